From an optimization exercise on the open Yosys and OpenROAD flow, aimed at small area; shortcuts taken in it are not production practice. In this exercise RTL edits were held to simulation tests only and were not proved equivalent to the original. Order is by start time. A run may have started before the one above it ended, and the first run may already hold edits. Some runs may be left out. An edit can pass the tests and still lose a function that they never use. Power and IR drop assume default switching activity.

===== flow/run.sh =====
#!/bin/bash
# synth_recipe.tcl (not shown) runs the flow's synth.tcl, then flattens the netlist and writes it again
# the make line also repeats each setting of config.mk as NAME=value (left out here)
make -C /OpenROAD-flow-scripts/flow DESIGN_CONFIG=/design/flow/config.mk WORK_HOME=/design/flow/orfs CLKGATE_MAP_FILE= SYNTH_SCRIPT=/design/flow/synth_recipe.tcl finish

===== flow/config.mk =====
export PLATFORM = sky130hd
export DESIGN_NAME = agdel_dat_rx
export DESIGN_NICKNAME = agdel_dat_rx
export VERILOG_FILES = /design/flow/design.v
export SDC_FILE = /design/flow/constraint.sdc
export NUM_CORES = 4
export LEC_CHECK = 0
export CAP_MARGIN = 20
export CORE_MARGIN = 2
export CORE_UTILIZATION = 30
export SLEW_MARGIN = 20

===== flow/constraint.sdc =====
create_clock -name core_clock -period 7.0 [get_ports {clk}]
set_input_delay 1.4000 -clock core_clock [delete_from_list [all_inputs] [get_ports {clk}]]
set_output_delay 1.4000 -clock core_clock [all_outputs]
set_load 0.01 [all_outputs]

===== flow/design.v =====
module agdel_lane_dec (
    input  wire [63:0] data_in,     
    input  wire [7:0]  check_in,    
    output wire [7:0]  syndrome,    
    output wire [63:0] data_out,    
    output wire        ce,          
    output wire        uc,          
    output wire [6:0]  ce_where     
);
    localparam [511:0] COLS = {
        8'h57, 8'h4f, 8'h3e, 8'h3d, 8'h3b, 8'h37, 8'h2f, 8'h1f,
        8'he0, 8'hd0, 8'hc8, 8'hc4, 8'hc2, 8'hc1, 8'hb0, 8'ha8,
        8'ha4, 8'ha2, 8'ha1, 8'h98, 8'h94, 8'h92, 8'h91, 8'h8c,
        8'h8a, 8'h89, 8'h86, 8'h85, 8'h83, 8'h70, 8'h68, 8'h64,
        8'h62, 8'h61, 8'h58, 8'h54, 8'h52, 8'h51, 8'h4c, 8'h4a,
        8'h49, 8'h46, 8'h45, 8'h43, 8'h38, 8'h34, 8'h32, 8'h31,
        8'h2c, 8'h2a, 8'h29, 8'h26, 8'h25, 8'h23, 8'h1c, 8'h1a,
        8'h19, 8'h16, 8'h15, 8'h13, 8'h0e, 8'h0d, 8'h0b, 8'h07
    };
    reg [7:0] recomputed;
    integer i, j;
    always @(*) begin
        recomputed = 8'h00;
        for (i = 0; i < 64; i = i + 1)
            if (data_in[i])
                recomputed = recomputed ^ COLS[8*i +: 8];
    end
    assign syndrome = check_in ^ recomputed;
    reg [63:0] hit;
    always @(*) begin
        for (i = 0; i < 64; i = i + 1)
            hit[i] = (syndrome == COLS[8*i +: 8]);
    end
    wire data_err  = |hit;
    wire check_err = ($countones(syndrome) == 1);
    assign data_out = data_in ^ hit;
    assign ce = data_err | check_err;
    assign uc = (syndrome != 8'h00) && !ce;
    reg [6:0] where;
    always @(*) begin
        where = 7'd0;
        for (i = 0; i < 64; i = i + 1)
            if (hit[i])
                where = {i[5], 1'b0, i[4:0]};
        for (j = 0; j < 8; j = j + 1)
            if (syndrome == (8'h01 << j))
                where = {j[2], 4'b1000, j[1:0]};
    end
    assign ce_where = where;
endmodule
/*verilator lint_off UNUSEDSIGNAL*/
module agdel_dat_rx (
    input  wire         clk,
    input  wire         rst,           
    input  wire [575:0] rx_data,       
    input  wire [71:0]  rx_check,      
    input  wire [1:0]   rx_frm0,       
    input  wire [1:0]   rx_frm1,       
    input  wire [8:0]   cnt_clr,       
    input  wire [3:0]   cnt_sel,       
    output reg          out_valid,     
    output reg          out_discard,   
    output reg          out_poison,    
    output reg          out_plane,     
    output reg          out_ce_frame,  
    output reg  [575:0] out_data,      
    output reg  [8:0]   out_ce,        
    output reg  [8:0]   out_uc,        
    output reg  [62:0]  out_ce_where,  
    output wire [15:0]  cnt_rd         
);
    wire [575:0] dec_data;
    wire [71:0]  syn;       
    wire [8:0]   ce, uc;
    wire [62:0]  where;
    genvar k;
    generate
        for (k = 0; k < 9; k = k + 1) begin : lane
            agdel_lane_dec u_dec (
                .data_in  (rx_data[64*k +: 64]),
                .check_in (rx_check[8*k +: 8]),
                .syndrome (syn[8*k +: 8]),
                .data_out (dec_data[64*k +: 64]),
                .ce       (ce[k]),
                .uc       (uc[k]),
                .ce_where (where[7*k +: 7])
            );
        end
    endgenerate
    wire ind_a = rx_frm0[0];
    wire ind_b = rx_frm0[1];
    wire ind_c = (syn[7:0] != 8'hFF);
    wire present = (ind_a & ind_b) | (ind_a & ind_c) | (ind_b & ind_c);
    wire frame_disagree = !((ind_a == ind_b) && (ind_b == ind_c));
    wire plane_disagree = present && (rx_frm1[0] != rx_frm1[1]);
    wire discard = present && uc[8];
    wire poison  = |uc[7:0];
    reg [575:0] flit_data;
    integer l;
    always @(*) begin
        for (l = 0; l < 9; l = l + 1)
            flit_data[64*l +: 64] = uc[l] ? rx_data[64*l +: 64] : dec_data[64*l +: 64];
    end
    always @(posedge clk) begin
        if (rst) begin
            out_valid    <= 1'b0;
            out_discard  <= 1'b0;
            out_poison   <= 1'b0;
            out_plane    <= 1'b0;
            out_ce_frame <= 1'b0;
            out_ce       <= 9'd0;
            out_uc       <= 9'd0;
            out_ce_where <= 63'd0;
        end else begin
            out_valid    <= present && !discard;
            out_discard  <= discard;
            out_poison   <= poison;
            out_plane    <= rx_frm1[0];
            out_ce_frame <= frame_disagree || plane_disagree;
            out_ce       <= present ? ce : 9'd0;
            out_uc       <= present ? uc : 9'd0;
            out_ce_where <= present ? where : 63'd0;
        end
        out_data <= flit_data;
    end
    wire [143:0] cnt;
    generate
        for (k = 0; k < 9; k = k + 1) begin : count
            reg [15:0] value;
            always @(posedge clk) begin
                if (rst || cnt_clr[k])
                    value <= 16'd0;
                else if (present && ce[k] && value != 16'hFFFF)
                    value <= value + 16'd1;
            end
            assign cnt[16*k +: 16] = value;
        end
    endgenerate
    assign cnt_rd = (cnt_sel < 4'd9) ? cnt[16*cnt_sel +: 16] : 16'd0;
endmodule

==> results.txt, run 1 <==
EDFF count, synth=0; CTS root buf=clkbuf_16; Largest stage delay, worst path=0.52 ns; cells resized by post-CTS repair=0; max-cap viol count=0; Fmax=0.1504 GHz; Port Buffers=1344; Crit path depth=22; Clock Pin Slew Worst Setup and Hold Paths=0.06 ns; sequential element share of the synthesized area=28.79%; vias per cell=5.209; final critical-path required period=6.650 ns; Final Slew Violations=0; CP Buf/Inv Count=4; number of global-route vias before repair=55860; Routed WL=277800 um; final setup fails=0; Slowest cell on crit path=xnor3_1; Layout area overhead=43.18%; Initial DRT Pass Iterations=6; final net count=9000; number of synthesized register bits=806; Die Span X=436.2 um; Die Height=436.2 um; largest net degree at the start of global routing=40; Largest delay share family, worst path=XOR/XNOR gates; Req. time, crit path=7.65 ns; Tightest Pin Transition=0.9989 ns; core box area=185400 um^2; Syn Area/Cell=8.782 um^2; crit share post-route=95.00%; fraction of layout cells with a size suffix above 1=12.05%; critical path, cell by cell=clkdlybuf4s50_1 > buf_4 > xor2_1 > xnor3_1 > xnor3_2 > xnor2_2 > xnor2_2 > inv_2 > ha_1 > fa_1 > ha_1 > a21o_1 > fa_1 > nor2_1 > o21ai_0 > nand4_1 > nor4_4 > buf_12 > a311oi_4 > and2_0 > a21oi_1 > a31o_2; initial antenna violation count=37; gr ovfl total=0; CTS Hold Bufs=0; CTS tree=built; post-synthesis cell count=6382; Routed Antenna Nets=0; Worst Skew=0.02872 ns; Clock Path Buffers=3; post-route non-filler standard cell count=10820; Num CTS Buffers=102; Main synth FF type=dfxtp_1; setup TNS=0 ns; Hold Crit Depth=2; Post-Syn Nets=7154; Syn Std Cell Area=56050 um^2; routability cong.=1.004; CP Data Arrival Time=7.30 ns; Max FO, Critical Path=6; Synth Warn #=2; ys async rst share=0%; post-CTS setup buffer count=0; dpl hpwl=226800 um; crit path capture type=flip-flop; # IOs=1345; placed inst area=76720 um^2; Die ar.=190300 um^2; kind of critical path=in2reg; filler instances=18450; # placed instances=10600; clk sinks=806; post-DR wirelength/cell=25.68 um; Initial Utilization=30.23%; worst r2r path cells=11; initial drt markers=4909; clock latency (worst-skew pair)=0.76 ns; relative slew slack=32.90%; Synth cell types=108; worst hold path class=reg2reg; first-pass GRT wire length=395600 um; Final Hold Fails=0; CP startpoint kind=input port; GRT Resource Usage Total=27.91%; H-tree lvl count=3; status=no timing/DRC/antenna violations; DR DRC count=0; final instance area=80250 um^2; Via Count=56350; Std-Cell Rows=158; RSZ-0062 raised after global routing=false
[path summary, 6_finish.rpt]
path | slack [ns] | from | endpoint
worst min-delay path | 0.51 | count[5].value[11]$_SDFFE_PP0P_ | count[5].value[11]$_SDFFE_PP0P_
worst max register to register | 4.14 | count[2].value[3]$_SDFFE_PP0P_ | count[2].value[8]$_SDFFE_PP0P_
worst max-delay path | 0.35 | rx_data[255] | count[3].value[11]$_SDFFE_PP0P_
worst min register to register | 0.51 | count[5].value[11]$_SDFFE_PP0P_ | count[5].value[11]$_SDFFE_PP0P_
[logic make-up (layout without fill, tap and decap cells)]
kind of cell | after synthesis | count (layout) | share of synthesized area (%)
xor+xnor | 1892 | 1892 | 34.94
simple gates | 2167 | 2167 | 17.61
fa+ha+maj | 105 | 105 | 2.652
compound gates | 922 | 922 | 10.86
other cells | 0 | 29 | 0
buf+inv | 406 | 2334 | 2.909
flops | 806 | 806 | 28.79
mux | 84 | 84 | 2.243
[worst min-delay path: stages, from the launching register on]
cell	delay (ns)
dfxtp_1	0.33
o31ai_1	0.07
a21oi_1	0.06
[state kept, by name, indices dropped and copies added (netlist names)]
signal	flops
count.value	144
out_ce	9
out_ce_frame	1
out_ce_where	63
out_data	576
out_discard	1
out_plane	1
out_poison	1
out_uc	9
out_valid	1
[cell usage in the layout, fill, tap and decap left out, types with 33 or more instances in the layout]
master	n
o22ai_1	43
nor4_1	33
or3_1	47
and3_1	64
a31oi_1	62
xnor3_1	192
dfxtp_1	806
nand4_1	92
mux2i_1	48
clkbuf_16	104
a211oi_1	38
a21oi_1	225
ha_1	82
nand3_1	254
nor2_1	870
inv_1	95
o21ai_0	208
o31ai_1	36
xnor2_1	945
mux4_2	33
xor2_1	720
nand2_1	463
nor3_1	198
buf_4	686
clkdlybuf4s50_1	1343
[metrics by stage]
stage | utilization, % | hold WS, ns | worst slack [ns]
CTS | 43.24 | 0.5071 | 0.4497
global placement | 41.37 | 0.4772 | -0.3058
finish | 43.28 | 0.5133 | 0.3503
global route | 43.27 | 0.5377 | 0.1623
floorplan | - | 0.4520 | -0.007728
detailed placement | 41.37 | 0.4940 | -0.3352
[synthesized netlist by cell type, drive strengths merged, types with 10 or more instances]
cell type	n	share of area (%)
xnor2	954	15
nor2	873	5.9
dfxtp	806	29
xor2	727	11
nand2	464	3.1
nand3	254	2.3
a21oi	225	2.0
o21ai	213	1.9
xnor3	200	8.1
nor3	198	1.8
clkbuf	192	1.3
inv	112	0.75
buf	101	0.86
nand4	93	1.1
ha	82	1.8
a31oi	64	0.73
and3	64	0.71
mux2i	48	0.86
or3	47	0.52
o22ai	43	0.48
a211oi	39	0.53
nor4	37	0.47
o31ai	36	0.48
mux4	33	1.3
and2	32	0.36
o32ai	32	0.50
fa	23	0.82
o2111ai	23	0.38
or2	23	0.26
a21o	22	0.29
a311oi	19	0.34
o211ai	19	0.26
a41oi	16	0.26
a2111oi	14	0.22
a32oi	14	0.22
o221ai	14	0.22
a22oi	13	0.17
o21a	13	0.17
or4	13	0.17
nand2b	12	0.15
a221oi	11	0.17
and4	11	0.17
xor3	11	0.47
nor4b	10	0.17
[cell type report]
| cell class | instances | area, um^2 | area share [%] |
|---|---|---|---|
| Tap cell | 2480 | 3103 | 3.867 |
| Clock inverter | 49 | 546.8 | 0.6813 |
| Timing Repair Buffer | 2035 | 18700 | 23.30 |
| Clock buffer | 137 | 2907 | 3.622 |
| Multi-Input combinational cell | 5170 | 38360 | 47.81 |
| Sequential cell | 806 | 16140 | 20.11 |
| Inverter | 113 | 424.2 | 0.5285 |
| Antenna cell | 29 | 72.57 | 0.09043 |
[per-layer routing]
metal | vias up | global-route usage, % | part of all wire [%]
li1 | 25700 | - | -
met1 | 27320 | 34.14 | 39
met2 | 2825 | 47.75 | 48
met3 | 514 | 4.616 | 7.2
met4 | 2 | 12.73 | 5.0
met5 | - | 0 | 0.0068
Power of run 1 is not shown: the default activity estimate is doubtful for this run.
--- run 2: outline of the changes from run 1 ---
flow/design.v: 140 -> 2371 lines; modules unchanged: 0
  agdel_lane_dec: edited, 50 -> 801 lines, not shown
  agdel_g_inv: new, 3 lines
  agdel_g_nand2: new, 3 lines
  agdel_g_nor2: new, 3 lines
  agdel_g_nand3: new, 3 lines
  agdel_g_nand4: new, 3 lines
  agdel_g_and2: new, 3 lines
  agdel_g_or2: new, 3 lines
  agdel_g_and3: new, 3 lines
  agdel_g_or3: new, 3 lines
  agdel_g_or4: new, 3 lines
  agdel_g_and4: new, 3 lines
  agdel_g_nand2b: new, 3 lines
  agdel_g_nand3b: new, 3 lines
  agdel_g_nand4b: new, 3 lines
  agdel_g_and4b: new, 3 lines
  agdel_g_o21ai: new, 3 lines
  agdel_g_o22ai: new, 3 lines
  agdel_g_a31oi: new, 3 lines
  agdel_g_a32oi: new, 3 lines
  agdel_g_a311oi: new, 3 lines
  agdel_g_o311ai: new, 3 lines
  agdel_g_o21bai: new, 3 lines
  agdel_g_a21o: new, 3 lines
  agdel_g_o21a: new, 3 lines
  agdel_g_a22o: new, 3 lines
  agdel_g_o22a: new, 3 lines
  agdel_g_a31o: new, 3 lines
  agdel_g_a211o: new, 3 lines
  agdel_g_a222oi: new, 3 lines
  agdel_dat_rx: edited, 89 -> 1474 lines, shown in part
  and 3 more new or edited modules, 3 of them shown
==> module agdel_g_inv as of run 2 <==
module agdel_g_inv (input wire a, output wire y);
    assign y = ~a;
endmodule
==> module agdel_g_nand2 as of run 2 <==
module agdel_g_nand2 (input wire a, input wire b, output wire y);
    assign y = ~(a & b);
endmodule
==> module agdel_g_nor2 as of run 2 <==
module agdel_g_nor2 (input wire a, input wire b, output wire y);
    assign y = ~(a | b);
endmodule
==> module agdel_g_nand3 as of run 2 <==
module agdel_g_nand3 (input wire a, input wire b, input wire c, output wire y);
    assign y = ~(a & b & c);
endmodule
==> module agdel_g_nand4 as of run 2 <==
module agdel_g_nand4 (input wire a, input wire b, input wire c, input wire d, output wire y);
    assign y = ~(a & b & c & d);
endmodule
==> module agdel_g_and2 as of run 2 <==
module agdel_g_and2 (input wire a, input wire b, output wire y);
    assign y = a & b;
endmodule
==> module agdel_g_or2 as of run 2 <==
module agdel_g_or2 (input wire a, input wire b, output wire y);
    assign y = a | b;
endmodule
==> module agdel_g_and3 as of run 2 <==
module agdel_g_and3 (input wire a, input wire b, input wire c, output wire y);
    assign y = a & b & c;
endmodule
==> module agdel_g_or3 as of run 2 <==
module agdel_g_or3 (input wire a, input wire b, input wire c, output wire y);
    assign y = a | b | c;
endmodule
==> module agdel_g_or4 as of run 2 <==
module agdel_g_or4 (input wire a, input wire b, input wire c, input wire d, output wire y);
    assign y = a | b | c | d;
endmodule
==> module agdel_g_and4 as of run 2 <==
module agdel_g_and4 (input wire a, input wire b, input wire c, input wire d, output wire y);
    assign y = a & b & c & d;
endmodule
==> module agdel_g_nand2b as of run 2 <==
module agdel_g_nand2b (input wire a, input wire b, output wire y);
    assign y = ~(~a & b);
endmodule
==> module agdel_g_nand3b as of run 2 <==
module agdel_g_nand3b (input wire a, input wire b, input wire c, output wire y);
    assign y = ~(~a & b & c);
endmodule
==> module agdel_g_nand4b as of run 2 <==
module agdel_g_nand4b (input wire a, input wire b, input wire c, input wire d, output wire y);
    assign y = ~(~a & b & c & d);
endmodule
==> module agdel_g_and4b as of run 2 <==
module agdel_g_and4b (input wire a, input wire b, input wire c, input wire d, output wire y);
    assign y = ~a & b & c & d;
endmodule
==> module agdel_g_o21ai as of run 2 <==
module agdel_g_o21ai (input wire a, input wire b, input wire c, output wire y);
    assign y = ~((a | b) & c);
endmodule
==> module agdel_g_o22ai as of run 2 <==
module agdel_g_o22ai (input wire a, input wire b, input wire c, input wire d, output wire y);
    assign y = ~((a | b) & (c | d));
endmodule
==> module agdel_g_a31oi as of run 2 <==
module agdel_g_a31oi (input wire a, input wire b, input wire c, input wire d, output wire y);
    assign y = ~((a & b & c) | d);
endmodule
==> module agdel_g_a32oi as of run 2 <==
module agdel_g_a32oi (input wire a, input wire b, input wire c, input wire d, input wire e, output wire y);
    assign y = ~((a & b & c) | (d & e));
endmodule
==> module agdel_g_a311oi as of run 2 <==
module agdel_g_a311oi (input wire a, input wire b, input wire c, input wire d, input wire e, output wire y);
    assign y = ~((a & b & c) | d | e);
endmodule
==> module agdel_g_o311ai as of run 2 <==
module agdel_g_o311ai (input wire a, input wire b, input wire c, input wire d, input wire e, output wire y);
    assign y = ~((a | b | c) & d & e);
endmodule
==> module agdel_g_o21bai as of run 2 <==
module agdel_g_o21bai (input wire a, input wire b, input wire c, output wire y);
    assign y = ~((a | b) & ~c);
endmodule
==> module agdel_g_a21o as of run 2 <==
module agdel_g_a21o (input wire a, input wire b, input wire c, output wire y);
    assign y = (a & b) | c;
endmodule
==> module agdel_g_o21a as of run 2 <==
module agdel_g_o21a (input wire a, input wire b, input wire c, output wire y);
    assign y = (a | b) & c;
endmodule
==> module agdel_g_a22o as of run 2 <==
module agdel_g_a22o (input wire a, input wire b, input wire c, input wire d, output wire y);
    assign y = (a & b) | (c & d);
endmodule
==> module agdel_g_o22a as of run 2 <==
module agdel_g_o22a (input wire a, input wire b, input wire c, input wire d, output wire y);
    assign y = (a | b) & (c | d);
endmodule
==> module agdel_g_a31o as of run 2 <==
module agdel_g_a31o (input wire a, input wire b, input wire c, input wire d, output wire y);
    assign y = (a & b & c) | d;
endmodule
==> module agdel_g_a211o as of run 2 <==
module agdel_g_a211o (input wire a, input wire b, input wire c, input wire d, output wire y);
    assign y = (a & b) | c | d;
endmodule
==> module agdel_g_a222oi as of run 2 <==
module agdel_g_a222oi (input wire a, input wire b, input wire c, input wire d, input wire e, input wire f, output wire y);
    assign y = ~((a & b) | (c & d) | (e & f));
endmodule
==> module agdel_g_mux2i as of run 2 <==
module agdel_g_mux2i (input wire a, input wire b, input wire s, output wire y);
    assign y = ~((a & ~s) | (b & s));
endmodule
==> module agdel_g_xor2 as of run 2 <==
module agdel_g_xor2 (input wire a, input wire b, output wire y);
    assign y = (a & ~b) | (~a & b);
endmodule
==> module agdel_g_xnor2 as of run 2 <==
module agdel_g_xnor2 (input wire a, input wire b, output wire y);
    assign y = (a & b) | (~a & ~b);
endmodule
==> module agdel_dat_rx, changes in run 2, first 69 of 1499 lines <==
@@ -20,7 +20,11 @@
 );
     wire [575:0] dec_data;
-    wire [71:0]  syn;       
-    wire [8:0]   ce, uc;
+    wire [71:0]  syn_all;
+    wire [7:0]   syn = syn_all[7:0];   
+    wire [8:0]   ce, uc;                
     wire [62:0]  where;
+    wire         g;                     
+    wire         ce_frame_d, valid_d, poison_d;
+    wire [143:0] cnt_q, cnt_d;
     genvar k;
     generate
@@ -29,5 +33,6 @@
                 .data_in  (rx_data[64*k +: 64]),
                 .check_in (rx_check[8*k +: 8]),
-                .syndrome (syn[8*k +: 8]),
+                .g        (g),
+                .syndrome (syn_all[8*k +: 8]),
                 .data_out (dec_data[64*k +: 64]),
                 .ce       (ce[k]),
@@ -37,53 +42,1433 @@
         end
     endgenerate
-    wire ind_a = rx_frm0[0];
-    wire ind_b = rx_frm0[1];
-    wire ind_c = (syn[7:0] != 8'hFF);
-    wire present = (ind_a & ind_b) | (ind_a & ind_c) | (ind_b & ind_c);
-    wire frame_disagree = !((ind_a == ind_b) && (ind_b == ind_c));
-    wire plane_disagree = present && (rx_frm1[0] != rx_frm1[1]);
-    wire discard = present && uc[8];
-    wire poison  = |uc[7:0];
-    reg [575:0] flit_data;
-    integer l;
-    always @(*) begin
-        for (l = 0; l < 9; l = l + 1)
-            flit_data[64*l +: 64] = uc[l] ? rx_data[64*l +: 64] : dec_data[64*l +: 64];
-    end
+    wire t1;
+    wire t2;
+    wire t3;
+    wire t4;
+    wire t5;
+    wire t6;
+    wire t7;
+    wire t8;
+    wire t9;
+    wire t10;
+    wire t11;
+    wire t12;
+    wire t13;
+    wire t14;
+    wire t15;
+    wire t16;
+    wire t17;
+    wire t18;
+    wire t19;
+    wire t20;
+    wire t21;
+    wire t22;
+    wire t23;
+    wire t24;
+    wire t25;
+    wire t26;
+    wire t27;
+    wire t28;
+    wire t29;
+    wire t30;
--- a/flow/config.mk
+++ b/flow/config.mk
@@ -10,2 +10,3 @@
 export CORE_UTILIZATION = 30
 export SLEW_MARGIN = 20
+export SYNTH_HIERARCHICAL = 1
==> run 2 against run 1 <==
Final cell count shrank 11%; synthesized area shrank 18%; clock-buffer cell count is 12 lower; wire length shrank 9.5%; critical path depth rose by 10; synthesized cell count is 12% lower; first-iteration DRC count decreased by 18%; register-to-register slack better by 0.64 ns; critical path type unchanged.
==> results.txt, run 2 <==
Synth Warn #=7; final core utilization=45.10%; GRT Max-Usage Layer=met2; setup TNS=0 ns; Clock Pin Slew Worst Setup and Hold Paths=0.06 ns; top cells by area, synth=dfxtp_1 35%, xor2_1 26%, xnor2_1 11%; Syn Std Cell Area=45910 um^2; grt met3 use=6.657%; worst reg2reg setup slack=4.78 ns; status=no timing/DRC/antenna violations; Main synth FF type=dfxtp_1; CP startpoint kind=input port; pwr dens=475.6 nW/um^2; vias per cell=4.827; largest registers=out_data (576), count.value (144), out_ce_where (63); area of the multi-input gates=27920 um^2; Worst path most repeated cell=xor2_1; H-tree lvl count=3; Layout area overhead=49.24%; Final Hold Fails=0; placed inst area=65170 um^2; first-pass GRT wire length=346000 um; initial drt markers=4046; crit share post-route=91.97%; CP Data Arrival Time=7.07 ns; power after layout=32.59 mW; Tightest Pin Transition=1.108 ns; post-synthesis cell count=5644; fraction of layout cells with a size suffix above 1=7.774%; Std-Cell Rows=143; Die Span X=395.2 um; ys async rst share=0%; cells resized by post-CTS repair=0; Synth top cells by count=1350 x xor2_1, 855 x nand2_1, 805 x dfxtp_1; commonest non-fill, non-tap cell in the layout=xor2_1; cell taking the most area after synthesis=dfxtp_1; Max IR drop VDD=256.1 uV; Port Buffers=1344; final critical-path required period=6.438 ns; crit path capture type=flip-flop; P_leak=27.94 nW; dpl hpwl=214100 um; Initial DRT Pass Iterations=7; clock latency (worst-skew pair)=0.72 ns; Req. time, crit path=7.63 ns; sequential element share of the synthesized area=35.10%; final net count=8185; max-cap viol count=0; number of global-route vias before repair=46850; Num CTS Buffers=96; CTS Hold Bufs=0; worst r2r src=count[5].value[5]$_DFF_P_; Storage cell area=16120 um^2; Largest stage delay, worst path=0.64 ns; clk sinks=805; Post-Syn Nets=6311; worst r2r path cells=17; Clock Path Buffers=3; Max FO, Critical Path=4; Yosys top cell area share=35.10%; top-count cell post-synth=xor2_1; Via Count=46630; Hold Crit Depth=1; GRT Resource Usage Total=30.80%; gr ovfl total=0; post-DR wirelength/cell=26.02 um; max FFs per register=576; # IOs=1345; kind of critical path=in2reg; final setup fails=0; number of synthesized register bits=805; Fmax=0.1553 GHz; Worst Skew=0.02855 ns; CTS tree=built; routability cong.=1.047; EDFF count, synth=0; hold_sp=count[6].value[10]$_DFF_P_; met1 Track Usage GR=34.26%; Die ar.=156200 um^2; Die Height=395.2 um; Routed WL=251300 um; Syn Area/Cell=8.134 um^2; relative slew slack=25.87%; RR Endpoint=count[5].value[10]$_DFF_P_; Final Slew Violations=0; core box area=151900 um^2; worst hold path class=reg2reg; filler instances=14960; Slowest cell on crit path=clkdlybuf4s50_1; CTS root buf=clkbuf_16; GR Layer Usage met2=53.39%; Initial Utilization=30.22%; Routed Antenna Nets=0; DR DRC count=0; Hold EP=count[6].value[10]$_DFF_P_; post-CTS setup buffer count=0; initial antenna violation count=68; Top reg by flops=out_data; largest net degree at the start of global routing=20; RSZ-0062 raised after global routing=false; final instance area=68510 um^2; most frequent cells in the layout=1348 x xor2_1, 1344 x clkdlybuf4s50_1, 855 x nand2_1; Synth cell types=25
==> run 2: worst max-delay path by stage <==
| stage | from | to | slack (ns) | cells past startpoint |
|---|---|---|---|---|
| 3_5_place_dp | rx_data[191] | count[2].value[14]$_DFF_P_ | -0.25 | 33 |
| 4_1_cts | rx_data[191] | count[2].value[14]$_DFF_P_ | 0.49 | 33 |
| 6_report | rx_data[440] | count[6].value[10]$_DFF_P_ | 0.56 | 32 |
| 5_1_grt | rx_data[191] | count[2].value[14]$_DFF_P_ | 0.04 | 33 |
| 3_3_place_gp | rx_data[191] | count[2].value[14]$_DFF_P_ | -0.13 | 33 |
| 2_1_floorplan | rx_data[63] | count[0].value[14]$_DFF_P_ | 1.14 | 31 |
==> run 2: kinds of logic after synthesis <==
group,share of synthesized area [%]
AOI/OAI and AO/OA,6.271
buffers and inverters,4.137
and+or+nand+nor,17.73
xor gates and xnor gates,36.76
DFF,35.10
==> run 2: modules after synthesis, one instance, submodules excluded, a selection <==
module          flip-flops and latches  cell area (um^2)  cells  times used
agdel_g_xnor2                        0             8.758      1         577
agdel_g_nand3                        0             5.005      1          70
agdel_g_a31oi                        0             6.256      1         109
agdel_g_and4b                        0             10.01      1           9
agdel_g_and2                         0             6.256      1           9
agdel_g_a311oi                       0             8.758      1          27
agdel_g_nor2                         0             3.754      1         797
==> run 2: layer usage <==
metal	wire length [um]	part of all wire [%]
met1	94320	38
met2	121300	48
met3	17780	7.1
met4	17840	7.1
met5	135	0.054
==> run 2: layout make-up <==
| type | count | share of cell area (%) |
|---|---|---|
| timing repair buffer | 1777 | 24.40 |
| antenna | 41 | 0.1497 |
| multi-input combinational | 4334 | 40.75 |
| clock inverter | 44 | 0.8401 |
| sequential | 805 | 23.52 |
| tap | 2030 | 3.707 |
| inverter | 504 | 2.761 |
| clock buffer | 125 | 3.872 |
==> run 2: where the power goes <==
part           leakage [nW]  internal (mW)  switching, mW  total, mW
logic                  19.7           7.66           14.3       21.9
registers              6.71           5.19          0.235       5.43
clock network          1.56           3.05           2.20       5.25
==> run 2: metrics by stage <==
stage / hold WS [ns] / setup slack, ns / instances
after floorplan: 0.4535 / 1.137 / 5644
after global placement: 0.4782 / -0.1331 / 9450
after detailed placement: 0.4896 / -0.2528 / 9450
after CTS: 0.5034 / 0.4908 / 9619
after global routing: 0.5237 / 0.04397 / 9650
final: 0.5051 / 0.5624 / 9660
==> run 2: critical path, delay by kind of cell <==
kind,cells,cell delay [ns]
xor+xnor,9,2.01
simple gates,10,1.65
buf+inv,9,1.49
compound gates,4,0.53
==> inputs of run 3 (changes only) <==
==> flow/flow/run.sh (new file) <==
#!/bin/bash
# Standard layout, except that the port buffers are the smallest buffer cell (buf_1)
# instead of the one buffer_ports picks by default. Each tool's output goes to its own log
# (ORFS keeps per-step logs under orfs/logs/); the make output goes to flow_make.log.
set -euo pipefail
export BUFFER_PORTS_ARGS="-buffer_cell sky130_fd_sc_hd__buf_1"
bash standard.sh > flow_make.log 2>&1
==> flow/standard.sh (new file) <==
#!/bin/bash
# synth_recipe.tcl (not shown) runs the flow's synth.tcl, then flattens the netlist and writes it again
# the make line also repeats each setting of config.mk as NAME=value (left out here)
make -C /OpenROAD-flow-scripts/flow DESIGN_CONFIG=/design/flow/config.mk WORK_HOME=/design/flow/orfs CLKGATE_MAP_FILE= SYNTH_SCRIPT=/design/flow/synth_recipe.tcl "${@:-finish}"
removed: flow/run.sh
==> run 3 against run 2 <==
Still clean on timing, DRC and antenna; critical path depth decreased by 3; sequential power about the same; hold slack got worse by 0.0012 ns; worst setup slack improved by 0.16 ns; critical endpoint is now count[5].value[14]$_DFF_P_; largest cell class unchanged.
==> results.txt, run 3 <==
core box area=151900 um^2; Initial Utilization=30.22%; Std-Cell Rows=143; relative slew slack=27.10%; routability cong.=1.061; CP Data Arrival Time=6.86 ns; Syn Std Cell Area=45910 um^2; max FFs per register=576; status=no timing/DRC/antenna violations; Layout area overhead=28.67%; commonest non-fill, non-tap cell in the layout=xor2_1; number of global-route vias before repair=45520; post-DR wirelength/cell=25.29 um; kind of critical path=in2reg; Syn Area/Cell=8.134 um^2; most frequent cells in the layout=1348 x xor2_1, 1344 x buf_1, 855 x nand2_1; Reg power frac=17.8%; Port Buffers=1344; Via Count=46470; largest net degree at the start of global routing=17; post-CTS setup buffer count=0; Post-Syn Nets=6311; first-pass GRT wire length=331200 um; initial drt markers=4399; CTS root buf=clkbuf_16; P_sw=16.47 mW; Int Pwr=14.16 mW; Top reg by flops=out_data; pwr dens=518.6 nW/um^2; Routed Antenna Nets=0; DP Worst Slack=-0.1928 ns; Synth cell types=25; ys async rst share=0%; final setup fails=0; Die Height=395.2 um; CP startpoint kind=input port; worst r2r src=count[5].value[5]$_DFF_P_; max-cap viol count=0; sequential element share of the synthesized area=35.10%; clk sinks=805; dpl hpwl=205700 um; hold_sp=count[5].value[15]$_DFF_P_; Worst Skew=0.02272 ns; Routed WL=241200 um; Final Slew Violations=0; Slowest cell on crit path=xor2_1; top-count cell post-synth=xor2_1; Tightest Pin Transition=1.089 ns; Clock Power Share=17.1%; Req. time, crit path=7.59 ns; PnR worst setup slack=0.7256 ns; GRT Resource Usage Total=29.41%; Clock Path Buffers=3; CTS tree=built; Max FO, Critical Path=5; Die ar.=156200 um^2; H-tree lvl count=3; top cells by area, synth=dfxtp_1 35%, xor2_1 26%, xnor2_1 11%; DR DRC count=0; EDFF count, synth=0; worst hold path class=reg2reg; CP startpoint=rx_data[381]; Yosys top cell area share=35.10%; crit share post-route=89.63%; switching part of the total power=53.77%; Clock Pin Slew Worst Setup and Hold Paths=0.06 ns; power after layout=30.63 mW; P_leak=23.61 nW; vias per cell=4.871; cell taking the most area after synthesis=dfxtp_1; RSZ-0062 raised after global routing=false; Max IR drop VDD=309.1 uV; final net count=8040; post-synthesis cell count=5644; CTS Hold Bufs=0; largest registers=out_data (576), count.value (144), out_ce_where (63); # IOs=1345; Synth top cells by count=1350 x xor2_1, 855 x nand2_1, 805 x dfxtp_1; Main synth FF type=dfxtp_1; Die Span X=395.2 um; Comb pwr share=65.2%; gr ovfl total=0; Synth Warn #=7; clock latency (worst-skew pair)=0.71 ns; initial antenna violation count=88; Initial DRT Pass Iterations=8; Largest delay share family, worst path=XOR/XNOR gates; CP Buf/Inv Count=6; Fmax=0.1594 GHz; crit path capture type=flip-flop; Final Hold Fails=0; fraction of layout cells with a size suffix above 1=6.013%; number of synthesized register bits=805; final critical-path required period=6.274 ns; Largest stage delay, worst path=0.50 ns; Num CTS Buffers=95
==> run 3: per-layer routing <==
| metal | part of all wire [%] | global-route usage (%) |
|---|---|---|
| met1 | 37 | 33.15 |
| met2 | 47 | 49.31 |
| met3 | 7.9 | 6.010 |
| met4 | 8.1 | 21.27 |
| met5 | 0.043 | 0 |
==> run 3: per-stage QoR <==
step                      std cells  area, um^2  util, %  hold slack (ns)  TNS (ns)
after floorplan                5644       45910        -           0.4535         0
after global placement         9306       55660    36.64           0.4821   -0.5029
after detailed placement       9306       55670    36.65           0.4767   -0.4030
after CTS                      9480       58900    38.77           0.4904         0
after global routing           9525       59030    38.86           0.5243         0
final                          9540       59070    38.89           0.5039         0
==> run 3: kinds of logic (layout without fill, tap and decap cells) <==
logic type | after synthesis | count (layout) | share of synthesized area (%)
AO/OA/AOI/OAI | 446 | 446 | 6.271
XOR/XNOR | 1927 | 1927 | 36.76
AND/OR/NAND/NOR | 1961 | 1961 | 17.73
other | 0 | 60 | 0
flip-flops | 805 | 805 | 35.10
buffers and inverters | 505 | 2311 | 4.137
==> run 3: cell type report <==
class                           count  area (um^2)
Timing Repair Buffer             1633         7214
Clock inverter                     41        548.0
Multi-Input combinational cell   4334        27930
Inverter                          504         1892
Antenna cell                       60        150.1
Clock buffer                      133         2681
Sequential cell                   805        16120
Fill cell                       16000        92830
Tap cell                         2030         2540
==> run 3: repair_timing <==
| item | in CTS | in global routing |
|---|---|---|
| setup endpoints to repair | 0 | 3 |
| gates resized for setup | 0 | 2 |
| endpoints found under the hold margin | 0 | 0 |
==> run 3: worst paths after layout <==
check / endpoint / slack [ns] / depth (start not counted)
setup / recovery: count[5].value[14]$_DFF_P_ / 0.73 / 29
hold / removal: count[5].value[15]$_DFF_P_ / 0.50 / 1
setup reg to reg: count[5].value[14]$_DFF_P_ / 4.72 / 18
hold reg to reg: count[5].value[15]$_DFF_P_ / 0.50 / 1
==> run 3: worst register-to-register path: stages, from the launching register on <==
cell and delay (ns):
dfxtp_1 0.31, inv_1 0.08, nor2_1 0.07, nand3_1 0.12
nor2_1 0.08, nand3_1 0.08, nand3_1 0.11, nor2_1 0.14
inv_1 0.08, nor2_1 0.13, inv_1 0.10, nor2_1 0.09
inv_1 0.08, nor2_1 0.12, inv_1 0.07, nor2_1 0.17
and2_1 0.18, nor2_1 0.05, o21a_1 0.10
==> run 3: per-module statistics from Yosys (local to each module, per instance), excerpt <==
| module | times used | cells | area, um^2 |
|---|---|---|---|
| agdel_dat_rx | 1 | 806 | 16120 |
| agdel_g_and4b | 9 | 1 | 10.01 |
| agdel_g_a222oi | 48 | 1 | 10.01 |
| agdel_g_xor2 | 1350 | 1 | 8.758 |
| agdel_g_a311oi | 27 | 1 | 8.758 |
| agdel_g_o21a | 27 | 1 | 7.507 |
| agdel_g_or4 | 10 | 1 | 7.507 |
| agdel_g_nand2b | 18 | 1 | 6.256 |
| agdel_g_nand4 | 20 | 1 | 6.256 |
| agdel_g_or2 | 9 | 1 | 6.256 |
| agdel_g_or3 | 29 | 1 | 6.256 |
| agdel_g_o22ai | 9 | 1 | 6.256 |
| agdel_g_o21ai | 199 | 1 | 5.005 |
| agdel_g_nand3 | 70 | 1 | 5.005 |
| agdel_g_nand2 | 855 | 1 | 3.754 |
| agdel_g_nor2 | 797 | 1 | 3.754 |
==> run 3: power groups by stage <==
| stage | registers (mW) | logic (mW) | clock network, mW |
|---|---|---|---|
| 6_report | 5.44 | 20.0 | 5.23 |
| 2_1_floorplan | 5.72 | 10.9 | 0 |
| 5_1_grt | 5.48 | 21.4 | 5.50 |
| 4_1_cts | 5.44 | 19.6 | 5.33 |
| 3_5_place_dp | 5.52 | 19.5 | 0 |
| 3_3_place_gp | 5.53 | 19.8 | 0 |
==> inputs of run 4 (changes only) <==
==> flow/flow/run.sh (replaced) <==
#!/bin/bash
# Standard layout, except: the port buffers are the smallest buffer cell (buf_1) instead of
# the one buffer_ports picks by default, and clock tree synthesis uses small clock buffers
# without dummy loads. ORFS keeps each step's log under orfs/logs/; make's output goes to
# flow_make.log.
set -euo pipefail
export BUFFER_PORTS_ARGS="-buffer_cell sky130_fd_sc_hd__buf_1"
export CTS_ARGS="-sink_clustering_enable -repair_clock_nets -dont_use_dummy_load -buf_list {sky130_fd_sc_hd__clkbuf_4 sky130_fd_sc_hd__clkbuf_8}"
bash standard.sh > flow_make.log 2>&1
--- a/flow/config.mk
+++ b/flow/config.mk
@@ -6,7 +6,7 @@
 export NUM_CORES = 4
 export LEC_CHECK = 0
-export CAP_MARGIN = 20
+export CAP_MARGIN = 0
 export CORE_MARGIN = 2
 export CORE_UTILIZATION = 30
-export SLEW_MARGIN = 20
+export SLEW_MARGIN = 0
 export SYNTH_HIERARCHICAL = 1
==> run 4 against run 3 <==
First-iteration DRC count shrank 1.6%; clock power shrank 27%; via count grew 0.16%; sequential share of layout area grew 0.56 points; flip-flop and latch count is the same; worst setup slack lost 0.0021 ns; final cell count shrank 0.35%; register-to-register slack gained 0.02 ns; total power shrank 4.6%; hold slack lost 0.036 ns; synthesized cell count is the same; critical path depth grew 3; critical path type unchanged.
==> results.txt, run 4 <==
clk sinks=805; cell taking the most area after synthesis=dfxtp_1; pwr dens=505.0 nW/um^2; initial antenna violation count=87; Synth Warn #=7; Final Hold Fails=0; Port Buffers=1344; Req. time, crit path=7.75 ns; post-CTS setup buffer count=0; Via Count=46540; Die Height=395.2 um; P_leak=23.13 nW; RSZ-0062 raised after global routing=false; largest registers=out_data (576), count.value (144), out_ce_where (63); Yosys top cell area share=35.10%; ys async rst share=0%; Synth cell types=25; final setup fails=0; worst reg2reg setup slack=4.74 ns; worst hold path class=reg2reg; DR DRC count=0; CP startpoint kind=input port; Synth top cells by count=1350 x xor2_1, 855 x nand2_1, 805 x dfxtp_1; max FFs per register=576; Clock Path Buffers=3; Max FO, Critical Path=5; Syn Std Cell Area=45910 um^2; CP Data Arrival Time=7.03 ns; Largest stage delay, worst path=0.49 ns; Worst path most repeated cell=xor2_1; Std-Cell Rows=143; CTS Hold Bufs=0; final instance area=57880 um^2; max-cap viol count=0; Fmax=0.1593 GHz; Die Span X=395.2 um; routability cong.=1.061; Routed Antenna Nets=0; number of global-route vias before repair=45900; vias per cell=4.895; crit path capture type=flip-flop; filler instances=16110; setup TNS=0 ns; Initial Utilization=30.22%; first-pass GRT wire length=332100 um; Final Slew Violations=0; Main synth FF type=dfxtp_1; CP startpoint=rx_data[511]; initial drt markers=4330; fraction of layout cells with a size suffix above 1=5.950%; Layout area overhead=26.07%; Syn Area/Cell=8.134 um^2; # IOs=1345; kind of critical path=in2reg; cells resized by post-CTS repair=0; Worst Skew=0.08615 ns; post-DR wirelength/cell=25.38 um; top cells by area, synth=dfxtp_1 35%, xor2_1 26%, xnor2_1 11%; GRT Resource Usage Total=29.58%; placed inst area=55660 um^2; final net count=8097; status=no timing/DRC/antenna violations; largest net degree at the start of global routing=17; CTS root buf=clkbuf_8; post-route non-filler standard cell count=9507; gr ovfl total=0; Num CTS Buffers=152; CP endpoint=count[7].value[10]$_DFF_P_; Tightest Pin Transition=1.187 ns; Die ar.=156200 um^2; dpl hpwl=205500 um; relative slew slack=20.60%; Slowest cell on crit path=xor2_1; most frequent cells in the layout=1350 x xor2_1, 1344 x buf_1, 855 x nand2_1; core box area=151900 um^2; Post-Syn Nets=6311; crit share post-route=89.66%; commonest non-fill, non-tap cell in the layout=xor2_1; sequential element share of the synthesized area=35.10%; EDFF count, synth=0; Storage cell area=16120 um^2; CTS tree=built; Routed WL=241300 um; Clock Pin Slew Worst Setup and Hold Paths=0.06 ns; H-tree lvl count=4; clock latency (worst-skew pair)=0.91 ns; top-count cell post-synth=xor2_1; worst r2r src=count[4].value[5]$_DFF_P_; Max IR drop VDD=262.8 uV; # placed instances=9306; number of synthesized register bits=805; area of the multi-input gates=27900 um^2; worst r2r path cells=17; post-synthesis cell count=5644; final critical-path required period=6.277 ns; RR Endpoint=count[4].value[10]$_DFF_P_; power after layout=29.23 mW; Initial DRT Pass Iterations=7; Top reg by flops=out_data
## run 4: cell counts after synthesis
No cell type changed its count.
## run 4: Yosys stat by module (local to each module, per instance), a selection
module          cell area [um^2]  times used
agdel_g_a32oi              8.758          18
agdel_g_nand4              6.256          20
agdel_g_xnor2              8.758         577
agdel_g_xor2               8.758        1350
agdel_g_and4               8.758          18
agdel_g_a311oi             8.758          27
agdel_g_and3               6.256         117
agdel_g_a222oi             10.01          48
agdel_g_and2               6.256           9
agdel_g_or2                6.256           9
agdel_g_a31oi              6.256         109
agdel_g_or3                6.256          29
agdel_g_o21ai              5.005         199
## run 4: worst min path at each step
stage	cells after the start	startpoint	end
3_3_place_gp	1	count[2].value[15]$_DFF_P_	count[2].value[15]$_DFF_P_
2_1_floorplan	1	count[0].value[15]$_DFF_P_	count[0].value[15]$_DFF_P_
3_5_place_dp	1	count[2].value[15]$_DFF_P_	count[2].value[15]$_DFF_P_
5_1_grt	1	count[8].value[9]$_DFF_P_	count[8].value[10]$_DFF_P_
4_1_cts	1	count[8].value[9]$_DFF_P_	count[8].value[10]$_DFF_P_
6_report	1	count[8].value[9]$_DFF_P_	count[8].value[10]$_DFF_P_
## run 4: cell type report
| class | count | area share (%) |
|---|---|---|
| repair buffers | 1633 | 12.46 |
| well taps | 2030 | 4.388 |
| flip-flops and latches | 805 | 27.84 |
| diodes | 49 | 0.2119 |
| inverters | 504 | 3.269 |
| multi-input cells | 4334 | 48.21 |
| clock buffers | 152 | 3.615 |
## run 4: critical path, delay by kind of cell
| family | cells | cell delay, ns |
|---|---|---|
| XOR/XNOR | 9 | 2.44 |
| AND/OR/NAND/NOR | 11 | 1.95 |
| buffers and inverters | 9 | 0.93 |
| AO/OA/AOI/OAI | 3 | 0.32 |
## run 4: through the flow
step	hold slack, ns	util [%]	worst slack, ns
after detailed placement	0.4853	36.64	-0.2005
after global placement	0.4821	36.64	-0.2004
after floorplan	0.4535	-	1.137
final	0.4675	38.10	0.7235
after CTS	0.4592	38.02	0.7562
after global routing	0.4973	38.09	0.09017
## run 4: per-layer routing
| metal | wire length (um) | vias to the layer above | track usage, % |
|---|---|---|---|
| li1 | - | 21330 | - |
| met1 | 89910 | 22080 | 33.42 |
| met2 | 114800 | 2465 | 50.01 |
| met3 | 18200 | 649 | 6.195 |
| met4 | 18340 | 16 | 20.06 |
| met5 | 105 | - | 0 |
## run 4: report_power, final
part	internal, mW	leakage (nW)	switching [mW]
Combinational	5.94	15.3	14.0
Clock	1.90	1.09	1.92
Sequential	5.20	6.71	0.242
Total	13.0	23.1	16.2
## run 4: cells by family (layout without fill, tap and decap cells)
family | Yosys count | in the layout | synth area share, %
xor+xnor | 1927 | 1927 | 36.76
flops | 805 | 805 | 35.10
simple gates | 1961 | 1961 | 17.73
other cells | 0 | 49 | 0
buf+inv | 505 | 2289 | 4.137
compound gates | 446 | 446 | 6.271
==> inputs of run 5 (changes only) <==
--- a/flow/design.v
+++ b/flow/design.v
@@ -316,487 +316,423 @@
     wire n305;
     wire n306;
-    wire n307;
-    wire n308;
-    wire n309;
-    wire n310;
-    wire n311;
-    wire n312;
-    wire n313;
-    wire n314;
-    wire n315;
-    wire n316;
-    wire n317;
-    wire n318;
-    wire n319;
-    wire n320;
-    wire n321;
-    wire n322;
-    wire n323;
-    wire n324;
-    wire n325;
-    wire n326;
-    wire n327;
-    wire n328;
-    wire n329;
-    wire n330;
-    wire n331;
-    wire n332;
-    wire n333;
-    wire n334;
-    wire n335;
-    wire n336;
-    wire n337;
-    wire n338;
-    agdel_g_xor2 un0 (.a(data_in[56]), .b(data_in[63]), .y(n1));
-    agdel_g_xor2 un1 (.a(data_in[58]), .b(n1), .y(n2));
-    agdel_g_xor2 un2 (.a(data_in[59]), .b(data_in[61]), .y(n3));
-    agdel_g_xor2 un3 (.a(data_in[57]), .b(data_in[62]), .y(n4));
-    agdel_g_xor2 un4 (.a(data_in[9]), .b(data_in[60]), .y(n5));
-    agdel_g_xor2 un5 (.a(data_in[4]), .b(n2), .y(n6));
-    agdel_g_xor2 un6 (.a(data_in[19]), .b(n3), .y(n7));
-    agdel_g_xor2 un7 (.a(data_in[1]), .b(n4), .y(n8));
-    agdel_g_xor2 un8 (.a(data_in[47]), .b(data_in[48]), .y(n9));
-    agdel_g_xor2 un9 (.a(data_in[22]), .b(data_in[52]), .y(n10));
-    agdel_g_xor2 un10 (.a(data_in[14]), .b(n7), .y(n11));
-    agdel_g_xor2 un11 (.a(data_in[35]), .b(data_in[45]), .y(n12));
-    agdel_g_xor2 un12 (.a(data_in[16]), .b(data_in[18]), .y(n13));
-    agdel_g_xor2 un13 (.a(data_in[44]), .b(data_in[49]), .y(n14));
-    agdel_g_xor2 un14 (.a(data_in[17]), .b(data_in[42]), .y(n15));
-    agdel_g_xor2 un15 (.a(data_in[0]), .b(data_in[5]), .y(n16));
-    agdel_g_xor2 un16 (.a(data_in[2]), .b(data_in[21]), .y(n17));
-    agdel_g_xor2 un17 (.a(data_in[27]), .b(n6), .y(n18));
-    agdel_g_xor2 un18 (.a(data_in[29]), .b(data_in[53]), .y(n19));
-    agdel_g_xor2 un19 (.a(data_in[25]), .b(data_in[32]), .y(n20));
-    agdel_g_xor2 un20 (.a(data_in[11]), .b(n17), .y(n21));
-    agdel_g_xor2 un21 (.a(data_in[38]), .b(data_in[41]), .y(n22));
-    agdel_g_xor2 un22 (.a(data_in[20]), .b(data_in[31]), .y(n23));
-    agdel_g_xor2 un23 (.a(data_in[46]), .b(data_in[55]), .y(n24));
-    agdel_g_xor2 un24 (.a(data_in[3]), .b(data_in[6]), .y(n25));
-    agdel_g_xor2 un25 (.a(data_in[43]), .b(n14), .y(n26));
-    agdel_g_xor2 un26 (.a(data_in[10]), .b(data_in[30]), .y(n27));
-    agdel_g_xor2 un27 (.a(data_in[13]), .b(data_in[33]), .y(n28));
-    agdel_g_xor2 un28 (.a(data_in[23]), .b(n19), .y(n29));
-    agdel_g_xor2 un29 (.a(data_in[37]), .b(data_in[40]), .y(n30));
-    agdel_g_xor2 un30 (.a(data_in[15]), .b(n5), .y(n31));
-    agdel_g_xor2 un31 (.a(data_in[26]), .b(data_in[50]), .y(n32));
-    agdel_g_xor2 un32 (.a(n15), .b(n18), .y(n33));
-    agdel_g_xor2 un33 (.a(data_in[54]), .b(n26), .y(n34));
-    agdel_g_xor2 un34 (.a(data_in[36]), .b(n30), .y(n35));
-    agdel_g_xor2 un35 (.a(n16), .b(n21), .y(n36));
-    agdel_g_xor2 un36 (.a(n11), .b(n28), .y(n37));
-    agdel_g_xor2 un37 (.a(data_in[24]), .b(n23), .y(n38));
-    agdel_g_xor2 un38 (.a(data_in[7]), .b(n8), .y(n39));
-    agdel_g_xor2 un39 (.a(data_in[8]), .b(data_in[39]), .y(n40));
-    agdel_g_xor2 un40 (.a(n12), .b(n22), .y(n41));
-    agdel_g_xor2 un41 (.a(data_in[12]), .b(n25), .y(n42));
-    agdel_g_xor2 un42 (.a(data_in[60]), .b(n27), .y(n43));
-    agdel_g_xor2 un43 (.a(n10), .b(n20), .y(n44));
-    agdel_g_xor2 un44 (.a(data_in[28]), .b(n44), .y(n45));
-    agdel_g_xor2 un45 (.a(n9), .b(n24), .y(n46));
-    agdel_g_xor2 un46 (.a(data_in[34]), .b(n13), .y(n47));
-    agdel_g_xor2 un47 (.a(data_in[51]), .b(n38), .y(n48));
-    agdel_g_xor2 un48 (.a(check_in[0]), .b(data_in[13]), .y(n49));
-    agdel_g_xor2 un49 (.a(data_in[16]), .b(data_in[20]), .y(n50));
-    agdel_g_xor2 un50 (.a(data_in[23]), .b(data_in[36]), .y(n51));
-    agdel_g_xor2 un51 (.a(data_in[59]), .b(n6), .y(n52));
-    agdel_g_xor2 un52 (.a(n32), .b(n36), .y(n53));
-    agdel_g_xor2 un53 (.a(n39), .b(n41), .y(n54));
-    agdel_g_xor2 un54 (.a(n49), .b(n50), .y(n55));
-    agdel_g_xor2 un55 (.a(n51), .b(n52), .y(n56));
-    agdel_g_xor2 un56 (.a(n53), .b(n54), .y(n57));
-    agdel_g_xor2 un57 (.a(n55), .b(n56), .y(n58));
-    agdel_g_xor2 un58 (.a(n57), .b(n43), .y(n59));
-    agdel_g_xor2 un59 (.a(n58), .b(n59), .y(syndrome[0]));
-    agdel_g_xor2 un60 (.a(check_in[1]), .b(data_in[0]), .y(n60));
-    agdel_g_xor2 un61 (.a(data_in[10]), .b(data_in[14]), .y(n61));
-    agdel_g_xor2 un62 (.a(data_in[22]), .b(data_in[35]), .y(n62));
-    agdel_g_xor2 un63 (.a(data_in[37]), .b(data_in[46]), .y(n63));
-    agdel_g_xor2 un64 (.a(n3), .b(n8), .y(n64));
-    agdel_g_xor2 un65 (.a(n33), .b(n40), .y(n65));
-    agdel_g_xor2 un66 (.a(n42), .b(n48), .y(n66));
-    agdel_g_xor2 un67 (.a(n60), .b(n61), .y(n67));
-    agdel_g_xor2 un68 (.a(n62), .b(n63), .y(n68));
-    agdel_g_xor2 un69 (.a(n64), .b(n65), .y(n69));
-    agdel_g_xor2 un70 (.a(n67), .b(n68), .y(n70));
-    agdel_g_xor2 un71 (.a(n69), .b(n66), .y(n71));
-    agdel_g_xor2 un72 (.a(n70), .b(n71), .y(syndrome[1]));
-    agdel_g_xor2 un73 (.a(check_in[2]), .b(data_in[18]), .y(n72));
-    agdel_g_xor2 un74 (.a(data_in[43]), .b(data_in[47]), .y(n73));
-    agdel_g_xor2 un75 (.a(data_in[61]), .b(n2), .y(n74));
-    agdel_g_xor2 un76 (.a(n4), .b(n31), .y(n75));
-    agdel_g_xor2 un77 (.a(n35), .b(n36), .y(n76));
-    agdel_g_xor2 un78 (.a(n42), .b(n45), .y(n77));
-    agdel_g_xor2 un79 (.a(n72), .b(n73), .y(n78));
-    agdel_g_xor2 un80 (.a(n74), .b(n75), .y(n79));
-    agdel_g_xor2 un81 (.a(n76), .b(n77), .y(n80));
-    agdel_g_xor2 un82 (.a(n78), .b(n79), .y(n81));
-    agdel_g_xor2 un83 (.a(n81), .b(n80), .y(syndrome[2]));
-    agdel_g_xor2 un84 (.a(check_in[3]), .b(data_in[2]), .y(n82));
-    agdel_g_xor2 un85 (.a(data_in[3]), .b(data_in[24]), .y(n83));
-    agdel_g_xor2 un86 (.a(data_in[25]), .b(data_in[38]), .y(n84));
-    agdel_g_xor2 un87 (.a(data_in[40]), .b(data_in[44]), .y(n85));
-    agdel_g_xor2 un88 (.a(data_in[48]), .b(data_in[56]), .y(n86));
-    agdel_g_xor2 un89 (.a(n29), .b(n31), .y(n87));
-    agdel_g_xor2 un90 (.a(n37), .b(n39), .y(n88));
-    agdel_g_xor2 un91 (.a(n82), .b(n83), .y(n89));
-    agdel_g_xor2 un92 (.a(n84), .b(n85), .y(n90));
-    agdel_g_xor2 un93 (.a(n86), .b(n87), .y(n91));
-    agdel_g_xor2 un94 (.a(n88), .b(n40), .y(n92));
-    agdel_g_xor2 un95 (.a(n89), .b(n90), .y(n93));
-    agdel_g_xor2 un96 (.a(n91), .b(n92), .y(n94));
-    agdel_g_xor2 un97 (.a(n93), .b(n94), .y(syndrome[3]));
-    agdel_g_xor2 un98 (.a(check_in[4]), .b(data_in[5]), .y(n95));
-    agdel_g_xor2 un99 (.a(data_in[6]), .b(data_in[7]), .y(n96));
-    agdel_g_xor2 un100 (.a(data_in[8]), .b(data_in[26]), .y(n97));
-    agdel_g_xor2 un101 (.a(data_in[28]), .b(data_in[29]), .y(n98));
-    agdel_g_xor2 un102 (.a(data_in[41]), .b(n5), .y(n99));
-    agdel_g_xor2 un103 (.a(n7), .b(n33), .y(n100));
-    agdel_g_xor2 un104 (.a(n34), .b(n47), .y(n101));
-    agdel_g_xor2 un105 (.a(n95), .b(n96), .y(n102));
-    agdel_g_xor2 un106 (.a(n97), .b(n98), .y(n103));
-    agdel_g_xor2 un107 (.a(n99), .b(n100), .y(n104));
-    agdel_g_xor2 un108 (.a(n102), .b(n103), .y(n105));
-    agdel_g_xor2 un109 (.a(n104), .b(n101), .y(n106));
-    agdel_g_xor2 un110 (.a(n105), .b(n106), .y(syndrome[4]));
-    agdel_g_xor2 un111 (.a(check_in[5]), .b(data_in[11]), .y(n107));
-    agdel_g_xor2 un112 (.a(data_in[12]), .b(data_in[15]), .y(n108));
-    agdel_g_xor2 un113 (.a(data_in[17]), .b(data_in[31]), .y(n109));
-    agdel_g_xor2 un114 (.a(data_in[32]), .b(data_in[45]), .y(n110));
-    agdel_g_xor2 un115 (.a(data_in[49]), .b(data_in[57]), .y(n111));
-    agdel_g_xor2 un116 (.a(data_in[58]), .b(n37), .y(n112));
-    agdel_g_xor2 un117 (.a(n43), .b(n46), .y(n113));
-    agdel_g_xor2 un118 (.a(n107), .b(n108), .y(n114));
-    agdel_g_xor2 un119 (.a(n109), .b(n110), .y(n115));
-    agdel_g_xor2 un120 (.a(n111), .b(n112), .y(n116));
-    agdel_g_xor2 un121 (.a(n113), .b(n47), .y(n117));
-    agdel_g_xor2 un122 (.a(n114), .b(n115), .y(n118));
-    agdel_g_xor2 un123 (.a(n116), .b(n117), .y(n119));
-    agdel_g_xor2 un124 (.a(n118), .b(n119), .y(syndrome[5]));
-    agdel_g_xor2 un125 (.a(check_in[6]), .b(data_in[21]), .y(n120));
-    agdel_g_xor2 un126 (.a(data_in[27]), .b(data_in[30]), .y(n121));
-    agdel_g_xor2 un127 (.a(data_in[33]), .b(data_in[34]), .y(n122));
-    agdel_g_xor2 un128 (.a(data_in[54]), .b(data_in[55]), .y(n123));
-    agdel_g_xor2 un129 (.a(data_in[62]), .b(data_in[63]), .y(n124));
-    agdel_g_xor2 un130 (.a(n29), .b(n32), .y(n125));
-    agdel_g_xor2 un131 (.a(n45), .b(n48), .y(n126));
-    agdel_g_xor2 un132 (.a(n120), .b(n121), .y(n127));
-    agdel_g_xor2 un133 (.a(n122), .b(n123), .y(n128));
-    agdel_g_xor2 un134 (.a(n124), .b(n125), .y(n129));
-    agdel_g_xor2 un135 (.a(n127), .b(n128), .y(n130));
-    agdel_g_xor2 un136 (.a(n129), .b(n126), .y(n131));
-    agdel_g_xor2 un137 (.a(n130), .b(n131), .y(syndrome[6]));
-    agdel_g_xor2 un138 (.a(check_in[7]), .b(data_in[39]), .y(n132));
-    agdel_g_xor2 un139 (.a(data_in[42]), .b(data_in[50]), .y(n133));
-    agdel_g_xor2 un140 (.a(data_in[51]), .b(data_in[52]), .y(n134));
-    agdel_g_xor2 un141 (.a(data_in[53]), .b(n34), .y(n135));
-    agdel_g_xor2 un142 (.a(n35), .b(n41), .y(n136));
-    agdel_g_xor2 un143 (.a(n132), .b(n133), .y(n137));
-    agdel_g_xor2 un144 (.a(n134), .b(n135), .y(n138));
-    agdel_g_xor2 un145 (.a(n136), .b(n46), .y(n139));
-    agdel_g_xor2 un146 (.a(n137), .b(n138), .y(n140));
-    agdel_g_xor2 un147 (.a(n140), .b(n139), .y(syndrome[7]));
+    agdel_g_xor2 un0 (.a(data_in[13]), .b(data_in[60]), .y(n1));
+    agdel_g_xor2 un1 (.a(data_in[8]), .b(data_in[56]), .y(n2));
+    agdel_g_xor2 un2 (.a(data_in[57]), .b(data_in[61]), .y(n3));
+    agdel_g_xor2 un3 (.a(data_in[58]), .b(data_in[59]), .y(n4));
+    agdel_g_xor2 un4 (.a(data_in[2]), .b(data_in[62]), .y(n5));
+    agdel_g_xor2 un5 (.a(data_in[15]), .b(n3), .y(n6));
+    agdel_g_xor2 un6 (.a(data_in[22]), .b(data_in[63]), .y(n7));
+    agdel_g_xor2 un7 (.a(data_in[17]), .b(n4), .y(n8));
+    agdel_g_xor2 un8 (.a(data_in[53]), .b(data_in[54]), .y(n9));
+    agdel_g_xor2 un9 (.a(data_in[46]), .b(data_in[48]), .y(n10));
+    agdel_g_xor2 un10 (.a(data_in[5]), .b(data_in[41]), .y(n11));
+    agdel_g_xor2 un11 (.a(data_in[30]), .b(data_in[33]), .y(n12));
+    agdel_g_xor2 un12 (.a(data_in[6]), .b(n2), .y(n13));
+    agdel_g_xor2 un13 (.a(data_in[11]), .b(n5), .y(n14));
+    agdel_g_xor2 un14 (.a(data_in[25]), .b(data_in[40]), .y(n15));
+    agdel_g_xor2 un15 (.a(data_in[1]), .b(data_in[4]), .y(n16));
+    agdel_g_xor2 un16 (.a(data_in[3]), .b(data_in[14]), .y(n17));
+    agdel_g_xor2 un17 (.a(data_in[18]), .b(data_in[43]), .y(n18));
+    agdel_g_xor2 un18 (.a(data_in[49]), .b(n10), .y(n19));
+    agdel_g_xor2 un19 (.a(data_in[31]), .b(data_in[51]), .y(n20));
+    agdel_g_xor2 un20 (.a(data_in[27]), .b(data_in[42]), .y(n21));
+    agdel_g_xor2 un21 (.a(data_in[20]), .b(data_in[35]), .y(n22));
+    agdel_g_xor2 un22 (.a(data_in[23]), .b(n1), .y(n23));
+    agdel_g_xor2 un23 (.a(data_in[47]), .b(n19), .y(n24));
+    agdel_g_xor2 un24 (.a(data_in[45]), .b(data_in[55]), .y(n25));
+    agdel_g_xor2 un25 (.a(data_in[9]), .b(n18), .y(n26));
+    agdel_g_xor2 un26 (.a(data_in[28]), .b(data_in[52]), .y(n27));
+    agdel_g_xor2 un27 (.a(data_in[24]), .b(data_in[62]), .y(n28));
+    agdel_g_xor2 un28 (.a(n7), .b(n27), .y(n29));
+    agdel_g_xor2 un29 (.a(data_in[38]), .b(n23), .y(n30));
+    agdel_g_xor2 un30 (.a(data_in[29]), .b(data_in[34]), .y(n31));
+    agdel_g_xor2 un31 (.a(n20), .b(n28), .y(n32));
+    agdel_g_xor2 un32 (.a(data_in[21]), .b(data_in[36]), .y(n33));
+    agdel_g_xor2 un33 (.a(data_in[10]), .b(n22), .y(n34));
+    agdel_g_xor2 un34 (.a(data_in[7]), .b(data_in[19]), .y(n35));
+    agdel_g_xor2 un35 (.a(data_in[12]), .b(data_in[37]), .y(n36));
+    agdel_g_xor2 un36 (.a(n8), .b(n13), .y(n37));
+    agdel_g_xor2 un37 (.a(n21), .b(n37), .y(n38));
+    agdel_g_xor2 un38 (.a(data_in[0]), .b(n34), .y(n39));
+    agdel_g_xor2 un39 (.a(data_in[44]), .b(n35), .y(n40));
+    agdel_g_xor2 un40 (.a(data_in[56]), .b(n33), .y(n41));
+    agdel_g_xor2 un41 (.a(data_in[26]), .b(data_in[63]), .y(n42));
+    agdel_g_xor2 un42 (.a(data_in[50]), .b(n9), .y(n43));
+    agdel_g_xor2 un43 (.a(n14), .b(n41), .y(n44));
+    agdel_g_xor2 un44 (.a(data_in[32]), .b(n29), .y(n45));
+    agdel_g_xor2 un45 (.a(data_in[16]), .b(n42), .y(n46));
+    agdel_g_xor2 un46 (.a(data_in[60]), .b(n26), .y(n47));
+    agdel_g_xor2 un47 (.a(n6), .b(n15), .y(n48));
+    agdel_g_xor2 un48 (.a(n24), .b(n25), .y(n49));
+    agdel_g_xor2 un49 (.a(data_in[39]), .b(n17), .y(n50));
+    agdel_g_xor2 un50 (.a(n11), .b(n46), .y(n51));
+    agdel_g_xor2 un51 (.a(n16), .b(n39), .y(n52));
+    agdel_g_xor2 un52 (.a(check_in[0]), .b(data_in[7]), .y(n53));
+    agdel_g_xor2 un53 (.a(data_in[30]), .b(data_in[45]), .y(n54));
+    agdel_g_xor2 un54 (.a(data_in[50]), .b(data_in[57]), .y(n55));
+    agdel_g_xor2 un55 (.a(n4), .b(n30), .y(n56));
+    agdel_g_xor2 un56 (.a(n44), .b(n51), .y(n57));
+    agdel_g_xor2 un57 (.a(n53), .b(n54), .y(n58));
+    agdel_g_xor2 un58 (.a(n55), .b(n56), .y(n59));
+    agdel_g_xor2 un59 (.a(n57), .b(n52), .y(n60));
+    agdel_g_xor2 un60 (.a(n58), .b(n59), .y(n61));
+    agdel_g_xor2 un61 (.a(n61), .b(n60), .y(syndrome[0]));
+    agdel_g_xor2 un62 (.a(check_in[1]), .b(data_in[46]), .y(n62));
+    agdel_g_xor2 un63 (.a(n3), .b(n7), .y(n63));
+    agdel_g_xor2 un64 (.a(n32), .b(n36), .y(n64));
+    agdel_g_xor2 un65 (.a(n38), .b(n50), .y(n65));
+    agdel_g_xor2 un66 (.a(n62), .b(n63), .y(n66));
+    agdel_g_xor2 un67 (.a(n64), .b(n65), .y(n67));
+    agdel_g_xor2 un68 (.a(n66), .b(n67), .y(n68));
+    agdel_g_xor2 un69 (.a(n68), .b(n52), .y(syndrome[1]));
+    agdel_g_xor2 un70 (.a(check_in[2]), .b(data_in[0]), .y(n69));
+    agdel_g_xor2 un71 (.a(data_in[3]), .b(data_in[5]), .y(n70));
+    agdel_g_xor2 un72 (.a(data_in[6]), .b(data_in[47]), .y(n71));
+    agdel_g_xor2 un73 (.a(data_in[58]), .b(n36), .y(n72));
+    agdel_g_xor2 un74 (.a(n44), .b(n45), .y(n73));
+    agdel_g_xor2 un75 (.a(n47), .b(n48), .y(n74));
+    agdel_g_xor2 un76 (.a(n69), .b(n70), .y(n75));
+    agdel_g_xor2 un77 (.a(n71), .b(n72), .y(n76));
+    agdel_g_xor2 un78 (.a(n73), .b(n74), .y(n77));
+    agdel_g_xor2 un79 (.a(n75), .b(n76), .y(n78));
+    agdel_g_xor2 un80 (.a(n78), .b(n77), .y(syndrome[2]));
+    agdel_g_xor2 un81 (.a(check_in[3]), .b(data_in[1]), .y(n79));
+    agdel_g_xor2 un82 (.a(data_in[9]), .b(data_in[24]), .y(n80));
+    agdel_g_xor2 un83 (.a(data_in[29]), .b(data_in[33]), .y(n81));
+    agdel_g_xor2 un84 (.a(data_in[48]), .b(data_in[53]), .y(n82));
+    agdel_g_xor2 un85 (.a(data_in[59]), .b(n2), .y(n83));
+    agdel_g_xor2 un86 (.a(n5), .b(n30), .y(n84));
+    agdel_g_xor2 un87 (.a(n40), .b(n48), .y(n85));
+    agdel_g_xor2 un88 (.a(n79), .b(n80), .y(n86));
+    agdel_g_xor2 un89 (.a(n81), .b(n82), .y(n87));
+    agdel_g_xor2 un90 (.a(n83), .b(n84), .y(n88));
+    agdel_g_xor2 un91 (.a(n85), .b(n50), .y(n89));
+    agdel_g_xor2 un92 (.a(n86), .b(n87), .y(n90));
+    agdel_g_xor2 un93 (.a(n88), .b(n89), .y(n91));
+    agdel_g_xor2 un94 (.a(n90), .b(n91), .y(syndrome[3]));
+    agdel_g_xor2 un95 (.a(check_in[4]), .b(data_in[4]), .y(n92));
+    agdel_g_xor2 un96 (.a(data_in[28]), .b(data_in[49]), .y(n93));
+    agdel_g_xor2 un97 (.a(data_in[54]), .b(data_in[61]), .y(n94));
+    agdel_g_xor2 un98 (.a(n31), .b(n38), .y(n95));
+    agdel_g_xor2 un99 (.a(n40), .b(n47), .y(n96));
+    agdel_g_xor2 un100 (.a(n92), .b(n93), .y(n97));
+    agdel_g_xor2 un101 (.a(n94), .b(n95), .y(n98));
+    agdel_g_xor2 un102 (.a(n96), .b(n51), .y(n99));
+    agdel_g_xor2 un103 (.a(n97), .b(n98), .y(n100));
+    agdel_g_xor2 un104 (.a(n100), .b(n99), .y(syndrome[4]));
+    agdel_g_xor2 un105 (.a(check_in[5]), .b(data_in[10]), .y(n101));
+    agdel_g_xor2 un106 (.a(data_in[11]), .b(data_in[12]), .y(n102));
+    agdel_g_xor2 un107 (.a(data_in[14]), .b(data_in[16]), .y(n103));
+    agdel_g_xor2 un108 (.a(data_in[18]), .b(data_in[19]), .y(n104));
+    agdel_g_xor2 un109 (.a(data_in[31]), .b(data_in[32]), .y(n105));
+    agdel_g_xor2 un110 (.a(data_in[34]), .b(n1), .y(n106));
+    agdel_g_xor2 un111 (.a(n6), .b(n8), .y(n107));
+    agdel_g_xor2 un112 (.a(n12), .b(n49), .y(n108));
+    agdel_g_xor2 un113 (.a(n101), .b(n102), .y(n109));
+    agdel_g_xor2 un114 (.a(n103), .b(n104), .y(n110));
+    agdel_g_xor2 un115 (.a(n105), .b(n106), .y(n111));
+    agdel_g_xor2 un116 (.a(n107), .b(n108), .y(n112));
+    agdel_g_xor2 un117 (.a(n109), .b(n110), .y(n113));
+    agdel_g_xor2 un118 (.a(n111), .b(n112), .y(n114));
+    agdel_g_xor2 un119 (.a(n113), .b(n114), .y(syndrome[5]));
+    agdel_g_xor2 un120 (.a(check_in[6]), .b(data_in[20]), .y(n115));
+    agdel_g_xor2 un121 (.a(data_in[21]), .b(data_in[23]), .y(n116));
+    agdel_g_xor2 un122 (.a(data_in[25]), .b(data_in[26]), .y(n117));
+    agdel_g_xor2 un123 (.a(data_in[27]), .b(data_in[55]), .y(n118));
+    agdel_g_xor2 un124 (.a(n12), .b(n31), .y(n119));
+    agdel_g_xor2 un125 (.a(n32), .b(n43), .y(n120));
+    agdel_g_xor2 un126 (.a(n115), .b(n116), .y(n121));
+    agdel_g_xor2 un127 (.a(n117), .b(n118), .y(n122));
+    agdel_g_xor2 un128 (.a(n119), .b(n120), .y(n123));
+    agdel_g_xor2 un129 (.a(n121), .b(n122), .y(n124));
+    agdel_g_xor2 un130 (.a(n123), .b(n45), .y(n125));
+    agdel_g_xor2 un131 (.a(n124), .b(n125), .y(syndrome[6]));
+    agdel_g_xor2 un132 (.a(check_in[7]), .b(data_in[35]), .y(n126));
+    agdel_g_xor2 un133 (.a(data_in[36]), .b(data_in[37]), .y(n127));
+    agdel_g_xor2 un134 (.a(data_in[38]), .b(data_in[39]), .y(n128));
+    agdel_g_xor2 un135 (.a(data_in[40]), .b(data_in[41]), .y(n129));
+    agdel_g_xor2 un136 (.a(data_in[42]), .b(data_in[43]), .y(n130));
+    agdel_g_xor2 un137 (.a(data_in[44]), .b(data_in[51]), .y(n131));
+    agdel_g_xor2 un138 (.a(data_in[52]), .b(n43), .y(n132));
+    agdel_g_xor2 un139 (.a(n126), .b(n127), .y(n133));
+    agdel_g_xor2 un140 (.a(n128), .b(n129), .y(n134));
+    agdel_g_xor2 un141 (.a(n130), .b(n131), .y(n135));
+    agdel_g_xor2 un142 (.a(n132), .b(n49), .y(n136));
+    agdel_g_xor2 un143 (.a(n133), .b(n134), .y(n137));
+    agdel_g_xor2 un144 (.a(n135), .b(n136), .y(n138));
+    agdel_g_xor2 un145 (.a(n137), .b(n138), .y(syndrome[7]));
+    agdel_g_nor2 un146 (.a(syndrome[3]), .b(syndrome[2]), .y(n139));
+    agdel_g_inv un147 (.a(n139), .y(n140));
     agdel_g_nor2 un148 (.a(syndrome[1]), .b(syndrome[0]), .y(n141));
     agdel_g_inv un149 (.a(n141), .y(n142));
-    agdel_g_nor2 un150 (.a(syndrome[3]), .b(syndrome[2]), .y(n143));
-    agdel_g_inv un151 (.a(n143), .y(n144));
-    agdel_g_nor2 un152 (.a(n144), .b(n142), .y(lo[0]));
-    agdel_g_inv un153 (.a(syndrome[0]), .y(n145));
-    agdel_g_nor2 un154 (.a(syndrome[1]), .b(n145), .y(n146));
-    agdel_g_inv un155 (.a(n146), .y(n147));
-    agdel_g_nor2 un156 (.a(n147), .b(n144), .y(lo[1]));
-    agdel_g_inv un157 (.a(syndrome[1]), .y(n148));
-    agdel_g_nor2 un158 (.a(n148), .b(syndrome[0]), .y(n149));
-    agdel_g_inv un159 (.a(n149), .y(n150));
-    agdel_g_nor2 un160 (.a(n150), .b(n144), .y(lo[2]));
-    agdel_g_nor2 un161 (.a(n148), .b(n145), .y(n151));
-    agdel_g_inv un162 (.a(n151), .y(n152));
-    agdel_g_nor2 un163 (.a(n152), .b(n144), .y(lo[3]));
-    agdel_g_inv un164 (.a(syndrome[2]), .y(n153));
-    agdel_g_nor2 un165 (.a(syndrome[3]), .b(n153), .y(n154));
-    agdel_g_inv un166 (.a(n154), .y(n155));
-    agdel_g_nor2 un167 (.a(n155), .b(n142), .y(lo[4]));
-    agdel_g_nor2 un168 (.a(n155), .b(n147), .y(lo[5]));
-    agdel_g_nor2 un169 (.a(n155), .b(n150), .y(lo[6]));
-    agdel_g_nor2 un170 (.a(n155), .b(n152), .y(lo[7]));
-    agdel_g_inv un171 (.a(syndrome[3]), .y(n156));
-    agdel_g_nor2 un172 (.a(n156), .b(syndrome[2]), .y(n157));
-    agdel_g_inv un173 (.a(n157), .y(n158));
-    agdel_g_nor2 un174 (.a(n158), .b(n142), .y(lo[8]));
-    agdel_g_nor2 un175 (.a(n158), .b(n147), .y(lo[9]));
-    agdel_g_nor2 un176 (.a(n158), .b(n150), .y(lo[10]));
-    agdel_g_nor2 un177 (.a(n158), .b(n152), .y(lo[11]));
-    agdel_g_nor2 un178 (.a(n156), .b(n153), .y(n159));
-    agdel_g_inv un179 (.a(n159), .y(n160));
-    agdel_g_nor2 un180 (.a(n160), .b(n142), .y(lo[12]));
-    agdel_g_nor2 un181 (.a(n160), .b(n147), .y(lo[13]));
-    agdel_g_nor2 un182 (.a(n160), .b(n150), .y(lo[14]));
-    agdel_g_nor2 un183 (.a(n160), .b(n152), .y(lo[15]));
-    agdel_g_nor2 un184 (.a(syndrome[7]), .b(syndrome[6]), .y(n161));
-    agdel_g_inv un185 (.a(n161), .y(n162));
-    agdel_g_nor2 un186 (.a(syndrome[5]), .b(syndrome[4]), .y(n163));
-    agdel_g_inv un187 (.a(n163), .y(n164));
-    agdel_g_nor2 un188 (.a(n164), .b(n162), .y(hi[0]));
-    agdel_g_inv un189 (.a(syndrome[4]), .y(n165));
-    agdel_g_nor2 un190 (.a(syndrome[5]), .b(n165), .y(n166));
-    agdel_g_inv un191 (.a(n166), .y(n167));
-    agdel_g_nor2 un192 (.a(n167), .b(n162), .y(hi[1]));
-    agdel_g_inv un193 (.a(syndrome[5]), .y(n168));
-    agdel_g_nor2 un194 (.a(n168), .b(syndrome[4]), .y(n169));
-    agdel_g_inv un195 (.a(n169), .y(n170));
-    agdel_g_nor2 un196 (.a(n170), .b(n162), .y(hi[2]));
-    agdel_g_nor2 un197 (.a(n168), .b(n165), .y(n171));
-    agdel_g_inv un198 (.a(n171), .y(n172));
-    agdel_g_nor2 un199 (.a(n172), .b(n162), .y(hi[3]));
-    agdel_g_inv un200 (.a(syndrome[6]), .y(n173));
-    agdel_g_nor2 un201 (.a(syndrome[7]), .b(n173), .y(n174));
-    agdel_g_inv un202 (.a(n174), .y(n175));
-    agdel_g_nor2 un203 (.a(n175), .b(n164), .y(hi[4]));
-    agdel_g_nor2 un204 (.a(n175), .b(n167), .y(hi[5]));
-    agdel_g_nor2 un205 (.a(n175), .b(n170), .y(hi[6]));
-    agdel_g_nor2 un206 (.a(n175), .b(n172), .y(hi[7]));
-    agdel_g_inv un207 (.a(syndrome[7]), .y(n176));
-    agdel_g_nor2 un208 (.a(n176), .b(syndrome[6]), .y(n177));
-    agdel_g_inv un209 (.a(n177), .y(n178));
-    agdel_g_nor2 un210 (.a(n178), .b(n164), .y(hi[8]));
-    agdel_g_nor2 un211 (.a(n178), .b(n167), .y(hi[9]));
-    agdel_g_nor2 un212 (.a(n178), .b(n170), .y(hi[10]));
-    agdel_g_nor2 un213 (.a(n178), .b(n172), .y(hi[11]));
-    agdel_g_nor2 un214 (.a(n176), .b(n173), .y(n179));
-    agdel_g_inv un215 (.a(n179), .y(n180));
-    agdel_g_nor2 un216 (.a(n180), .b(n164), .y(hi[12]));
-    agdel_g_nor2 un217 (.a(n180), .b(n167), .y(hi[13]));
-    agdel_g_nor2 un218 (.a(n180), .b(n170), .y(hi[14]));
-    agdel_g_nor2 un219 (.a(n180), .b(n172), .y(hi[15]));
-    agdel_g_inv un220 (.a(g), .y(n181));
-    agdel_g_nor2 un221 (.a(n149), .b(n146), .y(n182));
-    agdel_g_inv un222 (.a(n182), .y(n183));
-    agdel_g_nand2 un223 (.a(n183), .b(n143), .y(n184));
-    agdel_g_nor2 un224 (.a(n157), .b(n154), .y(n185));
-    agdel_g_o21ai un225 (.a(n185), .b(n142), .c(n184), .y(n186));
-    agdel_g_inv un226 (.a(hi[10]), .y(n187));
-    agdel_g_o21ai un227 (.a(n178), .b(n167), .c(n187), .y(n188));
-    agdel_g_inv un228 (.a(hi[5]), .y(n189));
-    agdel_g_inv un229 (.a(hi[6]), .y(n190));
-    agdel_g_inv un230 (.a(hi[12]), .y(n191));
-    agdel_g_nand3 un231 (.a(n191), .b(n190), .c(n189), .y(n192));
-    agdel_g_o21ai un232 (.a(n192), .b(n188), .c(n186), .y(n193));
-    agdel_g_xor2 un233 (.a(n185), .b(n182), .y(n194));
-    agdel_g_inv un234 (.a(hi[3]), .y(n195));
-    agdel_g_o21ai un235 (.a(n164), .b(n162), .c(n195), .y(n196));
-    agdel_g_a32oi un236 (.a(hi[5]), .b(n154), .c(n151), .d(n196), .e(n194), .y(n197));
-    agdel_g_nor2 un237 (.a(hi[14]), .b(hi[13]), .y(n198));
-    agdel_g_o21ai un238 (.a(n175), .b(n172), .c(n198), .y(n199));
-    agdel_g_o21ai un239 (.a(n199), .b(hi[11]), .c(lo[0]), .y(n200));
-    agdel_g_inv un240 (.a(hi[2]), .y(n201));
-    agdel_g_nor2 un241 (.a(hi[4]), .b(hi[1]), .y(n202));
-    agdel_g_inv un242 (.a(lo[15]), .y(n203));
-    agdel_g_nand2 un243 (.a(hi[8]), .b(n203), .y(n204));
-    agdel_g_a31oi un244 (.a(n204), .b(n202), .c(n201), .d(n194), .y(n205));
-    agdel_g_and4b un245 (.a(n205), .b(n200), .c(n197), .d(n193), .y(n206));
-    agdel_g_nor2 un246 (.a(n206), .b(n181), .y(ce));
-    agdel_g_nand2 un247 (.a(hi[0]), .b(lo[0]), .y(n207));
-    agdel_g_and3 un248 (.a(n207), .b(n206), .c(g), .y(uc));
-    agdel_g_inv un249 (.a(ce), .y(n208));
-    agdel_g_o21ai un250 (.a(syndrome[2]), .b(syndrome[0]), .c(n188), .y(n209));
-    agdel_g_nor2 un251 (.a(hi[14]), .b(hi[11]), .y(n210));
-    agdel_g_nand2 un252 (.a(n191), .b(n190), .y(n211));
-    agdel_g_o21ai un253 (.a(n159), .b(n150), .c(n144), .y(n212));
-    agdel_g_and3 un254 (.a(n212), .b(n184), .c(hi[8]), .y(n213));
-    agdel_g_or3 un255 (.a(lo[14]), .b(lo[11]), .c(lo[8]), .y(n214));
-    agdel_g_o21ai un256 (.a(n214), .b(lo[2]), .c(n196), .y(n215));
-    agdel_g_inv un257 (.a(n202), .y(n216));
-    agdel_g_inv un258 (.a(lo[12]), .y(n217));
-    agdel_g_o21ai un259 (.a(n185), .b(n147), .c(n217), .y(n218));
-    agdel_g_nand2 un260 (.a(n218), .b(n216), .y(n219));
-    agdel_g_o21ai un261 (.a(n144), .b(n142), .c(n203), .y(n220));
-    agdel_g_o21ai un262 (.a(n220), .b(n218), .c(hi[2]), .y(n221));
-    agdel_g_o21ai un263 (.a(syndrome[3]), .b(syndrome[1]), .c(hi[5]), .y(n222));
-    agdel_g_nand4 un264 (.a(n222), .b(n221), .c(n219), .d(n215), .y(n223));
-    agdel_g_a311oi un265 (.a(n211), .b(n153), .c(n145), .d(n223), .e(n213), .y(n224));
-    agdel_g_a31oi un266 (.a(n224), .b(n210), .c(n209), .d(n208), .y(ce_where[0]));
-    agdel_g_o21a un267 (.a(lo[9]), .b(lo[6]), .c(hi[1]), .y(n225));
-    agdel_g_a311oi un268 (.a(n188), .b(n156), .c(n145), .d(n225), .e(n199), .y(n226));
-    agdel_g_nor2 un269 (.a(n185), .b(n142), .y(n227));
-    agdel_g_nor2 un270 (.a(n182), .b(n160), .y(n228));
-    agdel_g_o21ai un271 (.a(n228), .b(n227), .c(hi[0]), .y(n229));
-    agdel_g_nand2 un272 (.a(n192), .b(n142), .y(n230));
-    agdel_g_nand2 un273 (.a(hi[8]), .b(n153), .y(n231));
-    agdel_g_nand2 un274 (.a(n182), .b(hi[3]), .y(n232));
-    agdel_g_xor2 un275 (.a(syndrome[3]), .b(syndrome[0]), .y(n233));
-    agdel_g_inv un276 (.a(hi[4]), .y(n234));
-    agdel_g_nor2 un277 (.a(n233), .b(n234), .y(n235));
-    agdel_g_a31oi un278 (.a(n233), .b(n169), .c(n161), .d(n235), .y(n236));
-    agdel_g_and4 un279 (.a(n236), .b(n232), .c(n231), .d(n230), .y(n237));
-    agdel_g_a31oi un280 (.a(n237), .b(n229), .c(n226), .d(n208), .y(ce_where[1]));
-    agdel_g_nand2 un281 (.a(n183), .b(hi[8]), .y(n238));
-    agdel_g_o21ai un282 (.a(n191), .b(n142), .c(n238), .y(n239));
-    agdel_g_a31oi un283 (.a(hi[3]), .b(syndrome[3]), .c(syndrome[2]), .d(n239), .y(n240));
-    agdel_g_nor2 un284 (.a(n187), .b(syndrome[3]), .y(n241));
-    agdel_g_nor2 un285 (.a(n190), .b(n141), .y(n242));
-    agdel_g_nor2 un286 (.a(n242), .b(n241), .y(n243));
-    agdel_g_nand2 un287 (.a(hi[4]), .b(lo[15]), .y(n244));
-    agdel_g_and3 un288 (.a(n244), .b(n243), .c(n198), .y(n245));
-    agdel_g_inv un289 (.a(lo[10]), .y(n246));
-    agdel_g_nor2 un290 (.a(lo[9]), .b(lo[6]), .y(n247));
-    agdel_g_a31oi un291 (.a(n247), .b(n217), .c(n246), .d(n201), .y(n248));
-    agdel_g_or4 un292 (.a(lo[9]), .b(lo[6]), .c(lo[5]), .d(lo[3]), .y(n249));
-    agdel_g_nand2 un293 (.a(n249), .b(n216), .y(n250));
-    agdel_g_nand2 un294 (.a(hi[9]), .b(syndrome[3]), .y(n251));
-    agdel_g_a21o un295 (.a(n251), .b(n189), .c(n143), .y(n252));
-    agdel_g_nand2 un296 (.a(n252), .b(n250), .y(n253));
-    agdel_g_nor2 un297 (.a(n253), .b(n248), .y(n254));
-    agdel_g_a31oi un298 (.a(n254), .b(n245), .c(n240), .d(n208), .y(ce_where[2]));
-    agdel_g_nand3 un299 (.a(n203), .b(n217), .c(n246), .y(n255));
-    agdel_g_o21ai un300 (.a(n255), .b(n249), .c(hi[2]), .y(n256));
-    agdel_g_nand2 un301 (.a(n255), .b(n216), .y(n257));
-    agdel_g_nor2 un302 (.a(n185), .b(n152), .y(n258));
-    agdel_g_o21ai un303 (.a(n258), .b(n228), .c(hi[3]), .y(n259));
-    agdel_g_nand2 un304 (.a(hi[8]), .b(n159), .y(n260));
-    agdel_g_nor2 un305 (.a(hi[9]), .b(hi[5]), .y(n261));
-    agdel_g_and4 un306 (.a(n261), .b(n260), .c(n259), .d(n243), .y(n262));
-    agdel_g_a31oi un307 (.a(n262), .b(n257), .c(n256), .d(n208), .y(ce_where[3]));
-    agdel_g_o21ai un308 (.a(n255), .b(n249), .c(hi[4]), .y(n263));
-    agdel_g_o21ai un309 (.a(hi[2]), .b(hi[1]), .c(lo[15]), .y(n264));
-    agdel_g_nor2 un310 (.a(n180), .b(n171), .y(n265));
-    agdel_g_nor2 un311 (.a(n265), .b(hi[5]), .y(n266));
-    agdel_g_o21ai un312 (.a(n172), .b(syndrome[6]), .c(n266), .y(n267));
-    agdel_g_a311oi un313 (.a(n177), .b(n169), .c(syndrome[3]), .d(n267), .e(n242), .y(n268));
-    agdel_g_a31oi un314 (.a(n268), .b(n264), .c(n263), .d(n208), .y(ce_where[4]));
-    agdel_g_or3 un315 (.a(n216), .b(hi[8]), .c(hi[2]), .y(n269));
-    agdel_g_a32oi un316 (.a(n269), .b(n143), .c(n141), .d(n186), .e(hi[0]), .y(n270));
-    agdel_g_nor2 un317 (.a(n270), .b(n208), .y(ce_where[5]));
-    agdel_g_o21ai un318 (.a(n216), .b(hi[2]), .c(n220), .y(n271));
-    agdel_g_or3 un319 (.a(n265), .b(n177), .c(hi[7]), .y(n272));
-    agdel_g_o22ai un320 (.a(n190), .b(n142), .c(n189), .d(n152), .y(n273));
-    agdel_g_nor2 un321 (.a(n273), .b(n272), .y(n274));
-    agdel_g_a31oi un322 (.a(n274), .b(n271), .c(n259), .d(n208), .y(ce_where[6]));
-    agdel_g_nand2 un323 (.a(lo[7]), .b(hi[0]), .y(n275));
-    agdel_g_xnor2 un324 (.a(data_in[0]), .b(n275), .y(data_out[0]));
-    agdel_g_nand2 un325 (.a(lo[11]), .b(hi[0]), .y(n276));
-    agdel_g_xnor2 un326 (.a(data_in[1]), .b(n276), .y(data_out[1]));
-    agdel_g_nand2 un327 (.a(lo[13]), .b(hi[0]), .y(n277));
-    agdel_g_xnor2 un328 (.a(data_in[2]), .b(n277), .y(data_out[2]));
-    agdel_g_nand2 un329 (.a(lo[14]), .b(hi[0]), .y(n278));
-    agdel_g_xnor2 un330 (.a(data_in[3]), .b(n278), .y(data_out[3]));
-    agdel_g_nand2 un331 (.a(lo[3]), .b(hi[1]), .y(n279));
-    agdel_g_xnor2 un332 (.a(data_in[4]), .b(n279), .y(data_out[4]));
-    agdel_g_nand2 un333 (.a(lo[5]), .b(hi[1]), .y(n280));
-    agdel_g_xnor2 un334 (.a(data_in[5]), .b(n280), .y(data_out[5]));
-    agdel_g_nand2 un335 (.a(lo[6]), .b(hi[1]), .y(n281));
-    agdel_g_xnor2 un336 (.a(data_in[6]), .b(n281), .y(data_out[6]));
-    agdel_g_nand2 un337 (.a(lo[9]), .b(hi[1]), .y(n282));
-    agdel_g_xnor2 un338 (.a(data_in[7]), .b(n282), .y(data_out[7]));
-    agdel_g_nand2 un339 (.a(lo[10]), .b(hi[1]), .y(n283));
-    agdel_g_xnor2 un340 (.a(data_in[8]), .b(n283), .y(data_out[8]));
-    agdel_g_nand2 un341 (.a(lo[12]), .b(hi[1]), .y(n284));
-    agdel_g_xnor2 un342 (.a(data_in[9]), .b(n284), .y(data_out[9]));
-    agdel_g_nand2 un343 (.a(lo[3]), .b(hi[2]), .y(n285));
-    agdel_g_xnor2 un344 (.a(data_in[10]), .b(n285), .y(data_out[10]));
-    agdel_g_nand2 un345 (.a(lo[5]), .b(hi[2]), .y(n286));
-    agdel_g_xnor2 un346 (.a(data_in[11]), .b(n286), .y(data_out[11]));
-    agdel_g_nand2 un347 (.a(lo[6]), .b(hi[2]), .y(n287));
-    agdel_g_xnor2 un348 (.a(data_in[12]), .b(n287), .y(data_out[12]));
-    agdel_g_nand2 un349 (.a(lo[9]), .b(hi[2]), .y(n288));
-    agdel_g_xnor2 un350 (.a(data_in[13]), .b(n288), .y(data_out[13]));
-    agdel_g_nand2 un351 (.a(lo[10]), .b(hi[2]), .y(n289));
-    agdel_g_xnor2 un352 (.a(data_in[14]), .b(n289), .y(data_out[14]));
-    agdel_g_nand2 un353 (.a(lo[12]), .b(hi[2]), .y(n290));
-    agdel_g_xnor2 un354 (.a(data_in[15]), .b(n290), .y(data_out[15]));
-    agdel_g_nand2 un355 (.a(lo[1]), .b(hi[3]), .y(n291));
-    agdel_g_xnor2 un356 (.a(data_in[16]), .b(n291), .y(data_out[16]));
-    agdel_g_nand2 un357 (.a(lo[2]), .b(hi[3]), .y(n292));
-    agdel_g_xnor2 un358 (.a(data_in[17]), .b(n292), .y(data_out[17]));
-    agdel_g_nand2 un359 (.a(lo[4]), .b(hi[3]), .y(n293));
-    agdel_g_xnor2 un360 (.a(data_in[18]), .b(n293), .y(data_out[18]));
-    agdel_g_nand2 un361 (.a(lo[8]), .b(hi[3]), .y(n294));
-    agdel_g_xnor2 un362 (.a(data_in[19]), .b(n294), .y(data_out[19]));
-    agdel_g_nand2 un363 (.a(lo[3]), .b(hi[4]), .y(n295));
-    agdel_g_xnor2 un364 (.a(data_in[20]), .b(n295), .y(data_out[20]));
-    agdel_g_nand2 un365 (.a(lo[5]), .b(hi[4]), .y(n296));
-    agdel_g_xnor2 un366 (.a(data_in[21]), .b(n296), .y(data_out[21]));
-    agdel_g_nand2 un367 (.a(lo[6]), .b(hi[4]), .y(n297));
-    agdel_g_xnor2 un368 (.a(data_in[22]), .b(n297), .y(data_out[22]));
-    agdel_g_nand2 un369 (.a(lo[9]), .b(hi[4]), .y(n298));
-    agdel_g_xnor2 un370 (.a(data_in[23]), .b(n298), .y(data_out[23]));
-    agdel_g_nand2 un371 (.a(lo[10]), .b(hi[4]), .y(n299));
-    agdel_g_xnor2 un372 (.a(data_in[24]), .b(n299), .y(data_out[24]));
-    agdel_g_nand2 un373 (.a(lo[12]), .b(hi[4]), .y(n300));
-    agdel_g_xnor2 un374 (.a(data_in[25]), .b(n300), .y(data_out[25]));
-    agdel_g_nand2 un375 (.a(lo[1]), .b(hi[5]), .y(n301));
-    agdel_g_xnor2 un376 (.a(data_in[26]), .b(n301), .y(data_out[26]));
-    agdel_g_nand2 un377 (.a(lo[2]), .b(hi[5]), .y(n302));
-    agdel_g_xnor2 un378 (.a(data_in[27]), .b(n302), .y(data_out[27]));
-    agdel_g_nand2 un379 (.a(lo[4]), .b(hi[5]), .y(n303));
-    agdel_g_xnor2 un380 (.a(data_in[28]), .b(n303), .y(data_out[28]));
-    agdel_g_nand2 un381 (.a(lo[8]), .b(hi[5]), .y(n304));
-    agdel_g_xnor2 un382 (.a(data_in[29]), .b(n304), .y(data_out[29]));
-    agdel_g_nand2 un383 (.a(lo[1]), .b(hi[6]), .y(n305));
-    agdel_g_xnor2 un384 (.a(data_in[30]), .b(n305), .y(data_out[30]));
-    agdel_g_nand2 un385 (.a(lo[2]), .b(hi[6]), .y(n306));
-    agdel_g_xnor2 un386 (.a(data_in[31]), .b(n306), .y(data_out[31]));
-    agdel_g_nand2 un387 (.a(lo[4]), .b(hi[6]), .y(n307));
-    agdel_g_xnor2 un388 (.a(data_in[32]), .b(n307), .y(data_out[32]));
-    agdel_g_nand2 un389 (.a(lo[8]), .b(hi[6]), .y(n308));
-    agdel_g_xnor2 un390 (.a(data_in[33]), .b(n308), .y(data_out[33]));
-    agdel_g_nand2 un391 (.a(lo[0]), .b(hi[7]), .y(n309));
-    agdel_g_xnor2 un392 (.a(data_in[34]), .b(n309), .y(data_out[34]));
-    agdel_g_nand2 un393 (.a(lo[3]), .b(hi[8]), .y(n310));
-    agdel_g_xnor2 un394 (.a(data_in[35]), .b(n310), .y(data_out[35]));
-    agdel_g_nand2 un395 (.a(lo[5]), .b(hi[8]), .y(n311));
-    agdel_g_xnor2 un396 (.a(data_in[36]), .b(n311), .y(data_out[36]));
-    agdel_g_nand2 un397 (.a(lo[6]), .b(hi[8]), .y(n312));
-    agdel_g_xnor2 un398 (.a(data_in[37]), .b(n312), .y(data_out[37]));
-    agdel_g_nand2 un399 (.a(lo[9]), .b(hi[8]), .y(n313));
-    agdel_g_xnor2 un400 (.a(data_in[38]), .b(n313), .y(data_out[38]));
-    agdel_g_nand2 un401 (.a(lo[10]), .b(hi[8]), .y(n314));
-    agdel_g_xnor2 un402 (.a(data_in[39]), .b(n314), .y(data_out[39]));
-    agdel_g_nand2 un403 (.a(lo[12]), .b(hi[8]), .y(n315));
-    agdel_g_xnor2 un404 (.a(data_in[40]), .b(n315), .y(data_out[40]));
-    agdel_g_nand2 un405 (.a(lo[1]), .b(hi[9]), .y(n316));
-    agdel_g_xnor2 un406 (.a(data_in[41]), .b(n316), .y(data_out[41]));
-    agdel_g_nand2 un407 (.a(lo[2]), .b(hi[9]), .y(n317));
-    agdel_g_xnor2 un408 (.a(data_in[42]), .b(n317), .y(data_out[42]));
-    agdel_g_nand2 un409 (.a(lo[4]), .b(hi[9]), .y(n318));
-    agdel_g_xnor2 un410 (.a(data_in[43]), .b(n318), .y(data_out[43]));
-    agdel_g_nand2 un411 (.a(lo[8]), .b(hi[9]), .y(n319));
-    agdel_g_xnor2 un412 (.a(data_in[44]), .b(n319), .y(data_out[44]));
-    agdel_g_nand2 un413 (.a(lo[1]), .b(hi[10]), .y(n320));
-    agdel_g_xnor2 un414 (.a(data_in[45]), .b(n320), .y(data_out[45]));
-    agdel_g_nand2 un415 (.a(lo[2]), .b(hi[10]), .y(n321));
-    agdel_g_xnor2 un416 (.a(data_in[46]), .b(n321), .y(data_out[46]));
-    agdel_g_nand2 un417 (.a(lo[4]), .b(hi[10]), .y(n322));
-    agdel_g_xnor2 un418 (.a(data_in[47]), .b(n322), .y(data_out[47]));
-    agdel_g_nand2 un419 (.a(lo[8]), .b(hi[10]), .y(n323));
-    agdel_g_xnor2 un420 (.a(data_in[48]), .b(n323), .y(data_out[48]));
-    agdel_g_nand2 un421 (.a(lo[0]), .b(hi[11]), .y(n324));
-    agdel_g_xnor2 un422 (.a(data_in[49]), .b(n324), .y(data_out[49]));
-    agdel_g_nand2 un423 (.a(lo[1]), .b(hi[12]), .y(n325));
-    agdel_g_xnor2 un424 (.a(data_in[50]), .b(n325), .y(data_out[50]));
-    agdel_g_nand2 un425 (.a(lo[2]), .b(hi[12]), .y(n326));
-    agdel_g_xnor2 un426 (.a(data_in[51]), .b(n326), .y(data_out[51]));
-    agdel_g_nand2 un427 (.a(lo[4]), .b(hi[12]), .y(n327));
-    agdel_g_xnor2 un428 (.a(data_in[52]), .b(n327), .y(data_out[52]));
-    agdel_g_nand2 un429 (.a(lo[8]), .b(hi[12]), .y(n328));
-    agdel_g_xnor2 un430 (.a(data_in[53]), .b(n328), .y(data_out[53]));
-    agdel_g_nand2 un431 (.a(lo[0]), .b(hi[13]), .y(n329));
-    agdel_g_xnor2 un432 (.a(data_in[54]), .b(n329), .y(data_out[54]));
-    agdel_g_nand2 un433 (.a(lo[0]), .b(hi[14]), .y(n330));
-    agdel_g_xnor2 un434 (.a(data_in[55]), .b(n330), .y(data_out[55]));
-    agdel_g_nand2 un435 (.a(lo[15]), .b(hi[1]), .y(n331));
-    agdel_g_xnor2 un436 (.a(data_in[56]), .b(n331), .y(data_out[56]));
-    agdel_g_nand2 un437 (.a(lo[15]), .b(hi[2]), .y(n332));
-    agdel_g_xnor2 un438 (.a(data_in[57]), .b(n332), .y(data_out[57]));
-    agdel_g_nand2 un439 (.a(lo[7]), .b(hi[3]), .y(n333));
-    agdel_g_xnor2 un440 (.a(data_in[58]), .b(n333), .y(data_out[58]));
-    agdel_g_nand2 un441 (.a(lo[11]), .b(hi[3]), .y(n334));
-    agdel_g_xnor2 un442 (.a(data_in[59]), .b(n334), .y(data_out[59]));
-    agdel_g_nand2 un443 (.a(lo[13]), .b(hi[3]), .y(n335));
-    agdel_g_xnor2 un444 (.a(data_in[60]), .b(n335), .y(data_out[60]));
-    agdel_g_nand2 un445 (.a(lo[14]), .b(hi[3]), .y(n336));
-    agdel_g_xnor2 un446 (.a(data_in[61]), .b(n336), .y(data_out[61]));
-    agdel_g_nand2 un447 (.a(lo[15]), .b(hi[4]), .y(n337));
-    agdel_g_xnor2 un448 (.a(data_in[62]), .b(n337), .y(data_out[62]));
-    agdel_g_nand2 un449 (.a(lo[7]), .b(hi[5]), .y(n338));
-    agdel_g_xnor2 un450 (.a(data_in[63]), .b(n338), .y(data_out[63]));
+    agdel_g_nor2 un150 (.a(n142), .b(n140), .y(lo[0]));
+    agdel_g_inv un151 (.a(syndrome[0]), .y(n143));
+    agdel_g_nor2 un152 (.a(syndrome[1]), .b(n143), .y(n144));
+    agdel_g_inv un153 (.a(n144), .y(n145));
+    agdel_g_nor2 un154 (.a(n145), .b(n140), .y(lo[1]));
+    agdel_g_inv un155 (.a(syndrome[1]), .y(n146));
+    agdel_g_nor2 un156 (.a(n146), .b(syndrome[0]), .y(n147));
+    agdel_g_inv un157 (.a(n147), .y(n148));
+    agdel_g_nor2 un158 (.a(n148), .b(n140), .y(lo[2]));
+    agdel_g_nor2 un159 (.a(n146), .b(n143), .y(n149));
+    agdel_g_inv un160 (.a(n149), .y(n150));
+    agdel_g_nor2 un161 (.a(n150), .b(n140), .y(lo[3]));
+    agdel_g_inv un162 (.a(syndrome[2]), .y(n151));
+    agdel_g_nor2 un163 (.a(syndrome[3]), .b(n151), .y(n152));
+    agdel_g_inv un164 (.a(n152), .y(n153));
+    agdel_g_nor2 un165 (.a(n153), .b(n142), .y(lo[4]));
+    agdel_g_nor2 un166 (.a(n153), .b(n145), .y(lo[5]));
+    agdel_g_nand2 un167 (.a(n152), .b(n143), .y(n154));
+    agdel_g_nor2 un168 (.a(n154), .b(n146), .y(lo[6]));
+    agdel_g_nor2 un169 (.a(n153), .b(n150), .y(lo[7]));
+    agdel_g_inv un170 (.a(syndrome[3]), .y(n155));
+    agdel_g_nor2 un171 (.a(n155), .b(syndrome[2]), .y(n156));
+    agdel_g_inv un172 (.a(n156), .y(n157));
+    agdel_g_nor2 un173 (.a(n157), .b(n142), .y(lo[8]));
+    agdel_g_nor2 un174 (.a(n157), .b(n145), .y(lo[9]));
+    agdel_g_nor2 un175 (.a(n157), .b(n148), .y(lo[10]));
+    agdel_g_nor2 un176 (.a(n157), .b(n150), .y(lo[11]));
+    agdel_g_nor2 un177 (.a(n155), .b(n151), .y(n158));
+    agdel_g_inv un178 (.a(n158), .y(n159));
+    agdel_g_nor2 un179 (.a(n159), .b(n142), .y(lo[12]));
+    agdel_g_nor2 un180 (.a(n159), .b(n145), .y(lo[13]));
+    agdel_g_nor2 un181 (.a(n159), .b(n148), .y(lo[14]));
+    agdel_g_nor2 un182 (.a(n159), .b(n150), .y(lo[15]));
+    agdel_g_nor2 un183 (.a(syndrome[5]), .b(syndrome[4]), .y(n160));
+    agdel_g_inv un184 (.a(n160), .y(n161));
+    agdel_g_nor2 un185 (.a(syndrome[7]), .b(syndrome[6]), .y(n162));
+    agdel_g_inv un186 (.a(n162), .y(n163));
+    agdel_g_nor2 un187 (.a(n163), .b(n161), .y(hi[0]));
+    agdel_g_inv un188 (.a(syndrome[4]), .y(n164));
+    agdel_g_nor2 un189 (.a(syndrome[5]), .b(n164), .y(n165));
+    agdel_g_inv un190 (.a(n165), .y(n166));
+    agdel_g_nor2 un191 (.a(n166), .b(n163), .y(hi[1]));
+    agdel_g_inv un192 (.a(syndrome[5]), .y(n167));
+    agdel_g_nor2 un193 (.a(n167), .b(syndrome[4]), .y(n168));
+    agdel_g_inv un194 (.a(n168), .y(n169));
+    agdel_g_nor2 un195 (.a(n169), .b(n163), .y(hi[2]));
+    agdel_g_nor2 un196 (.a(n167), .b(n164), .y(n170));
+    agdel_g_inv un197 (.a(n170), .y(n171));
+    agdel_g_nor2 un198 (.a(n171), .b(n163), .y(hi[3]));
+    agdel_g_inv un199 (.a(syndrome[6]), .y(n172));
+    agdel_g_nor2 un200 (.a(syndrome[7]), .b(n172), .y(n173));
+    agdel_g_inv un201 (.a(n173), .y(n174));
+    agdel_g_nor2 un202 (.a(n174), .b(n161), .y(hi[4]));
+    agdel_g_nor2 un203 (.a(n174), .b(n166), .y(hi[5]));
+    agdel_g_nor2 un204 (.a(n174), .b(n169), .y(hi[6]));
+    agdel_g_nor2 un205 (.a(n174), .b(n171), .y(hi[7]));
+    agdel_g_nand2 un206 (.a(syndrome[7]), .b(n172), .y(n175));
+    agdel_g_nor2 un207 (.a(n175), .b(n161), .y(hi[8]));
+    agdel_g_nor2 un208 (.a(n175), .b(n166), .y(hi[9]));
+    agdel_g_nor2 un209 (.a(n175), .b(n169), .y(hi[10]));
+    agdel_g_nor2 un210 (.a(n175), .b(n171), .y(hi[11]));
+    agdel_g_inv un211 (.a(syndrome[7]), .y(n176));
+    agdel_g_nor2 un212 (.a(n176), .b(n172), .y(n177));
+    agdel_g_inv un213 (.a(n177), .y(n178));
+    agdel_g_nor2 un214 (.a(n178), .b(n161), .y(hi[12]));
+    agdel_g_nor2 un215 (.a(n178), .b(n166), .y(hi[13]));
+    agdel_g_nor2 un216 (.a(n178), .b(n169), .y(hi[14]));
+    agdel_g_nor2 un217 (.a(n178), .b(n171), .y(hi[15]));
+    agdel_g_nand2 un218 (.a(n163), .b(n161), .y(n179));
+    agdel_g_nand2 un219 (.a(n178), .b(n171), .y(n180));
+    agdel_g_nor2 un220 (.a(n180), .b(n179), .y(n181));
+    agdel_g_o21ai un221 (.a(n158), .b(syndrome[1]), .c(n140), .y(n182));
+    agdel_g_o21ai un222 (.a(n181), .b(hi[12]), .c(n182), .y(n183));
+    agdel_g_nand2 un223 (.a(hi[5]), .b(n155), .y(n184));
+    agdel_g_nor2 un224 (.a(hi[3]), .b(hi[0]), .y(n185));
+    agdel_g_nand3 un225 (.a(n185), .b(n184), .c(n183), .y(n186));
+    agdel_g_nand2 un226 (.a(lo[15]), .b(n176), .y(n187));
+    agdel_g_nor2 un227 (.a(n141), .b(n139), .y(n188));
+    agdel_g_nor2 un228 (.a(n158), .b(n149), .y(n189));
+    agdel_g_nand2 un229 (.a(n189), .b(n188), .y(n190));
+    agdel_g_inv un230 (.a(n189), .y(n191));
+    agdel_g_o21bai un231 (.a(n191), .b(lo[0]), .c(n188), .y(n192));
+    agdel_g_nand3 un232 (.a(n192), .b(n190), .c(n187), .y(n193));
+    agdel_g_nand2b un233 (.a(n193), .b(n186), .y(n194));
+    agdel_g_nor2 un234 (.a(n140), .b(syndrome[1]), .y(n195));
+    agdel_g_inv un235 (.a(n195), .y(n196));
+    agdel_g_or4 un236 (.a(n186), .b(hi[15]), .c(n196), .d(syndrome[0]), .y(n197));
+    agdel_g_nand3 un237 (.a(n185), .b(n179), .c(n178), .y(n198));
+    agdel_g_nand2b un238 (.a(n198), .b(n193), .y(n199));
+    agdel_g_nand3 un239 (.a(n199), .b(n197), .c(n194), .y(n200));
+    agdel_g_nand2 un240 (.a(n200), .b(g), .y(n201));
+    agdel_g_inv un241 (.a(n201), .y(ce));
+    agdel_g_nand2 un242 (.a(hi[0]), .b(lo[0]), .y(n202));
+    agdel_g_nand2 un243 (.a(n202), .b(g), .y(n203));
+    agdel_g_nor2 un244 (.a(n203), .b(n200), .y(uc));
+    agdel_g_o21ai un245 (.a(n168), .b(n159), .c(n140), .y(n204));
+    agdel_g_nand2 un246 (.a(n204), .b(syndrome[0]), .y(n205));
+    agdel_g_nand2 un247 (.a(n169), .b(n195), .y(n206));
+    agdel_g_nand3 un248 (.a(n206), .b(n205), .c(n154), .y(n207));
+    agdel_g_nor2 un249 (.a(n207), .b(lo[10]), .y(n208));
+    agdel_g_o21ai un250 (.a(lo[7]), .b(syndrome[7]), .c(n172), .y(n209));
+    agdel_g_xor2 un251 (.a(n209), .b(n208), .y(n210));
+    agdel_g_nor2 un252 (.a(n210), .b(n201), .y(ce_where[0]));
+    agdel_g_nand2 un253 (.a(n162), .b(lo[2]), .y(n211));
+    agdel_g_nor2 un254 (.a(syndrome[6]), .b(n151), .y(n212));
+    agdel_g_a31oi un255 (.a(n176), .b(n167), .c(n151), .d(n212), .y(n213));
+    agdel_g_and4 un256 (.a(n157), .b(n176), .c(n167), .d(n143), .y(n214));
+    agdel_g_o21ai un257 (.a(n214), .b(n213), .c(syndrome[1]), .y(n215));
+    agdel_g_nand2 un258 (.a(n167), .b(syndrome[3]), .y(n216));
+    agdel_g_a32oi un259 (.a(n212), .b(n216), .c(n141), .d(n162), .e(lo[8]), .y(n217));
+    agdel_g_nand2 un260 (.a(n195), .b(syndrome[6]), .y(n218));
+    agdel_g_o21ai un261 (.a(n153), .b(n143), .c(syndrome[5]), .y(n219));
+    agdel_g_and3 un262 (.a(n139), .b(syndrome[7]), .c(n143), .y(n220));
+    agdel_g_o21ai un263 (.a(n220), .b(syndrome[5]), .c(n219), .y(n221));
+    agdel_g_nand4 un264 (.a(n221), .b(n218), .c(n217), .d(n215), .y(n222));
+    agdel_g_a32oi un265 (.a(n144), .b(n167), .c(syndrome[3]), .d(n222), .e(n211), .y(n223));
+    agdel_g_nor2 un266 (.a(n223), .b(n201), .y(ce_where[1]));
+    agdel_g_and3 un267 (.a(n217), .b(n215), .c(n182), .y(n224));
+    agdel_g_nand2 un268 (.a(n224), .b(n143), .y(n225));
+    agdel_g_and3 un269 (.a(n217), .b(n215), .c(lo[10]), .y(n226));
+    agdel_g_a31oi un270 (.a(n191), .b(n188), .c(syndrome[4]), .d(lo[15]), .y(n227));
+    agdel_g_o21ai un271 (.a(n159), .b(n142), .c(n227), .y(n228));
+    agdel_g_a311oi un272 (.a(n225), .b(syndrome[5]), .c(n164), .d(n228), .e(n226), .y(n229));
+    agdel_g_o22ai un273 (.a(n219), .b(n149), .c(n172), .d(n143), .y(n230));
+    agdel_g_o21ai un274 (.a(n177), .b(n140), .c(n193), .y(n231));
+    agdel_g_nand2 un275 (.a(n231), .b(n229), .y(n232));
+    agdel_g_o21a un276 (.a(n230), .b(n229), .c(n232), .y(n233));
+    agdel_g_a31oi un277 (.a(n224), .b(n196), .c(n167), .d(n233), .y(n234));
+    agdel_g_nor2 un278 (.a(n234), .b(n201), .y(ce_where[2]));
+    agdel_g_o21a un279 (.a(n193), .b(n166), .c(n229), .y(n235));
+    agdel_g_nor2 un280 (.a(n235), .b(n201), .y(ce_where[3]));
+    agdel_g_inv un281 (.a(n233), .y(n236));
+    agdel_g_nor2 un282 (.a(n198), .b(n196), .y(n237));
+    agdel_g_a31oi un283 (.a(n236), .b(syndrome[6]), .c(syndrome[5]), .d(n237), .y(n238));
+    agdel_g_inv un284 (.a(n238), .y(n239));
+    agdel_g_nand2 un285 (.a(lo[8]), .b(syndrome[5]), .y(n240));
+    agdel_g_a31oi un286 (.a(n240), .b(n171), .c(n172), .d(n239), .y(n241));
+    agdel_g_o21a un287 (.a(n241), .b(lo[15]), .c(ce), .y(ce_where[4]));
+    agdel_g_a31oi un288 (.a(n182), .b(n162), .c(n160), .d(n237), .y(n242));
+    agdel_g_nor2 un289 (.a(n242), .b(n201), .y(ce_where[5]));
+    agdel_g_a31oi un290 (.a(n238), .b(n227), .c(n176), .d(n201), .y(ce_where[6]));
+    agdel_g_nand2 un291 (.a(lo[7]), .b(hi[0]), .y(n243));
+    agdel_g_xnor2 un292 (.a(data_in[0]), .b(n243), .y(data_out[0]));
+    agdel_g_nand2 un293 (.a(lo[11]), .b(hi[0]), .y(n244));
+    agdel_g_xnor2 un294 (.a(data_in[1]), .b(n244), .y(data_out[1]));
+    agdel_g_nand2 un295 (.a(lo[13]), .b(hi[0]), .y(n245));
+    agdel_g_xnor2 un296 (.a(data_in[2]), .b(n245), .y(data_out[2]));
+    agdel_g_nand2 un297 (.a(lo[14]), .b(hi[0]), .y(n246));
+    agdel_g_xnor2 un298 (.a(data_in[3]), .b(n246), .y(data_out[3]));
+    agdel_g_nand2 un299 (.a(lo[3]), .b(hi[1]), .y(n247));
+    agdel_g_xnor2 un300 (.a(data_in[4]), .b(n247), .y(data_out[4]));
+    agdel_g_nand2 un301 (.a(lo[5]), .b(hi[1]), .y(n248));
+    agdel_g_xnor2 un302 (.a(data_in[5]), .b(n248), .y(data_out[5]));
+    agdel_g_nand2 un303 (.a(lo[6]), .b(hi[1]), .y(n249));
+    agdel_g_xnor2 un304 (.a(data_in[6]), .b(n249), .y(data_out[6]));
+    agdel_g_nand2 un305 (.a(lo[9]), .b(hi[1]), .y(n250));
+    agdel_g_xnor2 un306 (.a(data_in[7]), .b(n250), .y(data_out[7]));
+    agdel_g_nand2 un307 (.a(lo[10]), .b(hi[1]), .y(n251));
+    agdel_g_xnor2 un308 (.a(data_in[8]), .b(n251), .y(data_out[8]));
+    agdel_g_nand2 un309 (.a(lo[12]), .b(hi[1]), .y(n252));
+    agdel_g_xnor2 un310 (.a(data_in[9]), .b(n252), .y(data_out[9]));
+    agdel_g_nand2 un311 (.a(lo[3]), .b(hi[2]), .y(n253));
+    agdel_g_xnor2 un312 (.a(data_in[10]), .b(n253), .y(data_out[10]));
+    agdel_g_nand2 un313 (.a(lo[5]), .b(hi[2]), .y(n254));
+    agdel_g_xnor2 un314 (.a(data_in[11]), .b(n254), .y(data_out[11]));
+    agdel_g_nand2 un315 (.a(lo[6]), .b(hi[2]), .y(n255));
+    agdel_g_xnor2 un316 (.a(data_in[12]), .b(n255), .y(data_out[12]));
+    agdel_g_nand2 un317 (.a(lo[9]), .b(hi[2]), .y(n256));
+    agdel_g_xnor2 un318 (.a(data_in[13]), .b(n256), .y(data_out[13]));
+    agdel_g_nand2 un319 (.a(lo[10]), .b(hi[2]), .y(n257));
+    agdel_g_xnor2 un320 (.a(data_in[14]), .b(n257), .y(data_out[14]));
+    agdel_g_nand2 un321 (.a(lo[12]), .b(hi[2]), .y(n258));
+    agdel_g_xnor2 un322 (.a(data_in[15]), .b(n258), .y(data_out[15]));
+    agdel_g_nand2 un323 (.a(lo[1]), .b(hi[3]), .y(n259));
+    agdel_g_xnor2 un324 (.a(data_in[16]), .b(n259), .y(data_out[16]));
+    agdel_g_nand2 un325 (.a(lo[2]), .b(hi[3]), .y(n260));
+    agdel_g_xnor2 un326 (.a(data_in[17]), .b(n260), .y(data_out[17]));
+    agdel_g_nand2 un327 (.a(lo[4]), .b(hi[3]), .y(n261));
+    agdel_g_xnor2 un328 (.a(data_in[18]), .b(n261), .y(data_out[18]));
+    agdel_g_nand2 un329 (.a(lo[8]), .b(hi[3]), .y(n262));
+    agdel_g_xnor2 un330 (.a(data_in[19]), .b(n262), .y(data_out[19]));
+    agdel_g_nand2 un331 (.a(lo[3]), .b(hi[4]), .y(n263));
+    agdel_g_xnor2 un332 (.a(data_in[20]), .b(n263), .y(data_out[20]));
+    agdel_g_nand2 un333 (.a(lo[5]), .b(hi[4]), .y(n264));
+    agdel_g_xnor2 un334 (.a(data_in[21]), .b(n264), .y(data_out[21]));
+    agdel_g_nand2 un335 (.a(lo[6]), .b(hi[4]), .y(n265));
+    agdel_g_xnor2 un336 (.a(data_in[22]), .b(n265), .y(data_out[22]));
+    agdel_g_nand2 un337 (.a(lo[9]), .b(hi[4]), .y(n266));
+    agdel_g_xnor2 un338 (.a(data_in[23]), .b(n266), .y(data_out[23]));
+    agdel_g_nand2 un339 (.a(lo[10]), .b(hi[4]), .y(n267));
+    agdel_g_xnor2 un340 (.a(data_in[24]), .b(n267), .y(data_out[24]));
+    agdel_g_nand2 un341 (.a(lo[12]), .b(hi[4]), .y(n268));
+    agdel_g_xnor2 un342 (.a(data_in[25]), .b(n268), .y(data_out[25]));
+    agdel_g_nand2 un343 (.a(lo[1]), .b(hi[5]), .y(n269));
+    agdel_g_xnor2 un344 (.a(data_in[26]), .b(n269), .y(data_out[26]));
+    agdel_g_nand2 un345 (.a(lo[2]), .b(hi[5]), .y(n270));
+    agdel_g_xnor2 un346 (.a(data_in[27]), .b(n270), .y(data_out[27]));
+    agdel_g_nand2 un347 (.a(lo[4]), .b(hi[5]), .y(n271));
+    agdel_g_xnor2 un348 (.a(data_in[28]), .b(n271), .y(data_out[28]));
+    agdel_g_nand2 un349 (.a(lo[8]), .b(hi[5]), .y(n272));
+    agdel_g_xnor2 un350 (.a(data_in[29]), .b(n272), .y(data_out[29]));
+    agdel_g_nand2 un351 (.a(lo[1]), .b(hi[6]), .y(n273));
+    agdel_g_xnor2 un352 (.a(data_in[30]), .b(n273), .y(data_out[30]));
+    agdel_g_nand2 un353 (.a(lo[2]), .b(hi[6]), .y(n274));
+    agdel_g_xnor2 un354 (.a(data_in[31]), .b(n274), .y(data_out[31]));
+    agdel_g_nand2 un355 (.a(lo[4]), .b(hi[6]), .y(n275));
+    agdel_g_xnor2 un356 (.a(data_in[32]), .b(n275), .y(data_out[32]));
+    agdel_g_nand2 un357 (.a(lo[8]), .b(hi[6]), .y(n276));
+    agdel_g_xnor2 un358 (.a(data_in[33]), .b(n276), .y(data_out[33]));
+    agdel_g_nand2 un359 (.a(lo[0]), .b(hi[7]), .y(n277));
+    agdel_g_xnor2 un360 (.a(data_in[34]), .b(n277), .y(data_out[34]));
+    agdel_g_nand2 un361 (.a(lo[3]), .b(hi[8]), .y(n278));
+    agdel_g_xnor2 un362 (.a(data_in[35]), .b(n278), .y(data_out[35]));
+    agdel_g_nand2 un363 (.a(lo[5]), .b(hi[8]), .y(n279));
+    agdel_g_xnor2 un364 (.a(data_in[36]), .b(n279), .y(data_out[36]));
+    agdel_g_nand2 un365 (.a(lo[6]), .b(hi[8]), .y(n280));
+    agdel_g_xnor2 un366 (.a(data_in[37]), .b(n280), .y(data_out[37]));
+    agdel_g_nand2 un367 (.a(lo[9]), .b(hi[8]), .y(n281));
+    agdel_g_xnor2 un368 (.a(data_in[38]), .b(n281), .y(data_out[38]));
+    agdel_g_nand2 un369 (.a(lo[10]), .b(hi[8]), .y(n282));
+    agdel_g_xnor2 un370 (.a(data_in[39]), .b(n282), .y(data_out[39]));
+    agdel_g_nand2 un371 (.a(lo[12]), .b(hi[8]), .y(n283));
+    agdel_g_xnor2 un372 (.a(data_in[40]), .b(n283), .y(data_out[40]));
+    agdel_g_nand2 un373 (.a(lo[1]), .b(hi[9]), .y(n284));
+    agdel_g_xnor2 un374 (.a(data_in[41]), .b(n284), .y(data_out[41]));
+    agdel_g_nand2 un375 (.a(lo[2]), .b(hi[9]), .y(n285));
+    agdel_g_xnor2 un376 (.a(data_in[42]), .b(n285), .y(data_out[42]));
+    agdel_g_nand2 un377 (.a(lo[4]), .b(hi[9]), .y(n286));
+    agdel_g_xnor2 un378 (.a(data_in[43]), .b(n286), .y(data_out[43]));
+    agdel_g_nand2 un379 (.a(lo[8]), .b(hi[9]), .y(n287));
+    agdel_g_xnor2 un380 (.a(data_in[44]), .b(n287), .y(data_out[44]));
+    agdel_g_nand2 un381 (.a(lo[1]), .b(hi[10]), .y(n288));
+    agdel_g_xnor2 un382 (.a(data_in[45]), .b(n288), .y(data_out[45]));
+    agdel_g_nand2 un383 (.a(lo[2]), .b(hi[10]), .y(n289));
+    agdel_g_xnor2 un384 (.a(data_in[46]), .b(n289), .y(data_out[46]));
+    agdel_g_nand2 un385 (.a(lo[4]), .b(hi[10]), .y(n290));
+    agdel_g_xnor2 un386 (.a(data_in[47]), .b(n290), .y(data_out[47]));
+    agdel_g_nand2 un387 (.a(lo[8]), .b(hi[10]), .y(n291));
+    agdel_g_xnor2 un388 (.a(data_in[48]), .b(n291), .y(data_out[48]));
+    agdel_g_nand2 un389 (.a(lo[0]), .b(hi[11]), .y(n292));
+    agdel_g_xnor2 un390 (.a(data_in[49]), .b(n292), .y(data_out[49]));
+    agdel_g_nand2 un391 (.a(lo[1]), .b(hi[12]), .y(n293));
+    agdel_g_xnor2 un392 (.a(data_in[50]), .b(n293), .y(data_out[50]));
+    agdel_g_nand2 un393 (.a(lo[2]), .b(hi[12]), .y(n294));
+    agdel_g_xnor2 un394 (.a(data_in[51]), .b(n294), .y(data_out[51]));
+    agdel_g_nand2 un395 (.a(lo[4]), .b(hi[12]), .y(n295));
+    agdel_g_xnor2 un396 (.a(data_in[52]), .b(n295), .y(data_out[52]));
+    agdel_g_nand2 un397 (.a(lo[8]), .b(hi[12]), .y(n296));
+    agdel_g_xnor2 un398 (.a(data_in[53]), .b(n296), .y(data_out[53]));
+    agdel_g_nand2 un399 (.a(lo[0]), .b(hi[13]), .y(n297));
+    agdel_g_xnor2 un400 (.a(data_in[54]), .b(n297), .y(data_out[54]));
+    agdel_g_nand2 un401 (.a(lo[0]), .b(hi[14]), .y(n298));
+    agdel_g_xnor2 un402 (.a(data_in[55]), .b(n298), .y(data_out[55]));
+    agdel_g_nand2 un403 (.a(lo[15]), .b(hi[1]), .y(n299));
+    agdel_g_xnor2 un404 (.a(data_in[56]), .b(n299), .y(data_out[56]));
+    agdel_g_nand2 un405 (.a(lo[15]), .b(hi[2]), .y(n300));
+    agdel_g_xnor2 un406 (.a(data_in[57]), .b(n300), .y(data_out[57]));
+    agdel_g_nand2 un407 (.a(lo[7]), .b(hi[3]), .y(n301));
+    agdel_g_xnor2 un408 (.a(data_in[58]), .b(n301), .y(data_out[58]));
+    agdel_g_nand2 un409 (.a(lo[11]), .b(hi[3]), .y(n302));
+    agdel_g_xnor2 un410 (.a(data_in[59]), .b(n302), .y(data_out[59]));
+    agdel_g_nand2 un411 (.a(lo[13]), .b(hi[3]), .y(n303));
+    agdel_g_xnor2 un412 (.a(data_in[60]), .b(n303), .y(data_out[60]));
+    agdel_g_nand2 un413 (.a(lo[14]), .b(hi[3]), .y(n304));
+    agdel_g_xnor2 un414 (.a(data_in[61]), .b(n304), .y(data_out[61]));
+    agdel_g_nand2 un415 (.a(lo[15]), .b(hi[4]), .y(n305));
+    agdel_g_xnor2 un416 (.a(data_in[62]), .b(n305), .y(data_out[62]));
+    agdel_g_nand2 un417 (.a(lo[7]), .b(hi[5]), .y(n306));
+    agdel_g_xnor2 un418 (.a(data_in[63]), .b(n306), .y(data_out[63]));
 endmodule
 module agdel_g_inv (input wire a, output wire y);
--- a/flow/config.mk
+++ b/flow/config.mk
@@ -8,5 +8,5 @@
 export CAP_MARGIN = 0
 export CORE_MARGIN = 2
-export CORE_UTILIZATION = 30
+export CORE_UTILIZATION = 50
 export SLEW_MARGIN = 0
 export SYNTH_HIERARCHICAL = 1
==> run 5 against run 4 <==
Synthesized cell count fell by 4.9%; synthesized area fell by 3.3%; the flow now stops in I/O pin placement (3_2_place_iop).
==> results.txt, run 5 <==
Synth cell types=24; Die Height=302.0 um; number of synthesized register bits=805; Initial Utilization=50.33%; Die Span X=302.0 um; ys async rst share=0%; Syn Area/Cell=8.278 um^2; top cells by area, synth=dfxtp_1 36%, xor2_1 26%, xnor2_1 11%; Syn Std Cell Area=44410 um^2; Yosys top cell area share=36.29%; Synth Warn #=7; cell taking the most area after synthesis=dfxtp_1; top-count cell post-synth=xor2_1; status=stopped before the end; Main synth FF type=dfxtp_1; Failed at=I/O pin placement (3_2_place_iop); Std-Cell Rows=109; Post-Syn Nets=6032; Synth top cells by count=1323 x xor2_1, 882 x nand2_1, 805 x dfxtp_1; EDFF count, synth=0; First Err=[ERROR PPL-0024] Number of IO pins (1345) exceeds maximum number of available positions (1088). Increase the die perimeter from 1208.12um to 1829.20um.; sequential element share of the synthesized area=36.29%; post-synthesis cell count=5365
[run 5: kinds of logic after synthesis]
logic type	Yosys count	share of synthesized area, %
and+or+nand+nor	1934	17.89
AOI/OAI and AO/OA	311	4.834
buffers and inverters	415	3.516
xor gates and xnor gates	1900	37.47
DFF	805	36.29
[run 5: per-module statistics from Yosys, one instance, submodules excluded, a selection]
module          flops+latches  copies in the design
agdel_dat_rx              805                     1
agdel_g_a311oi              0                     9
agdel_g_a32oi               0                    18
agdel_g_and2                0                     9
agdel_g_and3                0                   117
agdel_g_and4                0                     9
agdel_g_nand2               0                   882
agdel_g_nand2b              0                    36
agdel_g_nand4               0                    20
agdel_g_nor2                0                   743
agdel_g_o21bai              0                     9
agdel_g_o22ai               0                     9
agdel_g_or3                 0                     2
agdel_g_or4                 0                    10
==> inputs of run 6 (changes only) <==
--- a/flow/config.mk
+++ b/flow/config.mk
@@ -8,5 +8,5 @@
 export CAP_MARGIN = 0
 export CORE_MARGIN = 2
-export CORE_UTILIZATION = 50
+export CORE_UTILIZATION = 30
 export SLEW_MARGIN = 0
 export SYNTH_HIERARCHICAL = 1
==> run 6 against run 5 <==
Now clean on timing, DRC and antenna; synthesized cell count is the same; synthesized area is the same.
==> results.txt, run 6 <==
final critical-path required period=6.167 ns; CP Data Arrival Time=6.87 ns; final core utilization=37.63%; # IOs=1345; gr ovfl total=0; core box area=147300 um^2; P_leak=22.35 nW; most frequent cells in the layout=1344 x buf_1, 1323 x xor2_1, 882 x nand2_1; max-cap viol count=0; final setup fails=0; Slowest cell on crit path=or4_1; Final Slew Violations=0; crit share post-route=88.10%; first-pass GRT wire length=293200 um; clk sinks=805; Post-Syn Nets=6032; crit path capture type=flip-flop; sequential element share of the synthesized area=36.29%; top cells by area, synth=dfxtp_1 36%, xor2_1 26%, xnor2_1 11%; commonest non-fill, non-tap cell in the layout=buf_1; Top reg by flops=out_data; Std-Cell Rows=141; max FFs per register=576; Synth Warn #=7; post-CTS setup buffer count=0; relative slew slack=23.14%; H-tree lvl count=4; Req. time, crit path=7.70 ns; Yosys top cell area share=36.29%; Syn Std Cell Area=44410 um^2; final net count=7713; Die Height=388.8 um; Synth top cells by count=1323 x xor2_1, 882 x nand2_1, 805 x dfxtp_1; routability cong.=1.071; EDFF count, synth=0; fraction of layout cells with a size suffix above 1=4.784%; setup TNS=0 ns; Fmax=0.1622 GHz; RSZ-0062 raised after global routing=false; post-synthesis cell count=5365; Main synth FF type=dfxtp_1; clock latency (worst-skew pair)=0.84 ns; cells resized by post-CTS repair=0; vias per cell=4.848; status=no timing/DRC/antenna violations; top-count cell post-synth=xor2_1; Max IR drop VDD=304.6 uV; Via Count=43680; Largest stage delay, worst path=0.51 ns; initial drt markers=4239; DR DRC count=0; number of global-route vias before repair=42120; Die Span X=388.8 um; initial antenna violation count=75; Final Hold Fails=0; number of synthesized register bits=805; Syn Area/Cell=8.278 um^2; Routed Antenna Nets=0; Tightest Pin Transition=1.149 ns; Max FO, Critical Path=5; Initial DRT Pass Iterations=7; Synth cell types=24; CTS Hold Bufs=0; Num CTS Buffers=149; Clock Pin Slew Worst Setup and Hold Paths=0.06 ns; cell taking the most area after synthesis=dfxtp_1; GRT Resource Usage Total=26.61%; largest registers=out_data (576), count.value (144), out_ce_where (63); dpl hpwl=178800 um; final instance area=55430 um^2; Routed WL=211500 um; Die ar.=151100 um^2; post-DR wirelength/cell=23.47 um; Layout area overhead=24.81%; largest net degree at the start of global routing=17; worst hold path class=reg2reg; Worst Skew=0.04585 ns; pwr dens=524.8 nW/um^2; placed inst area=53290 um^2; CP startpoint kind=input port; CTS root buf=clkbuf_8; ys async rst share=0%; Port Buffers=1344; Initial Utilization=30.15%; kind of critical path=in2reg; CTS tree=built; Clock Path Buffers=3
==> run 6: layer usage <==
layer	share of wire (%)	vias up	track usage [%]
met3	10	408	7.368
met2	44	2346	41.38
met4	3.7	44	10.07
met5	0.13	-	0
met1	42	20810	34.88
li1	-	20080	-
==> run 6: per-stage QoR <==
step	instances	hold slack (ns)	power, mW	setup slack, ns
after global routing	8994	0.5294	31.05	0.4214
after detailed placement	8825	0.4906	24.93	0.1871
after global placement	8825	0.4819	25.25	0.2544
after floorplan	5365	0.4535	17.24	1.076
after CTS	8974	0.5038	28.84	1.081
final	9011	0.4943	29.09	0.8333
==> run 6: kinds of logic (layout without fill, tap and decap cells) <==
logic type,after synthesis,count (layout),synth area share [%]
xor gates and xnor gates,1900,1900,37.47
other,0,37,0
DFF,805,805,36.29
buffers and inverters,415,2094,3.516
and+or+nand+nor,1934,1934,17.89
AOI/OAI and AO/OA,311,311,4.834
==> run 6: area by class of cell <==
class	instances	area [um^2]
clock buffers	149	2051
multi-input cells	4145	26740
flip-flops and latches	805	16120
repair buffers	1531	6461
fillers	15610	91880
inverters	414	1554
diodes	37	92.59
well taps	1930	2415
==> run 6: path summary, 6_finish.rpt <==
| kind | depth (start not counted) | startpoint | slack, ns | endpoint |
|---|---|---|---|---|
| max | 31 | rx_data[58] | 0.83 | count[0].value[14]$_DFF_P_ |
| min | 1 | count[5].value[15]$_DFF_P_ | 0.49 | count[5].value[15]$_DFF_P_ |
| max reg2reg | 18 | count[7].value[5]$_DFF_P_ | 4.68 | count[7].value[14]$_DFF_P_ |
| min reg2reg | 1 | count[5].value[15]$_DFF_P_ | 0.49 | count[5].value[15]$_DFF_P_ |
==> run 6: modules after synthesis, one instance, submodules excluded, excerpt <==
module	flip-flops and latches	cells
agdel_g_a311oi	0	1
agdel_g_and4	0	1
agdel_g_nand4	0	1
agdel_g_or4	0	1
agdel_g_nand2b	0	1
agdel_g_or2	0	1
==> run 6: power by group <==
part | leakage (nW) | internal, mW | switching, mW
combinational | 14.6 | 6.16 | 13.7
clock | 1.07 | 1.86 | 1.90
sequential | 6.71 | 5.25 | 0.243
==> run 6: critical path: cells and delay by family <==
family / cells / cell delay (ns)
AO/OA/AOI/OAI: 2 / 0.25
AND/OR/NAND/NOR: 14 / 2.11
buffers and inverters: 7 / 0.84
XOR/XNOR: 8 / 2.25
==> inputs of run 7 (changes only) <==
==> flow/flow/run.sh (replaced) <==
#!/bin/bash
# Standard layout, except: the port buffers are the smallest buffer cell (buf_1) instead of
# the one buffer_ports picks by default; pins may sit one routing track apart, so the die can
# be smaller; and clock tree synthesis uses small clock buffers without dummy loads.
# ORFS keeps each step's log under orfs/logs/; make's output goes to flow_make.log.
set -euo pipefail
export BUFFER_PORTS_ARGS="-buffer_cell sky130_fd_sc_hd__buf_1"
export PLACE_PINS_ARGS="-min_distance 1 -min_distance_in_tracks"
export CTS_ARGS="-sink_clustering_enable -repair_clock_nets -dont_use_dummy_load -sink_clustering_size 20 -buf_list {sky130_fd_sc_hd__clkbuf_2 sky130_fd_sc_hd__clkbuf_4}"
bash standard.sh > flow_make.log 2>&1
--- a/flow/config.mk
+++ b/flow/config.mk
@@ -8,5 +8,5 @@
 export CAP_MARGIN = 0
 export CORE_MARGIN = 2
-export CORE_UTILIZATION = 30
+export CORE_UTILIZATION = 45
 export SLEW_MARGIN = 0
 export SYNTH_HIERARCHICAL = 1
==> run 7 against run 6 <==
Still clean; critical path depth fell by 1; utilization rose by 17 points; synthesized area did not move; critical path type unchanged.
==> results.txt, run 7 <==
P_leak=22.07 nW; largest net degree at the start of global routing=20; CP startpoint kind=input port; fraction of layout cells with a size suffix above 1=5.161%; largest registers=out_data (576), count.value (144), out_ce_where (63); dpl hpwl=147900 um; Clock Pin Slew Worst Setup and Hold Paths=0.06 ns; worst hold path class=in2reg; Reg power frac=19.6%; number of synthesized register bits=805; Routed WL=182500 um; top-count cell post-synth=xor2_1; clk sinks=805; Synth Warn #=7; cells resized by post-CTS repair=0; ys async rst share=0%; worst r2r src=count[8].value[5]$_DFF_P_; vias per cell=5.139; worst reg2reg setup slack=4.68 ns; Die Height=318.2 um; placed inst area=52170 um^2; Port Buffers=1344; most frequent cells in the layout=1344 x buf_1, 1323 x xor2_1, 882 x nand2_1; first-pass GRT wire length=263500 um; Std-Cell Rows=115; switching part of the total power=54.59%; Storage cell area=16120 um^2; Final Slew Violations=0; Clock Power Share=11.4%; Initial Utilization=45.26%; Die Span X=318.2 um; final instance area=53890 um^2; Via Count=43150; worst r2r path cells=18; gr ovfl total=0; RR Endpoint=count[8].value[14]$_DFF_P_; crit path capture type=flip-flop; crit share post-route=83.11%; Slowest cell on crit path=or4_1; DP Worst Slack=0.2090 ns; H-tree lvl count=4; Req. time, crit path=7.99 ns; top cells by area, synth=dfxtp_1 36%, xor2_1 26%, xnor2_1 11%; final setup fails=0; Crit path depth=30; commonest non-fill, non-tap cell in the layout=buf_1; Num CTS Buffers=217; clock latency (worst-skew pair)=1.10 ns; post-route non-filler standard cell count=8396; Syn Std Cell Area=44410 um^2; Main synth FF type=dfxtp_1; final net count=7741; relative slew slack=13.16%; # placed instances=8142; # IOs=1345; Initial DRT Pass Iterations=9; Syn Area/Cell=8.278 um^2; final critical-path required period=5.817 ns; RSZ-0062 raised after global routing=false; DR DRC count=0; kind of critical path=in2reg; Max IR drop VDD=261.0 uV; CTS Hold Bufs=0; routability cong.=0.9945; final core utilization=54.92%; Yosys top cell area share=36.29%; CP Data Arrival Time=6.81 ns; pwr dens=516.6 nW/um^2; post-synthesis cell count=5365; CP Buf/Inv Count=7; initial drt markers=3635; setup TNS=0 ns; Tightest Pin Transition=1.298 ns; Largest stage delay, worst path=0.51 ns; Comb pwr share=69.0%; CTS root buf=clkbuf_4; CTS tree=built; Post-Syn Nets=6032; EDFF count, synth=0; Int Pwr=12.64 mW; Synth cell types=24; CP startpoint=rx_data[60]; Largest delay share family, worst path=simple AND/OR/NAND/NOR gates; Fmax=0.1719 GHz; filler instances=9799; max FFs per register=576; post-CTS setup buffer count=0; PnR worst setup slack=1.183 ns; Hold Crit Depth=1; CP endpoint=count[0].value[14]$_DFF_P_; Routed Antenna Nets=0; area of the multi-input gates=26740 um^2; Clock Path Buffers=3; GRT Resource Usage Total=34.53%; sequential element share of the synthesized area=36.29%; Worst Skew=0.07403 ns; Die ar.=101200 um^2; post-DR wirelength/cell=21.74 um; cell taking the most area after synthesis=dfxtp_1; Layout area overhead=21.35%; Top reg by flops=out_data; max-cap viol count=0; core box area=98130 um^2; initial antenna violation count=29; number of global-route vias before repair=41850; Synth top cells by count=1323 x xor2_1, 882 x nand2_1, 805 x dfxtp_1; Max FO, Critical Path=6; status=no timing/DRC/antenna violations; P_sw=15.20 mW; Final Hold Fails=0
[run 7: cell types whose count changed in the layout (fill, tap and decap cells not counted), sizes merged]
cell / before / now
buf: 1531 / 1491
clkbuf: 149 / 217
[run 7: power by group through the flow]
| stage | clock, mW | combinational [mW] | sequential [mW] |
|---|---|---|---|
| floorplan | 0 | 11.4 | 5.80 |
| global placement | 0 | 18.9 | 5.54 |
| detailed placement | 0 | 18.7 | 5.54 |
| CTS | 3.28 | 18.8 | 5.45 |
| global route | 3.50 | 20.9 | 5.49 |
| finish | 3.17 | 19.2 | 5.45 |
[run 7: kinds of logic after synthesis]
| family | count (synthesis) | share of synthesized area [%] |
|---|---|---|
| and+or+nand+nor | 1934 | 17.89 |
| AOI/OAI and AO/OA | 311 | 4.834 |
| xor gates and xnor gates | 1900 | 37.47 |
| DFF | 805 | 36.29 |
| buffers and inverters | 415 | 3.516 |
[run 7: cell type report]
type	instances	area share, %
Clock buffer	217	3.023
Timing Repair Buffer	1491	11.41
Inverter	414	2.884
Sequential cell	805	29.90
Tap cell	1287	2.988
Multi-Input combinational cell	4145	49.62
Antenna cell	37	0.1718
[run 7: routing by layer]
layer / track usage, % / vias up / wire length [um]
li1: - / 20210 / -
met4: 23.40 / 6 / 13840
met2: 53.04 / 2307 / 79320
met5: 1.040 / - / 69
met1: 41.83 / 19980 / 72250
met3: 9.915 / 647 / 17050
[run 7: stage by stage]
stage | power [mW] | hold slack (ns)
after CTS | 27.52 | 0.2856
after global routing | 29.87 | 0.3378
final | 27.84 | 0.4337
after detailed placement | 24.21 | 0.4898
after floorplan | 17.24 | 0.4535
after global placement | 24.47 | 0.4714
[run 7: worst min-delay path by stage]
stage                                     startpoint                          to  slack (ns)
after global routing                      rx_frm1[0]           out_plane$_DFF_P_        0.34
after floorplan           count[0].value[15]$_DFF_P_  count[0].value[15]$_DFF_P_        0.45
final                                     rx_frm1[0]           out_plane$_DFF_P_        0.43
after global placement    count[3].value[15]$_DFF_P_  count[3].value[15]$_DFF_P_        0.47
after CTS                                 rx_frm1[0]           out_plane$_DFF_P_        0.29
after detailed placement  count[2].value[15]$_DFF_P_  count[2].value[15]$_DFF_P_        0.49
[run 7: Yosys stat by module (local to each module, per instance), excerpt]
module	area [um^2]	cells
agdel_g_o21ai	5.005	1
agdel_g_a31oi	6.256	1
agdel_g_a222oi	10.01	1
agdel_g_or3	6.256	1
agdel_g_and4	8.758	1
agdel_g_a311oi	8.758	1
agdel_g_or4	7.507	1
agdel_g_xor2	8.758	1
## Run 8: large edit since run 7, in outline
flow/design.v: 2307 -> 2049 lines; modules unchanged: 32
  agdel_lane_dec: edited, 737 -> 731 lines, not shown
  agdel_dat_rx: edited, 1474 -> 1222 lines, shown in part
==> module agdel_dat_rx as of run 8, first 64 of 1222 lines <==
module agdel_dat_rx (
    input  wire         clk,
    input  wire         rst,           
    input  wire [575:0] rx_data,       
    input  wire [71:0]  rx_check,      
    input  wire [1:0]   rx_frm0,       
    input  wire [1:0]   rx_frm1,       
    input  wire [8:0]   cnt_clr,       
    input  wire [3:0]   cnt_sel,       
    output reg          out_valid,     
    output reg          out_discard,   
    output reg          out_poison,    
    output reg          out_plane,     
    output reg          out_ce_frame,  
    output reg  [575:0] out_data,      
    output reg  [8:0]   out_ce,        
    output reg  [8:0]   out_uc,        
    output reg  [62:0]  out_ce_where,  
    output wire [15:0]  cnt_rd         
);
    wire [575:0] dec_data;
    wire [71:0]  syn_all;
    wire [7:0]   syn = syn_all[7:0];   
    wire [8:0]   ce, uc;                
    wire [62:0]  where;
    wire         g;                     
    wire         ce_frame_d, valid_d, poison_d;
    wire [143:0] cnt_q, cnt_d;
    genvar k;
    generate
        for (k = 0; k < 9; k = k + 1) begin : lane
            agdel_lane_dec u_dec (
                .data_in  (rx_data[64*k +: 64]),
                .check_in (rx_check[8*k +: 8]),
                .g        (g),
                .syndrome (syn_all[8*k +: 8]),
                .data_out (dec_data[64*k +: 64]),
                .ce       (ce[k]),
                .uc       (uc[k]),
                .ce_where (where[7*k +: 7])
            );
        end
    endgenerate
    wire t1;
    wire t2;
    wire t3;
    wire t4;
    wire t5;
    wire t6;
    wire t7;
    wire t8;
    wire t9;
    wire t10;
    wire t11;
    wire t12;
    wire t13;
    wire t14;
    wire t15;
    wire t16;
    wire t17;
    wire t18;
    wire t19;
    wire t20;
    wire t21;
==> run 8 against run 7 <==
Design area up 2.3%; register-to-register slack got worse by 0.05 ns; first-iteration DRC count is 4.1% lower; flip-flop and latch count unchanged; clock-buffer cell count up 3.
==> results.txt, run 8 <==
status=no timing/DRC/antenna violations; gr ovfl total=0; cell taking the most area after synthesis=dfxtp_1; final setup fails=0; max-cap viol count=0; Fmax=0.1601 GHz; clk sinks=805; Storage cell area=16120 um^2; Final Hold Fails=0; Post-Syn Nets=5879; filler instances=9442; CTS root buf=clkbuf_4; post-DR wirelength/cell=20.30 um; GRT Max-Usage Layer=met2; sequential element share of the synthesized area=36.71%; Routed WL=171600 um; grt met3 use=9.961%; post-CTS setup buffer count=0; final core utilization=57.00%; Routed Antenna Nets=0; Yosys top cell area share=36.71%; Clock Path Buffers=3; CTS Hold Bufs=0; Synth cell types=25; Synth Warn #=7; Std-Cell Rows=114; Worst Skew=0.07437 ns; CTS tree=built; CP startpoint kind=input port; DR DRC count=0; initial antenna violation count=20; dpl hpwl=141000 um; Num CTS Buffers=220; commonest non-fill, non-tap cell in the layout=buf_1; worst reg2reg setup slack=4.63 ns; Largest delay share family, worst path=XOR/XNOR gates; crit share post-route=89.24%; CP Buf/Inv Count=5; Req. time, crit path=7.98 ns; Hold Crit Depth=1; vias per cell=5.097; RSZ-0062 raised after global routing=false; routability cong.=1.030; Max FO, Critical Path=4; post-route non-filler standard cell count=8457; largest registers=out_data (576), count.value (144), out_ce_where (63); H-tree lvl count=4; most frequent cells in the layout=1344 x buf_1, 1296 x xor2_1, 810 x nand2_1; initial drt markers=3486; Die Span X=316.4 um; Crit path depth=35; largest net degree at the start of global routing=17; Initial DRT Pass Iterations=9; Tightest Pin Transition=1.081 ns; crit path capture type=flip-flop; area of the multi-input gates=26440 um^2; GR Layer Usage met2=50.15%; final critical-path required period=6.247 ns; # IOs=1345; max FFs per register=576; final instance area=55120 um^2; hold slack=0.4748 ns; pwr dens=530.4 nW/um^2; Syn Area/Cell=8.424 um^2; Slowest cell on crit path=or4_1; Initial Utilization=45.40%; Via Count=43110; Worst path most repeated cell=xor2_1; number of global-route vias before repair=42030; Syn Std Cell Area=43900 um^2; Largest stage delay, worst path=0.51 ns; Die ar.=100100 um^2; Die Height=316.4 um; final net count=7825; kind of critical path=in2reg; # placed instances=8212; CP Data Arrival Time=7.23 ns; met1 Track Usage GR=38.61%; fraction of layout cells with a size suffix above 1=8.413%; cells resized by post-CTS repair=0; placed inst area=53410 um^2; ys async rst share=0%; Layout area overhead=25.55%; Main synth FF type=dfxtp_1; Port Buffers=1344; top-count cell post-synth=xor2_1; Final Slew Violations=0; worst hold path class=in2reg; Top reg by flops=out_data; post-synthesis cell count=5212; power after layout=29.23 mW; Max IR drop VDD=304.1 uV; Synth top cells by count=1296 x xor2_1, 810 x nand2_1, 805 x dfxtp_1; number of synthesized register bits=805; first-pass GRT wire length=246900 um; P_leak=23.12 nW; EDFF count, synth=0; top cells by area, synth=dfxtp_1 37%, xor2_1 26%, xnor2_1 12%; GRT Resource Usage Total=32.43%; Clock Pin Slew Worst Setup and Hold Paths=0.06 ns; clock latency (worst-skew pair)=1.08 ns; worst r2r path cells=15; core box area=96710 um^2; relative slew slack=27.65%
==> run 8: stage by stage <==
| step | TNS, ns | worst slack (ns) |
|---|---|---|
| 2_1_floorplan | 0 | 0.2795 |
| 3_3_place_gp | -0.02703 | -0.02703 |
| 3_5_place_dp | -1.023 | -0.1223 |
| 4_1_cts | 0 | 1.054 |
| 5_1_grt | 0 | 0.2807 |
| 6_report | 0 | 0.7532 |
==> run 8: power by group <==
| part | switching [mW] | internal, mW | total, mW |
|---|---|---|---|
| Combinational | 13.2 | 7.35 | 20.6 |
| Sequential | 0.240 | 5.25 | 5.49 |
| Clock | 1.77 | 1.41 | 3.18 |
| Total | 15.2 | 14.0 | 29.2 |
==> run 8: area by class of cell <==
type                    instances  area share (%)
inverters                     360           2.452
flip-flops and latches        805           29.24
clock buffers                 220           2.996
repair buffers               1725           14.34
multi-input cells            4046           47.96
diodes                         25          0.1135
well taps                    1276           2.896
==> run 8: layer usage <==
layer  vias to the layer above  part of all wire, %
met5                         -               0.0076
met4                         2                  7.2
met3                       551                  9.8
met2                      2234                   44
met1                     19950                   39
li1                      20370                    -
==> run 8: per-module statistics from Yosys, one instance, submodules excluded, a selection <==
| module | flops+latches | cells inside | times used |
|---|---|---|---|
| agdel_g_or4 | 0 | 1 | 10 |
| agdel_g_a31oi | 0 | 1 | 64 |
| agdel_g_nand3 | 0 | 1 | 88 |
| agdel_g_o21bai | 0 | 1 | 9 |
| agdel_g_nor2 | 0 | 1 | 680 |
| agdel_g_a32oi | 0 | 1 | 18 |
| agdel_dat_rx | 805 | 806 | 1 |
| agdel_g_a211o | 0 | 1 | 18 |
| agdel_g_and4 | 0 | 1 | 18 |
| agdel_g_and2 | 0 | 1 | 18 |
==> run 8: cells by family (layout without fill, tap and decap cells) <==
logic type             count (synthesis)  in the layout  share of synthesized area [%]
AO/OA/AOI/OAI                        329            329                          5.172
buffers and inverters                361           2305                          3.095
other                                  0             25                              0
flip-flops                           805            805                          36.71
XOR/XNOR                            1873           1873                          37.36
AND/OR/NAND/NOR                     1844           1844                          17.66
==> run 8: worst register-to-register path, delay by kind of cell, from the launching register on <==
family | cells | cell delay [ns]
AND/OR/NAND/NOR | 12 | 1.60
flip-flops | 1 | 0.36
buffers and inverters | 2 | 0.23
AO/OA/AOI/OAI | 1 | 0.10
==> run 8: final timing paths <==
check,start,endpoint
max,rx_data[63],count[0].value[15]$_DFF_P_
max reg2reg,count[7].value[4]$_DFF_P_,count[7].value[15]$_DFF_P_
min,rx_frm1[0],out_plane$_DFF_P_
min reg2reg,count[4].value[15]$_DFF_P_,count[4].value[15]$_DFF_P_
==> inputs of run 9 (changes only) <==
--- a/flow/design.v
+++ b/flow/design.v
@@ -299,18 +299,4 @@
     wire n288;
     wire n289;
-    wire n290;
-    wire n291;
-    wire n292;
-    wire n293;
-    wire n294;
-    wire n295;
-    wire n296;
-    wire n297;
-    wire n298;
-    wire n299;
-    wire n300;
-    wire n301;
-    wire n302;
-    wire n303;
     agdel_g_xor2 un0 (.a(data_in[58]), .b(data_in[63]), .y(n1));
     agdel_g_xor2 un1 (.a(data_in[56]), .b(n1), .y(n2));
@@ -456,277 +442,263 @@
     agdel_g_xor2 un141 (.a(n133), .b(n134), .y(n135));
     agdel_g_xor2 un142 (.a(n135), .b(n132), .y(syndrome[7]));
-    agdel_g_nor2 un143 (.a(syndrome[3]), .b(syndrome[2]), .y(n136));
-    agdel_g_inv un144 (.a(n136), .y(n137));
-    agdel_g_nor2 un145 (.a(syndrome[1]), .b(syndrome[0]), .y(n138));
-    agdel_g_inv un146 (.a(n138), .y(n139));
-    agdel_g_nor2 un147 (.a(n139), .b(n137), .y(lo[0]));
-    agdel_g_inv un148 (.a(syndrome[0]), .y(n140));
-    agdel_g_nor2 un149 (.a(syndrome[1]), .b(n140), .y(n141));
-    agdel_g_inv un150 (.a(n141), .y(n142));
-    agdel_g_nor2 un151 (.a(n142), .b(n137), .y(lo[1]));
-    agdel_g_inv un152 (.a(syndrome[1]), .y(n143));
-    agdel_g_nor2 un153 (.a(n143), .b(syndrome[0]), .y(n144));
-    agdel_g_inv un154 (.a(n144), .y(n145));
-    agdel_g_nor2 un155 (.a(n145), .b(n137), .y(lo[2]));
-    agdel_g_nor2 un156 (.a(n143), .b(n140), .y(n146));
-    agdel_g_inv un157 (.a(n146), .y(n147));
-    agdel_g_nor2 un158 (.a(n147), .b(n137), .y(lo[3]));
-    agdel_g_inv un159 (.a(syndrome[2]), .y(n148));
-    agdel_g_nor2 un160 (.a(syndrome[3]), .b(n148), .y(n149));
-    agdel_g_inv un161 (.a(n149), .y(n150));
-    agdel_g_nor2 un162 (.a(n150), .b(n139), .y(lo[4]));
-    agdel_g_nor2 un163 (.a(n150), .b(n142), .y(lo[5]));
-    agdel_g_nand2 un164 (.a(n149), .b(n140), .y(n151));
-    agdel_g_nor2 un165 (.a(n151), .b(n143), .y(lo[6]));
-    agdel_g_nor2 un166 (.a(n150), .b(n147), .y(lo[7]));
-    agdel_g_inv un167 (.a(syndrome[3]), .y(n152));
-    agdel_g_nor2 un168 (.a(n152), .b(syndrome[2]), .y(n153));
-    agdel_g_inv un169 (.a(n153), .y(n154));
-    agdel_g_nor2 un170 (.a(n154), .b(n139), .y(lo[8]));
-    agdel_g_nor2 un171 (.a(n154), .b(n142), .y(lo[9]));
-    agdel_g_nor2 un172 (.a(n154), .b(n145), .y(lo[10]));
-    agdel_g_nor2 un173 (.a(n154), .b(n147), .y(lo[11]));
-    agdel_g_nor2 un174 (.a(n152), .b(n148), .y(n155));
-    agdel_g_inv un175 (.a(n155), .y(n156));
-    agdel_g_nor2 un176 (.a(n156), .b(n139), .y(lo[12]));
-    agdel_g_nor2 un177 (.a(n156), .b(n142), .y(lo[13]));
-    agdel_g_nor2 un178 (.a(n156), .b(n145), .y(lo[14]));
-    agdel_g_nor2 un179 (.a(n156), .b(n147), .y(lo[15]));
-    agdel_g_nor2 un180 (.a(syndrome[5]), .b(syndrome[4]), .y(n157));
-    agdel_g_inv un181 (.a(n157), .y(n158));
-    agdel_g_nor2 un182 (.a(syndrome[7]), .b(syndrome[6]), .y(n159));
-    agdel_g_inv un183 (.a(n159), .y(n160));
-    agdel_g_nor2 un184 (.a(n160), .b(n158), .y(hi[0]));
-    agdel_g_inv un185 (.a(syndrome[4]), .y(n161));
-    agdel_g_nor2 un186 (.a(syndrome[5]), .b(n161), .y(n162));
-    agdel_g_inv un187 (.a(n162), .y(n163));
-    agdel_g_nor2 un188 (.a(n163), .b(n160), .y(hi[1]));
-    agdel_g_inv un189 (.a(syndrome[5]), .y(n164));
-    agdel_g_nor2 un190 (.a(n164), .b(syndrome[4]), .y(n165));
-    agdel_g_inv un191 (.a(n165), .y(n166));
-    agdel_g_nor2 un192 (.a(n166), .b(n160), .y(hi[2]));
-    agdel_g_nor2 un193 (.a(n164), .b(n161), .y(n167));
-    agdel_g_inv un194 (.a(n167), .y(n168));
-    agdel_g_nor2 un195 (.a(n168), .b(n160), .y(hi[3]));
-    agdel_g_inv un196 (.a(syndrome[6]), .y(n169));
-    agdel_g_nor2 un197 (.a(syndrome[7]), .b(n169), .y(n170));
-    agdel_g_inv un198 (.a(n170), .y(n171));
-    agdel_g_nor2 un199 (.a(n171), .b(n158), .y(hi[4]));
-    agdel_g_nor2 un200 (.a(n171), .b(n163), .y(hi[5]));
-    agdel_g_nor2 un201 (.a(n171), .b(n166), .y(hi[6]));
-    agdel_g_nor2 un202 (.a(n171), .b(n168), .y(hi[7]));
-    agdel_g_nand2 un203 (.a(syndrome[7]), .b(n169), .y(n172));
-    agdel_g_nor2 un204 (.a(n172), .b(n158), .y(hi[8]));
-    agdel_g_nor2 un205 (.a(n172), .b(n163), .y(hi[9]));
-    agdel_g_nor2 un206 (.a(n172), .b(n166), .y(hi[10]));
-    agdel_g_nor2 un207 (.a(n172), .b(n168), .y(hi[11]));
-    agdel_g_inv un208 (.a(syndrome[7]), .y(n173));
-    agdel_g_nor2 un209 (.a(n173), .b(n169), .y(n174));
-    agdel_g_inv un210 (.a(n174), .y(n175));
-    agdel_g_nor2 un211 (.a(n175), .b(n158), .y(hi[12]));
-    agdel_g_nor2 un212 (.a(n175), .b(n163), .y(hi[13]));
-    agdel_g_nor2 un213 (.a(n175), .b(n166), .y(hi[14]));
-    agdel_g_nor2 un214 (.a(n175), .b(n168), .y(hi[15]));
-    agdel_g_nand2 un215 (.a(n160), .b(n158), .y(n176));
-    agdel_g_nand2 un216 (.a(n175), .b(n168), .y(n177));
-    agdel_g_nor2 un217 (.a(n177), .b(n176), .y(n178));
-    agdel_g_o21ai un218 (.a(n155), .b(syndrome[1]), .c(n137), .y(n179));
-    agdel_g_o21ai un219 (.a(n178), .b(hi[12]), .c(n179), .y(n180));
-    agdel_g_nand2 un220 (.a(hi[5]), .b(n152), .y(n181));
-    agdel_g_nor2 un221 (.a(hi[3]), .b(hi[0]), .y(n182));
-    agdel_g_nand3 un222 (.a(n182), .b(n181), .c(n180), .y(n183));
-    agdel_g_nand2 un223 (.a(lo[15]), .b(n173), .y(n184));
-    agdel_g_nor2 un224 (.a(n138), .b(n136), .y(n185));
-    agdel_g_nor2 un225 (.a(n155), .b(n146), .y(n186));
-    agdel_g_nand2 un226 (.a(n186), .b(n185), .y(n187));
-    agdel_g_inv un227 (.a(n186), .y(n188));
-    agdel_g_o21bai un228 (.a(n188), .b(lo[0]), .c(n185), .y(n189));
-    agdel_g_nand3 un229 (.a(n189), .b(n187), .c(n184), .y(n190));
-    agdel_g_nand2b un230 (.a(n190), .b(n183), .y(n191));
-    agdel_g_nor2 un231 (.a(n137), .b(syndrome[1]), .y(n192));
-    agdel_g_inv un232 (.a(n192), .y(n193));
-    agdel_g_or4 un233 (.a(n183), .b(hi[15]), .c(n193), .d(syndrome[0]), .y(n194));
-    agdel_g_nand3 un234 (.a(n182), .b(n176), .c(n175), .y(n195));
-    agdel_g_nand2b un235 (.a(n195), .b(n190), .y(n196));
-    agdel_g_nand3 un236 (.a(n196), .b(n194), .c(n191), .y(n197));
-    agdel_g_nand2 un237 (.a(n197), .b(g), .y(n198));
-    agdel_g_inv un238 (.a(n198), .y(ce));
-    agdel_g_nand2 un239 (.a(hi[0]), .b(lo[0]), .y(n199));
-    agdel_g_nand2 un240 (.a(n199), .b(g), .y(n200));
-    agdel_g_nor2 un241 (.a(n200), .b(n197), .y(uc));
-    agdel_g_o21ai un242 (.a(n165), .b(n156), .c(n137), .y(n201));
-    agdel_g_nand2 un243 (.a(n201), .b(syndrome[0]), .y(n202));
-    agdel_g_nand2 un244 (.a(n166), .b(n192), .y(n203));
-    agdel_g_nand3 un245 (.a(n203), .b(n202), .c(n151), .y(n204));
-    agdel_g_nor2 un246 (.a(n204), .b(lo[10]), .y(n205));
-    agdel_g_o21ai un247 (.a(lo[7]), .b(syndrome[7]), .c(n169), .y(n206));
-    agdel_g_xor2 un248 (.a(n206), .b(n205), .y(n207));
-    agdel_g_nor2 un249 (.a(n207), .b(n198), .y(ce_where[0]));
-    agdel_g_nand2 un250 (.a(n159), .b(lo[2]), .y(n208));
-    agdel_g_nor2 un251 (.a(syndrome[6]), .b(n148), .y(n209));
-    agdel_g_a31oi un252 (.a(n173), .b(n164), .c(n148), .d(n209), .y(n210));
-    agdel_g_and4 un253 (.a(n154), .b(n173), .c(n164), .d(n140), .y(n211));
-    agdel_g_o21ai un254 (.a(n211), .b(n210), .c(syndrome[1]), .y(n212));
-    agdel_g_nand2 un255 (.a(n164), .b(syndrome[3]), .y(n213));
-    agdel_g_a32oi un256 (.a(n209), .b(n213), .c(n138), .d(n159), .e(lo[8]), .y(n214));
-    agdel_g_nand2 un257 (.a(n192), .b(syndrome[6]), .y(n215));
-    agdel_g_o21ai un258 (.a(n150), .b(n140), .c(syndrome[5]), .y(n216));
-    agdel_g_and3 un259 (.a(n136), .b(syndrome[7]), .c(n140), .y(n217));
-    agdel_g_o21ai un260 (.a(n217), .b(syndrome[5]), .c(n216), .y(n218));
-    agdel_g_nand4 un261 (.a(n218), .b(n215), .c(n214), .d(n212), .y(n219));
-    agdel_g_a32oi un262 (.a(n141), .b(n164), .c(syndrome[3]), .d(n219), .e(n208), .y(n220));
-    agdel_g_nor2 un263 (.a(n220), .b(n198), .y(ce_where[1]));
-    agdel_g_and3 un264 (.a(n214), .b(n212), .c(n179), .y(n221));
-    agdel_g_nand2 un265 (.a(n221), .b(n140), .y(n222));
-    agdel_g_and3 un266 (.a(n214), .b(n212), .c(lo[10]), .y(n223));
-    agdel_g_a31oi un267 (.a(n188), .b(n185), .c(syndrome[4]), .d(lo[15]), .y(n224));
-    agdel_g_o21ai un268 (.a(n156), .b(n139), .c(n224), .y(n225));
-    agdel_g_a311oi un269 (.a(n222), .b(syndrome[5]), .c(n161), .d(n225), .e(n223), .y(n226));
-    agdel_g_o22ai un270 (.a(n216), .b(n146), .c(n169), .d(n140), .y(n227));
-    agdel_g_o21ai un271 (.a(n174), .b(n137), .c(n190), .y(n228));
-    agdel_g_nand2 un272 (.a(n228), .b(n226), .y(n229));
-    agdel_g_o21a un273 (.a(n227), .b(n226), .c(n229), .y(n230));
-    agdel_g_a31oi un274 (.a(n221), .b(n193), .c(n164), .d(n230), .y(n231));
-    agdel_g_nor2 un275 (.a(n231), .b(n198), .y(ce_where[2]));
-    agdel_g_o21a un276 (.a(n190), .b(n163), .c(n226), .y(n232));
-    agdel_g_nor2 un277 (.a(n232), .b(n198), .y(ce_where[3]));
-    agdel_g_inv un278 (.a(n230), .y(n233));
-    agdel_g_nor2 un279 (.a(n195), .b(n193), .y(n234));
-    agdel_g_a31oi un280 (.a(n233), .b(syndrome[6]), .c(syndrome[5]), .d(n234), .y(n235));
-    agdel_g_inv un281 (.a(n235), .y(n236));
-    agdel_g_nand2 un282 (.a(lo[8]), .b(syndrome[5]), .y(n237));
-    agdel_g_a31oi un283 (.a(n237), .b(n168), .c(n169), .d(n236), .y(n238));
-    agdel_g_o21a un284 (.a(n238), .b(lo[15]), .c(ce), .y(ce_where[4]));
-    agdel_g_a31oi un285 (.a(n179), .b(n159), .c(n157), .d(n234), .y(n239));
-    agdel_g_nor2 un286 (.a(n239), .b(n198), .y(ce_where[5]));
-    agdel_g_a31oi un287 (.a(n235), .b(n224), .c(n173), .d(n198), .y(ce_where[6]));
-    agdel_g_nand2 un288 (.a(lo[7]), .b(hi[0]), .y(n240));
-    agdel_g_xnor2 un289 (.a(data_in[0]), .b(n240), .y(data_out[0]));
-    agdel_g_nand2 un290 (.a(lo[11]), .b(hi[0]), .y(n241));
-    agdel_g_xnor2 un291 (.a(data_in[1]), .b(n241), .y(data_out[1]));
-    agdel_g_nand2 un292 (.a(lo[13]), .b(hi[0]), .y(n242));
-    agdel_g_xnor2 un293 (.a(data_in[2]), .b(n242), .y(data_out[2]));
-    agdel_g_nand2 un294 (.a(lo[14]), .b(hi[0]), .y(n243));
-    agdel_g_xnor2 un295 (.a(data_in[3]), .b(n243), .y(data_out[3]));
-    agdel_g_nand2 un296 (.a(lo[3]), .b(hi[1]), .y(n244));
-    agdel_g_xnor2 un297 (.a(data_in[4]), .b(n244), .y(data_out[4]));
-    agdel_g_nand2 un298 (.a(lo[5]), .b(hi[1]), .y(n245));
-    agdel_g_xnor2 un299 (.a(data_in[5]), .b(n245), .y(data_out[5]));
-    agdel_g_nand2 un300 (.a(lo[6]), .b(hi[1]), .y(n246));
-    agdel_g_xnor2 un301 (.a(data_in[6]), .b(n246), .y(data_out[6]));
-    agdel_g_nand2 un302 (.a(lo[9]), .b(hi[1]), .y(n247));
-    agdel_g_xnor2 un303 (.a(data_in[7]), .b(n247), .y(data_out[7]));
-    agdel_g_nand2 un304 (.a(lo[10]), .b(hi[1]), .y(n248));
-    agdel_g_xnor2 un305 (.a(data_in[8]), .b(n248), .y(data_out[8]));
-    agdel_g_nand2 un306 (.a(lo[12]), .b(hi[1]), .y(n249));
-    agdel_g_xnor2 un307 (.a(data_in[9]), .b(n249), .y(data_out[9]));
-    agdel_g_nand2 un308 (.a(lo[3]), .b(hi[2]), .y(n250));
-    agdel_g_xnor2 un309 (.a(data_in[10]), .b(n250), .y(data_out[10]));
-    agdel_g_nand2 un310 (.a(lo[5]), .b(hi[2]), .y(n251));
-    agdel_g_xnor2 un311 (.a(data_in[11]), .b(n251), .y(data_out[11]));
-    agdel_g_nand2 un312 (.a(lo[6]), .b(hi[2]), .y(n252));
-    agdel_g_xnor2 un313 (.a(data_in[12]), .b(n252), .y(data_out[12]));
-    agdel_g_nand2 un314 (.a(lo[9]), .b(hi[2]), .y(n253));
-    agdel_g_xnor2 un315 (.a(data_in[13]), .b(n253), .y(data_out[13]));
-    agdel_g_nand2 un316 (.a(lo[10]), .b(hi[2]), .y(n254));
-    agdel_g_xnor2 un317 (.a(data_in[14]), .b(n254), .y(data_out[14]));
-    agdel_g_nand2 un318 (.a(lo[12]), .b(hi[2]), .y(n255));
-    agdel_g_xnor2 un319 (.a(data_in[15]), .b(n255), .y(data_out[15]));
-    agdel_g_nand2 un320 (.a(lo[1]), .b(hi[3]), .y(n256));
-    agdel_g_xnor2 un321 (.a(data_in[16]), .b(n256), .y(data_out[16]));
-    agdel_g_nand2 un322 (.a(lo[2]), .b(hi[3]), .y(n257));
-    agdel_g_xnor2 un323 (.a(data_in[17]), .b(n257), .y(data_out[17]));
-    agdel_g_nand2 un324 (.a(lo[4]), .b(hi[3]), .y(n258));
-    agdel_g_xnor2 un325 (.a(data_in[18]), .b(n258), .y(data_out[18]));
-    agdel_g_nand2 un326 (.a(lo[8]), .b(hi[3]), .y(n259));
-    agdel_g_xnor2 un327 (.a(data_in[19]), .b(n259), .y(data_out[19]));
-    agdel_g_nand2 un328 (.a(lo[3]), .b(hi[4]), .y(n260));
-    agdel_g_xnor2 un329 (.a(data_in[20]), .b(n260), .y(data_out[20]));
-    agdel_g_nand2 un330 (.a(lo[5]), .b(hi[4]), .y(n261));
-    agdel_g_xnor2 un331 (.a(data_in[21]), .b(n261), .y(data_out[21]));
-    agdel_g_nand2 un332 (.a(lo[6]), .b(hi[4]), .y(n262));
-    agdel_g_xnor2 un333 (.a(data_in[22]), .b(n262), .y(data_out[22]));
-    agdel_g_nand2 un334 (.a(lo[9]), .b(hi[4]), .y(n263));
-    agdel_g_xnor2 un335 (.a(data_in[23]), .b(n263), .y(data_out[23]));
-    agdel_g_nand2 un336 (.a(lo[10]), .b(hi[4]), .y(n264));
-    agdel_g_xnor2 un337 (.a(data_in[24]), .b(n264), .y(data_out[24]));
-    agdel_g_nand2 un338 (.a(lo[12]), .b(hi[4]), .y(n265));
-    agdel_g_xnor2 un339 (.a(data_in[25]), .b(n265), .y(data_out[25]));
-    agdel_g_nand2 un340 (.a(lo[1]), .b(hi[5]), .y(n266));
-    agdel_g_xnor2 un341 (.a(data_in[26]), .b(n266), .y(data_out[26]));
-    agdel_g_nand2 un342 (.a(lo[2]), .b(hi[5]), .y(n267));
-    agdel_g_xnor2 un343 (.a(data_in[27]), .b(n267), .y(data_out[27]));
-    agdel_g_nand2 un344 (.a(lo[4]), .b(hi[5]), .y(n268));
-    agdel_g_xnor2 un345 (.a(data_in[28]), .b(n268), .y(data_out[28]));
-    agdel_g_nand2 un346 (.a(lo[8]), .b(hi[5]), .y(n269));
-    agdel_g_xnor2 un347 (.a(data_in[29]), .b(n269), .y(data_out[29]));
-    agdel_g_nand2 un348 (.a(lo[1]), .b(hi[6]), .y(n270));
-    agdel_g_xnor2 un349 (.a(data_in[30]), .b(n270), .y(data_out[30]));
-    agdel_g_nand2 un350 (.a(lo[2]), .b(hi[6]), .y(n271));
-    agdel_g_xnor2 un351 (.a(data_in[31]), .b(n271), .y(data_out[31]));
-    agdel_g_nand2 un352 (.a(lo[4]), .b(hi[6]), .y(n272));
-    agdel_g_xnor2 un353 (.a(data_in[32]), .b(n272), .y(data_out[32]));
-    agdel_g_nand2 un354 (.a(lo[8]), .b(hi[6]), .y(n273));
-    agdel_g_xnor2 un355 (.a(data_in[33]), .b(n273), .y(data_out[33]));
-    agdel_g_nand2 un356 (.a(lo[0]), .b(hi[7]), .y(n274));
-    agdel_g_xnor2 un357 (.a(data_in[34]), .b(n274), .y(data_out[34]));
-    agdel_g_nand2 un358 (.a(lo[3]), .b(hi[8]), .y(n275));
-    agdel_g_xnor2 un359 (.a(data_in[35]), .b(n275), .y(data_out[35]));
-    agdel_g_nand2 un360 (.a(lo[5]), .b(hi[8]), .y(n276));
-    agdel_g_xnor2 un361 (.a(data_in[36]), .b(n276), .y(data_out[36]));
-    agdel_g_nand2 un362 (.a(lo[6]), .b(hi[8]), .y(n277));
-    agdel_g_xnor2 un363 (.a(data_in[37]), .b(n277), .y(data_out[37]));
-    agdel_g_nand2 un364 (.a(lo[9]), .b(hi[8]), .y(n278));
-    agdel_g_xnor2 un365 (.a(data_in[38]), .b(n278), .y(data_out[38]));
-    agdel_g_nand2 un366 (.a(lo[10]), .b(hi[8]), .y(n279));
-    agdel_g_xnor2 un367 (.a(data_in[39]), .b(n279), .y(data_out[39]));
-    agdel_g_nand2 un368 (.a(lo[12]), .b(hi[8]), .y(n280));
-    agdel_g_xnor2 un369 (.a(data_in[40]), .b(n280), .y(data_out[40]));
-    agdel_g_nand2 un370 (.a(lo[1]), .b(hi[9]), .y(n281));
-    agdel_g_xnor2 un371 (.a(data_in[41]), .b(n281), .y(data_out[41]));
-    agdel_g_nand2 un372 (.a(lo[2]), .b(hi[9]), .y(n282));
-    agdel_g_xnor2 un373 (.a(data_in[42]), .b(n282), .y(data_out[42]));
-    agdel_g_nand2 un374 (.a(lo[4]), .b(hi[9]), .y(n283));
-    agdel_g_xnor2 un375 (.a(data_in[43]), .b(n283), .y(data_out[43]));
-    agdel_g_nand2 un376 (.a(lo[8]), .b(hi[9]), .y(n284));
-    agdel_g_xnor2 un377 (.a(data_in[44]), .b(n284), .y(data_out[44]));
-    agdel_g_nand2 un378 (.a(lo[1]), .b(hi[10]), .y(n285));
-    agdel_g_xnor2 un379 (.a(data_in[45]), .b(n285), .y(data_out[45]));
-    agdel_g_nand2 un380 (.a(lo[2]), .b(hi[10]), .y(n286));
-    agdel_g_xnor2 un381 (.a(data_in[46]), .b(n286), .y(data_out[46]));
-    agdel_g_nand2 un382 (.a(lo[4]), .b(hi[10]), .y(n287));
-    agdel_g_xnor2 un383 (.a(data_in[47]), .b(n287), .y(data_out[47]));
-    agdel_g_nand2 un384 (.a(lo[8]), .b(hi[10]), .y(n288));
-    agdel_g_xnor2 un385 (.a(data_in[48]), .b(n288), .y(data_out[48]));
-    agdel_g_nand2 un386 (.a(lo[0]), .b(hi[11]), .y(n289));
-    agdel_g_xnor2 un387 (.a(data_in[49]), .b(n289), .y(data_out[49]));
-    agdel_g_nand2 un388 (.a(lo[1]), .b(hi[12]), .y(n290));
-    agdel_g_xnor2 un389 (.a(data_in[50]), .b(n290), .y(data_out[50]));
-    agdel_g_nand2 un390 (.a(lo[2]), .b(hi[12]), .y(n291));
-    agdel_g_xnor2 un391 (.a(data_in[51]), .b(n291), .y(data_out[51]));
-    agdel_g_nand2 un392 (.a(lo[4]), .b(hi[12]), .y(n292));
-    agdel_g_xnor2 un393 (.a(data_in[52]), .b(n292), .y(data_out[52]));
-    agdel_g_nand2 un394 (.a(lo[8]), .b(hi[12]), .y(n293));
-    agdel_g_xnor2 un395 (.a(data_in[53]), .b(n293), .y(data_out[53]));
-    agdel_g_nand2 un396 (.a(lo[0]), .b(hi[13]), .y(n294));
-    agdel_g_xnor2 un397 (.a(data_in[54]), .b(n294), .y(data_out[54]));
-    agdel_g_nand2 un398 (.a(lo[0]), .b(hi[14]), .y(n295));
-    agdel_g_xnor2 un399 (.a(data_in[55]), .b(n295), .y(data_out[55]));
-    agdel_g_nand2 un400 (.a(lo[15]), .b(hi[1]), .y(n296));
-    agdel_g_xnor2 un401 (.a(data_in[56]), .b(n296), .y(data_out[56]));
-    agdel_g_nand2 un402 (.a(lo[15]), .b(hi[2]), .y(n297));
-    agdel_g_xnor2 un403 (.a(data_in[57]), .b(n297), .y(data_out[57]));
-    agdel_g_nand2 un404 (.a(lo[7]), .b(hi[3]), .y(n298));
-    agdel_g_xnor2 un405 (.a(data_in[58]), .b(n298), .y(data_out[58]));
-    agdel_g_nand2 un406 (.a(lo[11]), .b(hi[3]), .y(n299));
-    agdel_g_xnor2 un407 (.a(data_in[59]), .b(n299), .y(data_out[59]));
-    agdel_g_nand2 un408 (.a(lo[13]), .b(hi[3]), .y(n300));
-    agdel_g_xnor2 un409 (.a(data_in[60]), .b(n300), .y(data_out[60]));
-    agdel_g_nand2 un410 (.a(lo[14]), .b(hi[3]), .y(n301));
-    agdel_g_xnor2 un411 (.a(data_in[61]), .b(n301), .y(data_out[61]));
-    agdel_g_nand2 un412 (.a(lo[15]), .b(hi[4]), .y(n302));
-    agdel_g_xnor2 un413 (.a(data_in[62]), .b(n302), .y(data_out[62]));
-    agdel_g_nand2 un414 (.a(lo[7]), .b(hi[5]), .y(n303));
-    agdel_g_xnor2 un415 (.a(data_in[63]), .b(n303), .y(data_out[63]));
+    agdel_g_inv un143 (.a(syndrome[0]), .y(n136));
+    agdel_g_inv un144 (.a(syndrome[1]), .y(n137));
+    agdel_g_inv un145 (.a(syndrome[2]), .y(n138));
+    agdel_g_inv un146 (.a(syndrome[3]), .y(n139));
+    agdel_g_inv un147 (.a(syndrome[5]), .y(n140));
+    agdel_g_inv un148 (.a(syndrome[6]), .y(n141));
+    agdel_g_inv un149 (.a(syndrome[7]), .y(n142));
+    agdel_g_nor2 un150 (.a(syndrome[2]), .b(syndrome[3]), .y(n143));
+    agdel_g_inv un151 (.a(n143), .y(n144));
+    agdel_g_nand2 un152 (.a(n137), .b(n143), .y(n145));
+    agdel_g_nor2 un153 (.a(syndrome[0]), .b(syndrome[1]), .y(n146));
+    agdel_g_inv un154 (.a(n146), .y(n147));
+    agdel_g_nor2 un155 (.a(syndrome[0]), .b(n145), .y(lo[0]));
+    agdel_g_nand2 un156 (.a(syndrome[0]), .b(n137), .y(n148));
+    agdel_g_nor2 un157 (.a(n136), .b(n145), .y(lo[1]));
+    agdel_g_nand2 un158 (.a(n136), .b(syndrome[1]), .y(n149));
+    agdel_g_nor2 un159 (.a(n144), .b(n149), .y(lo[2]));
+    agdel_g_inv un160 (.a(lo[2]), .y(n150));
+    agdel_g_nor2 un161 (.a(n136), .b(n137), .y(n151));
+    agdel_g_inv un162 (.a(n151), .y(n152));
+    agdel_g_nor2 un163 (.a(n144), .b(n152), .y(lo[3]));
+    agdel_g_nand2 un164 (.a(syndrome[2]), .b(n139), .y(n153));
+    agdel_g_nand3 un165 (.a(syndrome[2]), .b(n139), .c(n136), .y(n154));
+    agdel_g_nor2 un166 (.a(syndrome[1]), .b(n154), .y(lo[4]));
+    agdel_g_nor2 un167 (.a(n148), .b(n153), .y(lo[5]));
+    agdel_g_nor2 un168 (.a(n137), .b(n154), .y(lo[6]));
+    agdel_g_nor2 un169 (.a(n152), .b(n153), .y(lo[7]));
+    agdel_g_nand2 un170 (.a(n138), .b(syndrome[3]), .y(n155));
+    agdel_g_nor2 un171 (.a(n147), .b(n155), .y(lo[8]));
+    agdel_g_nor2 un172 (.a(n148), .b(n155), .y(lo[9]));
+    agdel_g_nor2 un173 (.a(n149), .b(n155), .y(lo[10]));
+    agdel_g_inv un174 (.a(lo[10]), .y(n156));
+    agdel_g_nor2 un175 (.a(n152), .b(n155), .y(lo[11]));
+    agdel_g_nand2 un176 (.a(syndrome[2]), .b(syndrome[3]), .y(n157));
+    agdel_g_nor2 un177 (.a(n147), .b(n157), .y(lo[12]));
+    agdel_g_nor2 un178 (.a(n148), .b(n157), .y(lo[13]));
+    agdel_g_nor2 un179 (.a(n149), .b(n157), .y(lo[14]));
+    agdel_g_nor2 un180 (.a(n152), .b(n157), .y(lo[15]));
+    agdel_g_nor2 un181 (.a(syndrome[6]), .b(syndrome[7]), .y(n158));
+    agdel_g_inv un182 (.a(n158), .y(n159));
+    agdel_g_nor2 un183 (.a(syndrome[4]), .b(syndrome[5]), .y(n160));
+    agdel_g_inv un184 (.a(n160), .y(n161));
+    agdel_g_nor2 un185 (.a(n159), .b(n161), .y(hi[0]));
+    agdel_g_nand2 un186 (.a(syndrome[4]), .b(n140), .y(n162));
+    agdel_g_nor2 un187 (.a(n159), .b(n162), .y(hi[1]));
+    agdel_g_nor2 un188 (.a(syndrome[4]), .b(n140), .y(n163));
+    agdel_g_inv un189 (.a(n163), .y(n164));
+    agdel_g_nor2 un190 (.a(n159), .b(n164), .y(hi[2]));
+    agdel_g_nand2 un191 (.a(syndrome[4]), .b(syndrome[5]), .y(n165));
+    agdel_g_nor2 un192 (.a(n159), .b(n165), .y(hi[3]));
+    agdel_g_nand2 un193 (.a(syndrome[6]), .b(n142), .y(n166));
+    agdel_g_nor2 un194 (.a(n161), .b(n166), .y(hi[4]));
+    agdel_g_nor2 un195 (.a(n162), .b(n166), .y(hi[5]));
+    agdel_g_nor2 un196 (.a(n164), .b(n166), .y(hi[6]));
+    agdel_g_nor2 un197 (.a(n165), .b(n166), .y(hi[7]));
+    agdel_g_nand2 un198 (.a(n141), .b(syndrome[7]), .y(n167));
+    agdel_g_nor2 un199 (.a(n161), .b(n167), .y(hi[8]));
+    agdel_g_nor2 un200 (.a(n162), .b(n167), .y(hi[9]));
+    agdel_g_nor2 un201 (.a(n164), .b(n167), .y(hi[10]));
+    agdel_g_nor2 un202 (.a(n165), .b(n167), .y(hi[11]));
+    agdel_g_nand2 un203 (.a(syndrome[6]), .b(syndrome[7]), .y(n168));
+    agdel_g_nor2 un204 (.a(n161), .b(n168), .y(hi[12]));
+    agdel_g_nor2 un205 (.a(n162), .b(n168), .y(hi[13]));
+    agdel_g_nor2 un206 (.a(n164), .b(n168), .y(hi[14]));
+    agdel_g_nor2 un207 (.a(n165), .b(n168), .y(hi[15]));
+    agdel_g_inv un208 (.a(hi[15]), .y(n169));
+    agdel_g_o21ai un209 (.a(n137), .b(n143), .c(n157), .y(n170));
+    agdel_g_inv un210 (.a(n170), .y(n171));
+    agdel_g_o21ai un211 (.a(n158), .b(n160), .c(n168), .y(n172));
+    agdel_g_o21a un212 (.a(n160), .b(n168), .c(n172), .y(n173));
+    agdel_g_a211o un213 (.a(n139), .b(hi[5]), .c(hi[0]), .d(hi[3]), .y(n174));
+    agdel_g_a31oi un214 (.a(n165), .b(n171), .c(n173), .d(n174), .y(n175));
+    agdel_g_nor2 un215 (.a(n143), .b(n146), .y(n176));
+    agdel_g_nand2 un216 (.a(n152), .b(n157), .y(n177));
+    agdel_g_nand2 un217 (.a(n142), .b(lo[15]), .y(n178));
+    agdel_g_nor2 un218 (.a(lo[0]), .b(n177), .y(n179));
+    agdel_g_o21ai un219 (.a(n176), .b(n179), .c(n178), .y(n180));
+    agdel_g_a31oi un220 (.a(n152), .b(n157), .c(n176), .d(n180), .y(n181));
+    agdel_g_inv un221 (.a(n181), .y(n182));
+    agdel_g_or3 un222 (.a(hi[0]), .b(hi[3]), .c(n172), .y(n183));
+    agdel_g_o22ai un223 (.a(n175), .b(n182), .c(n181), .d(n183), .y(n184));
+    agdel_g_a31oi un224 (.a(lo[0]), .b(n175), .c(n169), .d(n184), .y(n185));
+    agdel_g_nand2b un225 (.a(n185), .b(g), .y(n186));
+    agdel_g_inv un226 (.a(n186), .y(ce));
+    agdel_g_nand2 un227 (.a(g), .b(n185), .y(n187));
+    agdel_g_a31oi un228 (.a(n158), .b(n160), .c(lo[0]), .d(n187), .y(uc));
+    agdel_g_nor2 un229 (.a(n157), .b(n163), .y(n188));
+    agdel_g_o21ai un230 (.a(n143), .b(n188), .c(syndrome[0]), .y(n189));
+    agdel_g_o311ai un231 (.a(syndrome[1]), .b(n144), .c(n163), .d(n189), .e(n154), .y(n190));
+    agdel_g_nor2 un232 (.a(lo[10]), .b(n190), .y(n191));
+    agdel_g_o21a un233 (.a(syndrome[7]), .b(lo[7]), .c(n141), .y(n192));
+    agdel_g_nand2 un234 (.a(n191), .b(n192), .y(n193));
+    agdel_g_o21ai un235 (.a(n191), .b(n192), .c(n193), .y(n194));
+    agdel_g_nor2 un236 (.a(n186), .b(n194), .y(ce_where[0]));
+    agdel_g_nand2 un237 (.a(syndrome[3]), .b(n140), .y(n195));
+    agdel_g_nor2 un238 (.a(syndrome[5]), .b(syndrome[7]), .y(n196));
+    agdel_g_o21ai un239 (.a(n136), .b(n153), .c(syndrome[5]), .y(n197));
+    agdel_g_inv un240 (.a(n197), .y(n198));
+    agdel_g_a31oi un241 (.a(n136), .b(syndrome[7]), .c(n143), .d(syndrome[5]), .y(n199));
+    agdel_g_o22ai un242 (.a(n141), .b(n145), .c(n198), .d(n199), .y(n200));
+    agdel_g_nor2 un243 (.a(n138), .b(syndrome[6]), .y(n201));
+    agdel_g_a31oi un244 (.a(n140), .b(n142), .c(n138), .d(n201), .y(n202));
+    agdel_g_a31oi un245 (.a(n136), .b(n155), .c(n196), .d(n202), .y(n203));
+    agdel_g_a32oi un246 (.a(n146), .b(n195), .c(n201), .d(lo[8]), .e(n158), .y(n204));
+    agdel_g_o21ai un247 (.a(n137), .b(n203), .c(n204), .y(n205));
+    agdel_g_o22ai un248 (.a(n150), .b(n159), .c(n200), .d(n205), .y(n206));
+    agdel_g_o21a un249 (.a(n148), .b(n195), .c(n206), .y(n207));
+    agdel_g_nor2 un250 (.a(n186), .b(n207), .y(ce_where[1]));
+    agdel_g_nor2 un251 (.a(n170), .b(n205), .y(n208));
+    agdel_g_nand2 un252 (.a(n136), .b(n208), .y(n209));
+    agdel_g_a31oi un253 (.a(n176), .b(n177), .c(syndrome[4]), .d(lo[15]), .y(n210));
+    agdel_g_o21ai un254 (.a(n156), .b(n205), .c(n210), .y(n211));
+    agdel_g_a211o un255 (.a(n163), .b(n209), .c(lo[12]), .d(n211), .y(n212));
+    agdel_g_o22ai un256 (.a(n151), .b(n197), .c(n136), .d(n141), .y(n213));
+    agdel_g_a21o un257 (.a(n143), .b(n168), .c(n181), .y(n214));
+    agdel_g_nand2 un258 (.a(n212), .b(n213), .y(n215));
+    agdel_g_o21ai un259 (.a(n212), .b(n214), .c(n215), .y(n216));
+    agdel_g_inv un260 (.a(n216), .y(n217));
+    agdel_g_a31oi un261 (.a(n140), .b(n145), .c(n208), .d(n216), .y(n218));
+    agdel_g_nor2 un262 (.a(n186), .b(n218), .y(ce_where[2]));
+    agdel_g_a31oi un263 (.a(syndrome[4]), .b(n140), .c(n181), .d(n212), .y(n219));
+    agdel_g_nor2 un264 (.a(n186), .b(n219), .y(ce_where[3]));
+    agdel_g_nor2 un265 (.a(n145), .b(n183), .y(n220));
+    agdel_g_a31oi un266 (.a(syndrome[5]), .b(syndrome[6]), .c(n217), .d(n220), .y(n221));
+    agdel_g_nand2 un267 (.a(syndrome[5]), .b(lo[8]), .y(n222));
+    agdel_g_nand3 un268 (.a(n165), .b(n222), .c(n141), .y(n223));
+    agdel_g_a32oi un269 (.a(syndrome[2]), .b(syndrome[3]), .c(n151), .d(n221), .e(n223), .y(n224));
+    agdel_g_nor2 un270 (.a(n186), .b(n224), .y(ce_where[4]));
+    agdel_g_a31oi un271 (.a(n158), .b(n160), .c(n171), .d(n220), .y(n225));
+    agdel_g_nor2 un272 (.a(n186), .b(n225), .y(ce_where[5]));
+    agdel_g_a31oi un273 (.a(n142), .b(n210), .c(n221), .d(n186), .y(ce_where[6]));
+    agdel_g_nand2 un274 (.a(lo[7]), .b(hi[0]), .y(n226));
+    agdel_g_xnor2 un275 (.a(data_in[0]), .b(n226), .y(data_out[0]));
+    agdel_g_nand2 un276 (.a(lo[11]), .b(hi[0]), .y(n227));
+    agdel_g_xnor2 un277 (.a(data_in[1]), .b(n227), .y(data_out[1]));
+    agdel_g_nand2 un278 (.a(lo[13]), .b(hi[0]), .y(n228));
+    agdel_g_xnor2 un279 (.a(data_in[2]), .b(n228), .y(data_out[2]));
+    agdel_g_nand2 un280 (.a(lo[14]), .b(hi[0]), .y(n229));
+    agdel_g_xnor2 un281 (.a(data_in[3]), .b(n229), .y(data_out[3]));
+    agdel_g_nand2 un282 (.a(lo[3]), .b(hi[1]), .y(n230));
+    agdel_g_xnor2 un283 (.a(data_in[4]), .b(n230), .y(data_out[4]));
+    agdel_g_nand2 un284 (.a(lo[5]), .b(hi[1]), .y(n231));
+    agdel_g_xnor2 un285 (.a(data_in[5]), .b(n231), .y(data_out[5]));
+    agdel_g_nand2 un286 (.a(lo[6]), .b(hi[1]), .y(n232));
+    agdel_g_xnor2 un287 (.a(data_in[6]), .b(n232), .y(data_out[6]));
+    agdel_g_nand2 un288 (.a(lo[9]), .b(hi[1]), .y(n233));
+    agdel_g_xnor2 un289 (.a(data_in[7]), .b(n233), .y(data_out[7]));
+    agdel_g_nand2 un290 (.a(lo[10]), .b(hi[1]), .y(n234));
+    agdel_g_xnor2 un291 (.a(data_in[8]), .b(n234), .y(data_out[8]));
+    agdel_g_nand2 un292 (.a(lo[12]), .b(hi[1]), .y(n235));
+    agdel_g_xnor2 un293 (.a(data_in[9]), .b(n235), .y(data_out[9]));
+    agdel_g_nand2 un294 (.a(lo[3]), .b(hi[2]), .y(n236));
+    agdel_g_xnor2 un295 (.a(data_in[10]), .b(n236), .y(data_out[10]));
+    agdel_g_nand2 un296 (.a(lo[5]), .b(hi[2]), .y(n237));
+    agdel_g_xnor2 un297 (.a(data_in[11]), .b(n237), .y(data_out[11]));
+    agdel_g_nand2 un298 (.a(lo[6]), .b(hi[2]), .y(n238));
+    agdel_g_xnor2 un299 (.a(data_in[12]), .b(n238), .y(data_out[12]));
+    agdel_g_nand2 un300 (.a(lo[9]), .b(hi[2]), .y(n239));
+    agdel_g_xnor2 un301 (.a(data_in[13]), .b(n239), .y(data_out[13]));
+    agdel_g_nand2 un302 (.a(lo[10]), .b(hi[2]), .y(n240));
+    agdel_g_xnor2 un303 (.a(data_in[14]), .b(n240), .y(data_out[14]));
+    agdel_g_nand2 un304 (.a(lo[12]), .b(hi[2]), .y(n241));
+    agdel_g_xnor2 un305 (.a(data_in[15]), .b(n241), .y(data_out[15]));
+    agdel_g_nand2 un306 (.a(lo[1]), .b(hi[3]), .y(n242));
+    agdel_g_xnor2 un307 (.a(data_in[16]), .b(n242), .y(data_out[16]));
+    agdel_g_nand2 un308 (.a(lo[2]), .b(hi[3]), .y(n243));
+    agdel_g_xnor2 un309 (.a(data_in[17]), .b(n243), .y(data_out[17]));
+    agdel_g_nand2 un310 (.a(lo[4]), .b(hi[3]), .y(n244));
+    agdel_g_xnor2 un311 (.a(data_in[18]), .b(n244), .y(data_out[18]));
+    agdel_g_nand2 un312 (.a(lo[8]), .b(hi[3]), .y(n245));
+    agdel_g_xnor2 un313 (.a(data_in[19]), .b(n245), .y(data_out[19]));
+    agdel_g_nand2 un314 (.a(lo[3]), .b(hi[4]), .y(n246));
+    agdel_g_xnor2 un315 (.a(data_in[20]), .b(n246), .y(data_out[20]));
+    agdel_g_nand2 un316 (.a(lo[5]), .b(hi[4]), .y(n247));
+    agdel_g_xnor2 un317 (.a(data_in[21]), .b(n247), .y(data_out[21]));
+    agdel_g_nand2 un318 (.a(lo[6]), .b(hi[4]), .y(n248));
+    agdel_g_xnor2 un319 (.a(data_in[22]), .b(n248), .y(data_out[22]));
+    agdel_g_nand2 un320 (.a(lo[9]), .b(hi[4]), .y(n249));
+    agdel_g_xnor2 un321 (.a(data_in[23]), .b(n249), .y(data_out[23]));
+    agdel_g_nand2 un322 (.a(lo[10]), .b(hi[4]), .y(n250));
+    agdel_g_xnor2 un323 (.a(data_in[24]), .b(n250), .y(data_out[24]));
+    agdel_g_nand2 un324 (.a(lo[12]), .b(hi[4]), .y(n251));
+    agdel_g_xnor2 un325 (.a(data_in[25]), .b(n251), .y(data_out[25]));
+    agdel_g_nand2 un326 (.a(lo[1]), .b(hi[5]), .y(n252));
+    agdel_g_xnor2 un327 (.a(data_in[26]), .b(n252), .y(data_out[26]));
+    agdel_g_nand2 un328 (.a(lo[2]), .b(hi[5]), .y(n253));
+    agdel_g_xnor2 un329 (.a(data_in[27]), .b(n253), .y(data_out[27]));
+    agdel_g_nand2 un330 (.a(lo[4]), .b(hi[5]), .y(n254));
+    agdel_g_xnor2 un331 (.a(data_in[28]), .b(n254), .y(data_out[28]));
+    agdel_g_nand2 un332 (.a(lo[8]), .b(hi[5]), .y(n255));
+    agdel_g_xnor2 un333 (.a(data_in[29]), .b(n255), .y(data_out[29]));
+    agdel_g_nand2 un334 (.a(lo[1]), .b(hi[6]), .y(n256));
+    agdel_g_xnor2 un335 (.a(data_in[30]), .b(n256), .y(data_out[30]));
+    agdel_g_nand2 un336 (.a(lo[2]), .b(hi[6]), .y(n257));
+    agdel_g_xnor2 un337 (.a(data_in[31]), .b(n257), .y(data_out[31]));
+    agdel_g_nand2 un338 (.a(lo[4]), .b(hi[6]), .y(n258));
+    agdel_g_xnor2 un339 (.a(data_in[32]), .b(n258), .y(data_out[32]));
+    agdel_g_nand2 un340 (.a(lo[8]), .b(hi[6]), .y(n259));
+    agdel_g_xnor2 un341 (.a(data_in[33]), .b(n259), .y(data_out[33]));
+    agdel_g_nand2 un342 (.a(lo[0]), .b(hi[7]), .y(n260));
+    agdel_g_xnor2 un343 (.a(data_in[34]), .b(n260), .y(data_out[34]));
+    agdel_g_nand2 un344 (.a(lo[3]), .b(hi[8]), .y(n261));
+    agdel_g_xnor2 un345 (.a(data_in[35]), .b(n261), .y(data_out[35]));
+    agdel_g_nand2 un346 (.a(lo[5]), .b(hi[8]), .y(n262));
+    agdel_g_xnor2 un347 (.a(data_in[36]), .b(n262), .y(data_out[36]));
+    agdel_g_nand2 un348 (.a(lo[6]), .b(hi[8]), .y(n263));
+    agdel_g_xnor2 un349 (.a(data_in[37]), .b(n263), .y(data_out[37]));
+    agdel_g_nand2 un350 (.a(lo[9]), .b(hi[8]), .y(n264));
+    agdel_g_xnor2 un351 (.a(data_in[38]), .b(n264), .y(data_out[38]));
+    agdel_g_nand2 un352 (.a(lo[10]), .b(hi[8]), .y(n265));
+    agdel_g_xnor2 un353 (.a(data_in[39]), .b(n265), .y(data_out[39]));
+    agdel_g_nand2 un354 (.a(lo[12]), .b(hi[8]), .y(n266));
+    agdel_g_xnor2 un355 (.a(data_in[40]), .b(n266), .y(data_out[40]));
+    agdel_g_nand2 un356 (.a(lo[1]), .b(hi[9]), .y(n267));
+    agdel_g_xnor2 un357 (.a(data_in[41]), .b(n267), .y(data_out[41]));
+    agdel_g_nand2 un358 (.a(lo[2]), .b(hi[9]), .y(n268));
+    agdel_g_xnor2 un359 (.a(data_in[42]), .b(n268), .y(data_out[42]));
+    agdel_g_nand2 un360 (.a(lo[4]), .b(hi[9]), .y(n269));
+    agdel_g_xnor2 un361 (.a(data_in[43]), .b(n269), .y(data_out[43]));
+    agdel_g_nand2 un362 (.a(lo[8]), .b(hi[9]), .y(n270));
+    agdel_g_xnor2 un363 (.a(data_in[44]), .b(n270), .y(data_out[44]));
+    agdel_g_nand2 un364 (.a(lo[1]), .b(hi[10]), .y(n271));
+    agdel_g_xnor2 un365 (.a(data_in[45]), .b(n271), .y(data_out[45]));
+    agdel_g_nand2 un366 (.a(lo[2]), .b(hi[10]), .y(n272));
+    agdel_g_xnor2 un367 (.a(data_in[46]), .b(n272), .y(data_out[46]));
+    agdel_g_nand2 un368 (.a(lo[4]), .b(hi[10]), .y(n273));
+    agdel_g_xnor2 un369 (.a(data_in[47]), .b(n273), .y(data_out[47]));
+    agdel_g_nand2 un370 (.a(lo[8]), .b(hi[10]), .y(n274));
+    agdel_g_xnor2 un371 (.a(data_in[48]), .b(n274), .y(data_out[48]));
+    agdel_g_nand2 un372 (.a(lo[0]), .b(hi[11]), .y(n275));
+    agdel_g_xnor2 un373 (.a(data_in[49]), .b(n275), .y(data_out[49]));
+    agdel_g_nand2 un374 (.a(lo[1]), .b(hi[12]), .y(n276));
+    agdel_g_xnor2 un375 (.a(data_in[50]), .b(n276), .y(data_out[50]));
+    agdel_g_nand2 un376 (.a(lo[2]), .b(hi[12]), .y(n277));
+    agdel_g_xnor2 un377 (.a(data_in[51]), .b(n277), .y(data_out[51]));
+    agdel_g_nand2 un378 (.a(lo[4]), .b(hi[12]), .y(n278));
+    agdel_g_xnor2 un379 (.a(data_in[52]), .b(n278), .y(data_out[52]));
+    agdel_g_nand2 un380 (.a(lo[8]), .b(hi[12]), .y(n279));
+    agdel_g_xnor2 un381 (.a(data_in[53]), .b(n279), .y(data_out[53]));
+    agdel_g_nand2 un382 (.a(lo[0]), .b(hi[13]), .y(n280));
+    agdel_g_xnor2 un383 (.a(data_in[54]), .b(n280), .y(data_out[54]));
+    agdel_g_nand2 un384 (.a(lo[0]), .b(hi[14]), .y(n281));
+    agdel_g_xnor2 un385 (.a(data_in[55]), .b(n281), .y(data_out[55]));
+    agdel_g_nand2 un386 (.a(lo[15]), .b(hi[1]), .y(n282));
+    agdel_g_xnor2 un387 (.a(data_in[56]), .b(n282), .y(data_out[56]));
+    agdel_g_nand2 un388 (.a(lo[15]), .b(hi[2]), .y(n283));
+    agdel_g_xnor2 un389 (.a(data_in[57]), .b(n283), .y(data_out[57]));
+    agdel_g_nand2 un390 (.a(lo[7]), .b(hi[3]), .y(n284));
+    agdel_g_xnor2 un391 (.a(data_in[58]), .b(n284), .y(data_out[58]));
+    agdel_g_nand2 un392 (.a(lo[11]), .b(hi[3]), .y(n285));
+    agdel_g_xnor2 un393 (.a(data_in[59]), .b(n285), .y(data_out[59]));
+    agdel_g_nand2 un394 (.a(lo[13]), .b(hi[3]), .y(n286));
+    agdel_g_xnor2 un395 (.a(data_in[60]), .b(n286), .y(data_out[60]));
+    agdel_g_nand2 un396 (.a(lo[14]), .b(hi[3]), .y(n287));
+    agdel_g_xnor2 un397 (.a(data_in[61]), .b(n287), .y(data_out[61]));
+    agdel_g_nand2 un398 (.a(lo[15]), .b(hi[4]), .y(n288));
+    agdel_g_xnor2 un399 (.a(data_in[62]), .b(n288), .y(data_out[62]));
+    agdel_g_nand2 un400 (.a(lo[7]), .b(hi[5]), .y(n289));
+    agdel_g_xnor2 un401 (.a(data_in[63]), .b(n289), .y(data_out[63]));
 endmodule
 module agdel_g_inv (input wire a, output wire y);
--- a/flow/flow/run.sh
+++ b/flow/flow/run.sh
@@ -7,4 +7,4 @@
 export BUFFER_PORTS_ARGS="-buffer_cell sky130_fd_sc_hd__buf_1"
 export PLACE_PINS_ARGS="-min_distance 1 -min_distance_in_tracks"
-export CTS_ARGS="-sink_clustering_enable -repair_clock_nets -dont_use_dummy_load -sink_clustering_size 20 -buf_list {sky130_fd_sc_hd__clkbuf_2 sky130_fd_sc_hd__clkbuf_4}"
+export CTS_ARGS="-sink_clustering_enable -repair_clock_nets -dont_use_dummy_load -sink_clustering_size 30 -sink_clustering_max_diameter 60 -buf_list {sky130_fd_sc_hd__clkbuf_4}"
 bash standard.sh > flow_make.log 2>&1
--- a/flow/config.mk
+++ b/flow/config.mk
@@ -9,4 +9,5 @@
 export CORE_MARGIN = 2
 export CORE_UTILIZATION = 45
+export GPL_TIMING_DRIVEN = 0
 export SLEW_MARGIN = 0
 export SYNTH_HIERARCHICAL = 1
==> run 9 against run 8 <==
The run now fails in global routing (5_1_grt); synthesized cell count fell by 2.4%; synthesized area decreased by 0.97%.
==> results.txt, run 9 <==
routability cong.=1.086; sequential element share of the synthesized area=37.07%; Die Height=314.8 um; Syn Std Cell Area=43480 um^2; largest family of logic cells by synthesized area=XOR/XNOR gates; Clock Path Buffers=3; Yosys top cell area share=37.07%; CTS root buf=clkbuf_4; ys async rst share=0%; largest net degree at the start of global routing=22; H-tree lvl count=3; placed inst area=50150 um^2; GRT Resource Usage Total=39.69%; Synth Warn #=7; Synth top cells by count=1287 x xor2_1, 819 x nand2_1, 805 x dfxtp_1; status=stopped before the end; Failed at=global routing (5_1_grt); Main synth FF type=dfxtp_1; Synth cell types=24; post-synthesis simple-gate area fraction=16.05%; First Err=[ERROR GRT-0116] Global routing finished with congestion. Check the congestion regions in the DRC Viewer.; DP Worst Slack=-1.858 ns; Syn Area/Cell=8.548 um^2; compound-gate portion of the synthesized area=6.751%; post-synthesis xor/xnor area fraction=37.55%; Initial Utilization=45.16%; top-count cell post-synth=xor2_1; gr ovfl total=2; Adder-Cell Fraction of Synth Area=0%; clk sinks=805; EDFF count, synth=0; CTS Hold Bufs=0; cell taking the most area after synthesis=dfxtp_1; number of synthesized register bits=805; # IOs=1345; dpl hpwl=164100 um; post-synthesis cell count=5086; number of global-route vias before repair=41570; first-pass GRT wire length=283000 um; top cells by area, synth=dfxtp_1 37%, xor2_1 26%, xnor2_1 12%; Port Buffers=1344; Std-Cell Rows=114; Die Span X=314.8 um; Num CTS Buffers=83; post-synthesis mux area share=0%; Post-Syn Nets=5753
-- run 9: cell types whose count changed after synthesis, moves of 18 or more --
cell	change
o22ai_1	+27
inv_1	-63
and3_1	-27
nand3_1	-27
nor2_1	-81
a31oi_1	+54
a211o_1	+18
-- run 9: per-module statistics from Yosys, one instance, submodules excluded, excerpt --
module          cell area (um^2)  cells inside  flip-flops and latches  copies in the design
agdel_g_a32oi              8.758             1                       0                    18
agdel_g_o22ai              6.256             1                       0                    36
agdel_g_a211o              8.758             1                       0                    36
agdel_g_nand4              6.256             1                       0                    38
agdel_g_nand2b             6.256             1                       0                    63
agdel_g_or3                6.256             1                       0                    11
agdel_dat_rx               16120           806                     805                     1
agdel_g_o21a               7.507             1                       0                    27
agdel_g_xor2               8.758             1                       0                  1287
agdel_g_or4                7.507             1                       0                     1
agdel_g_nand2              3.754             1                       0                   819
agdel_g_a31oi              6.256             1                       0                   118
agdel_g_o311ai             8.758             1                       0                    18
agdel_g_o21ai              5.005             1                       0                   118
agdel_g_inv                3.754             1                       0                   297
-- run 9: cell families after synthesis --
logic type / Yosys count
compound gates: 428
buf+inv: 298
simple gates: 1691
xor+xnor: 1864
flops: 805
-- run 9: how the worst max path moves through the flow --
stage          slack (ns)          from  cells after the start                         end
4_1_cts             0.009  rx_data[187]                     30  count[2].value[15]$_DFF_P_
3_5_place_dp        -1.86  rx_data[383]                     37  count[5].value[15]$_DFF_P_
3_3_place_gp        -3.37   rx_data[63]                     33  count[5].value[15]$_DFF_P_
2_1_floorplan        0.11   rx_data[63]                     36  count[0].value[15]$_DFF_P_
-- run 9: through the flow --
step,util (%),cells,TNS [ns]
after floorplan,-,5086,0
after global placement,52.05,7706,-421.59
after detailed placement,52.08,7707,-141.72
after CTS,53.10,7809,0
-- run 9: layer usage --
metal,global-route usage (%),GRT overflow
met2,61.20,2
met5,1.789,0
met3,12.17,0
met1,44.63,0
met4,33.84,0
-- run 9: timing repair --
item,in CTS
setup buffers,19
setup endpoints to repair,59
pin swaps,9
gates resized for setup,52
endpoints found under the hold margin,0
==> inputs of run 10 (changes only) <==
--- a/flow/flow/run.sh
+++ b/flow/flow/run.sh
@@ -7,4 +7,4 @@
 export BUFFER_PORTS_ARGS="-buffer_cell sky130_fd_sc_hd__buf_1"
 export PLACE_PINS_ARGS="-min_distance 1 -min_distance_in_tracks"
-export CTS_ARGS="-sink_clustering_enable -repair_clock_nets -dont_use_dummy_load -sink_clustering_size 30 -sink_clustering_max_diameter 60 -buf_list {sky130_fd_sc_hd__clkbuf_4}"
+export CTS_ARGS="-sink_clustering_enable -repair_clock_nets -dont_use_dummy_load -sink_clustering_size 20 -buf_list {sky130_fd_sc_hd__clkbuf_2 sky130_fd_sc_hd__clkbuf_4}"
 bash standard.sh > flow_make.log 2>&1
==> run 10 against run 9 <==
Synthesized cell count is the same; the run again fails in global routing (5_1_grt); synthesized area is the same.
==> results.txt, run 10 <==
Clock Path Buffers=3; CTS Hold Bufs=0; ys async rst share=0%; Main synth FF type=dfxtp_1; Die Span X=314.8 um; Failed at=global routing (5_1_grt); Num CTS Buffers=219; cell taking the most area after synthesis=dfxtp_1; sequential element share of the synthesized area=37.07%; H-tree lvl count=4; Die Height=314.8 um; # placed instances=7707; placed inst area=50150 um^2; number of synthesized register bits=805; Synth cell types=24; Initial Utilization=45.16%; clk sinks=805; status=stopped before the end; CTS root buf=clkbuf_4; dpl hpwl=164100 um; first-pass GRT wire length=287400 um; GRT Resource Usage Total=40.37%; Yosys top cell area share=37.07%; largest net degree at the start of global routing=20; top cells by area, synth=dfxtp_1 37%, xor2_1 26%, xnor2_1 12%; Synth Warn #=7; Syn Std Cell Area=43480 um^2; number of global-route vias before repair=42660; # IOs=1345; top-count cell post-synth=xor2_1; Syn Area/Cell=8.548 um^2; Std-Cell Rows=114; post-synthesis cell count=5086; routability cong.=1.086; First Err=[ERROR GRT-0116] Global routing finished with congestion. Check the congestion regions in the DRC Viewer.; Post-Syn Nets=5753; EDFF count, synth=0; gr ovfl total=3; Synth top cells by count=1287 x xor2_1, 819 x nand2_1, 805 x dfxtp_1; Port Buffers=1344
## run 10: how the worst max path moves through the flow
stage,startpoint,to,slack (ns),cells after the start
after global placement,rx_data[63],count[5].value[15]$_DFF_P_,-3.37,33
after detailed placement,rx_data[383],count[5].value[15]$_DFF_P_,-1.86,37
after floorplan,rx_data[63],count[0].value[15]$_DFF_P_,0.11,36
after CTS,rx_data[319],count[4].value[15]$_DFF_P_,0.004,37
## run 10: modules after synthesis, one instance, submodules excluded, a selection
module         times used  flip-flops and latches  cells inside
agdel_dat_rx            1                     805           806
agdel_g_a211o          36                       0             1
agdel_g_a31oi         118                       0             1
agdel_g_and4            9                       0             1
agdel_g_o22ai          36                       0             1
agdel_g_or3            11                       0             1
agdel_g_or4             1                       0             1
agdel_g_xnor2         577                       0             1
## run 10: logic make-up after synthesis
family	synth area share, %
AO/OA/AOI/OAI	6.751
XOR/XNOR	37.55
buffers and inverters	2.581
flip-flops	37.07
AND/OR/NAND/NOR	16.05
## run 10: repair_timing
item,in CTS
setup endpoints to repair,43
resized for setup,38
setup buffers,12
hold endpoints to repair,0
pin swaps,6
## run 10: layer usage
metal  overflow  GRT usage, %
met1          0         45.06
met2          2         61.69
met3          0         13.45
met4          1         34.52
met5          0         2.901
## run 10: stage by stage
stage                     setup slack, ns  utilization (%)  hold WS [ns]  setup TNS [ns]
after global placement             -3.374            52.05        0.4849         -421.59
after detailed placement           -1.858            52.08        0.4912         -141.72
after CTS                        0.004347            54.05        0.3987               0
after floorplan                    0.1112                -        0.4659               0
==> inputs of run 11 (changes only) <==
--- a/flow/config.mk
+++ b/flow/config.mk
@@ -8,5 +8,5 @@
 export CAP_MARGIN = 0
 export CORE_MARGIN = 2
-export CORE_UTILIZATION = 45
+export CORE_UTILIZATION = 40
 export GPL_TIMING_DRIVEN = 0
 export SLEW_MARGIN = 0
==> run 11 against run 10 <==
The run again fails in global routing (5_1_grt); synthesized area unchanged; synthesized cell count unchanged.
==> results.txt, run 11 <==
Main synth FF type=dfxtp_1; H-tree lvl count=4; sequential element share of the synthesized area=37.07%; Failed at=global routing (5_1_grt); Syn Std Cell Area=43480 um^2; top-count cell post-synth=xor2_1; # IOs=1345; Synth cell types=24; Num CTS Buffers=216; status=stopped before the end; largest net degree at the start of global routing=20; Die Height=333.7 um; dpl hpwl=164100 um; ys async rst share=0%; post-synthesis cell count=5086; cell taking the most area after synthesis=dfxtp_1; CTS root buf=clkbuf_4; EDFF count, synth=0; gr ovfl total=24; Synth top cells by count=1287 x xor2_1, 819 x nand2_1, 805 x dfxtp_1; First Err=[ERROR GRT-0116] Global routing finished with congestion. Check the congestion regions in the DRC Viewer.; routability cong.=1.102; Std-Cell Rows=120; Clock Path Buffers=3; Post-Syn Nets=5753; Port Buffers=1344; number of global-route vias before repair=43540; Initial Utilization=40.44%; first-pass GRT wire length=290900 um; Synth Warn #=7; Yosys top cell area share=37.07%; GRT Resource Usage Total=36.00%; number of synthesized register bits=805; clk sinks=805; Syn Area/Cell=8.548 um^2; placed inst area=50280 um^2; top cells by area, synth=dfxtp_1 37%, xor2_1 26%, xnor2_1 12%; Die Span X=333.7 um
## run 11: cell counts after synthesis
No cell type changed its count.
## run 11: routing by layer
| layer | GRT usage (%) | GRT overflow |
|---|---|---|
| met1 | 39.10 | 0 |
| met2 | 56.69 | 20 |
| met3 | 11.58 | 0 |
| met4 | 30.96 | 4 |
| met5 | 1.476 | 0 |
## run 11: modules after synthesis (local to each module, per instance), excerpt
module / flip-flops and latches / cell area (um^2) / copies in the design
agdel_g_o21a: 0 / 7.507 / 27
agdel_g_nand3: 0 / 5.005 / 61
agdel_g_nor2: 0 / 3.754 / 599
agdel_g_o21ai: 0 / 5.005 / 118
agdel_dat_rx: 805 / 16120 / 1
agdel_g_nand4: 0 / 6.256 / 38
agdel_g_or3: 0 / 6.256 / 11
agdel_g_nand2b: 0 / 6.256 / 63
## run 11: how the worst min path moves through the flow
| stage | endpoint | from | slack (ns) |
|---|---|---|---|
| 2_1_floorplan | count[1].value[15]$_DFF_P_ | count[1].value[15]$_DFF_P_ | 0.47 |
| 3_3_place_gp | count[4].value[15]$_DFF_P_ | count[4].value[15]$_DFF_P_ | 0.48 |
| 3_5_place_dp | count[4].value[15]$_DFF_P_ | count[4].value[15]$_DFF_P_ | 0.48 |
| 4_1_cts | out_plane$_DFF_P_ | rx_frm1[0] | 0.30 |
## run 11: cell families after synthesis
group | share of synthesized area [%]
AOI/OAI and AO/OA | 6.751
and+or+nand+nor | 16.05
xor gates and xnor gates | 37.55
buffers and inverters | 2.581
DFF | 37.07
## run 11: metrics by stage
| stage | util [%] | setup TNS (ns) | cells | hold WS (ns) | setup WS (ns) |
|---|---|---|---|---|---|
| 3_5_place_dp | 46.77 | -150.63 | 7833 | 0.4817 | -1.896 |
| 2_1_floorplan | - | 0 | 5086 | 0.4659 | 0.1112 |
| 3_3_place_gp | 46.77 | -336.85 | 7833 | 0.4800 | -2.741 |
| 4_1_cts | 48.47 | 0 | 8051 | 0.3015 | 0.001232 |
## run 11: repair_timing
item	CTS
endpoints found under the setup margin	47
hold buffers	0
pin swaps	3
resized for setup	48
setup buffers	2
==> inputs of run 12 (changes only) <==
--- a/flow/flow/run.sh
+++ b/flow/flow/run.sh
@@ -7,4 +7,4 @@
 export BUFFER_PORTS_ARGS="-buffer_cell sky130_fd_sc_hd__buf_1"
 export PLACE_PINS_ARGS="-min_distance 1 -min_distance_in_tracks"
-export CTS_ARGS="-sink_clustering_enable -repair_clock_nets -dont_use_dummy_load -sink_clustering_size 20 -buf_list {sky130_fd_sc_hd__clkbuf_2 sky130_fd_sc_hd__clkbuf_4}"
+export CTS_ARGS="-sink_clustering_enable -repair_clock_nets -dont_use_dummy_load -sink_clustering_size 30 -sink_clustering_max_diameter 60 -buf_list {sky130_fd_sc_hd__clkbuf_4}"
 bash standard.sh > flow_make.log 2>&1
==> run 12 against run 11 <==
The flow again stops in global routing (5_1_grt); synthesized cell count did not move; synthesized area did not move.
==> results.txt, run 12 <==
GRT Resource Usage Total=35.76%; first-pass GRT wire length=289200 um; post-synthesis cell count=5086; Yosys top cell area share=37.07%; number of synthesized register bits=805; Syn Area/Cell=8.548 um^2; Std-Cell Rows=120; sequential element share of the synthesized area=37.07%; dpl hpwl=164100 um; cell taking the most area after synthesis=dfxtp_1; Syn Std Cell Area=43480 um^2; largest net degree at the start of global routing=22; Synth Warn #=7; gr ovfl total=21; Failed at=global routing (5_1_grt); top cells by area, synth=dfxtp_1 37%, xor2_1 26%, xnor2_1 12%; EDFF count, synth=0; top-count cell post-synth=xor2_1; status=stopped before the end; H-tree lvl count=3; Num CTS Buffers=84; # IOs=1345; Post-Syn Nets=5753; Die Height=333.7 um; ys async rst share=0%; Port Buffers=1344; Die Span X=333.7 um; number of global-route vias before repair=42630; Initial Utilization=40.44%; Clock Path Buffers=3; First Err=[ERROR GRT-0116] Global routing finished with congestion. Check the congestion regions in the DRC Viewer.; routability cong.=1.102; CTS root buf=clkbuf_4; Synth cell types=24; Main synth FF type=dfxtp_1; placed inst area=50280 um^2; clk sinks=805; Synth top cells by count=1287 x xor2_1, 819 x nand2_1, 805 x dfxtp_1
[run 12: cell counts after synthesis]
Identical to the previous run, type by type.
[run 12: cell families after synthesis]
family / count (synthesis) / share of synthesized area [%]
buf+inv: 298 / 2.581
simple gates: 1691 / 16.05
xor+xnor: 1864 / 37.55
compound gates: 428 / 6.751
flops: 805 / 37.07
[run 12: routing by layer]
metal	overflow	GRT usage, %
met3	0	11.24
met5	0	0.8250
met4	1	28.95
met2	20	56.90
met1	0	39.24
[run 12: modules after synthesis (local to each module, per instance), excerpt]
module,cells,flops+latches
agdel_g_o21a,1,0
agdel_g_a211o,1,0
agdel_g_nand2,1,0
agdel_g_or4,1,0
agdel_g_a32oi,1,0
agdel_g_and4,1,0
agdel_g_inv,1,0
[run 12: through the flow]
stage	setup TNS (ns)	instances	hold slack, ns	utilization [%]	worst slack, ns
floorplan	0	5086	0.4659	-	0.1112
detailed placement	-150.63	7833	0.4817	46.77	-1.896
CTS	0	7927	0.3959	47.68	0.003925
global placement	-336.85	7833	0.4800	46.77	-2.741
[run 12: repair_timing]
action | in CTS
setup buffers | 10
gates resized for setup | 68
hold buffers | 0
endpoints found under the setup margin | 64
pin swaps | 10
[run 12: worst max-delay path by stage]
stage / end / slack (ns)
after CTS: count[2].value[15]$_DFF_P_ / 0.004
after floorplan: count[0].value[15]$_DFF_P_ / 0.11
after global placement: count[5].value[15]$_DFF_P_ / -2.74
after detailed placement: count[6].value[15]$_DFF_P_ / -1.90
==> inputs of run 13 (changes only) <==
--- a/flow/flow/run.sh
+++ b/flow/flow/run.sh
@@ -7,4 +7,4 @@
 export BUFFER_PORTS_ARGS="-buffer_cell sky130_fd_sc_hd__buf_1"
 export PLACE_PINS_ARGS="-min_distance 1 -min_distance_in_tracks"
-export CTS_ARGS="-sink_clustering_enable -repair_clock_nets -dont_use_dummy_load -sink_clustering_size 30 -sink_clustering_max_diameter 60 -buf_list {sky130_fd_sc_hd__clkbuf_4}"
+export CTS_ARGS="-sink_clustering_enable -repair_clock_nets -dont_use_dummy_load -sink_clustering_size 20 -buf_list {sky130_fd_sc_hd__clkbuf_2 sky130_fd_sc_hd__clkbuf_4}"
 bash standard.sh > flow_make.log 2>&1
--- a/flow/config.mk
+++ b/flow/config.mk
@@ -8,6 +8,5 @@
 export CAP_MARGIN = 0
 export CORE_MARGIN = 2
-export CORE_UTILIZATION = 40
-export GPL_TIMING_DRIVEN = 0
+export CORE_UTILIZATION = 45
 export SLEW_MARGIN = 0
 export SYNTH_HIERARCHICAL = 1
==> run 13 against run 12 <==
The flow again stops in global routing (5_1_grt); synthesized cell count unchanged; synthesized area unchanged.
==> results.txt, run 13 <==
H-tree lvl count=4; Std-Cell Rows=114; cells resized by post-CTS repair=0; Port Buffers=1344; Main synth FF type=dfxtp_1; clk sinks=805; GRT Resource Usage Total=41.16%; number of synthesized register bits=805; routability cong.=1.103; # IOs=1345; Post-Syn Nets=5753; top cells by area, synth=dfxtp_1 37%, xor2_1 26%, xnor2_1 12%; gr ovfl total=6; Syn Area/Cell=8.548 um^2; largest net degree at the start of global routing=19; CTS Hold Bufs=0; Yosys top cell area share=37.07%; Die Height=314.8 um; Die Span X=314.8 um; placed inst area=53360 um^2; post-synthesis cell count=5086; Syn Std Cell Area=43480 um^2; top-count cell post-synth=xor2_1; post-CTS setup buffer count=0; Synth cell types=24; Clock Path Buffers=3; Num CTS Buffers=220; sequential element share of the synthesized area=37.07%; CTS root buf=clkbuf_4; Synth Warn #=7; Failed at=global routing (5_1_grt); ys async rst share=0%; first-pass GRT wire length=293700 um; status=stopped before the end; Initial Utilization=45.16%; EDFF count, synth=0; cell taking the most area after synthesis=dfxtp_1; Synth top cells by count=1287 x xor2_1, 819 x nand2_1, 805 x dfxtp_1; dpl hpwl=173600 um; First Err=[ERROR GRT-0116] Global routing finished with congestion. Check the congestion regions in the DRC Viewer.; number of global-route vias before repair=44420
## run 13: cell counts after synthesis
Identical to the previous run, type by type.
## run 13: layer usage
| metal | overflow | track usage, % |
|---|---|---|
| met5 | 0 | 1.015 |
| met4 | 3 | 36.01 |
| met3 | 0 | 13.81 |
| met2 | 3 | 62.91 |
| met1 | 0 | 45.73 |
## run 13: how the worst max path moves through the flow
stage,from,to
after detailed placement,rx_data[186],count[2].value[15]$_DFF_P_
after CTS,rx_data[378],count[5].value[15]$_DFF_P_
after global placement,rx_data[378],count[5].value[15]$_DFF_P_
after floorplan,rx_data[63],count[0].value[15]$_DFF_P_
## run 13: cell families after synthesis
kind of cell | Yosys count | synth area share (%)
and+or+nand+nor | 1691 | 16.05
xor gates and xnor gates | 1864 | 37.55
AOI/OAI and AO/OA | 428 | 6.751
DFF | 805 | 37.07
buffers and inverters | 298 | 2.581
## run 13: Yosys stat by module (local to each module, per instance), excerpt
module          cells  flops+latches
agdel_dat_rx      806            805
agdel_g_a211o       1              0
agdel_g_a31oi       1              0
agdel_g_nand2b      1              0
agdel_g_o21ai       1              0
agdel_g_o22ai       1              0
agdel_g_or3         1              0
agdel_g_or4         1              0
## run 13: stage by stage
step                      cells  utilization (%)  setup slack, ns  setup TNS (ns)  hold WS [ns]
after floorplan            5086                -           0.1112               0        0.4659
after global placement     8137            55.42         -0.05663        -0.08335        0.4830
after detailed placement   8137            55.42          -0.1686         -0.9956        0.4851
after CTS                  8357            57.14           0.9934               0        0.3523
==> inputs of run 14 (changes only) <==
==> flow/flow/run.sh (replaced) <==
#!/bin/bash
# Standard layout, except: the port buffers are the smallest buffer cell (buf_1) instead of
# the one buffer_ports picks by default, and clock tree synthesis uses small clock buffers
# (clkbuf_2, clkbuf_4) without dummy loads. ORFS keeps each step's log under orfs/logs/;
# make's output goes to flow_make.log.
set -euo pipefail
export BUFFER_PORTS_ARGS="-buffer_cell sky130_fd_sc_hd__buf_1"
export CTS_ARGS="-sink_clustering_enable -repair_clock_nets -dont_use_dummy_load -sink_clustering_size 20 -buf_list {sky130_fd_sc_hd__clkbuf_2 sky130_fd_sc_hd__clkbuf_4}"
bash standard.sh > flow_make.log 2>&1
--- a/flow/config.mk
+++ b/flow/config.mk
@@ -8,5 +8,7 @@
 export CAP_MARGIN = 0
 export CORE_MARGIN = 2
-export CORE_UTILIZATION = 45
+export CORE_UTILIZATION = 30
+export GPL_TIMING_DRIVEN = 0
+export SETUP_SLACK_MARGIN = 0.3
 export SLEW_MARGIN = 0
 export SYNTH_HIERARCHICAL = 1
==> run 14 against run 13 <==
The run now finishes clean; synthesized cell count unchanged; synthesized area stayed put.
==> results.txt, run 14 <==
worst reg2reg setup slack=4.56 ns; worst r2r src=count[6].value[6]$_DFF_P_; PnR worst setup slack=0.4148 ns; max-cap viol count=0; P_leak=21.44 nW; post-DR wirelength/cell=28.26 um; Yosys top cell area share=37.07%; max FFs per register=576; Hold EP=out_data[70]$_DFF_P_; initial antenna violation count=81; final instance area=54330 um^2; initial drt markers=4924; Worst Skew=0.1497 ns; core box area=143700 um^2; Req. time, crit path=7.99 ns; Routed Antenna Nets=0; Comb pwr share=69.9%; ys async rst share=0%; RR Endpoint=count[6].value[14]$_DFF_P_; CTS root buf=clkbuf_4; hold_sp=rx_data[70]; largest registers=out_data (576), count.value (144), out_ce_where (63); Die Span X=384.7 um; Synth cell types=24; Final Slew Violations=0; Tightest Pin Transition=1.205 ns; vias per cell=5.045; Synth Warn #=7; crit share post-route=94.07%; clk sinks=805; crit path capture type=flip-flop; sequential element share of the synthesized area=37.07%; Initial DRT Pass Iterations=6; Syn Area/Cell=8.548 um^2; CTS Hold Bufs=0; switching part of the total power=57.15%; routability cong.=1.067; number of synthesized register bits=805; Routed WL=245300 um; Port Buffers=1344; Max IR drop VDD=364.9 uV; Max FO, Critical Path=8; CP startpoint kind=input port; Die Height=384.7 um; filler instances=15400; GRT Resource Usage Total=31.35%; Final Hold Fails=0; hold slack=0.4553 ns; Reg power frac=18.8%; Main synth FF type=dfxtp_1; Hold Crit Depth=2; post-synthesis cell count=5086; largest net degree at the start of global routing=18; Synth top cells by count=1287 x xor2_1, 819 x nand2_1, 805 x dfxtp_1; dpl hpwl=209200 um; final setup fails=0; number of global-route vias before repair=41010; P_sw=16.78 mW; pwr dens=540.5 nW/um^2; placed inst area=51040 um^2; final net count=7392; Clock Path Buffers=3; # IOs=1345; Std-Cell Rows=139; Num CTS Buffers=225; DP Worst Slack=-1.827 ns; Clock Pin Slew Worst Setup and Hold Paths=0.06 ns; fraction of layout cells with a size suffix above 1=7.452%; RSZ-0062 raised after global routing=true; Layout area overhead=24.97%; CTS tree=built; Int Pwr=12.58 mW; gr ovfl total=0; Die ar.=148000 um^2; EDFF count, synth=0; commonest non-fill, non-tap cell in the layout=buf_1; kind of critical path=in2reg; top-count cell post-synth=xor2_1; worst r2r path cells=14; Via Count=43790; relative slew slack=19.38%; status=no timing/DRC/antenna violations; most frequent cells in the layout=1323 x buf_1, 1224 x xor2_1, 805 x dfxtp_1; final critical-path required period=6.585 ns; clock latency (worst-skew pair)=1.22 ns; power after layout=29.37 mW; H-tree lvl count=4; Top reg by flops=out_data; Fmax=0.1519 GHz; worst hold path class=in2reg; top cells by area, synth=dfxtp_1 37%, xor2_1 26%, xnor2_1 12%; Post-Syn Nets=5753; Clock Power Share=11.3%; DR DRC count=0; CP Data Arrival Time=7.58 ns; first-pass GRT wire length=323000 um; Initial Utilization=30.26%; cell taking the most area after synthesis=dfxtp_1; Syn Std Cell Area=43480 um^2
run 14: Yosys stat by module, one instance, submodules excluded, a selection:
module	flops+latches	cell area, um^2	copies in the design	cells inside
agdel_g_a211o	0	8.758	36	1
agdel_g_nand2	0	3.754	819	1
agdel_g_nand2b	0	6.256	63	1
agdel_g_nand4	0	6.256	38	1
agdel_g_o21a	0	7.507	27	1
agdel_g_o22ai	0	6.256	36	1
agdel_g_or3	0	6.256	11	1
run 14: cell families (layout without fill, tap and decap cells):
group | count (synthesis) | in the layout | share of synthesized area (%)
buffers and inverters | 298 | 1935 | 2.581
XOR/XNOR | 1864 | 1864 | 37.55
AND/OR/NAND/NOR | 1691 | 1691 | 16.05
other | 0 | 54 | 0
AO/OA/AOI/OAI | 428 | 428 | 6.751
flip-flops | 805 | 805 | 37.07
run 14: worst max-delay path, stage by stage:
cell and delay [ns]:
buf_1 0.34, xor2_1 0.30, xor2_1 0.32, xor2_1 0.21, xor2_1 0.19, xor2_1 0.18, xor2_1 0.37, xor2_1 0.21
xor2_1 0.19, xor2_1 0.67, nand2_1 0.39, nor2_1 1.01, a32oi_1 0.09, o21ai_1 0.22, o21ai_1 0.11, a211o_1 0.32
nand2_1 0.07, o21ai_1 0.08, inv_1 0.06, a31oi_1 0.10, a31oi_1 0.72
run 14: per-layer routing:
| layer | vias up | share of wire, % | GRT usage [%] |
|---|---|---|---|
| met1 | 21030 | 42 | 41.24 |
| met3 | 532 | 12 | 11.52 |
| met5 | - | 0.094 | 0 |
| met4 | 38 | 4.6 | 14.34 |
| li1 | 19500 | - | - |
| met2 | 2686 | 42 | 45.28 |
run 14: how the worst max path moves through the flow:
stage | start | endpoint | slack (ns) | cells past startpoint
final | rx_data[313] | out_ce_where[34]$_DFF_P_ | 0.41 | 21
after floorplan | rx_data[63] | count[0].value[15]$_DFF_P_ | 0.30 | 36
after global routing | rx_data[186] | count[2].value[15]$_DFF_P_ | 0.26 | 37
after global placement | rx_data[58] | count[6].value[15]$_DFF_P_ | -3.80 | 33
after detailed placement | rx_data[248] | count[3].value[15]$_DFF_P_ | -1.83 | 36
after CTS | rx_data[250] | count[3].value[15]$_DFF_P_ | 0.27 | 37
run 14: power by group through the flow:
stage / clock network (mW) / registers [mW] / logic [mW]
2_1_floorplan: 0 / 5.80 / 11.6
3_3_place_gp: 0 / 5.60 / 18.5
3_5_place_dp: 0 / 5.60 / 18.2
4_1_cts: 3.46 / 5.51 / 18.7
5_1_grt: 3.65 / 5.55 / 21.8
6_report: 3.32 / 5.52 / 20.5
run 14: stage by stage:
step | utilization, % | setup TNS [ns] | cells
2_1_floorplan | - | 0 | 5086
3_3_place_gp | 35.50 | -614.05 | 8333
3_5_place_dp | 35.53 | -137.17 | 8334
4_1_cts | 36.97 | 0 | 8572
5_1_grt | 37.76 | 0 | 8646
6_report | 37.82 | 0 | 8680
run 14: final cells by class:
class                      count  area (um^2)  area share (%)
timing repair buffer        1412         5619           10.34
tap                         1903         2381           4.382
antenna                       54        135.1          0.2487
multi-input combinational   3983        27250           50.16
clock buffer                 225         1689           3.109
inverter                     297         1135           2.089
sequential                   805        16120           29.66
buffer                         1        7.507         0.01382
run 14: repair_timing:
item                                    in CTS  in global routing
pin swaps                                    5                 49
endpoints found under the setup margin      51                 87
resized for setup                           56                162
setup buffers                               13                 54
==> inputs of run 15 (changes only) <==
--- a/flow/config.mk
+++ b/flow/config.mk
@@ -10,5 +10,5 @@
 export CORE_UTILIZATION = 30
 export GPL_TIMING_DRIVEN = 0
-export SETUP_SLACK_MARGIN = 0.3
+export SETUP_SLACK_MARGIN = 0.1
 export SLEW_MARGIN = 0
 export SYNTH_HIERARCHICAL = 1
==> run 15 against run 14 <==
Utilization down 0.13 points; sequential share of layout area rose by 0.10 points; combinational power about the same; global-route usage rose by 1.7 points; flip-flop and latch count did not move; wire length grew 4.5%; register-to-register slack got worse by 0.08 ns; worst setup slack lost 0.051 ns; critical path depth increased by 16; clock-buffer cell count is 1 higher; synthesized cell count unchanged; first-iteration DRC count rose by 0.57%; highest routed layer unchanged.
==> results.txt, run 15 <==
CP Data Arrival Time=7.87 ns; routability cong.=1.061; P_sw=16.90 mW; # IOs=1345; number of global-route vias before repair=42050; Largest stage delay, worst path=0.39 ns; sequential element share of the synthesized area=37.07%; final critical-path required period=6.636 ns; final setup fails=0; Num CTS Buffers=226; CTS tree=built; Syn Std Cell Area=43480 um^2; DR DRC count=0; ys async rst share=0%; top cells by area, synth=dfxtp_1 37%, xor2_1 26%, xnor2_1 12%; Layout area overhead=24.54%; RSZ-0062 raised after global routing=true; Clock Path Buffers=3; post-synthesis cell count=5086; crit share post-route=94.80%; core box area=143700 um^2; Tightest Pin Transition=1.356 ns; vias per cell=5.095; cell taking the most area after synthesis=dfxtp_1; switching part of the total power=57.71%; Slowest cell on crit path=buf_1; Req. time, crit path=8.24 ns; worst hold path class=in2reg; commonest non-fill, non-tap cell in the layout=buf_1; max-cap viol count=0; Port Buffers=1344; Routed WL=256400 um; Die Height=384.7 um; Std-Cell Rows=139; Max FO, Critical Path=8; filler instances=15490; final net count=7384; Main synth FF type=dfxtp_1; crit path capture type=flip-flop; Clock Pin Slew Worst Setup and Hold Paths=0.07 ns; Reg power frac=18.9%; Max IR drop VDD=292.6 uV; EDFF count, synth=0; Final Slew Violations=0; top-count cell post-synth=xor2_1; Initial DRT Pass Iterations=6; dpl hpwl=218800 um; Die Span X=384.7 um; fraction of layout cells with a size suffix above 1=6.895%; clk sinks=805; initial antenna violation count=117; Fmax=0.1507 GHz; Initial Utilization=30.26%; Comb pwr share=69.7%; Synth top cells by count=1287 x xor2_1, 819 x nand2_1, 805 x dfxtp_1; Clock Power Share=11.4%; number of synthesized register bits=805; P_leak=21.31 nW; Via Count=44270; H-tree lvl count=4; post-DR wirelength/cell=29.51 um; Worst path most repeated cell=xor2_1; Top reg by flops=out_data; Worst Skew=0.1407 ns; CTS Hold Bufs=0; most frequent cells in the layout=1324 x buf_1, 1233 x xor2_1, 806 x nand2_1; largest registers=out_data (576), count.value (144), out_ce_where (63); Yosys top cell area share=37.07%; largest net degree at the start of global routing=23; Synth Warn #=7; CTS root buf=clkbuf_4; kind of critical path=in2reg; placed inst area=50950 um^2; Routed Antenna Nets=0; Die ar.=148000 um^2; final instance area=54150 um^2; Int Pwr=12.39 mW; relative slew slack=9.162%; Final Hold Fails=0; first-pass GRT wire length=337300 um; Synth cell types=24; Post-Syn Nets=5753; pwr dens=541.0 nW/um^2; max FFs per register=576; gr ovfl total=0; status=no timing/DRC/antenna violations; clock latency (worst-skew pair)=1.31 ns; CP startpoint kind=input port; initial drt markers=4952; GRT Resource Usage Total=33.07%; final core utilization=37.69%; Syn Area/Cell=8.548 um^2
run 15: cell counts after synthesis:
Identical to the previous run, type by type.
run 15: power groups by stage:
stage / registers (mW) / logic (mW) / clock network (mW)
global route: 5.56 / 21.7 / 3.68
finish: 5.54 / 20.4 / 3.35
detailed placement: 5.62 / 18.2 / 0
global placement: 5.62 / 18.5 / 0
CTS: 5.53 / 18.7 / 3.47
floorplan: 5.80 / 11.4 / 0
run 15: worst max-delay path: cells and delay by family:
family                 cells  cell delay, ns
XOR/XNOR                  11            2.60
AO/OA/AOI/OAI              5            0.73
AND/OR/NAND/NOR           15            2.12
buffers and inverters      6            0.97
run 15: routing by layer:
metal,part of all wire [%],up-vias,wire [um],track usage [%]
met5,0.26,-,655,0
met4,5.2,100,13370,15.02
met3,14,670,35040,15.95
met2,41,2806,104900,47.31
met1,40,21150,102500,41.55
li1,-,19550,-,-
run 15: final timing paths:
check / start / endpoint / slack [ns] / cells after the start
max: rx_data[184] / count[2].value[15]$_DFF_P_ / 0.36 / 37
min: rx_data[562] / out_data[562]$_DFF_P_ / 0.39 / 2
max reg2reg: count[8].value[6]$_DFF_P_ / count[8].value[15]$_DFF_P_ / 4.48 / 15
min reg2reg: count[3].value[15]$_DFF_P_ / count[3].value[15]$_DFF_P_ / 0.51 / 2
run 15: cell families after synthesis:
| group | share of synthesized area [%] |
|---|---|
| AO/OA/AOI/OAI | 6.751 |
| AND/OR/NAND/NOR | 16.05 |
| XOR/XNOR | 37.55 |
| buffers and inverters | 2.581 |
| flip-flops | 37.07 |
run 15: timing repair:
item                       in CTS  in global routing
pin swaps                      11                 31
setup buffers                  10                 47
gates resized for setup        67                146
setup endpoints to repair      79                 83
run 15: Yosys stat by module, one instance, submodules excluded, a selection:
| module | copies in the design | cell area, um^2 | cells |
|---|---|---|---|
| agdel_dat_rx | 1 | 16120 | 806 |
| agdel_g_xor2 | 1287 | 8.758 | 1 |
| agdel_g_a211o | 36 | 8.758 | 1 |
| agdel_g_a21o | 9 | 7.507 | 1 |
| agdel_g_and3 | 72 | 6.256 | 1 |
| agdel_g_a31oi | 118 | 6.256 | 1 |
| agdel_g_nand3 | 61 | 5.005 | 1 |
| agdel_g_o21ai | 118 | 5.005 | 1 |
| agdel_g_nor2 | 599 | 3.754 | 1 |
run 15: cell type report:
cell class | count | area (um^2) | area share (%)
multi-input cells | 3983 | 27090 | 50.03
plain buffers | 1 | 7.507 | 0.01386
inverters | 297 | 1131 | 2.089
diodes | 71 | 177.7 | 0.3281
flip-flops and latches | 805 | 16120 | 29.76
repair buffers | 1403 | 5549 | 10.25
clock buffers | 226 | 1697 | 3.133
well taps | 1903 | 2381 | 4.397
run 15: stage by stage:
step           total power, mW  hold slack (ns)  instances  TNS [ns]  worst slack [ns]
2_1_floorplan            17.25           0.4659       5086         0            0.1112
3_3_place_gp             24.10           0.4872       8333   -703.01            -4.479
3_5_place_dp             23.81           0.4944       8335   -222.79            -2.183
4_1_cts                  27.73           0.2062       8571         0            0.1001
5_1_grt                  30.91           0.1923       8663         0           0.09948
6_report                 29.29           0.3947       8689         0            0.3640
==> inputs of run 16 (changes only) <==
--- a/flow/design.v
+++ b/flow/design.v
@@ -353,70 +353,70 @@
     agdel_g_xor2 un52 (.a(data_in[26]), .b(n46), .y(n53));
     agdel_g_xor2 un53 (.a(check_in[0]), .b(data_in[0]), .y(n54));
-    agdel_g_xor2 un54 (.a(data_in[2]), .b(data_in[10]), .y(n55));
-    agdel_g_xor2 un55 (.a(data_in[11]), .b(data_in[13]), .y(n56));
-    agdel_g_xor2 un56 (.a(n2), .b(n6), .y(n57));
-    agdel_g_xor2 un57 (.a(n33), .b(n49), .y(n58));
-    agdel_g_xor2 un58 (.a(n54), .b(n55), .y(n59));
-    agdel_g_xor2 un59 (.a(n56), .b(n57), .y(n60));
-    agdel_g_xor2 un60 (.a(n58), .b(n53), .y(n61));
-    agdel_g_xor2 un61 (.a(n59), .b(n60), .y(n62));
-    agdel_g_xor2 un62 (.a(n62), .b(n61), .y(syndrome[0]));
-    agdel_g_xor2 un63 (.a(check_in[1]), .b(data_in[4]), .y(n63));
-    agdel_g_xor2 un64 (.a(data_in[14]), .b(data_in[20]), .y(n64));
-    agdel_g_xor2 un65 (.a(data_in[27]), .b(data_in[35]), .y(n65));
-    agdel_g_xor2 un66 (.a(data_in[42]), .b(data_in[51]), .y(n66));
-    agdel_g_xor2 un67 (.a(data_in[59]), .b(n38), .y(n67));
-    agdel_g_xor2 un68 (.a(n39), .b(n48), .y(n68));
-    agdel_g_xor2 un69 (.a(n63), .b(n64), .y(n69));
-    agdel_g_xor2 un70 (.a(n65), .b(n66), .y(n70));
-    agdel_g_xor2 un71 (.a(n67), .b(n68), .y(n71));
-    agdel_g_xor2 un72 (.a(n69), .b(n70), .y(n72));
-    agdel_g_xor2 un73 (.a(n72), .b(n71), .y(syndrome[1]));
-    agdel_g_xor2 un74 (.a(check_in[2]), .b(data_in[3]), .y(n73));
-    agdel_g_xor2 un75 (.a(data_in[5]), .b(data_in[15]), .y(n74));
-    agdel_g_xor2 un76 (.a(data_in[21]), .b(data_in[28]), .y(n75));
-    agdel_g_xor2 un77 (.a(data_in[36]), .b(data_in[43]), .y(n76));
-    agdel_g_xor2 un78 (.a(data_in[52]), .b(data_in[60]), .y(n77));
-    agdel_g_xor2 un79 (.a(n3), .b(n39), .y(n78));
-    agdel_g_xor2 un80 (.a(n43), .b(n47), .y(n79));
-    agdel_g_xor2 un81 (.a(n73), .b(n74), .y(n80));
-    agdel_g_xor2 un82 (.a(n75), .b(n76), .y(n81));
-    agdel_g_xor2 un83 (.a(n77), .b(n78), .y(n82));
-    agdel_g_xor2 un84 (.a(n80), .b(n81), .y(n83));
-    agdel_g_xor2 un85 (.a(n82), .b(n79), .y(n84));
-    agdel_g_xor2 un86 (.a(n83), .b(n84), .y(syndrome[2]));
-    agdel_g_xor2 un87 (.a(check_in[3]), .b(data_in[7]), .y(n85));
-    agdel_g_xor2 un88 (.a(data_in[23]), .b(data_in[29]), .y(n86));
-    agdel_g_xor2 un89 (.a(data_in[38]), .b(data_in[44]), .y(n87));
-    agdel_g_xor2 un90 (.a(data_in[53]), .b(data_in[56]), .y(n88));
-    agdel_g_xor2 un91 (.a(n4), .b(n35), .y(n89));
-    agdel_g_xor2 un92 (.a(n38), .b(n43), .y(n90));
-    agdel_g_xor2 un93 (.a(n85), .b(n86), .y(n91));
-    agdel_g_xor2 un94 (.a(n87), .b(n88), .y(n92));
-    agdel_g_xor2 un95 (.a(n89), .b(n90), .y(n93));
-    agdel_g_xor2 un96 (.a(n91), .b(n92), .y(n94));
-    agdel_g_xor2 un97 (.a(n94), .b(n93), .y(syndrome[3]));
-    agdel_g_xor2 un98 (.a(check_in[4]), .b(data_in[8]), .y(n95));
-    agdel_g_xor2 un99 (.a(data_in[9]), .b(data_in[17]), .y(n96));
-    agdel_g_xor2 un100 (.a(data_in[18]), .b(data_in[19]), .y(n97));
-    agdel_g_xor2 un101 (.a(data_in[41]), .b(n8), .y(n98));
-    agdel_g_xor2 un102 (.a(n28), .b(n52), .y(n99));
-    agdel_g_xor2 un103 (.a(n95), .b(n96), .y(n100));
-    agdel_g_xor2 un104 (.a(n97), .b(n98), .y(n101));
-    agdel_g_xor2 un105 (.a(n99), .b(n53), .y(n102));
-    agdel_g_xor2 un106 (.a(n100), .b(n101), .y(n103));
-    agdel_g_xor2 un107 (.a(n103), .b(n102), .y(syndrome[4]));
+    agdel_g_xor2 un54 (.a(data_in[10]), .b(data_in[11]), .y(n55));
+    agdel_g_xor2 un55 (.a(data_in[13]), .b(data_in[2]), .y(n56));
+    agdel_g_xor2 un56 (.a(n54), .b(n55), .y(n57));
+    agdel_g_xor2 un57 (.a(n56), .b(n2), .y(n58));
+    agdel_g_xor2 un58 (.a(n57), .b(n6), .y(n59));
+    agdel_g_xor2 un59 (.a(n49), .b(n58), .y(n60));
+    agdel_g_xor2 un60 (.a(n59), .b(n60), .y(n61));
+    agdel_g_xor2 un61 (.a(n33), .b(n61), .y(n62));
+    agdel_g_xor2 un62 (.a(n53), .b(n62), .y(syndrome[0]));
+    agdel_g_xor2 un63 (.a(check_in[1]), .b(data_in[14]), .y(n63));
+    agdel_g_xor2 un64 (.a(data_in[20]), .b(data_in[27]), .y(n64));
+    agdel_g_xor2 un65 (.a(data_in[35]), .b(data_in[42]), .y(n65));
+    agdel_g_xor2 un66 (.a(data_in[4]), .b(data_in[51]), .y(n66));
+    agdel_g_xor2 un67 (.a(data_in[59]), .b(n63), .y(n67));
+    agdel_g_xor2 un68 (.a(n64), .b(n65), .y(n68));
+    agdel_g_xor2 un69 (.a(n66), .b(n67), .y(n69));
+    agdel_g_xor2 un70 (.a(n68), .b(n48), .y(n70));
+    agdel_g_xor2 un71 (.a(n69), .b(n70), .y(n71));
+    agdel_g_xor2 un72 (.a(n71), .b(n38), .y(n72));
+    agdel_g_xor2 un73 (.a(n72), .b(n39), .y(syndrome[1]));
+    agdel_g_xor2 un74 (.a(check_in[2]), .b(data_in[15]), .y(n73));
+    agdel_g_xor2 un75 (.a(data_in[21]), .b(data_in[28]), .y(n74));
+    agdel_g_xor2 un76 (.a(data_in[36]), .b(data_in[3]), .y(n75));
+    agdel_g_xor2 un77 (.a(data_in[43]), .b(data_in[52]), .y(n76));
+    agdel_g_xor2 un78 (.a(data_in[5]), .b(data_in[60]), .y(n77));
+    agdel_g_xor2 un79 (.a(n3), .b(n73), .y(n78));
+    agdel_g_xor2 un80 (.a(n74), .b(n75), .y(n79));
+    agdel_g_xor2 un81 (.a(n76), .b(n77), .y(n80));
+    agdel_g_xor2 un82 (.a(n78), .b(n79), .y(n81));
+    agdel_g_xor2 un83 (.a(n80), .b(n43), .y(n82));
+    agdel_g_xor2 un84 (.a(n47), .b(n81), .y(n83));
+    agdel_g_xor2 un85 (.a(n82), .b(n83), .y(n84));
+    agdel_g_xor2 un86 (.a(n84), .b(n39), .y(syndrome[2]));
+    agdel_g_xor2 un87 (.a(check_in[3]), .b(data_in[23]), .y(n85));
+    agdel_g_xor2 un88 (.a(data_in[29]), .b(data_in[38]), .y(n86));
+    agdel_g_xor2 un89 (.a(data_in[44]), .b(data_in[53]), .y(n87));
+    agdel_g_xor2 un90 (.a(data_in[56]), .b(data_in[7]), .y(n88));
+    agdel_g_xor2 un91 (.a(n4), .b(n85), .y(n89));
+    agdel_g_xor2 un92 (.a(n86), .b(n87), .y(n90));
+    agdel_g_xor2 un93 (.a(n88), .b(n89), .y(n91));
+    agdel_g_xor2 un94 (.a(n90), .b(n43), .y(n92));
+    agdel_g_xor2 un95 (.a(n91), .b(n92), .y(n93));
+    agdel_g_xor2 un96 (.a(n93), .b(n35), .y(n94));
+    agdel_g_xor2 un97 (.a(n38), .b(n94), .y(syndrome[3]));
+    agdel_g_xor2 un98 (.a(check_in[4]), .b(data_in[17]), .y(n95));
+    agdel_g_xor2 un99 (.a(data_in[18]), .b(data_in[19]), .y(n96));
+    agdel_g_xor2 un100 (.a(data_in[41]), .b(data_in[8]), .y(n97));
+    agdel_g_xor2 un101 (.a(data_in[9]), .b(n95), .y(n98));
+    agdel_g_xor2 un102 (.a(n96), .b(n97), .y(n99));
+    agdel_g_xor2 un103 (.a(n98), .b(n99), .y(n100));
+    agdel_g_xor2 un104 (.a(n100), .b(n52), .y(n101));
+    agdel_g_xor2 un105 (.a(n101), .b(n28), .y(n102));
+    agdel_g_xor2 un106 (.a(n8), .b(n102), .y(n103));
+    agdel_g_xor2 un107 (.a(n103), .b(n53), .y(syndrome[4]));
     agdel_g_xor2 un108 (.a(check_in[5]), .b(data_in[12]), .y(n104));
     agdel_g_xor2 un109 (.a(data_in[30]), .b(data_in[34]), .y(n105));
     agdel_g_xor2 un110 (.a(data_in[45]), .b(data_in[49]), .y(n106));
     agdel_g_xor2 un111 (.a(data_in[55]), .b(data_in[57]), .y(n107));
-    agdel_g_xor2 un112 (.a(data_in[58]), .b(n5), .y(n108));
-    agdel_g_xor2 un113 (.a(n35), .b(n47), .y(n109));
-    agdel_g_xor2 un114 (.a(n104), .b(n105), .y(n110));
-    agdel_g_xor2 un115 (.a(n106), .b(n107), .y(n111));
-    agdel_g_xor2 un116 (.a(n108), .b(n109), .y(n112));
-    agdel_g_xor2 un117 (.a(n110), .b(n111), .y(n113));
-    agdel_g_xor2 un118 (.a(n112), .b(n48), .y(n114));
-    agdel_g_xor2 un119 (.a(n113), .b(n114), .y(syndrome[5]));
+    agdel_g_xor2 un112 (.a(data_in[58]), .b(n104), .y(n108));
+    agdel_g_xor2 un113 (.a(n105), .b(n106), .y(n109));
+    agdel_g_xor2 un114 (.a(n107), .b(n108), .y(n110));
+    agdel_g_xor2 un115 (.a(n109), .b(n5), .y(n111));
+    agdel_g_xor2 un116 (.a(n110), .b(n111), .y(n112));
+    agdel_g_xor2 un117 (.a(n47), .b(n48), .y(n113));
+    agdel_g_xor2 un118 (.a(n112), .b(n113), .y(n114));
+    agdel_g_xor2 un119 (.a(n114), .b(n35), .y(syndrome[5]));
     agdel_g_xor2 un120 (.a(check_in[6]), .b(data_in[22]), .y(n115));
     agdel_g_xor2 un121 (.a(data_in[24]), .b(data_in[25]), .y(n116));
@@ -425,21 +425,21 @@
     agdel_g_xor2 un124 (.a(data_in[50]), .b(data_in[54]), .y(n119));
     agdel_g_xor2 un125 (.a(data_in[62]), .b(data_in[63]), .y(n120));
-    agdel_g_xor2 un126 (.a(n16), .b(n49), .y(n121));
-    agdel_g_xor2 un127 (.a(n115), .b(n116), .y(n122));
-    agdel_g_xor2 un128 (.a(n117), .b(n118), .y(n123));
-    agdel_g_xor2 un129 (.a(n119), .b(n120), .y(n124));
-    agdel_g_xor2 un130 (.a(n121), .b(n52), .y(n125));
-    agdel_g_xor2 un131 (.a(n122), .b(n123), .y(n126));
-    agdel_g_xor2 un132 (.a(n124), .b(n125), .y(n127));
+    agdel_g_xor2 un126 (.a(n115), .b(n116), .y(n121));
+    agdel_g_xor2 un127 (.a(n117), .b(n118), .y(n122));
+    agdel_g_xor2 un128 (.a(n119), .b(n120), .y(n123));
+    agdel_g_xor2 un129 (.a(n121), .b(n122), .y(n124));
+    agdel_g_xor2 un130 (.a(n123), .b(n124), .y(n125));
+    agdel_g_xor2 un131 (.a(n16), .b(n49), .y(n126));
+    agdel_g_xor2 un132 (.a(n52), .b(n125), .y(n127));
     agdel_g_xor2 un133 (.a(n126), .b(n127), .y(syndrome[6]));
     agdel_g_xor2 un134 (.a(check_in[7]), .b(data_in[37]), .y(n128));
     agdel_g_xor2 un135 (.a(data_in[39]), .b(data_in[40]), .y(n129));
     agdel_g_xor2 un136 (.a(data_in[46]), .b(data_in[47]), .y(n130));
-    agdel_g_xor2 un137 (.a(data_in[48]), .b(n16), .y(n131));
-    agdel_g_xor2 un138 (.a(n28), .b(n33), .y(n132));
-    agdel_g_xor2 un139 (.a(n128), .b(n129), .y(n133));
-    agdel_g_xor2 un140 (.a(n130), .b(n131), .y(n134));
-    agdel_g_xor2 un141 (.a(n133), .b(n134), .y(n135));
-    agdel_g_xor2 un142 (.a(n135), .b(n132), .y(syndrome[7]));
+    agdel_g_xor2 un137 (.a(data_in[48]), .b(n128), .y(n131));
+    agdel_g_xor2 un138 (.a(n129), .b(n130), .y(n132));
+    agdel_g_xor2 un139 (.a(n131), .b(n132), .y(n133));
+    agdel_g_xor2 un140 (.a(n133), .b(n16), .y(n134));
+    agdel_g_xor2 un141 (.a(n134), .b(n28), .y(n135));
+    agdel_g_xor2 un142 (.a(n135), .b(n33), .y(syndrome[7]));
     agdel_g_inv un143 (.a(syndrome[0]), .y(n136));
     agdel_g_inv un144 (.a(syndrome[1]), .y(n137));
==> run 16 against run 15 <==
Combinational power fell by 5%; die area stayed put; highest routed layer unchanged; final cell count decreased by 0.46%; worst setup slack worse by 0.093 ns; flip-flop and latch count is the same; hold slack improved by 0.0085 ns; still clean on timing, DRC and antenna; first-iteration DRC count is 9.7% higher; largest power group unchanged; register-to-register slack worse by 0.03 ns.
==> results.txt, run 16 <==
Main synth FF type=dfxtp_1; first-pass GRT wire length=330000 um; vias per cell=5.126; core box area=143700 um^2; Port Buffers=1344; Largest stage delay, worst path=0.59 ns; Routed Antenna Nets=0; Post-Syn Nets=5753; max-cap viol count=0; CP startpoint kind=input port; top-count cell post-synth=xor2_1; pwr dens=525.9 nW/um^2; Layout area overhead=22.95%; Synth top cells by count=1287 x xor2_1, 819 x nand2_1, 805 x dfxtp_1; worst r2r src=count[2].value[6]$_DFF_P_; GRT Resource Usage Total=32.37%; Die Span X=384.7 um; Clock Pin Slew Worst Setup and Hold Paths=0.05 ns; Syn Area/Cell=8.548 um^2; initial antenna violation count=129; status=no timing/DRC/antenna violations; largest net degree at the start of global routing=23; Die ar.=148000 um^2; crit share post-route=96.13%; DR DRC count=0; Num CTS Buffers=219; Routed WL=252300 um; crit path capture type=flip-flop; largest registers=out_data (576), count.value (144), out_ce_where (63); ys async rst share=0%; Tightest Pin Transition=1.276 ns; setup TNS=0 ns; Via Count=44330; top cells by area, synth=dfxtp_1 37%, xor2_1 26%, xnor2_1 12%; number of synthesized register bits=805; H-tree lvl count=4; Fmax=0.1486 GHz; commonest non-fill, non-tap cell in the layout=buf_1; initial drt markers=5434; CP startpoint=rx_data[188]; RSZ-0062 raised after global routing=true; Max IR drop VDD=269.9 uV; hold_sp=rx_frm1[0]; power after layout=28.11 mW; routability cong.=1.086; clock latency (worst-skew pair)=1.30 ns; Worst path most repeated cell=xor2_1; Worst Skew=0.1861 ns; Final Hold Fails=0; Synth cell types=24; CP Data Arrival Time=7.81 ns; P_leak=20.95 nW; post-DR wirelength/cell=29.17 um; final net count=7329; Yosys top cell area share=37.07%; Clock Path Buffers=3; filler instances=15440; Top reg by flops=out_data; clk sinks=805; post-synthesis cell count=5086; final critical-path required period=6.729 ns; CTS tree=built; dpl hpwl=216600 um; fraction of layout cells with a size suffix above 1=5.000%; area of the multi-input gates=26800 um^2; most frequent cells in the layout=1339 x buf_1, 1247 x xor2_1, 818 x nand2_1; Slowest cell on crit path=xor2_1; DP Worst Slack=-1.435 ns; max FFs per register=576; Std-Cell Rows=139; final setup fails=0; Initial Utilization=30.26%; Syn Std Cell Area=43480 um^2; PnR worst setup slack=0.2707 ns; kind of critical path=in2reg; # IOs=1345; sequential element share of the synthesized area=37.07%; Final Slew Violations=0; Synth Warn #=7; final core utilization=37.21%; number of global-route vias before repair=40960; Initial DRT Pass Iterations=8; Storage cell area=16120 um^2; Max FO, Critical Path=10; Die Height=384.7 um; cell taking the most area after synthesis=dfxtp_1; Req. time, crit path=8.08 ns; gr ovfl total=0; worst hold path class=in2reg; relative slew slack=14.59%; EDFF count, synth=0; CTS root buf=clkbuf_4
-- run 16: path summary, 6_finish.rpt --
path | endpoint | cells after the start | slack [ns]
hold reg to reg | count[4].value[15]$_DFF_P_ | 2 | 0.50
setup reg to reg | count[2].value[15]$_DFF_P_ | 15 | 4.45
setup / recovery | count[2].value[15]$_DFF_P_ | 29 | 0.27
hold / removal | out_plane$_DFF_P_ | 1 | 0.40
-- run 16: timing repair --
item,CTS,global route
gates resized for setup,5,111
hold buffers,0,0
setup endpoints to repair,8,69
pin swaps,0,9
setup buffers,0,10
-- run 16: routing by layer --
layer / GRT usage, % / share of wire (%)
met5: 0 / 0.22
met4: 15.17 / 4.8
met3: 16.40 / 15
met2: 43.69 / 39
met1: 42.15 / 40
-- run 16: worst max-delay path: cells and delay by family --
| family | cells | cell delay [ns] |
|---|---|---|
| xor+xnor | 7 | 2.39 |
| simple gates | 13 | 2.61 |
| buf+inv | 4 | 0.83 |
| compound gates | 5 | 0.56 |
-- run 16: final cells by class --
cell class | instances | area share, %
Multi-Input combinational cell | 3983 | 50.13
Sequential cell | 805 | 30.15
Timing Repair Buffer | 1355 | 9.674
Tap cell | 1903 | 4.454
Clock buffer | 219 | 3.076
Inverter | 297 | 2.107
Antenna cell | 86 | 0.4026
Buffer | 1 | 0.01404
-- run 16: cell families after synthesis --
logic type             Yosys count  synth area share [%]
buffers and inverters          298                 2.581
AND/OR/NAND/NOR               1691                 16.05
flip-flops                     805                 37.07
XOR/XNOR                      1864                 37.55
AO/OA/AOI/OAI                  428                 6.751
-- run 16: report_power, final --
part	leakage, nW	internal (mW)	switching (mW)
Combinational	13.2	5.21	14.1
Sequential	6.71	5.25	0.268
Clock	1.01	1.40	1.86
Total	21.0	11.9	16.3
-- run 16: modules after synthesis (local to each module, per instance), excerpt --
module	flops+latches	times used	cells	area, um^2
agdel_g_a211o	0	36	1	8.758
agdel_g_xor2	0	1287	1	8.758
agdel_g_and4	0	9	1	8.758
agdel_g_a21o	0	9	1	7.507
agdel_g_nand4	0	38	1	6.256
agdel_g_a31oi	0	118	1	6.256
agdel_g_or3	0	11	1	6.256
agdel_g_inv	0	297	1	3.754
-- run 16: through the flow --
step                      std cells  instance area (um^2)  hold WS (ns)
final                          8649                 53460        0.4033
after global routing           8604                 53340        0.2184
after CTS                      8553                 52590        0.1635
after detailed placement       8334                 50930        0.4911
after global placement         8333                 50900        0.4880
after floorplan                5086                 43480        0.4659
==> inputs of run 17 (changes only) <==
==> flow/flow/run.sh (replaced) <==
#!/bin/bash
# Standard layout, except: the port buffers are the smallest buffer cell (buf_1) instead of
# the one buffer_ports picks by default, and clock tree synthesis uses small clock buffers
# (clkbuf_8, clusters of up to 20 flip-flops) without dummy loads. ORFS keeps each step's log under orfs/logs/;
# make's output goes to flow_make.log.
set -euo pipefail
export BUFFER_PORTS_ARGS="-buffer_cell sky130_fd_sc_hd__buf_1"
export CTS_ARGS="-sink_clustering_enable -repair_clock_nets -dont_use_dummy_load -sink_clustering_size 20 -sink_clustering_max_diameter 60 -buf_list {sky130_fd_sc_hd__clkbuf_8}"
bash standard.sh > flow_make.log 2>&1
==> run 17 against run 16 <==
Synthesized area did not move; hold slack better by 0.10 ns; utilization increased by 0.24 points; wire length decreased by 0.41%; non-clock buffer count rose by 30; clock skew fell by 0.091 ns; clock power fell by 12%; largest cell class unchanged; highest routed layer unchanged.
==> results.txt, run 17 <==
number of synthesized register bits=805; DR DRC count=0; # IOs=1345; first-pass GRT wire length=328300 um; switching part of the total power=57.85%; pwr dens=528.3 nW/um^2; most frequent cells in the layout=1327 x buf_1, 1203 x xor2_1, 809 x nand2_1; Routed WL=251300 um; Worst Skew=0.09540 ns; post-DR wirelength/cell=29.46 um; Syn Area/Cell=8.548 um^2; Tightest Pin Transition=1.272 ns; crit share post-route=94.14%; Main synth FF type=dfxtp_1; commonest non-fill, non-tap cell in the layout=buf_1; Clock Path Buffers=3; Initial Utilization=30.26%; Yosys top cell area share=37.07%; ys async rst share=0%; max-cap viol count=0; initial drt markers=5323; CTS Hold Bufs=0; H-tree lvl count=3; Top reg by flops=out_data; Syn Std Cell Area=43480 um^2; Via Count=43520; largest registers=out_data (576), count.value (144), out_ce_where (63); Routed Antenna Nets=0; clock latency (worst-skew pair)=0.87 ns; status=no timing/DRC/antenna violations; largest net degree at the start of global routing=21; final setup fails=0; Std-Cell Rows=139; Synth cell types=24; fraction of layout cells with a size suffix above 1=5.197%; vias per cell=5.103; cell taking the most area after synthesis=dfxtp_1; final net count=7231; dpl hpwl=216600 um; power after layout=28.42 mW; post-synthesis cell count=5086; Slowest cell on crit path=xor2_2; worst reg2reg setup slack=4.51 ns; Die Height=384.7 um; P_sw=16.44 mW; core box area=143700 um^2; max FFs per register=576; Die ar.=148000 um^2; routability cong.=1.086; RSZ-0062 raised after global routing=true; Die Span X=384.7 um; top cells by area, synth=dfxtp_1 37%, xor2_1 26%, xnor2_1 12%; crit path capture type=flip-flop; Int Pwr=11.98 mW; Max FO, Critical Path=8; clk sinks=805; GRT Resource Usage Total=32.18%; gr ovfl total=0; number of global-route vias before repair=40080; Comb pwr share=70.5%; kind of critical path=in2reg; Final Hold Fails=0; Final Slew Violations=0; Fmax=0.1518 GHz; top-count cell post-synth=xor2_1; Initial DRT Pass Iterations=8; EDFF count, synth=0; final critical-path required period=6.590 ns; Reg power frac=19.4%; filler instances=15340; DP Worst Slack=-1.435 ns; CP startpoint kind=input port; initial antenna violation count=129; CP Data Arrival Time=7.32 ns; Num CTS Buffers=91; PnR worst setup slack=0.4104 ns; Layout area overhead=23.73%; relative slew slack=14.90%; Clock Power Share=10.1%; Max IR drop VDD=292.2 uV; Clock Pin Slew Worst Setup and Hold Paths=0.08 ns; Largest stage delay, worst path=0.48 ns; Req. time, crit path=7.73 ns; CTS tree=built; P_leak=20.86 nW; Post-Syn Nets=5753; CTS root buf=clkbuf_8; worst hold path class=reg2reg; Port Buffers=1344; Synth top cells by count=1287 x xor2_1, 819 x nand2_1, 805 x dfxtp_1; sequential element share of the synthesized area=37.07%; Synth Warn #=7
-- run 17: changes by cell type in the layout (fill, tap and decap cells not counted), moves of 10 or more --
cell and change:
xor2_1 -44, inv_1 -12, diode_2 -22, buf_1 -12, nor2_1 -23, clkbuf_8 +91
clkbuf_4 -219, buf_4 +31, inv_2 +11, nor2_2 +16, xor2_2 +38, clkbuf_2 +10
-- run 17: area by class of cell --
type | count | area [um^2] | share of cell area [%]
diodes | 64 | 160.2 | 0.2977
plain buffers | 1 | 7.507 | 0.01396
clock buffers | 91 | 1252 | 2.328
inverters | 297 | 1129 | 2.098
multi-input cells | 3983 | 27350 | 50.84
flip-flops and latches | 805 | 16120 | 29.96
well taps | 1903 | 2381 | 4.426
repair buffers | 1385 | 5399 | 10.04
-- run 17: path summary, 6_finish.rpt --
check / from / end / cells past startpoint
hold reg to reg: count[4].value[15]$_DFF_P_ / count[4].value[15]$_DFF_P_ / 2
setup / recovery: rx_data[299] / count[4].value[15]$_DFF_P_ / 29
setup reg to reg: count[8].value[6]$_DFF_P_ / count[8].value[15]$_DFF_P_ / 15
hold / removal: count[4].value[15]$_DFF_P_ / count[4].value[15]$_DFF_P_ / 2
-- run 17: timing repair --
item | 4_1_cts | 5_1_grt
resized for setup | 59 | 180
endpoints found under the setup margin | 45 | 85
setup buffers | 4 | 36
pin swaps | 7 | 24
hold endpoints to repair | 0 | 0
-- run 17: cells by family (layout without fill, tap and decap cells) --
kind of cell,after synthesis,count (layout),share of synthesized area [%]
compound gates,428,428,6.751
xor+xnor,1864,1864,37.55
buf+inv,298,1774,2.581
flops,805,805,37.07
other cells,0,64,0
simple gates,1691,1691,16.05
-- run 17: through the flow --
| stage | util (%) | cell area [um^2] | std cells | hold slack, ns | setup TNS, ns |
|---|---|---|---|---|---|
| finish | 37.45 | 53790 | 8529 | 0.5041 | 0 |
| floorplan | - | 43480 | 5086 | 0.4659 | 0 |
| detailed placement | 35.45 | 50930 | 8334 | 0.4911 | -88.69 |
| CTS | 36.55 | 52510 | 8429 | 0.5017 | 0 |
| global route | 37.39 | 53710 | 8494 | 0.5166 | 0 |
| global placement | 35.43 | 50900 | 8333 | 0.4880 | -518.62 |
-- run 17: power by group through the flow --
| stage | clock [mW] | sequential (mW) | combinational (mW) |
|---|---|---|---|
| final | 2.88 | 5.51 | 20.0 |
| after global routing | 3.08 | 5.54 | 21.4 |
| after CTS | 2.94 | 5.50 | 18.3 |
| after detailed placement | 0 | 5.60 | 17.9 |
| after global placement | 0 | 5.60 | 18.2 |
| after floorplan | 0 | 5.80 | 11.4 |
-- run 17: modules after synthesis, one instance, submodules excluded, excerpt --
module / flip-flops and latches / cells inside / area (um^2) / copies in the design
agdel_dat_rx: 805 / 806 / 16120 / 1
agdel_g_a222oi: 0 / 1 / 10.01 / 48
agdel_g_and4: 0 / 1 / 8.758 / 9
agdel_g_o311ai: 0 / 1 / 8.758 / 18
agdel_g_a32oi: 0 / 1 / 8.758 / 18
agdel_g_xor2: 0 / 1 / 8.758 / 1287
agdel_g_or4: 0 / 1 / 7.507 / 1
agdel_g_a21o: 0 / 1 / 7.507 / 9
agdel_g_and3: 0 / 1 / 6.256 / 72
agdel_g_or3: 0 / 1 / 6.256 / 11
agdel_g_nand2b: 0 / 1 / 6.256 / 63
agdel_g_and2: 0 / 1 / 6.256 / 18
agdel_g_nand3: 0 / 1 / 5.005 / 61
agdel_g_inv: 0 / 1 / 3.754 / 297
agdel_g_nor2: 0 / 1 / 3.754 / 599
-- run 17: worst max-delay path: cells and delay by family --
kind,cells,cell delay [ns]
AOI/OAI and AO/OA,5,0.60
xor gates and xnor gates,7,2.21
buffers and inverters,4,0.89
and+or+nand+nor,13,2.19
-- run 17: metal layers --
metal  vias to the layer above  track usage, %  wire length [um]
met5                         -               0               782
met4                        94           14.61             11780
met3                       605           15.35             37450
met2                      2897           43.83             99510
met1                     20800           42.35            101700
li1                      19130               -                 -
==> inputs of run 18 (changes only) <==
==> flow/flow/run.sh (replaced) <==
#!/bin/bash
# Standard layout, except: the port buffers are the smallest buffer cell (buf_1) instead of
# the one buffer_ports picks by default, and clock tree synthesis uses small clock buffers
# (clkbuf_8, clusters of up to 16 flip-flops) without dummy loads. ORFS keeps each step's log under orfs/logs/;
# make's output goes to flow_make.log.
set -euo pipefail
export BUFFER_PORTS_ARGS="-buffer_cell sky130_fd_sc_hd__buf_1"
export CTS_ARGS="-sink_clustering_enable -repair_clock_nets -dont_use_dummy_load -sink_clustering_size 16 -sink_clustering_max_diameter 50 -buf_list {sky130_fd_sc_hd__clkbuf_8}"
bash standard.sh > flow_make.log 2>&1
==> run 18 against run 17 <==
Clock-buffer cell count up 14; global-route usage decreased by 0.071 points; hold slack worse by 0.0069 ns; design area up 0.50%; combinational power barely moved; largest power group unchanged.
==> results.txt, run 18 <==
Die ar.=148000 um^2; Top reg by flops=out_data; fraction of layout cells with a size suffix above 1=5.474%; final core utilization=37.64%; Layout area overhead=24.36%; number of synthesized register bits=805; final instance area=54070 um^2; filler instances=15320; ys async rst share=0%; number of global-route vias before repair=40140; CTS root buf=clkbuf_8; top-count cell post-synth=xor2_1; Final Slew Violations=0; gr ovfl total=0; worst r2r path cells=15; cell taking the most area after synthesis=dfxtp_1; routability cong.=1.086; Syn Std Cell Area=43480 um^2; Max IR drop VDD=285.9 uV; max-cap viol count=0; Syn Area/Cell=8.548 um^2; Initial Utilization=30.26%; commonest non-fill, non-tap cell in the layout=buf_1; Tightest Pin Transition=1.292 ns; core box area=143700 um^2; PnR worst setup slack=0.2908 ns; Worst Skew=0.08926 ns; final net count=7245; P_leak=20.97 nW; Via Count=43630; crit path capture type=flip-flop; Clock Pin Slew Worst Setup and Hold Paths=0.09 ns; Main synth FF type=dfxtp_1; Largest stage delay, worst path=0.58 ns; CTS Hold Bufs=0; GRT Resource Usage Total=32.11%; DR DRC count=0; post-synthesis cell count=5086; Initial DRT Pass Iterations=7; vias per cell=5.095; post-route non-filler standard cell count=8563; max FFs per register=576; Storage cell area=16120 um^2; first-pass GRT wire length=327800 um; Slowest cell on crit path=nor2_1; most frequent cells in the layout=1324 x buf_1, 1203 x xor2_1, 809 x nand2_1; area of the multi-input gates=27360 um^2; hold_sp=count[4].value[15]$_DFF_P_; Yosys top cell area share=37.07%; H-tree lvl count=3; status=no timing/DRC/antenna violations; top cells by area, synth=dfxtp_1 37%, xor2_1 26%, xnor2_1 12%; Final Hold Fails=0; CP Data Arrival Time=7.46 ns; Max FO, Critical Path=8; worst r2r src=count[2].value[4]$_DFF_P_; # IOs=1345; Req. time, crit path=7.75 ns; final setup fails=0; sequential element share of the synthesized area=37.07%; initial drt markers=5217; Fmax=0.1490 GHz; largest net degree at the start of global routing=18; Std-Cell Rows=139; largest registers=out_data (576), count.value (144), out_ce_where (63); Hold Crit Depth=2; Die Span X=384.7 um; Die Height=384.7 um; CTS tree=built; Synth Warn #=7; Num CTS Buffers=105; relative slew slack=13.58%; Routed WL=251000 um; crit share post-route=95.85%; RSZ-0062 raised after global routing=true; placed inst area=50930 um^2; RR Endpoint=count[2].value[15]$_DFF_P_; post-DR wirelength/cell=29.31 um; worst hold path class=reg2reg; DP Worst Slack=-1.435 ns; worst reg2reg setup slack=4.48 ns; Hold EP=count[4].value[15]$_DFF_P_; dpl hpwl=216600 um; Synth cell types=24; # placed instances=8334; clock latency (worst-skew pair)=0.81 ns; pwr dens=529.4 nW/um^2; clk sinks=805; Synth top cells by count=1287 x xor2_1, 819 x nand2_1, 805 x dfxtp_1; Post-Syn Nets=5753; Port Buffers=1344; EDFF count, synth=0; Worst path most repeated cell=xor2_1; CP startpoint kind=input port; kind of critical path=in2reg; Routed Antenna Nets=0; initial antenna violation count=133; setup TNS=0 ns; Clock Path Buffers=3; final critical-path required period=6.709 ns
[run 18: where the power goes]
group	switching (mW)	internal [mW]	leakage [nW]	total [mW]
combinational	14.5	5.60	13.5	20.1
clock	1.75	1.31	0.755	3.06
sequential	0.268	5.24	6.71	5.51
total	16.5	12.1	21.0	28.6
[run 18: layout make-up]
class | instances | area share (%)
clock buffer | 105 | 2.673
antenna | 84 | 0.3888
tap | 1903 | 4.404
sequential | 805 | 29.81
buffer | 1 | 0.01389
multi-input combinational | 3983 | 50.61
inverter | 297 | 2.087
timing repair buffer | 1385 | 10.02
[run 18: layer usage]
layer	share of wire, %	routed length [um]	global-route usage (%)
met5	0.42	1057	0.03249
met4	4.9	12230	15.33
met3	15	36630	15.37
met2	39	98840	43.48
met1	41	102200	42.15
[run 18: per-module statistics from Yosys (local to each module, per instance), a selection]
module | area, um^2 | flip-flops and latches | cells
agdel_g_and2 | 6.256 | 0 | 1
agdel_g_a31oi | 6.256 | 0 | 1
agdel_g_xor2 | 8.758 | 0 | 1
agdel_g_o22ai | 6.256 | 0 | 1
agdel_g_and4 | 8.758 | 0 | 1
agdel_g_o21a | 7.507 | 0 | 1
agdel_g_a32oi | 8.758 | 0 | 1
agdel_g_o311ai | 8.758 | 0 | 1
agdel_g_nand2b | 6.256 | 0 | 1
[run 18: what timing repair did]
action / in CTS / in global routing
setup endpoints to repair: 44 / 82
pin swaps: 7 / 24
setup buffers: 4 / 36
gates cloned: 0 / 0
gates resized for setup: 58 / 188
[run 18: kinds of logic (layout without fill, tap and decap cells)]
logic type,count (synthesis),count (layout),synth area share (%)
AOI/OAI and AO/OA,428,428,6.751
DFF,805,805,37.07
and+or+nand+nor,1691,1691,16.05
xor gates and xnor gates,1864,1864,37.55
buffers and inverters,298,1788,2.581
other,0,84,0
[run 18: how the worst max path moves through the flow]
stage	startpoint	endpoint	slack, ns
global placement	rx_data[63]	count[3].value[15]$_DFF_P_	-3.63
finish	rx_data[379]	count[5].value[15]$_DFF_P_	0.29
global route	rx_data[187]	count[2].value[15]$_DFF_P_	0.04
floorplan	rx_data[63]	count[0].value[15]$_DFF_P_	0.64
CTS	rx_data[252]	count[3].value[15]$_DFF_P_	0.09
detailed placement	rx_data[255]	count[3].value[15]$_DFF_P_	-1.43
[run 18: stage by stage]
step / hold WS, ns / power [mW]
global placement: 0.4880 / 23.75
detailed placement: 0.4911 / 23.50
finish: 0.4973 / 28.62
global route: 0.5141 / 30.19
CTS: 0.5004 / 26.95
floorplan: 0.4659 / 17.23
[run 18: critical path, delay by kind of cell]
family / cells / cell delay (ns)
buf+inv: 4 / 0.77
compound gates: 5 / 0.67
simple gates: 13 / 2.47
xor+xnor: 7 / 2.13

==> static timing again, ports no longer ideal <==
The flow's constraints put no driver on any port. The routed layouts listed below were extracted and timed again, unchanged, in two steps.
Step 1 assumes that a clkbuf_16 drives the clock port and a buf_2 every other input.
Step 2 also shifts input and output timing later by t, the mid clock arrival at the registers, as if the neighbouring blocks saw the same clock.
a / b / c = no drivers / after step 1 / after step 2; a / b = the first two.
| run | t, ns | setup WS [ns] | worst setup path at the end | clock arrival spread, ns | cell pins on the clock port's net |
|---|---|---|---|---|---|
| run 1 | 0.825 | 0.350 / 0.411 / -0.414 | input to register | 0.039 / 0.039 | 1 |
| run 2 | 0.793 | 0.562 / 0.622 / -0.172 | input to register | 0.039 / 0.039 | 1 |
| run 3 | 0.770 | 0.726 / 0.760 / -0.010 | input to register | 0.045 / 0.045 | 1 |
| run 4 | 0.948 | 0.723 / 0.776 / -0.172 | input to register | 0.122 / 0.122 | 1 |
| run 6 | 0.908 | 0.833 / 0.852 / -0.056 | input to register | 0.120 / 0.119 | 1 |
| run 7 | 1.149 | 1.183 / 1.216 / 0.068 | input to register | 0.145 / 0.145 | 1 |
| run 8 | 1.114 | 0.753 / 0.790 / -0.324 | input to register | 0.092 / 0.092 | 1 |
| run 14 | 1.216 | 0.415 / 0.300 / -0.917 | input to register | 0.201 / 0.201 | 1 |
| run 15 | 1.270 | 0.364 / 0.215 / -1.055 | input to register | 0.228 / 0.228 | 1 |
| run 16 | 1.228 | 0.271 / 0.259 / -0.970 | input to register | 0.304 / 0.303 | 1 |
| run 17 | 0.881 | 0.410 / 0.245 / -0.636 | input to register | 0.135 / 0.134 | 1 |
| run 18 | 0.867 | 0.291 / 0.113 / -0.754 | input to register | 0.151 / 0.151 | 1 |
Met with ideal ports but missed after step 2: setup timing in 11 of these runs. For run 15, which loses most, drivers alone change the setup slack by -0.149 ns; drivers and shift together by -1.419 ns.
